Context: an optimization exercise on an open-source flow, tuned for small area, a short achievable clock period and few clock cycles per item. The choices shown serve that exercise and are no tape-out recipe. RTL that was checked went through simulation tests only; none was proved equivalent to the original. Order is by start time. A run may have started before the one above it ended, and the first run may already hold edits. Not every run is shown, and edits may drop behaviour that the tests do not exercise. The RTL of runs 2 to 5, 10, 11 and 20 was laid out without a check of its function. Power is estimated from default activity; no workload was simulated.

File: design.v
module mdu36 (
    input  wire        clk,
    input  wire        rst,
    input  wire        start,
    input  wire [3:0]  op,
    input  wire        ctm,
    input  wire [35:0] a,
    input  wire [35:0] b,
    input  wire [71:0] c,
    output wire        ready,
    output reg         done,
    output reg  [35:0] result,
    output reg  [35:0] result_hi,
    output reg         dz,
    output reg         ovf,
    output reg         trap
);
    localparam [1:0] S_IDLE = 2'd0;
    localparam [1:0] S_RUN  = 2'd1;
    localparam [1:0] S_FIX  = 2'd2;
    localparam [1:0] S_MUL  = 2'd3;
    localparam [5:0] DIV_LAST  = 6'd35;    
    localparam [5:0] SQRT_LAST = 6'd17;    
    localparam [3:0] OP_MUL   = 4'd0;
    localparam [3:0] OP_MULQ  = 4'd1;
    localparam [3:0] OP_MULWS = 4'd2;
    localparam [3:0] OP_MULWU = 4'd3;
    localparam [3:0] OP_MACWS = 4'd4;
    localparam [3:0] OP_MACWU = 4'd5;
    localparam [3:0] OP_DIV   = 4'd8;
    localparam [3:0] OP_DIVU  = 4'd9;
    localparam [3:0] OP_REM   = 4'd10;
    localparam [3:0] OP_REMU  = 4'd11;
    localparam [3:0] OP_DIVT  = 4'd12;
    localparam [3:0] OP_DIVUT = 4'd13;
    reg [1:0]  state;
    reg [5:0]  cnt;
    reg [3:0]  op_r;
    reg        ctm_r;
    reg [35:0] a_r;
    reg [35:0] b_r;
    reg [71:0] c_r;
    reg        neg_q;        
    reg        neg_r;        
    reg        special;      
    reg        f_dz, f_ovf, f_trap;
    reg [35:0] div_d;        
    reg [35:0] div_q;        
    reg [36:0] div_r;        
    reg [35:0] sq_x;         
    reg [19:0] sq_r;         
    reg [17:0] sq_root;      
    wire in_mul    = ~op[3];
    wire in_sqrt   = (op[3:1] == 3'b111);
    wire in_signed = (op == OP_DIV) || (op == OP_REM) || (op == OP_DIVT);
    wire in_trapop = (op == OP_DIVT) || (op == OP_DIVUT);
    wire in_bzero  = (b == 36'd0);
    wire in_ovf    = in_signed && (a == 36'h800000000) && (b == 36'hFFFFFFFFF);
    wire [35:0] a_mag = (in_signed && a[35]) ? (~a + 36'd1) : a;
    wire [35:0] b_mag = (in_signed && b[35]) ? (~b + 36'd1) : b;
    wire        mul_signed = (op_r == OP_MULQ) || (op_r == OP_MULWS) || (op_r == OP_MACWS);
    wire signed [36:0] mul_a = {mul_signed & a_r[35], a_r};
    wire signed [36:0] mul_b = {mul_signed & b_r[35], b_r};
    wire signed [73:0] mul_p = mul_a * mul_b;
    wire [71:0] prod     = mul_p[71:0];
    wire [71:0] mac_sum  = c_r + prod;
    wire        q_neg    = prod[71];
    wire [71:0] q_mag    = q_neg ? (~prod + 72'd1) : prod;
    wire [71:0] q_rnd    = q_mag + (72'd1 << 34);
    wire [36:0] q_abs    = q_rnd[71:35];
    wire [35:0] mulq_res = (!q_neg && q_abs[36:35] != 2'b00) ? 36'h7FFFFFFFF :
                           q_neg ? (~q_abs[35:0] + 36'd1) : q_abs[35:0];
    reg [71:0] mul_out;
    always @(*) begin
        case (op_r)
            OP_MULQ:  mul_out = {36'd0, mulq_res};
            OP_MACWS,
            OP_MACWU: mul_out = mac_sum;
            default:  mul_out = prod;
        endcase
    end
    wire [36:0] div_shift = {div_r[35:0], div_q[35]};
    wire [37:0] div_diff  = {1'b0, div_shift} - {2'b00, div_d};
    wire        div_bit   = ~div_diff[37];
    wire [21:0] sq_shift = {sq_r, sq_x[35:34]};
    wire [21:0] sq_trial = {2'b00, sq_root, 2'b01};
    wire [22:0] sq_diff  = {1'b0, sq_shift} - {1'b0, sq_trial};
    wire        sq_bit   = ~sq_diff[22];
    wire op_sqrt = (op_r[3:1] == 3'b111);
    wire op_rem  = (op_r == OP_REM) || (op_r == OP_REMU);
    wire [5:0] run_last  = (ctm_r || !op_sqrt) ? DIV_LAST : SQRT_LAST;
    wire       sq_active = (cnt <= SQRT_LAST);
    assign ready = (state == S_IDLE);
    wire [35:0] q_out = neg_q ? (~div_q + 36'd1) : div_q;
    wire [35:0] r_out = neg_r ? (~div_r[35:0] + 36'd1) : div_r[35:0];
    reg  [35:0] final_result;
    always @(*) begin
        if (op_sqrt)
            final_result = {18'd0, sq_root};
        else if (special)
            final_result = a_r;
        else if (op_rem)
            final_result = r_out;
        else
            final_result = q_out;
    end
    always @(posedge clk) begin
        if (rst) begin
            state <= S_IDLE;
            done  <= 1'b0;
            cnt   <= 6'd0;
        end else begin
            done <= 1'b0;
            case (state)
                S_IDLE: begin
                    if (start) begin
                        op_r    <= op;
                        ctm_r   <= ctm;
                        a_r     <= a;
                        b_r     <= b;
                        c_r     <= c;
                        neg_q   <= in_signed && (a[35] ^ b[35]);
                        neg_r   <= in_signed && a[35];
                        special <= !in_sqrt && in_bzero;
                        f_dz    <= !in_sqrt && in_bzero && !in_trapop;
                        f_trap  <= !in_sqrt && in_bzero && in_trapop;
                        f_ovf   <= !in_sqrt && in_ovf;
                        div_d   <= b_mag;
                        div_q   <= a_mag;
                        div_r   <= 37'd0;
                        sq_x    <= a;
                        sq_r    <= 20'd0;
                        sq_root <= 18'd0;
                        cnt     <= 6'd0;
                        if (in_mul)
                            state <= S_MUL;
                        else if (!ctm && !in_sqrt && (in_bzero || in_ovf))
                            state <= S_FIX;
                        else
                            state <= S_RUN;
                    end
                end
                S_MUL: begin
                    result    <= mul_out[35:0];
                    result_hi <= mul_out[71:36];
                    dz        <= 1'b0;
                    ovf       <= 1'b0;
                    trap      <= 1'b0;
                    done      <= 1'b1;
                    state     <= S_IDLE;
                end
                S_RUN: begin
                    div_q <= {div_q[34:0], div_bit};
                    div_r <= div_bit ? div_diff[36:0] : div_shift;
                    if (sq_active) begin
                        sq_x    <= {sq_x[33:0], 2'b00};
                        sq_r    <= sq_bit ? sq_diff[19:0] : sq_shift[19:0];
                        sq_root <= {sq_root[16:0], sq_bit};
                    end
                    cnt <= cnt + 6'd1;
                    if (cnt == run_last)
                        state <= S_FIX;
                end
                S_FIX: begin
                    result    <= final_result;
                    result_hi <= 36'd0;
                    dz        <= f_dz;
                    ovf       <= f_ovf;
                    trap      <= f_trap;
                    done      <= 1'b1;
                    state     <= S_IDLE;
                end
                default: state <= S_IDLE;
            endcase
        end
    end
endmodule
File: run.sh
#!/bin/bash
# synth_recipe.tcl (not shown) runs the flow's synth.tcl, then flattens the netlist and writes it again
# the make line also repeats each setting of config.mk as NAME=value (left out here)
make -C /OpenROAD-flow-scripts/flow DESIGN_CONFIG=/design/flow/config.mk WORK_HOME=/design/flow/orfs CLKGATE_MAP_FILE= SYNTH_SCRIPT=/design/flow/synth_recipe.tcl finish
File: config.mk
export PLATFORM = sky130hd
export DESIGN_NAME = mdu36
export DESIGN_NICKNAME = mdu36
export VERILOG_FILES = /design/flow/design.v
export SDC_FILE = /design/flow/constraint.sdc
export NUM_CORES = 4
export LEC_CHECK = 0
export CAP_MARGIN = 20
export CORE_MARGIN = 2
export CORE_UTILIZATION = 40
export SLEW_MARGIN = 20
File: constraint.sdc
create_clock -name core_clock -period 13.0 [get_ports {clk}]
set_input_delay 2.6000 -clock core_clock [delete_from_list [all_inputs] [get_ports {clk}]]
set_output_delay 2.6000 -clock core_clock [all_outputs]
set_load 0.01 [all_outputs]
==> summary.md, run 1 <==
| Metric | Value |
|---|---|
| Num CTS Buffers | `49` |
| Fraction of layout cells with a size suffix above 1 | `6.024%` |
| WL/cell | `22.11 um` |
| Die H | `441.9 um` |
| Reg2reg path depth | `35` |
| Final Cycle Share | `96.47%` |
| Full die area | `around 200000 um^2` |
| Yosys reg bits | `between 400 and 500` |
| Slowest stage delay, CP | `0.77 ns` |
| Status | `finished clean` |
| Std cell rows | `160` |
| CP Class | `reg2reg` |
| Max-capacitance violation count | `0` |
| IO Port Bufs | `228` |
| Slew Limit Headroom | `20.37%` |
| CTS root buf | `clkbuf_16` |
| Fmax | `roughly 80 MHz` |
| CP dominant cell by count | `fa_1` |
| Die X | `around 440 um` |
| Sequential cell area | `12520 um^2` |
| Sequential area share after synthesis | `16.32%` |
| Mapped Nets | `between 10000 and 15000` |
| DP Cell Count | `10950` |
| Synth warnings | `1` |
| Total wire length | `244900 um` |
| Drc violations | `0` |
| Yosys cell types | `111` |
| Async SR Flop Fraction | `0%` |
| CTS Buffer Depth | `3` |
| Antenna-violating nets left | `0` |
| Starting Density | `40.29%` |
| Reg2reg end | `result[34]$_DFFE_PP_` |
| Clk_skew | `0.04337 ns` |
| Reg clk slew, reported paths | `0.06 ns` |
| CTS tree | `done` |
| First-pass GRT wire length | `approximately 380000 um` |
| Worst Hold Margin | `0.5020 ns` |
| Slew Limit Fails | `0` |
| Fillers | `18290` |
| 1st-pass router iterations | `6` |
| Critical-path top delay cell | `or4b_2` |
| Sink Count | `420` |
| GR Util All Layers | `between 20% and 30%` |
| Hold path start | `sq_x[29]$_DFFE_PP_` |
| Mapped Area | `between 70000 and 80000 um^2` |
| Post-layout util | `44.61%` |
| R2r setup slk | `0.46 ns` |
| Routed vias/inst | `5.435` |
| Routability-driven placement congestion ratio | `between 0.9 and 1` |
| Worst-path maximum fanout | `31` |
| R2r startpoint | `a_r[25]$_DFFE_PP_` |
| Hold Crit Endpoint | `sq_x[31]$_DFFE_PP_` |
| Cell Count, Final, Fillers Out | `11080` |
| Worst-margin pin slew | `1.187 ns` |
| Startpoint Class | `flop` |
| Initial drt markers | `5335` |
| Initial antenna violation count | `14` |
| WP buf/inv | `5` |
| CTS H-tree depth | `2` |
| Ports | `229` |
| Final min period | `12.54 ns` |
| Path type of the worst min-delay path | `reg2reg` |
| Critical Path End Type | `flop` |
| Synth Flop Type | `edfxtp_1` |
| Required time worst endpoint | `13.45 ns` |
| Final nets | `10480` |
| Post-synth EDFFs | `between 400 and 500` |
| Avg Cell Area, Syn | `9.130 um^2` |
| Overflow left after global routing | `0` |
| Multi-input gate area | `57040 um^2` |
| Vias in the first global route | `62790` |
| Area Growth Syn to Fin | `10.73%` |
| Critical path's top delay family | `adder cells` |
| Arrival time at the worst endpoint | `12.99 ns` |
| Cts hold-fix bufs | `0` |
| Core area | `190400 um^2` |
| Largest net degree at the start of global routing | `77` |
| Final setup violation count | `0` |
| Hold Path Depth | `2` |
| Endpoints failing hold | `0` |
| Vias | `60220` |
| Dpl hpwl | `206600 um` |
| Worst-skew pair later-pin latency | `~0.67 ns` |
| Mapped Cells | `8402` |
-- worst register-to-register path, delay by kind of cell (launching register included) --
| kind | cells | cell delay [ns] |
|---|---|---|
| XOR/XNOR | 1 | 0.22 |
| AND/OR/NAND/NOR | 8 | 2.63 |
| flip-flops | 1 | 0.72 |
| multiplexers | 1 | 0.44 |
| adder cells (fa/ha/maj) | 9 | 4.52 |
| buffers and inverters | 5 | 0.76 |
| AO/OA/AOI/OAI | 11 | 3.08 |
-- per-layer routing --
metal / track usage (%) / up-vias / share of wire [%]
met2: 39.22 / 2280 / 44
met5: 0 / - / 0.022
met3: 4.408 / 333 / 8.1
met1: 36.04 / 30850 / 44
met4: 8.084 / 10 / 3.6
li1: - / 26750 / -
-- registers in the layout (all words and copies together) (netlist names), 36 cells and up --
signal and cells:
result 36, c_r 72, sq_x 36, div_q 36
a_r 36, div_d 36, div_r 36, result_hi 36
-- metrics by stage --
stage	cell area [um^2]	worst slack, ns	TNS [ns]
floorplan	76790	0.01984	0
global placement	82530	0.1146	0
detailed placement	82560	0.0007017	0
CTS	84200	0.09997	0
global route	84930	-0.006173	-0.01126
finish	84940	0.4595	0
-- area by class of cell --
class                   count  share of cell area (%)
multi-input cells        6041                   67.16
clock inverters            35                  0.4729
diodes                      2                0.005892
well taps                2511                   3.699
clock buffers              53                   1.461
repair buffers            536                   5.910
flip-flops and latches    420                   14.74
inverters                1481                   6.550
-- cells in the mapped netlist (31+ instances only) --
cell,number,area [um^2]
nor4_1,34,212.7
ha_1,362,4529
a21oi_1,336,1682
nor2b_1,36,225.2
a21o_1,98,735.7
nand4_1,32,200.2
nor2_1,375,1408
and3_1,48,300.3
a31oi_1,38,237.7
nand2b_1,48,300.3
inv_1,1477,5544
xor2_1,134,1174
o21ai_0,221,1106
o31ai_1,47,352.8
or4_1,34,255.2
a22oi_1,38,285.3
edfxtp_1,411,12340
mux2i_1,34,340.3
a211oi_1,69,518.0
nor3_1,93,465.5
nand3_1,77,385.4
nand2_1,1432,5375
clkbuf_1,413,1550
a21boi_0,31,232.7
and2_1,313,1958
fa_1,1435,28730
o21a_1,35,262.8
or3_1,46,287.8
xnor2_1,239,2093
-- worst max-delay path by stage --
stage               cells past startpoint                   end  slack (ns)         startpoint
floorplan                              51  result[28]$_DFFE_PP_        0.02  op_r[2]$_DFFE_PP_
detailed placement                     38  result[34]$_DFFE_PP_      0.0007  op_r[2]$_DFFE_PP_
global route                           37  result[35]$_DFFE_PP_      -0.006   a_r[2]$_DFFE_PP_
CTS                                    38  result[34]$_DFFE_PP_         0.1  op_r[2]$_DFFE_PP_
global placement                       40  result[35]$_DFFE_PP_        0.11  op_r[2]$_DFFE_PP_
finish                                 35  result[34]$_DFFE_PP_        0.46  a_r[25]$_DFFE_PP_
-- cell families after synthesis --
group	count (synthesis)	share of synthesized area [%]
xor gates and xnor gates	375	4.301
adders and majority gates	1797	43.36
AOI/OAI and AO/OA	1161	9.890
and+or+nand+nor	2671	16.06
buffers and inverters	1941	9.565
DFF	420	16.32
muxes	37	0.5024
-- timing repair --
action                     4_1_cts  5_1_grt
setup endpoints to repair        2       40
pin swaps                        0        1
gates resized for setup          1       17
setup buffers                    0       38
cloned                           0        0
-- layout by cell type, fill, tap and decap left out, types with 133 or more instances in the layout --
master	netlist	final
ha_1	362	361
buf_4	0	273
a21oi_1	336	335
nand2_1	1432	1432
and2_1	313	311
clkdlybuf4s50_1	0	228
inv_1	1477	1475
edfxtp_1	411	411
o21ai_0	221	220
xnor2_1	239	235
nor2_1	375	370
fa_1	1435	1431
xor2_1	134	133
Testbench counts, summed over its fixed seeds: cycles 160,160, ops 16,000.
Power of run 1 is not shown: default switching activity piles up to over one toggle a cycle in this logic, so the estimate is an artifact.
--- run 2: outline of the changes from run 1 ---
design.v: 177 -> 3289 lines; modules unchanged: 0
  mdu36: edited, 177 -> 3289 lines, shown in part
==> module mdu36, changes in run 2, first 54 of 3430 lines <==
@@ -9,169 +9,3281 @@
     input  wire [71:0] c,
     output wire        ready,
     output reg         done,
-    output reg  [35:0] result,
-    output reg  [35:0] result_hi,
+    output wire [35:0] result,
+    output wire [35:0] result_hi,
     output reg         dz,
     output reg         ovf,
     output reg         trap
 );
-    localparam [1:0] S_IDLE = 2'd0;
-    localparam [1:0] S_RUN  = 2'd1;
-    localparam [1:0] S_FIX  = 2'd2;
-    localparam [1:0] S_MUL  = 2'd3;
-    localparam [5:0] DIV_LAST  = 6'd35;    
-    localparam [5:0] SQRT_LAST = 6'd17;    
-    localparam [3:0] OP_MUL   = 4'd0;
-    localparam [3:0] OP_MULQ  = 4'd1;
-    localparam [3:0] OP_MULWS = 4'd2;
-    localparam [3:0] OP_MULWU = 4'd3;
-    localparam [3:0] OP_MACWS = 4'd4;
-    localparam [3:0] OP_MACWU = 4'd5;
-    localparam [3:0] OP_DIV   = 4'd8;
-    localparam [3:0] OP_DIVU  = 4'd9;
-    localparam [3:0] OP_REM   = 4'd10;
-    localparam [3:0] OP_REMU  = 4'd11;
-    localparam [3:0] OP_DIVT  = 4'd12;
-    localparam [3:0] OP_DIVUT = 4'd13;
-    reg [1:0]  state;
-    reg [5:0]  cnt;
-    reg [3:0]  op_r;
-    reg        ctm_r;
-    reg [35:0] a_r;
-    reg [35:0] b_r;
-    reg [71:0] c_r;
-    reg        neg_q;        
-    reg        neg_r;        
-    reg        special;      
-    reg        f_dz, f_ovf, f_trap;
-    reg [35:0] div_d;        
-    reg [35:0] div_q;        
-    reg [36:0] div_r;        
-    reg [35:0] sq_x;         
-    reg [19:0] sq_r;         
-    reg [17:0] sq_root;      
+    reg         busy;
+    assign ready = ~busy;
+    wire        acc = start & ~busy;
     wire in_mul    = ~op[3];
+    wire in_msgn   = (op == 4'd1) | (op == 4'd2) | (op == 4'd4);
+    wire in_mac    = (op == 4'd4) | (op == 4'd5);
+    wire in_mulq   = (op == 4'd1);
==> summary.md, run 2 <==
| Metric | Value |
|---|---|
| Status | `finished clean` |
| Die X | `391.4 um (-11%)` |
| CTS root buf | `clkbuf_16` |
| Worst-skew pair later-pin latency | `0.63 ns (-0.04 ns)` |
| Multi-input gate area | `47630 um^2 (-16%)` |
| CP Class | `reg2reg` |
| Yosys reg bits | `275 (-35%)` |
| Synth cell count leaders | `885 x inv_1, 868 x xnor2_1, 660 x a22oi_1` |
| Num CTS Buffers | `40 (-18%)` |
| Setup Buffers After CTS | `0 (unchanged)` |
| Core area | `149400 um^2 (-22%)` |
| Vias in the first global route | `58740 (-6.4%)` |
| RSZ-0062 raised after global routing | `no` |
| IO Port Bufs | `228 (unchanged)` |
| Arrival time at the worst endpoint | `12.34 ns (-0.65 ns)` |
| Startpoint Class | `flop` |
| Final Cycle Share | `91.67% (-4.8 points)` |
| Mapped Area | `60020 um^2 (-22%)` |
| Cts repair resizes | `0 (-1)` |
| Most frequent cell after synthesis | `inv_1` |
| Synth top area cells | `fa_1 22%, xnor2_1 13%, a22oi_1 8.3%` |
| Multiplexer share of the synthesized area | `2.276% (+1.8 points)` |
| First-pass GRT wire length | `434800 um (+14%)` |
| Most common cell after layout, fill and taps aside | `inv_1` |
| Area share of fa/ha/maj cells after synthesis | `27.75% (-16 points)` |
| Clk_skew | `0.01902 ns (-0.02434 ns)` |
| Initial antenna violation count | `26 (+12)` |
| Routability-driven placement congestion ratio | `1.018 (+4.4%)` |
| CTS tree | `done` |
| Full die area | `153200 um^2 (-22%)` |
| Post-synth EDFFs | `125 (-70%)` |
| Worst-path maximum fanout | `87 (+180%)` |
| Path type of the worst min-delay path | `reg2reg` |
| Largest family of logic cells by synthesized area | `adder cells` |
| Overflow left after global routing | `0 (unchanged)` |
| Slowest stage delay, CP | `0.72 ns (-0.05 ns)` |
| Slew Limit Headroom | `23.57% (+3.2 points)` |
| Final setup TNS | `0 ns (unchanged)` |
| Required time worst endpoint | `13.42 ns (-0.03 ns)` |
| CTS H-tree depth | `2 (unchanged)` |
| Reg clk slew, reported paths | `0.07 ns (about the same)` |
| Mapped Cells | `7275 (-13%)` |
| CTS Buffer Depth | `3 (unchanged)` |
| Total wire length | `309200 um (+26%)` |
| GR Util All Layers | `39.41% (+14 points)` |
| Final setup violation count | `0 (unchanged)` |
| Fillers | `14960 (-18%)` |
| Ports | `229 (unchanged)` |
| Routed vias/inst | `6.571 (+21%)` |
| Die H | `391.4 um (-11%)` |
| Most frequent cells in the layout | `882 x inv_1, 868 x xnor2_1, 660 x a22oi_1, 657 x fa_1, 447 x a21oi_1` |
| Worst-margin pin slew | `1.138 ns (-0.04904 ns)` |
| Avg Cell Area, Syn | `8.250 um^2 (-9.6%)` |
| Vias | `60570 (+0.59%)` |
| Fraction of synthesized cell area in xor and xnor cells | `14.08% (+9.8 points)` |
| Yosys cell types | `110 (-0.90%)` |
| Sequential area share after synthesis | `11.26% (-5.1 points)` |
| 1st-pass router iterations | `7 (+1)` |
| Regs by FF count | `pc x72, ps x72, dd x38` |
| WL/cell | `33.54 um (+52%)` |
| Sink Count | `275 (-35%)` |
| Fraction of layout cells with a size suffix above 1 | `7.137% (+1.1 points)` |
| Largest net degree at the start of global routing | `88 (+14%)` |
| Simple-gate portion of the synthesized area | `10.30% (-5.8 points)` |
| Area Growth Syn to Fin | `9.281%` |
| CP dominant cell by count | `buf_4` |
| Fmax | `83.92 MHz (+5.2%)` |
| Final min period | `11.92 ns (-0.6237 ns)` |
| Endpoints failing hold | `0 (unchanged)` |
| Initial drt markers | `9633 (+81%)` |
| Synth Flop Type | `dfxtp_1` |
| Async SR Flop Fraction | `0% (unchanged)` |
| Dpl hpwl | `230000 um (+11%)` |
| Max-capacitance violation count | `0 (unchanged)` |
| Critical Path End Type | `flop` |
| Std cell rows | `142 (-11%)` |
| Cts hold-fix bufs | `0 (unchanged)` |
| Top-area cell type share of the netlist area | `21.91% (-16 points)` |
| Sequential cell area | `6756 um^2 (-46%)` |
| Leading area contributor after synthesis | `fa_1` |
| Starting Density | `40.17% (-0.12 points)` |
| Antenna-violating nets left | `0 (unchanged)` |
| Mapped Nets | `8364 (-19%)` |
| Final nets | `8246 (-21%)` |
| Critical-path top delay cell | `a211oi_1` |
| Compound-Gate Fraction of Synth Area | `24.63% (+15 points)` |
| Drc violations | `0 (unchanged)` |
| Synth warnings | `7 (+6)` |
| Slew Limit Fails | `0 (unchanged)` |
[run 2: per-layer routing]
layer	track usage (%)	up-vias	part of all wire, %
met3	12.82	1197	14
met1	50.71	29690	38
met2	57.02	4737	41
met5	0	-	0.037
met4	24.09	18	7.5
li1	-	24930	-
[run 2: critical path: cells and delay by family (launching register included)]
family | cells | cell delay [ns]
AO/OA/AOI/OAI | 23 | 6.23
buffers and inverters | 8 | 2.06
AND/OR/NAND/NOR | 8 | 1.46
adder cells (fa/ha/maj) | 3 | 1.29
flip-flops | 1 | 0.52
[run 2: cells by family (layout without fill, tap and decap cells)]
kind of cell / after synthesis / after routing
compound gates: 2176 / 2176
buf+inv: 1527 / 1440
simple gates: 1266 / 1266
xor+xnor: 963 / 963
fa+ha+maj: 937 / 937
flops: 275 / 275
mux: 131 / 131
other cells: 0 / 14
[run 2: final timing paths]
kind	start	endpoint	slack (ns)	cells past startpoint
hold reg to reg	itc[3]$_SDFFE_PP0P_	itc[2]$_SDFFE_PP0P_	0.55	2
setup reg to reg	sq_r$_DFFE_PP_	dd[22]$_DFFE_PP_	1.08	42
setup / recovery	sq_r$_DFFE_PP_	dd[22]$_DFFE_PP_	1.08	42
hold / removal	itc[3]$_SDFFE_PP0P_	itc[2]$_SDFFE_PP0P_	0.55	2
[run 2: cell type report]
type                    instances  share of cell area (%)
clock inverters                23                  0.4063
well taps                    2016                   3.846
diodes                         14                 0.05341
multi-input cells            5473                   72.61
clock buffers                  50                   1.629
repair buffers                470                   6.016
inverters                     897                   5.133
flip-flops and latches        275                   10.30
[run 2: metrics by stage]
stage                     cell area (um^2)  utilization (%)  worst slack (ns)  instances  hold WS [ns]
after floorplan                      60020                -             1.750       7275        0.4940
after global placement               64220            42.98             1.810       9130        0.5180
after detailed placement             64220            42.98             1.616       9130        0.5340
after CTS                            65550            43.87             1.522       9203        0.5485
after global routing                 65570            43.88            0.6526       9210        0.5865
final                                65590            43.90             1.083       9218        0.5500
Power of run 2 is not shown: the default activity estimate is doubtful for this run.
==> run 3: changes to the inputs <==
--- a/config.mk
+++ b/config.mk
@@ -8,4 +8,5 @@
 export CAP_MARGIN = 20
 export CORE_MARGIN = 2
 export CORE_UTILIZATION = 40
+export SETUP_SLACK_MARGIN = 5
 export SLEW_MARGIN = 20
==> summary.md, run 3 <==
| Metric | Value |
|---|---|
| Largest net degree at the start of global routing | `76 (-14%)` |
| RSZ-0062 raised after global routing | `yes` |
| Most frequent cells in the layout | `865 x inv_1, 814 x xnor2_1, 654 x fa_1, 651 x a22oi_1, 444 x buf_4` |
| Top-area cell type share of the netlist area | `21.91% (unchanged)` |
| Most frequent cell after synthesis | `inv_1` |
| Arrival time at the worst endpoint | `9.53 ns (-2.81 ns)` |
| Sequential cell area | `6760 um^2 (about the same)` |
| Num CTS Buffers | `39 (-2.5%)` |
| Synth warnings | `7 (unchanged)` |
| Fmax | `109.5 MHz (+30%)` |
| Total wire length | `310700 um (+0.51%)` |
| Regs by FF count | `pc x72, ps x72, dd x38` |
| Final nets | `8584 (+4.1%)` |
| Synth Flop Type | `dfxtp_1` |
| Initial antenna violation count | `23 (-12%)` |
| Core area | `149400 um^2 (unchanged)` |
| Reg2reg end | `dd[12]$_DFFE_PP_` |
| GR Util All Layers | `39.59% (+0.17 points)` |
| Die X | `391.4 um (unchanged)` |
| Hold Crit Endpoint | `itc[3]$_SDFFE_PP0P_` |
| Critical Path End Type | `flop` |
| IO Port Bufs | `228 (unchanged)` |
| Post-synth EDFFs | `125 (unchanged)` |
| Overflow left after global routing | `0 (unchanged)` |
| R2r setup slk | `3.87 ns (+2.78 ns)` |
| Routed vias/inst | `6.503 (-1.0%)` |
| CP Class | `reg2reg` |
| Most common cell after layout, fill and taps aside | `inv_1` |
| 1st-pass router iterations | `7 (unchanged)` |
| Startpoint Class | `flop` |
| Final Cycle Share | `70.25% (-21 points)` |
| Hold Path Depth | `2 (unchanged)` |
| Ports | `229 (unchanged)` |
| Synth top area cells | `fa_1 22%, xnor2_1 13%, a22oi_1 8.3%` |
| CTS root buf | `clkbuf_16` |
| Area Growth Syn to Fin | `22.54%` |
| Max-capacitance violation count | `0 (unchanged)` |
| Yosys reg bits | `275 (unchanged)` |
| Fraction of layout cells with a size suffix above 1 | `18.33% (+11 points)` |
| First-pass GRT wire length | `440700 um (+1.4%)` |
| CTS H-tree depth | `2 (unchanged)` |
| Required time worst endpoint | `13.40 ns (-0.02 ns)` |
| Hold path start | `itc[3]$_SDFFE_PP0P_` |
| Reg2reg path depth | `41 (-2.4%)` |
| Vias in the first global route | `61250 (+4.3%)` |
| Sequential area share after synthesis | `11.26% (unchanged)` |
| Slew Limit Headroom | `19.77% (-3.8 points)` |
| Starting Density | `40.17% (unchanged)` |
| CTS tree | `done` |
| Cts hold-fix bufs | `0 (unchanged)` |
| Mapped Nets | `8364 (unchanged)` |
| Dpl hpwl | `217700 um (-5.3%)` |
| Clk_skew | `0.04099 ns (+0.02197 ns)` |
| Worst-skew pair later-pin latency | `0.66 ns (+0.03 ns)` |
| Final min period | `9.132 ns (-2.784 ns)` |
| Avg Cell Area, Syn | `8.250 um^2 (unchanged)` |
| Endpoints failing hold | `0 (unchanged)` |
| Slowest stage delay, CP | `0.46 ns (-0.26 ns)` |
| Worst-path maximum fanout | `11 (-87%)` |
| Status | `finished clean` |
| Critical-path top delay cell | `a2111o_1` |
| R2r startpoint | `sq_r$_DFFE_PP_` |
| Async SR Flop Fraction | `0% (unchanged)` |
| Vias | `62160 (+2.6%)` |
| Final setup TNS | `0 ns (unchanged)` |
| Multi-input gate area | `51640 um^2 (+8.4%)` |
| Slew Limit Fails | `0 (unchanged)` |
| CTS Buffer Depth | `3 (unchanged)` |
| Reg clk slew, reported paths | `0.07 ns (about the same)` |
| Sink Count | `275 (unchanged)` |
| Mapped Area | `60020 um^2 (unchanged)` |
| Final setup violation count | `0 (unchanged)` |
| Antenna-violating nets left | `0 (unchanged)` |
| Mapped Cells | `7275 (unchanged)` |
| Initial drt markers | `9376 (-2.7%)` |
| Leading area contributor after synthesis | `fa_1` |
| Path type of the worst min-delay path | `reg2reg` |
| WL/cell | `32.51 um (-3.1%)` |
| Full die area | `153200 um^2 (unchanged)` |
| Die H | `391.4 um (unchanged)` |
| Yosys cell types | `110 (unchanged)` |
| Std cell rows | `142 (unchanged)` |
| Drc violations | `0 (unchanged)` |
| Fillers | `14190 (-5.1%)` |
| CP dominant cell by count | `buf_12` |
| Synth cell count leaders | `885 x inv_1, 868 x xnor2_1, 660 x a22oi_1` |
| Routability-driven placement congestion ratio | `1.035 (+1.7%)` |
| Worst-margin pin slew | `1.191 ns (+0.05259 ns)` |
## run 3: cell counts after synthesis
No cell type changed its count.
## run 3: per-layer routing
layer  global-route usage [%]  wire length (um)  vias to the layer above
met1                    50.66            115100                    30490
met3                    13.30             43460                     1226
met5                        0                69                        -
met2                    55.51            125000                     4812
met4                    28.12             27050                       10
li1                         -                 -                    25620
## run 3: how the worst max path moves through the flow
stage                        to  depth (start not counted)           start  slack (ns)
2_1_floorplan   dd[0]$_DFFE_PP_                         48  sq_r$_DFFE_PP_        3.93
3_3_place_gp   dd[33]$_DFFE_PP_                         30           op[3]        1.56
3_5_place_dp   dr[27]$_DFFE_PP_                         36  sq_r$_DFFE_PP_        1.57
4_1_cts        dr[23]$_DFFE_PP_                         43  sq_r$_DFFE_PP_        4.00
5_1_grt         dd[8]$_DFFE_PP_                         44  sq_r$_DFFE_PP_        3.61
6_report       dd[12]$_DFFE_PP_                         41  sq_r$_DFFE_PP_        3.87
## run 3: what timing repair did
| action | in CTS | in global routing |
|---|---|---|
| setup buffers | 308 | 67 |
| gates resized for setup | 750 | 211 |
| setup endpoints to repair | 168 | 137 |
| pin swaps | 237 | 113 |
| gates cloned | 27 | 4 |
## run 3: critical path: cells and delay by family, from the launching register on
| kind | cells | cell delay, ns |
|---|---|---|
| compound gates | 21 | 4.83 |
| buf+inv | 11 | 1.69 |
| simple gates | 5 | 0.83 |
| fa+ha+maj | 3 | 0.74 |
| flops | 1 | 0.45 |
| mux | 1 | 0.32 |
## run 3: cells by family (layout without fill, tap and decap cells)
family | Yosys count | count (layout) | share of synthesized area (%)
simple gates | 1266 | 1270 | 10.30
mux | 131 | 131 | 2.276
xor+xnor | 963 | 963 | 14.08
other cells | 0 | 18 | 0
compound gates | 2176 | 2177 | 24.63
flops | 275 | 275 | 11.26
fa+ha+maj | 937 | 937 | 27.75
buf+inv | 1527 | 1771 | 9.704
## run 3: final cells by class
| class | count | area share [%] |
|---|---|---|
| Sequential cell | 275 | 9.192 |
| Antenna cell | 18 | 0.06124 |
| Multi-Input combinational cell | 5478 | 70.22 |
| Tap cell | 2016 | 3.430 |
| Timing Repair Buffer | 802 | 10.51 |
| Timing Repair inverter | 2 | 0.02382 |
| Inverter | 897 | 4.709 |
| Clock buffer | 50 | 1.480 |
| Clock inverter | 20 | 0.3811 |
## run 3: metrics by stage
step                util, %  setup slack (ns)  area (um^2)  hold WS, ns  std cells
floorplan                 -             3.934        60970       0.4940       7275
global placement      42.99             1.564        64230       0.5256       9064
detailed placement    42.99             1.568        64240       0.5300       9064
CTS                   48.19             4.005        72000       0.5429       9469
global route          49.21             3.606        73530       0.5558       9552
finish                49.22             3.868        73550       0.5409       9558
Power of run 3 is not shown: the default activity estimate is doubtful for this run.
==> run 4: changes to the inputs <==
--- a/config.mk
+++ b/config.mk
@@ -8,5 +8,5 @@
 export CAP_MARGIN = 20
 export CORE_MARGIN = 2
 export CORE_UTILIZATION = 40
-export SETUP_SLACK_MARGIN = 5
+export SETUP_SLACK_MARGIN = 3
 export SLEW_MARGIN = 20
==> summary.md, run 4 <==
| Metric | Value |
|---|---|
| Avg Cell Area, Syn | `8.250 um^2 (unchanged)` |
| Die X | `391.4 um (unchanged)` |
| CTS tree | `done` |
| Final setup violation count | `0 (unchanged)` |
| Simple-gate portion of the synthesized area | `10.30% (unchanged)` |
| Endpoints failing hold | `0 (unchanged)` |
| Sequential area share after synthesis | `11.26% (unchanged)` |
| Vias | `60480 (-2.7%)` |
| Largest net degree at the start of global routing | `76 (unchanged)` |
| Clk_skew | `0.03327 ns (-0.007724 ns)` |
| Cts hold-fix bufs | `0 (unchanged)` |
| Fillers | `14890 (+5.0%)` |
| Sequential cell area | `6756 um^2 (about the same)` |
| Yosys reg bits | `275 (unchanged)` |
| Std cell rows | `142 (unchanged)` |
| Crit path to | `dd[30]$_DFFE_PP_` |
| Num CTS Buffers | `39 (unchanged)` |
| Initial drt markers | `8998 (-4.0%)` |
| Initial antenna violation count | `31 (+35%)` |
| Worst-skew pair later-pin latency | `0.62 ns (-0.04 ns)` |
| Worst-path maximum fanout | `23 (+12)` |
| Largest family of logic cells by synthesized area | `adder cells` |
| Routed vias/inst | `6.553 (+0.77%)` |
| Dpl hpwl | `225800 um (+3.7%)` |
| Routability-driven placement congestion ratio | `1.031 (-0.33%)` |
| Arrival time at the worst endpoint | `10.25 ns (+0.72 ns)` |
| Slew Limit Fails | `0 (unchanged)` |
| 1st-pass router iterations | `9 (+2)` |
| Slew Limit Headroom | `16.06% (-3.7 points)` |
| Async SR Flop Fraction | `0% (unchanged)` |
| Mapped Nets | `8364 (unchanged)` |
| WP buf/inv | `4 (-7)` |
| First-pass GRT wire length | `432900 um (-1.8%)` |
| Most common cell after layout, fill and taps aside | `inv_1` |
| Path type of the worst min-delay path | `reg2reg` |
| Final nets | `8264 (-3.7%)` |
| Synth top area cells | `fa_1 22%, xnor2_1 13%, a22oi_1 8.3%` |
| R2r startpoint | `sq_r$_DFFE_PP_` |
| Final Cycle Share | `76.36% (+6.1 points)` |
| CP Class | `in2reg` |
| Synth Flop Type | `dfxtp_1` |
| Fmax | `100.7 MHz (-8.0%)` |
| Critical path's top delay family | `compound AO/OA/AOI/OAI gates` |
| Starting Density | `40.17% (unchanged)` |
| Mapped Cells | `7275 (unchanged)` |
| Drc violations | `0 (unchanged)` |
| Required time worst endpoint | `13.32 ns (-0.08 ns)` |
| CTS H-tree depth | `2 (unchanged)` |
| Overflow left after global routing | `0 (unchanged)` |
| Total wire length | `305600 um (-1.7%)` |
| Antenna-violating nets left | `0 (unchanged)` |
| Reg clk slew, reported paths | `0.06 ns (about the same)` |
| Critical-path top delay cell | `clkdlybuf4s50_1` |
| Startpoint Class | `input port` |
| GR Util All Layers | `38.96% (-0.62 points)` |
| Fraction of synthesized cell area in xor and xnor cells | `14.08% (unchanged)` |
| Final setup TNS | `0 ns (unchanged)` |
| Leading area contributor after synthesis | `fa_1` |
| Final min period | `9.926 ns (+0.7939 ns)` |
| Reg2reg path depth | `41 (unchanged)` |
| RSZ-0062 raised after global routing | `yes` |
| Yosys cell types | `110 (unchanged)` |
| Multiplexer share of the synthesized area | `2.276% (unchanged)` |
| Ports | `229 (unchanged)` |
| Fraction of layout cells with a size suffix above 1 | `8.675% (-9.7 points)` |
| Vias in the first global route | `58860 (-3.9%)` |
| CTS Buffer Depth | `3 (unchanged)` |
| Status | `finished clean` |
| Multi-input gate area | `48180 um^2 (-6.7%)` |
| Area Growth Syn to Fin | `10.75%` |
| Compound-Gate Fraction of Synth Area | `24.63% (unchanged)` |
| CTS root buf | `clkbuf_16` |
| Area share of fa/ha/maj cells after synthesis | `27.75% (unchanged)` |
| Slowest stage delay, CP | `0.74 ns (+0.28 ns)` |
| Sink Count | `275 (unchanged)` |
| Most frequent cell after synthesis | `inv_1` |
| CP startpoint | `b[4]` |
| Worst-margin pin slew | `1.239 ns (+0.04858 ns)` |
| Die H | `391.4 um (unchanged)` |
| Most frequent cells in the layout | `880 x inv_1, 850 x xnor2_1, 659 x a22oi_1, 656 x fa_1, 440 x a21oi_1` |
| Regs by FF count | `pc x72, ps x72, dd x38` |
| Synth cell count leaders | `885 x inv_1, 868 x xnor2_1, 660 x a22oi_1` |
| Synth warnings | `7 (unchanged)` |
| R2r setup slk | `3.28 ns (-0.59 ns)` |
| Mapped Area | `60020 um^2 (unchanged)` |
| Critical Path End Type | `flop` |
| Max-capacitance violation count | `0 (unchanged)` |
| Post-synth EDFFs | `125 (unchanged)` |
| WL/cell | `33.11 um (+1.8%)` |
| CP dominant cell by count | `o21ai_0` |
| Reg2reg end | `dd[0]$_DFFE_PP_` |
| Top-area cell type share of the netlist area | `21.91% (unchanged)` |
| WP depth | `30 (-27%)` |
| Full die area | `153200 um^2 (unchanged)` |
| IO Port Bufs | `228 (unchanged)` |
| Core area | `149400 um^2 (unchanged)` |
run 4: changes by cell type in the layout (fill, tap and decap cells not counted), sizes merged:
cell | before | now
nand3 | 101 | 100
inv | 894 | 895
clkdlybuf4s15 | 1 | 0
buf | 610 | 301
dlygate4sd2 | 5 | 0
a21oi | 453 | 452
clkinv | 13 | 15
clkdlybuf4s50 | 162 | 181
nand2 | 350 | 347
dlymetal6s2s | 8 | 4
clkbuf | 58 | 49
diode | 18 | 8
clkinvlp | 7 | 5
bufbuf | 8 | 2
run 4: worst min-delay path by stage:
| stage | startpoint | to | slack [ns] | depth (start not counted) |
|---|---|---|---|---|
| floorplan | itc[2]$_SDFFE_PP0P_ | itc[2]$_SDFFE_PP0P_ | 0.49 | 2 |
| global placement | itc[3]$_SDFFE_PP0P_ | itc[3]$_SDFFE_PP0P_ | 0.52 | 2 |
| detailed placement | itc[3]$_SDFFE_PP0P_ | itc[3]$_SDFFE_PP0P_ | 0.53 | 2 |
| CTS | itc[3]$_SDFFE_PP0P_ | itc[3]$_SDFFE_PP0P_ | 0.54 | 2 |
| global route | itc[3]$_SDFFE_PP0P_ | itc[3]$_SDFFE_PP0P_ | 0.57 | 2 |
| finish | itc[3]$_SDFFE_PP0P_ | itc[3]$_SDFFE_PP0P_ | 0.53 | 2 |
run 4: metrics by stage:
stage | instances | setup slack [ns] | util [%] | hold slack (ns) | area, um^2
floorplan | 7275 | 3.034 | - | 0.4940 | 60070
global placement | 9115 | 1.606 | 42.89 | 0.5179 | 64090
detailed placement | 9115 | 1.456 | 42.89 | 0.5281 | 64090
CTS | 9194 | 3.006 | 44.04 | 0.5351 | 65810
global route | 9227 | 2.932 | 44.49 | 0.5678 | 66470
finish | 9229 | 3.074 | 44.49 | 0.5342 | 66480
run 4: per-layer routing:
metal	share of wire [%]	vias up	GRT usage, %
met1	39	29670	51.73
met3	14	1102	11.74
met2	40	4751	55.65
met5	0.046	-	0
li1	-	24930	-
met4	7.2	24	22.69
run 4: layout make-up:
type	instances	area share [%]
multi-input cells	5473	72.48
flip-flops and latches	275	10.16
repair buffers	489	6.390
inverters	897	5.086
well taps	2016	3.794
clock buffers	48	1.611
clock inverters	23	0.4461
diodes	8	0.03011
run 4: worst register-to-register path, delay by kind of cell, from the launching register on:
kind / cells / cell delay, ns
compound gates: 25 / 5.41
buf+inv: 7 / 1.40
fa+ha+maj: 3 / 1.14
simple gates: 6 / 1.11
flops: 1 / 0.44
run 4: repair_timing:
item                                    4_1_cts  5_1_grt
cloned                                        2        0
endpoints found under the setup margin       75       75
pin swaps                                     5       13
resized for setup                            50      100
setup buffers                                 6       27
endpoints found under the hold margin         0        0
run 4: cells by family (layout without fill, tap and decap cells):
kind of cell               count (synthesis)  count (layout)
AOI/OAI and AO/OA                       2176            2176
xor gates and xnor gates                 963             963
adders and majority gates                937             937
buffers and inverters                   1527            1457
DFF                                      275             275
muxes                                    131             131
other                                      0               8
and+or+nand+nor                         1266            1266
Power of run 4 is not shown: the default activity estimate is doubtful for this run.
==> run 5: changes to the inputs <==
--- a/design.v
+++ b/design.v
@@ -29,7 +29,7 @@
     wire [37:0] mx = {{2{in_msgn & a[35]}}, a};           
     wire [38:0] my = {{2{in_msgn & b[35]}}, b, 1'b0};     
     wire [18:0] bone, btwo, bneg;
-    genvar gj, gi;
+    genvar gj;
     generate
         for (gj = 0; gj < 19; gj = gj + 1) begin : g_booth
             wire y0 = my[2*gj];
@@ -3019,8 +3019,10 @@
         pc <= cs_c;
     end
     wire [71:0] psum = ps + pc;
-    wire [35:0] a_mag = (in_signed & a[35]) ? (~a + 36'd1) : a;
-    wire [35:0] b_mag = (in_signed & b[35]) ? (~b + 36'd1) : b;
+    wire        a_neg = in_signed & a[35];
+    wire        b_neg = in_signed & b[35];
+    wire [35:0] a_mag = a_neg ? (~a + 36'd1) : a;
+    wire [35:0] b_mag = b_neg ? (~b + 36'd1) : b;
     wire        bzero = (b == 36'd0);
     wire        in_ovf = in_signed & (a == 36'h800000000) & (b == 36'hFFFFFFFFF);
     function [5:0] lzc36(input [35:0] x);
@@ -3028,216 +3030,128 @@
         begin
             lzc36 = 6'd36;
             for (i = 0; i < 36; i = i + 1)
-                if (x[i]) lzc36 = 6'd35 - i[5:0];
+                if (x[i]) lzc36 = 6'd35 - i;
         end
     endfunction
-    wire [5:0]  lza = lzc36(a_mag);
-    wire [5:0]  lzb = lzc36(b_mag);
-    wire [6:0]  kd  = {1'b0, lzb} - {1'b0, lza};
+    wire [5:0]  lza = lzc36(a ^ {36{a_neg}});
+    wire [5:0]  lzb = lzc36(b ^ {36{b_neg}});
+    wire [6:0]  kd  = {1'b0, lzb} - {1'b0, lza} + {6'd0, a_neg};
     wire        kneg = kd[6];
-    reg  [5:0]  dsh;
-    reg  [3:0]  dit;
-    reg  [35:0] sqb;
+    wire [41:0] b_sh3  = {{(42-39){1'b0}}, b_mag, 3'b000};
+    wire [41:0] d_init = b_sh3 << {kd[5:2], 2'b00};
+    wire [3:0]  dit    = {1'b0, kd[5:2]} + 4'd1;
+    reg  [41:0] sqb;
     reg  [3:0]  sqit;
     always @(*) begin
-        case (kd[5:0])
-            0: dsh = 6'd2;
-            1: dsh = 6'd2;
-            2: dsh = 6'd2;
-            3: dsh = 6'd5;
-            4: dsh = 6'd5;
-            5: dsh = 6'd5;
-            6: dsh = 6'd8;
-            7: dsh = 6'd8;
-            8: dsh = 6'd8;
-            9: dsh = 6'd11;
-            10: dsh = 6'd11;
-            11: dsh = 6'd11;
-            12: dsh = 6'd14;
-            13: dsh = 6'd14;
-            14: dsh = 6'd14;
-            15: dsh = 6'd17;
-            16: dsh = 6'd17;
-            17: dsh = 6'd17;
-            18: dsh = 6'd20;
-            19: dsh = 6'd20;
-            20: dsh = 6'd20;
-            21: dsh = 6'd23;
-            22: dsh = 6'd23;
-            23: dsh = 6'd23;
-            24: dsh = 6'd26;
-            25: dsh = 6'd26;
-            26: dsh = 6'd26;
-            27: dsh = 6'd29;
-            28: dsh = 6'd29;
-            29: dsh = 6'd29;
-            30: dsh = 6'd32;
-            31: dsh = 6'd32;
-            32: dsh = 6'd32;
-            33: dsh = 6'd35;
-            34: dsh = 6'd35;
-            35: dsh = 6'd35;
-            default: dsh = 0;
-        endcase
-        case (kd[5:0])
-            0: dit = 4'd1;
-            1: dit = 4'd1;
-            2: dit = 4'd1;
-            3: dit = 4'd2;
-            4: dit = 4'd2;
-            5: dit = 4'd2;
-            6: dit = 4'd3;
-            7: dit = 4'd3;
-            8: dit = 4'd3;
-            9: dit = 4'd4;
-            10: dit = 4'd4;
-            11: dit = 4'd4;
-            12: dit = 4'd5;
-            13: dit = 4'd5;
-            14: dit = 4'd5;
-            15: dit = 4'd6;
-            16: dit = 4'd6;
-            17: dit = 4'd6;
-            18: dit = 4'd7;
-            19: dit = 4'd7;
-            20: dit = 4'd7;
-            21: dit = 4'd8;
-            22: dit = 4'd8;
-            23: dit = 4'd8;
-            24: dit = 4'd9;
-            25: dit = 4'd9;
-            26: dit = 4'd9;
-            27: dit = 4'd10;
-            28: dit = 4'd10;
-            29: dit = 4'd10;
-            30: dit = 4'd11;
-            31: dit = 4'd11;
-            32: dit = 4'd11;
-            33: dit = 4'd12;
-            34: dit = 4'd12;
-            35: dit = 4'd12;
-            default: dit = 0;
-        endcase
-        case (lza)
-            0: sqb = {{(36-1){1'b0}}, 1'b1} << 34;
-            1: sqb = {{(36-1){1'b0}}, 1'b1} << 34;
-            2: sqb = {{(36-1){1'b0}}, 1'b1} << 34;
-            3: sqb = {{(36-1){1'b0}}, 1'b1} << 34;
-            4: sqb = {{(36-1){1'b0}}, 1'b1} << 34;
-            5: sqb = {{(36-1){1'b0}}, 1'b1} << 34;
-            6: sqb = {{(36-1){1'b0}}, 1'b1} << 28;
-            7: sqb = {{(36-1){1'b0}}, 1'b1} << 28;
-            8: sqb = {{(36-1){1'b0}}, 1'b1} << 28;
-            9: sqb = {{(36-1){1'b0}}, 1'b1} << 28;
-            10: sqb = {{(36-1){1'b0}}, 1'b1} << 28;
-            11: sqb = {{(36-1){1'b0}}, 1'b1} << 28;
-            12: sqb = {{(36-1){1'b0}}, 1'b1} << 22;
-            13: sqb = {{(36-1){1'b0}}, 1'b1} << 22;
-            14: sqb = {{(36-1){1'b0}}, 1'b1} << 22;
-            15: sqb = {{(36-1){1'b0}}, 1'b1} << 22;
-            16: sqb = {{(36-1){1'b0}}, 1'b1} << 22;
-            17: sqb = {{(36-1){1'b0}}, 1'b1} << 22;
-            18: sqb = {{(36-1){1'b0}}, 1'b1} << 16;
-            19: sqb = {{(36-1){1'b0}}, 1'b1} << 16;
-            20: sqb = {{(36-1){1'b0}}, 1'b1} << 16;
-            21: sqb = {{(36-1){1'b0}}, 1'b1} << 16;
-            22: sqb = {{(36-1){1'b0}}, 1'b1} << 16;
-            23: sqb = {{(36-1){1'b0}}, 1'b1} << 16;
-            24: sqb = {{(36-1){1'b0}}, 1'b1} << 10;
-            25: sqb = {{(36-1){1'b0}}, 1'b1} << 10;
-            26: sqb = {{(36-1){1'b0}}, 1'b1} << 10;
-            27: sqb = {{(36-1){1'b0}}, 1'b1} << 10;
-            28: sqb = {{(36-1){1'b0}}, 1'b1} << 10;
-            29: sqb = {{(36-1){1'b0}}, 1'b1} << 10;
-            30: sqb = {{(36-1){1'b0}}, 1'b1} << 4;
-            31: sqb = {{(36-1){1'b0}}, 1'b1} << 4;
-            32: sqb = {{(36-1){1'b0}}, 1'b1} << 4;
-            33: sqb = {{(36-1){1'b0}}, 1'b1} << 4;
-            34: sqb = {{(36-1){1'b0}}, 1'b1} << 4;
-            35: sqb = {{(36-1){1'b0}}, 1'b1} << 4;
-            36: sqb = 36'd0;
-            default: sqb = 0;
-        endcase
         case (lza)
-            0: sqit = 4'd6;
-            1: sqit = 4'd6;
-            2: sqit = 4'd6;
-            3: sqit = 4'd6;
-            4: sqit = 4'd6;
-            5: sqit = 4'd6;
-            6: sqit = 4'd5;
-            7: sqit = 4'd5;
-            8: sqit = 4'd5;
-            9: sqit = 4'd5;
-            10: sqit = 4'd5;
-            11: sqit = 4'd5;
-            12: sqit = 4'd4;
-            13: sqit = 4'd4;
-            14: sqit = 4'd4;
-            15: sqit = 4'd4;
-            16: sqit = 4'd4;
-            17: sqit = 4'd4;
-            18: sqit = 4'd3;
-            19: sqit = 4'd3;
-            20: sqit = 4'd3;
-            21: sqit = 4'd3;
-            22: sqit = 4'd3;
-            23: sqit = 4'd3;
-            24: sqit = 4'd2;
-            25: sqit = 4'd2;
-            26: sqit = 4'd2;
-            27: sqit = 4'd2;
-            28: sqit = 4'd2;
-            29: sqit = 4'd2;
-            30: sqit = 4'd1;
-            31: sqit = 4'd1;
-            32: sqit = 4'd1;
-            33: sqit = 4'd1;
-            34: sqit = 4'd1;
-            35: sqit = 4'd1;
-            36: sqit = 4'd0;
-            default: sqit = 0;
+            6'd0: begin sqb = {{(42-1){1'b0}}, 1'b1} << 38; sqit = 4'd5; end
+            6'd1: begin sqb = {{(42-1){1'b0}}, 1'b1} << 38; sqit = 4'd5; end
+            6'd2: begin sqb = {{(42-1){1'b0}}, 1'b1} << 38; sqit = 4'd5; end
+            6'd3: begin sqb = {{(42-1){1'b0}}, 1'b1} << 38; sqit = 4'd5; end
+            6'd4: begin sqb = {{(42-1){1'b0}}, 1'b1} << 30; sqit = 4'd4; end
+            6'd5: begin sqb = {{(42-1){1'b0}}, 1'b1} << 30; sqit = 4'd4; end
+            6'd6: begin sqb = {{(42-1){1'b0}}, 1'b1} << 30; sqit = 4'd4; end
+            6'd7: begin sqb = {{(42-1){1'b0}}, 1'b1} << 30; sqit = 4'd4; end
+            6'd8: begin sqb = {{(42-1){1'b0}}, 1'b1} << 30; sqit = 4'd4; end
+            6'd9: begin sqb = {{(42-1){1'b0}}, 1'b1} << 30; sqit = 4'd4; end
+            6'd10: begin sqb = {{(42-1){1'b0}}, 1'b1} << 30; sqit = 4'd4; end
+            6'd11: begin sqb = {{(42-1){1'b0}}, 1'b1} << 30; sqit = 4'd4; end
+            6'd12: begin sqb = {{(42-1){1'b0}}, 1'b1} << 22; sqit = 4'd3; end
+            6'd13: begin sqb = {{(42-1){1'b0}}, 1'b1} << 22; sqit = 4'd3; end
+            6'd14: begin sqb = {{(42-1){1'b0}}, 1'b1} << 22; sqit = 4'd3; end
+            6'd15: begin sqb = {{(42-1){1'b0}}, 1'b1} << 22; sqit = 4'd3; end
+            6'd16: begin sqb = {{(42-1){1'b0}}, 1'b1} << 22; sqit = 4'd3; end
+            6'd17: begin sqb = {{(42-1){1'b0}}, 1'b1} << 22; sqit = 4'd3; end
+            6'd18: begin sqb = {{(42-1){1'b0}}, 1'b1} << 22; sqit = 4'd3; end
+            6'd19: begin sqb = {{(42-1){1'b0}}, 1'b1} << 22; sqit = 4'd3; end
+            6'd20: begin sqb = {{(42-1){1'b0}}, 1'b1} << 14; sqit = 4'd2; end
+            6'd21: begin sqb = {{(42-1){1'b0}}, 1'b1} << 14; sqit = 4'd2; end
+            6'd22: begin sqb = {{(42-1){1'b0}}, 1'b1} << 14; sqit = 4'd2; end
+            6'd23: begin sqb = {{(42-1){1'b0}}, 1'b1} << 14; sqit = 4'd2; end
+            6'd24: begin sqb = {{(42-1){1'b0}}, 1'b1} << 14; sqit = 4'd2; end
+            6'd25: begin sqb = {{(42-1){1'b0}}, 1'b1} << 14; sqit = 4'd2; end
+            6'd26: begin sqb = {{(42-1){1'b0}}, 1'b1} << 14; sqit = 4'd2; end
+            6'd27: begin sqb = {{(42-1){1'b0}}, 1'b1} << 14; sqit = 4'd2; end
+            6'd28: begin sqb = {{(42-1){1'b0}}, 1'b1} << 6; sqit = 4'd1; end
+            6'd29: begin sqb = {{(42-1){1'b0}}, 1'b1} << 6; sqit = 4'd1; end
+            6'd30: begin sqb = {{(42-1){1'b0}}, 1'b1} << 6; sqit = 4'd1; end
+            6'd31: begin sqb = {{(42-1){1'b0}}, 1'b1} << 6; sqit = 4'd1; end
+            6'd32: begin sqb = {{(42-1){1'b0}}, 1'b1} << 6; sqit = 4'd1; end
+            6'd33: begin sqb = {{(42-1){1'b0}}, 1'b1} << 6; sqit = 4'd1; end
+            6'd34: begin sqb = {{(42-1){1'b0}}, 1'b1} << 6; sqit = 4'd1; end
+            6'd35: begin sqb = {{(42-1){1'b0}}, 1'b1} << 6; sqit = 4'd1; end
+            6'd36: begin sqb = 42'd0; sqit = 4'd0; end
+            default: begin sqb = 42'd0; sqit = 4'd0; end
         endcase
     end
-    wire [37:0] d_init = {{(38-36){1'b0}}, b_mag} << dsh;
     wire [3:0]  it_init = in_sqrt ? sqit : ((bzero | kneg) ? 4'd0 : dit);
     reg  [35:0] dr;           
-    reg  [37:0] dd;           
-    reg  [35:0] dq;           
+    reg  [41:0] dd;           
+    reg  [41:0] dq;           
     reg  [3:0]  itc;          
     reg  [3:0]  tcnt;         
     reg         ctm_r, negq_r, negr_r;
-    wire [35:0] st_r0 = dr;
-    wire [37:0] st_d0 = dd;
-    wire [35:0] st_q0 = dq;
-    wire [38:0] st_sub0  = {1'b0, st_d0} | ({39{sq_r}} & {1'b0, st_q0[37:0]});
-    wire [39:0] st_dif0 = {4'b0, st_r0} - {1'b0, st_sub0};
-    wire        st_ge0  = ~st_dif0[39];
-    wire [35:0] st_r1  = st_ge0 ? st_dif0[35:0] : st_r0;
-    wire [37:0] st_d1  = {1'b0, st_d0[37:1]} | (sq_r & st_ge0 ? st_q0[37:0] : 38'd0);
-    wire [35:0] st_q1  = sq_r ? {2'b00, st_q0[35:2]} : {st_q0[34:0], st_ge0};
-    wire [38:0] st_sub1  = {1'b0, st_d1} | ({39{sq_r}} & {1'b0, st_q1[37:0]});
-    wire [39:0] st_dif1 = {4'b0, st_r1} - {1'b0, st_sub1};
-    wire        st_ge1  = ~st_dif1[39];
-    wire [35:0] st_r2  = st_ge1 ? st_dif1[35:0] : st_r1;
-    wire [37:0] st_d2  = {1'b0, st_d1[37:1]} | (sq_r & st_ge1 ? st_q1[37:0] : 38'd0);
-    wire [35:0] st_q2  = sq_r ? {2'b00, st_q1[35:2]} : {st_q1[34:0], st_ge1};
-    wire [38:0] st_sub2  = {1'b0, st_d2} | ({39{sq_r}} & {1'b0, st_q2[37:0]});
-    wire [39:0] st_dif2 = {4'b0, st_r2} - {1'b0, st_sub2};
-    wire        st_ge2  = ~st_dif2[39];
-    wire [35:0] st_r3  = st_ge2 ? st_dif2[35:0] : st_r2;
-    wire [37:0] st_d3  = {1'b0, st_d2[37:1]} | (sq_r & st_ge2 ? st_q2[37:0] : 38'd0);
-    wire [35:0] st_q3  = sq_r ? {2'b00, st_q2[35:2]} : {st_q2[34:0], st_ge2};
+    wire [35:0] r0 = dr;
+    wire [41:0] d0 = dd;
+    wire [41:0] q0 = dq;
+    wire [41:0] s0_x1  = d0 | ({42{sq_r}} & q0);
+    wire [41:0] s0_x2a = {1'b0, d0[41:1]} | ({42{sq_r}} & {2'b00, q0[41:2]});
+    wire [41:0] s0_x2b = {1'b0, d0[41:1]} | ({42{sq_r}} & (q0 | {2'b00, q0[41:2]}));
+    wire        s0_o1  = |s0_x1[41:36];
+    wire        s0_o2a = |s0_x2a[41:36];
+    wire        s0_o2b = |s0_x2b[41:36];
+    wire [36:0] s0_t1  = {1'b0, r0} - {1'b0, s0_x1[35:0]};
+    wire [36:0] s0_t2a = {1'b0, r0} - {1'b0, s0_x2a[35:0]};
+    wire [37:0] s0_ca = {2'b00, s0_x1[35:0]};
+    wire [37:0] s0_cb = {2'b00, s0_x2b[35:0]};
+    wire [37:0] s0_cc = ~{2'b00, r0};
+    wire [37:0] s0_cs = s0_ca ^ s0_cb ^ s0_cc;
+    wire [37:0] s0_cy = (s0_ca & s0_cb) | (s0_ca & s0_cc) | (s0_cb & s0_cc);
+    wire [37:0] s0_u   = s0_cs + {s0_cy[36:0], 1'b0};
+    wire        s0_c1  = ~s0_o1 & ~s0_t1[36];
+    wire        s0_c2a = ~s0_o2a & ~s0_t2a[36];
+    wire        s0_c2b = ~s0_o1 & ~s0_o2b & s0_u[37];
+    wire        s0_g2  = s0_c1 ? s0_c2b : s0_c2a;
+    wire [35:0] r1 = s0_c1 ? (s0_c2b ? ~s0_u[35:0] : s0_t1[35:0])
+                              : (s0_c2a ? s0_t2a[35:0] : r0);
+    wire [41:0] d1 = {2'b00, d0[41:2]} |
+                      ({42{sq_r & s0_c1}} & {1'b0, q0[41:1]}) |
+                      ({42{sq_r & s0_g2}} & {2'b00, q0[41:2]});
+    wire [41:0] q1 = sq_r ? {4'b0000, q0[41:4]} : {q0[39:0], s0_c1, s0_g2};
+    wire [41:0] s1_x1  = d1 | ({42{sq_r}} & q1);
+    wire [41:0] s1_x2a = {1'b0, d1[41:1]} | ({42{sq_r}} & {2'b00, q1[41:2]});
+    wire [41:0] s1_x2b = {1'b0, d1[41:1]} | ({42{sq_r}} & (q1 | {2'b00, q1[41:2]}));
+    wire        s1_o1  = |s1_x1[41:36];
+    wire        s1_o2a = |s1_x2a[41:36];
+    wire        s1_o2b = |s1_x2b[41:36];
+    wire [36:0] s1_t1  = {1'b0, r1} - {1'b0, s1_x1[35:0]};
+    wire [36:0] s1_t2a = {1'b0, r1} - {1'b0, s1_x2a[35:0]};
+    wire [37:0] s1_ca = {2'b00, s1_x1[35:0]};
+    wire [37:0] s1_cb = {2'b00, s1_x2b[35:0]};
+    wire [37:0] s1_cc = ~{2'b00, r1};
+    wire [37:0] s1_cs = s1_ca ^ s1_cb ^ s1_cc;
+    wire [37:0] s1_cy = (s1_ca & s1_cb) | (s1_ca & s1_cc) | (s1_cb & s1_cc);
+    wire [37:0] s1_u   = s1_cs + {s1_cy[36:0], 1'b0};
+    wire        s1_c1  = ~s1_o1 & ~s1_t1[36];
+    wire        s1_c2a = ~s1_o2a & ~s1_t2a[36];
+    wire        s1_c2b = ~s1_o1 & ~s1_o2b & s1_u[37];
+    wire        s1_g2  = s1_c1 ? s1_c2b : s1_c2a;
+    wire [35:0] r2 = s1_c1 ? (s1_c2b ? ~s1_u[35:0] : s1_t1[35:0])
+                              : (s1_c2a ? s1_t2a[35:0] : r1);
+    wire [41:0] d2 = {2'b00, d1[41:2]} |
+                      ({42{sq_r & s1_c1}} & {1'b0, q1[41:1]}) |
+                      ({42{sq_r & s1_g2}} & {2'b00, q1[41:2]});
+    wire [41:0] q2 = sq_r ? {4'b0000, q1[41:4]} : {q1[39:0], s1_c1, s1_g2};
     wire        running = busy & (itc != 4'd0);
     always @(posedge clk) begin
         if (acc & ~in_mul) begin
             dr <= a_mag;
-            dd <= in_sqrt ? 38'd0 : d_init;
-            dq <= in_sqrt ? sqb : (bzero ? {{(36-36){1'b0}}, a_mag} : 36'd0);
+            dd <= in_sqrt ? 42'd0 : d_init;
+            dq <= in_sqrt ? sqb : (bzero ? {{(42-36){1'b0}}, a_mag} : 42'd0);
         end else if (running) begin
-            dr <= st_r3;
-            dd <= st_d3;
-            dq <= st_q3;
+            dr <= r2;
+            dd <= d2;
+            dq <= q2;
         end
     end
     always @(posedge clk) begin
@@ -3249,7 +3163,7 @@
             sq_r   <= in_sqrt;
             ctm_r  <= ctm;
             negq_r <= in_signed & (bzero ? a[35] : (a[35] ^ b[35]));
-            negr_r <= in_signed & a[35];
+            negr_r <= a_neg;
             dz     <= ~in_mul & ~in_sqrt & bzero & ~in_trapop;
             trap   <= ~in_mul & ~in_sqrt & bzero & in_trapop;
             ovf    <= ~in_mul & in_ovf;
@@ -3264,7 +3178,7 @@
             done <= 1'b0;
             if (acc) begin
                 itc  <= in_mul ? 4'd0 : it_init;
-                tcnt <= 4'd12;
+                tcnt <= 4'd10;
                 if (in_mul | (~ctm & (it_init == 4'd0)))
                     done <= 1'b1;
                 else
@@ -3272,8 +3186,8 @@
             end else if (busy) begin
                 if (itc != 4'd0)
                     itc <= itc - 4'd1;
-                tcnt <= tcnt - 1'b1;
-                if (ctm_r ? (tcnt == 1) : (itc == 4'd1)) begin
+                tcnt <= tcnt - 4'd1;
+                if (ctm_r ? (tcnt == 4'd1) : (itc == 4'd1)) begin
                     busy <= 1'b0;
                     done <= 1'b1;
                 end
--- a/config.mk
+++ b/config.mk
@@ -8,5 +8,5 @@
 export CAP_MARGIN = 20
 export CORE_MARGIN = 2
 export CORE_UTILIZATION = 40
-export SETUP_SLACK_MARGIN = 3
+export SETUP_SLACK_MARGIN = 4
 export SLEW_MARGIN = 20
==> summary.md, run 5 <==
| Metric | Value |
|---|---|
| Status | `finished clean` |
| Async SR Flop Fraction | `0% (unchanged)` |
| Most common cell after layout, fill and taps aside | `inv_1` |
| Fillers | `16780 (+13%)` |
| Final nets | `9818 (+19%)` |
| Total wire length | `334900 um (+9.6%)` |
| CP dominant cell by count | `buf_6` |
| Initial drt markers | `8912 (-0.96%)` |
| Vias in the first global route | `67610 (+15%)` |
| Full die area | `174200 um^2 (+14%)` |
| Starting Density | `40.29% (+0.12 points)` |
| Final setup violation count | `0 (unchanged)` |
| Leakage | `33.39 nW` |
| Pwr Density | `262.8 nW/um^2` |
| Cts hold-fix bufs | `0 (unchanged)` |
| Core area | `169700 um^2 (+14%)` |
| Endpoints failing hold | `0 (unchanged)` |
| Synth Flop Type | `dfxtp_1` |
| Std cell rows | `151 (+6.3%)` |
| Arrival time at the worst endpoint | `9.43 ns (-0.82 ns)` |
| Die H | `417.4 um (+6.6%)` |
| Post-synth EDFFs | `135 (+8.0%)` |
| Cell area after layout | `77310 um^2 (+16%)` |
| CP Class | `reg2reg` |
| WL/cell | `31.22 um (-5.7%)` |
| CTS tree | `done` |
| Placed cell area | `72590 um^2 (+13%)` |
| Top-area cell type share of the netlist area | `21.41% (-0.50 points)` |
| Routed vias/inst | `6.389 (-2.5%)` |
| Most frequent cell after synthesis | `inv_1` |
| Avg Cell Area, Syn | `8.068 um^2 (-2.2%)` |
| Sequential area share after synthesis | `10.32% (-0.93 points)` |
| Antenna-violating nets left | `0 (unchanged)` |
| Slew Limit Headroom | `18.18% (+2.1 points)` |
| Largest net degree at the start of global routing | `71 (-6.6%)` |
| 1st-pass router iterations | `9 (unchanged)` |
| Leading area contributor after synthesis | `fa_1` |
| Synth warnings | `1 (-6)` |
| Synth top area cells | `fa_1 21%, xnor2_1 11%, ha_1 8.5%` |
| Sequential cell area | `7057 um^2 (+4.4%)` |
| Drc violations | `0 (unchanged)` |
| Clk_skew | `0.02565 ns (-0.007621 ns)` |
| First-pass GRT wire length | `474000 um (+9.5%)` |
| Path type of the worst min-delay path | `reg2reg` |
| Routability-driven placement congestion ratio | `1.036 (+0.48%)` |
| Startpoint Class | `flop` |
| RSZ-0062 raised after global routing | `yes` |
| Worst-margin pin slew | `1.219 ns (-0.02092 ns)` |
| Critical-path top delay cell | `o41a_4` |
| Yosys reg bits | `285 (+3.6%)` |
| Worst-path maximum fanout | `25 (+8.7%)` |
| Max-capacitance violation count | `0 (unchanged)` |
| Dpl hpwl | `245000 um (+8.5%)` |
| Fraction of layout cells with a size suffix above 1 | `9.756% (+1.1 points)` |
| Reg clk slew, reported paths | `0.07 ns (about the same)` |
| Die X | `417.4 um (+6.6%)` |
| Num CTS Buffers | `37 (-5.1%)` |
| Slew Limit Fails | `0 (unchanged)` |
| Initial antenna violation count | `17 (-45%)` |
| IO Port Bufs | `228 (unchanged)` |
| GR Util All Layers | `36.98% (-2.0 points)` |
| CTS H-tree depth | `2 (unchanged)` |
| Peak VDD IR | `0.0003775 V` |
| Overflow left after global routing | `0 (unchanged)` |
| Fmax | `111.2 MHz (+10%)` |
| Synth cell count leaders | `1126 x inv_1, 879 x xnor2_1, 731 x fa_1` |
| Area Growth Syn to Fin | `13.10%` |
| CTS root buf | `clkbuf_16` |
| Yosys cell types | `91 (-17%)` |
| Worst Hold Margin | `0.5787 ns (+0.04447 ns)` |
| CTS Buffer Depth | `3 (unchanged)` |
| Final setup TNS | `0 ns (unchanged)` |
| Slowest stage delay, CP | `0.74 ns (about the same)` |
| Mapped Area | `68350 um^2 (+14%)` |
| Regs by FF count | `pc x72, ps x72` |
| Multi-input gate area | `56380 um^2 (+17%)` |
| Final min period | `8.995 ns (-0.9316 ns)` |
| Final Cycle Share | `69.19% (-7.2 points)` |
| Mapped Nets | `9819 (+17%)` |
| Worst-skew pair later-pin latency | `0.61 ns (about the same)` |
| Required time worst endpoint | `13.43 ns (+0.11 ns)` |
| Critical Path End Type | `flop` |
| Vias | `68550 (+13%)` |
| Ports | `229 (unchanged)` |
| Mapped Cells | `8472 (+16%)` |
| Most frequent cells in the layout | `1116 x inv_1, 876 x xnor2_1, 727 x fa_1, 650 x a22oi_1, 456 x nor2_1` |
| Sink Count | `285 (+3.6%)` |
run 5: what timing repair did:
item / CTS / global route
cloned: 10 / 11
hold endpoints to repair: 0 / 0
gates resized for setup: 167 / 230
setup endpoints to repair: 93 / 101
pin swaps: 34 / 67
setup buffers: 67 / 78
run 5: worst paths after layout:
| path | from | endpoint | slack, ns | cells past startpoint |
|---|---|---|---|---|
| worst max-delay path | sq_r$_DFFE_PP_ | dd[14]$_DFFE_PP_ | 4.01 | 29 |
| worst min-delay path | itc[3]$_SDFFE_PP0P_ | itc[3]$_SDFFE_PP0P_ | 0.58 | 2 |
| worst max register to register | sq_r$_DFFE_PP_ | dd[14]$_DFFE_PP_ | 4.01 | 29 |
| worst min register to register | itc[3]$_SDFFE_PP0P_ | itc[3]$_SDFFE_PP0P_ | 0.58 | 2 |
run 5: layer usage:
layer / global-route usage (%) / vias to the layer above / wire [um]
li1: - / 28850 / -
met1: 44.28 / 33470 / 118600
met2: 57.47 / 4840 / 147200
met3: 8.468 / 1384 / 36800
met4: 28.68 / 4 / 32210
met5: 0 / - / 28
run 5: stage by stage:
stage	cells	total power (W)	utilization [%]	setup slack [ns]
2_1_floorplan	8472	0.01160	-	4.004
3_3_place_gp	10480	0.01803	42.78	1.956
3_5_place_dp	10480	0.01824	42.78	1.915
4_1_cts	10620	0.01959	44.42	3.879
5_1_grt	10720	0.02185	45.55	3.851
6_report	10730	0.02031	45.57	4.005
run 5: power by group:
part	internal, W	switching (W)	leakage, nW	total, W
logic	0.00665	0.0107	30.2	0.0174
registers	0.00152	0.000271	2.55	0.00179
clock network	0.000652	0.000488	0.626	0.00114
run 5: kinds of logic (layout without fill, tap and decap cells):
| group | after synthesis | in the layout | share of synthesized area [%] |
|---|---|---|---|
| flops | 285 | 285 | 10.32 |
| simple gates | 1639 | 1639 | 11.27 |
| xor+xnor | 1026 | 1026 | 13.16 |
| fa+ha+maj | 1195 | 1195 | 29.90 |
| buf+inv | 1775 | 1797 | 9.791 |
| compound gates | 2460 | 2463 | 24.17 |
| mux | 92 | 92 | 1.380 |
| other cells | 0 | 13 | 0 |
run 5: area by class of cell:
class	instances	area share [%]
diodes	13	0.04208
clock buffers	48	1.345
clock inverters	17	0.2913
inverters	1135	5.574
multi-input cells	6415	72.93
flip-flops and latches	285	9.128
well taps	2218	3.590
repair buffers	595	7.087
repair inverters	2	0.01295
run 5: critical path, delay by kind of cell (launching register included):
| family | cells | cell delay, ns |
|---|---|---|
| AO/OA/AOI/OAI | 10 | 3.02 |
| AND/OR/NAND/NOR | 9 | 3.00 |
| buffers and inverters | 8 | 1.59 |
| flip-flops | 1 | 0.44 |
| adder cells (fa/ha/maj) | 1 | 0.39 |
| multiplexers | 1 | 0.32 |
==> run 6: changes to the inputs <==
--- a/design.v
+++ b/design.v
@@ -1392,150 +1392,6 @@
     wire fc1327;
     wire fs1328;
     wire fc1329;
-    wire hs1330;
-    wire hc1331;
-    wire hs1332;
-    wire hc1333;
-    wire fs1334;
-    wire fc1335;
-    wire fs1336;
-    wire fc1337;
-    wire fs1338;
-    wire fc1339;
-    wire fs1340;
-    wire fc1341;
-    wire fs1342;
-    wire fc1343;
-    wire fs1344;
-    wire fc1345;
-    wire fs1346;
-    wire fc1347;
-    wire fs1348;
-    wire fc1349;
-    wire fs1350;
-    wire fc1351;
-    wire fs1352;
-    wire fc1353;
-    wire fs1354;
-    wire fc1355;
-    wire fs1356;
-    wire fc1357;
-    wire fs1358;
-    wire fc1359;
-    wire fs1360;
-    wire fc1361;
-    wire fs1362;
-    wire fc1363;
-    wire fs1364;
-    wire fc1365;
-    wire fs1366;
-    wire fc1367;
-    wire fs1368;
-    wire fc1369;
-    wire fs1370;
-    wire fc1371;
-    wire fs1372;
-    wire fc1373;
-    wire fs1374;
-    wire fc1375;
-    wire fs1376;
-    wire fc1377;
-    wire fs1378;
-    wire fc1379;
-    wire fs1380;
-    wire fc1381;
-    wire fs1382;
-    wire fc1383;
-    wire fs1384;
-    wire fc1385;
-    wire fs1386;
-    wire fc1387;
-    wire fs1388;
-    wire fc1389;
-    wire fs1390;
-    wire fc1391;
-    wire fs1392;
-    wire fc1393;
-    wire fs1394;
-    wire fc1395;
-    wire fs1396;
-    wire fc1397;
-    wire fs1398;
-    wire fc1399;
-    wire fs1400;
-    wire fc1401;
-    wire fs1402;
-    wire fc1403;
-    wire fs1404;
-    wire fc1405;
-    wire fs1406;
-    wire fc1407;
-    wire fs1408;
-    wire fc1409;
-    wire fs1410;
-    wire fc1411;
-    wire fs1412;
-    wire fc1413;
-    wire fs1414;
-    wire fc1415;
-    wire fs1416;
-    wire fc1417;
-    wire fs1418;
-    wire fc1419;
-    wire fs1420;
-    wire fc1421;
-    wire fs1422;
-    wire fc1423;
-    wire fs1424;
-    wire fc1425;
-    wire fs1426;
-    wire fc1427;
-    wire fs1428;
-    wire fc1429;
-    wire fs1430;
-    wire fc1431;
-    wire fs1432;
-    wire fc1433;
-    wire fs1434;
-    wire fc1435;
-    wire fs1436;
-    wire fc1437;
-    wire fs1438;
-    wire fc1439;
-    wire fs1440;
-    wire fc1441;
-    wire fs1442;
-    wire fc1443;
-    wire fs1444;
-    wire fc1445;
-    wire fs1446;
-    wire fc1447;
-    wire fs1448;
-    wire fc1449;
-    wire fs1450;
-    wire fc1451;
-    wire fs1452;
-    wire fc1453;
-    wire fs1454;
-    wire fc1455;
-    wire fs1456;
-    wire fc1457;
-    wire fs1458;
-    wire fc1459;
-    wire fs1460;
-    wire fc1461;
-    wire fs1462;
-    wire fc1463;
-    wire fs1464;
-    wire fc1465;
-    wire fs1466;
-    wire fc1467;
-    wire fs1468;
-    wire fc1469;
-    wire fs1470;
-    wire fc1471;
-    wire fs1472;
-    wire fc1473;
     assign hs0 = pp0[34] ^ pp1[32];
     assign hc1 = pp0[34] & pp1[32];
     assign hs2 = pp0[35] ^ pp1[33];
@@ -2866,159 +2722,20 @@
     assign fc1327 = (fc1187 & hs1188) | (fc1187 & addend[70]) | (hs1188 & addend[70]);
     assign fs1328 = hc1189 ^ ~pp17[37] ^ pp18[35];
     assign fc1329 = (hc1189 & ~pp17[37]) | (hc1189 & pp18[35]) | (~pp17[37] & pp18[35]);
-    assign hs1330 = pp0[0] ^ bneg[0];
-    assign hc1331 = pp0[0] & bneg[0];
-    assign hs1332 = pp0[1] ^ addend[1];
-    assign hc1333 = pp0[1] & addend[1];
-    assign fs1334 = hs1190 ^ bneg[1] ^ addend[2];
-    assign fc1335 = (hs1190 & bneg[1]) | (hs1190 & addend[2]) | (bneg[1] & addend[2]);
-    assign fs1336 = hc1191 ^ hs1192 ^ addend[3];
-    assign fc1337 = (hc1191 & hs1192) | (hc1191 & addend[3]) | (hs1192 & addend[3]);
-    assign fs1338 = hc1193 ^ fs1194 ^ addend[4];
-    assign fc1339 = (hc1193 & fs1194) | (hc1193 & addend[4]) | (fs1194 & addend[4]);
-    assign fs1340 = fc1195 ^ fs1196 ^ addend[5];
-    assign fc1341 = (fc1195 & fs1196) | (fc1195 & addend[5]) | (fs1196 & addend[5]);
-    assign fs1342 = fc1197 ^ fs1198 ^ addend[6];
-    assign fc1343 = (fc1197 & fs1198) | (fc1197 & addend[6]) | (fs1198 & addend[6]);
-    assign fs1344 = fc1199 ^ fs1200 ^ hs940;
-    assign fc1345 = (fc1199 & fs1200) | (fc1199 & hs940) | (fs1200 & hs940);
-    assign fs1346 = fc1201 ^ fs1202 ^ fs944;
-    assign fc1347 = (fc1201 & fs1202) | (fc1201 & fs944) | (fs1202 & fs944);
-    assign fs1348 = fc1203 ^ fs1204 ^ fs948;
-    assign fc1349 = (fc1203 & fs1204) | (fc1203 & fs948) | (fs1204 & fs948);
-    assign fs1350 = fc1205 ^ fs1206 ^ fs952;
-    assign fc1351 = (fc1205 & fs1206) | (fc1205 & fs952) | (fs1206 & fs952);
-    assign fs1352 = fc1207 ^ fs1208 ^ fs956;
-    assign fc1353 = (fc1207 & fs1208) | (fc1207 & fs956) | (fs1208 & fs956);
-    assign fs1354 = fc1209 ^ fs1210 ^ fs960;
-    assign fc1355 = (fc1209 & fs1210) | (fc1209 & fs960) | (fs1210 & fs960);
-    assign fs1356 = fc1211 ^ fs1212 ^ fs964;
-    assign fc1357 = (fc1211 & fs1212) | (fc1211 & fs964) | (fs1212 & fs964);
-    assign fs1358 = fc1213 ^ fs1214 ^ fs968;
-    assign fc1359 = (fc1213 & fs1214) | (fc1213 & fs968) | (fs1214 & fs968);
-    assign fs1360 = fc1215 ^ fs1216 ^ fs972;
-    assign fc1361 = (fc1215 & fs1216) | (fc1215 & fs972) | (fs1216 & fs972);
-    assign fs1362 = fc1217 ^ fs1218 ^ fs976;
-    assign fc1363 = (fc1217 & fs1218) | (fc1217 & fs976) | (fs1218 & fs976);
-    assign fs1364 = fc1219 ^ fs1220 ^ fs980;
-    assign fc1365 = (fc1219 & fs1220) | (fc1219 & fs980) | (fs1220 & fs980);
-    assign fs1366 = fc1221 ^ fs1222 ^ fs984;
-    assign fc1367 = (fc1221 & fs1222) | (fc1221 & fs984) | (fs1222 & fs984);
-    assign fs1368 = fc1223 ^ fs1224 ^ fs988;
-    assign fc1369 = (fc1223 & fs1224) | (fc1223 & fs988) | (fs1224 & fs988);
-    assign fs1370 = fc1225 ^ fs1226 ^ fs992;
-    assign fc1371 = (fc1225 & fs1226) | (fc1225 & fs992) | (fs1226 & fs992);
-    assign fs1372 = fc1227 ^ fs1228 ^ fs996;
-    assign fc1373 = (fc1227 & fs1228) | (fc1227 & fs996) | (fs1228 & fs996);
-    assign fs1374 = fc1229 ^ fs1230 ^ fs1000;
-    assign fc1375 = (fc1229 & fs1230) | (fc1229 & fs1000) | (fs1230 & fs1000);
-    assign fs1376 = fc1231 ^ fs1232 ^ fs1004;
-    assign fc1377 = (fc1231 & fs1232) | (fc1231 & fs1004) | (fs1232 & fs1004);
-    assign fs1378 = fc1233 ^ fs1234 ^ fs1008;
-    assign fc1379 = (fc1233 & fs1234) | (fc1233 & fs1008) | (fs1234 & fs1008);
-    assign fs1380 = fc1235 ^ fs1236 ^ fs1012;
-    assign fc1381 = (fc1235 & fs1236) | (fc1235 & fs1012) | (fs1236 & fs1012);
-    assign fs1382 = fc1237 ^ fs1238 ^ fs1016;
-    assign fc1383 = (fc1237 & fs1238) | (fc1237 & fs1016) | (fs1238 & fs1016);
-    assign fs1384 = fc1239 ^ fs1240 ^ fs1020;
-    assign fc1385 = (fc1239 & fs1240) | (fc1239 & fs1020) | (fs1240 & fs1020);
-    assign fs1386 = fc1241 ^ fs1242 ^ fs1024;
-    assign fc1387 = (fc1241 & fs1242) | (fc1241 & fs1024) | (fs1242 & fs1024);
-    assign fs1388 = fc1243 ^ fs1244 ^ fs1028;
-    assign fc1389 = (fc1243 & fs1244) | (fc1243 & fs1028) | (fs1244 & fs1028);
-    assign fs1390 = fc1245 ^ fs1246 ^ fs1032;
-    assign fc1391 = (fc1245 & fs1246) | (fc1245 & fs1032) | (fs1246 & fs1032);
-    assign fs1392 = fc1247 ^ fs1248 ^ fs1036;
-    assign fc1393 = (fc1247 & fs1248) | (fc1247 & fs1036) | (fs1248 & fs1036);
-    assign fs1394 = fc1249 ^ fs1250 ^ fs1040;
-    assign fc1395 = (fc1249 & fs1250) | (fc1249 & fs1040) | (fs1250 & fs1040);
-    assign fs1396 = fc1251 ^ fs1252 ^ fs1044;
-    assign fc1397 = (fc1251 & fs1252) | (fc1251 & fs1044) | (fs1252 & fs1044);
-    assign fs1398 = fc1253 ^ fs1254 ^ fs1048;
-    assign fc1399 = (fc1253 & fs1254) | (fc1253 & fs1048) | (fs1254 & fs1048);
-    assign fs1400 = fc1255 ^ fs1256 ^ fs1052;
-    assign fc1401 = (fc1255 & fs1256) | (fc1255 & fs1052) | (fs1256 & fs1052);
-    assign fs1402 = fc1257 ^ fs1258 ^ fs1056;
-    assign fc1403 = (fc1257 & fs1258) | (fc1257 & fs1056) | (fs1258 & fs1056);
-    assign fs1404 = fc1259 ^ fs1260 ^ fs1060;
-    assign fc1405 = (fc1259 & fs1260) | (fc1259 & fs1060) | (fs1260 & fs1060);
-    assign fs1406 = fc1261 ^ fs1262 ^ fs1064;
-    assign fc1407 = (fc1261 & fs1262) | (fc1261 & fs1064) | (fs1262 & fs1064);
-    assign fs1408 = fc1263 ^ fs1264 ^ fs1068;
-    assign fc1409 = (fc1263 & fs1264) | (fc1263 & fs1068) | (fs1264 & fs1068);
-    assign fs1410 = fc1265 ^ fs1266 ^ fs1072;
-    assign fc1411 = (fc1265 & fs1266) | (fc1265 & fs1072) | (fs1266 & fs1072);
-    assign fs1412 = fc1267 ^ fs1268 ^ fs1076;
-    assign fc1413 = (fc1267 & fs1268) | (fc1267 & fs1076) | (fs1268 & fs1076);
-    assign fs1414 = fc1269 ^ fs1270 ^ fs1080;
-    assign fc1415 = (fc1269 & fs1270) | (fc1269 & fs1080) | (fs1270 & fs1080);
-    assign fs1416 = fc1271 ^ fs1272 ^ fs1084;
-    assign fc1417 = (fc1271 & fs1272) | (fc1271 & fs1084) | (fs1272 & fs1084);
-    assign fs1418 = fc1273 ^ fs1274 ^ fs1088;
-    assign fc1419 = (fc1273 & fs1274) | (fc1273 & fs1088) | (fs1274 & fs1088);
-    assign fs1420 = fc1275 ^ fs1276 ^ fs1092;
-    assign fc1421 = (fc1275 & fs1276) | (fc1275 & fs1092) | (fs1276 & fs1092);
-    assign fs1422 = fc1277 ^ fs1278 ^ fs1096;
-    assign fc1423 = (fc1277 & fs1278) | (fc1277 & fs1096) | (fs1278 & fs1096);
-    assign fs1424 = fc1279 ^ fs1280 ^ fs1100;
-    assign fc1425 = (fc1279 & fs1280) | (fc1279 & fs1100) | (fs1280 & fs1100);
-    assign fs1426 = fc1281 ^ fs1282 ^ fs1104;
-    assign fc1427 = (fc1281 & fs1282) | (fc1281 & fs1104) | (fs1282 & fs1104);
-    assign fs1428 = fc1283 ^ fs1284 ^ fs1108;
-    assign fc1429 = (fc1283 & fs1284) | (fc1283 & fs1108) | (fs1284 & fs1108);
-    assign fs1430 = fc1285 ^ fs1286 ^ fs1112;
-    assign fc1431 = (fc1285 & fs1286) | (fc1285 & fs1112) | (fs1286 & fs1112);
-    assign fs1432 = fc1287 ^ fs1288 ^ fs1116;
-    assign fc1433 = (fc1287 & fs1288) | (fc1287 & fs1116) | (fs1288 & fs1116);
-    assign fs1434 = fc1289 ^ fs1290 ^ fs1120;
-    assign fc1435 = (fc1289 & fs1290) | (fc1289 & fs1120) | (fs1290 & fs1120);
-    assign fs1436 = fc1291 ^ fs1292 ^ fs1124;
-    assign fc1437 = (fc1291 & fs1292) | (fc1291 & fs1124) | (fs1292 & fs1124);
-    assign fs1438 = fc1293 ^ fs1294 ^ fs1128;
-    assign fc1439 = (fc1293 & fs1294) | (fc1293 & fs1128) | (fs1294 & fs1128);
-    assign fs1440 = fc1295 ^ fs1296 ^ fs1132;
-    assign fc1441 = (fc1295 & fs1296) | (fc1295 & fs1132) | (fs1296 & fs1132);
-    assign fs1442 = fc1297 ^ fs1298 ^ fs1136;
-    assign fc1443 = (fc1297 & fs1298) | (fc1297 & fs1136) | (fs1298 & fs1136);
-    assign fs1444 = fc1299 ^ fs1300 ^ fs1140;
-    assign fc1445 = (fc1299 & fs1300) | (fc1299 & fs1140) | (fs1300 & fs1140);
-    assign fs1446 = fc1301 ^ fs1302 ^ fs1144;
-    assign fc1447 = (fc1301 & fs1302) | (fc1301 & fs1144) | (fs1302 & fs1144);
-    assign fs1448 = fc1303 ^ fs1304 ^ fs1148;
-    assign fc1449 = (fc1303 & fs1304) | (fc1303 & fs1148) | (fs1304 & fs1148);
-    assign fs1450 = fc1305 ^ fs1306 ^ fs1152;
-    assign fc1451 = (fc1305 & fs1306) | (fc1305 & fs1152) | (fs1306 & fs1152);
-    assign fs1452 = fc1307 ^ fs1308 ^ fs1156;
-    assign fc1453 = (fc1307 & fs1308) | (fc1307 & fs1156) | (fs1308 & fs1156);
-    assign fs1454 = fc1309 ^ fs1310 ^ fs1160;
-    assign fc1455 = (fc1309 & fs1310) | (fc1309 & fs1160) | (fs1310 & fs1160);
-    assign fs1456 = fc1311 ^ fs1312 ^ fs1164;
-    assign fc1457 = (fc1311 & fs1312) | (fc1311 & fs1164) | (fs1312 & fs1164);
-    assign fs1458 = fc1313 ^ fs1314 ^ fs1168;
-    assign fc1459 = (fc1313 & fs1314) | (fc1313 & fs1168) | (fs1314 & fs1168);
-    assign fs1460 = fc1315 ^ fs1316 ^ fs1172;
-    assign fc1461 = (fc1315 & fs1316) | (fc1315 & fs1172) | (fs1316 & fs1172);
-    assign fs1462 = fc1317 ^ fs1318 ^ fs1176;
-    assign fc1463 = (fc1317 & fs1318) | (fc1317 & fs1176) | (fs1318 & fs1176);
-    assign fs1464 = fc1319 ^ fs1320 ^ fs1180;
-    assign fc1465 = (fc1319 & fs1320) | (fc1319 & fs1180) | (fs1320 & fs1180);
-    assign fs1466 = fc1321 ^ fs1322 ^ hs1184;
-    assign fc1467 = (fc1321 & fs1322) | (fc1321 & hs1184) | (fs1322 & hs1184);
-    assign fs1468 = fc1323 ^ fs1324 ^ addend[69];
-    assign fc1469 = (fc1323 & fs1324) | (fc1323 & addend[69]) | (fs1324 & addend[69]);
-    assign fs1470 = fc1325 ^ fs1326 ^ 1'b1;
-    assign fc1471 = (fc1325 & fs1326) | (fc1325 & 1'b1) | (fs1326 & 1'b1);
-    assign fs1472 = fc1327 ^ fs1328 ^ addend[71];
-    assign fc1473 = (fc1327 & fs1328) | (fc1327 & addend[71]) | (fs1328 & addend[71]);
-    wire [71:0] cs_s = {fc1471, fc1469, fc1467, fc1465, fc1463, fc1461, fc1459, fc1457, fc1455, fc1453, fc1451, fc1449, fc1447, fc1445, fc1443, fc1441, fc1439, fc1437, fc1435, fc1433, fc1431, fc1429, fc1427, fc1425, fc1423, fc1421, fc1419, fc1417, fc1415, fc1413, fc1411, fc1409, fc1407, fc1405, fc1403, fc1401, fc1399, fc1397, fc1395, fc1393, fc1391, fc1389, fc1387, fc1385, fc1383, fc1381, fc1379, fc1377, fc1375, fc1373, fc1371, fc1369, fc1367, fc1365, fc1363, fc1361, fc1359, fc1357, fc1355, fc1353, fc1351, fc1349, fc1347, fc1345, fc1343, fc1341, fc1339, fc1337, fc1335, hc1333, hc1331, hs1330};
-    wire [71:0] cs_c = {fs1472, fs1470, fs1468, fs1466, fs1464, fs1462, fs1460, fs1458, fs1456, fs1454, fs1452, fs1450, fs1448, fs1446, fs1444, fs1442, fs1440, fs1438, fs1436, fs1434, fs1432, fs1430, fs1428, fs1426, fs1424, fs1422, fs1420, fs1418, fs1416, fs1414, fs1412, fs1410, fs1408, fs1406, fs1404, fs1402, fs1400, fs1398, fs1396, fs1394, fs1392, fs1390, fs1388, fs1386, fs1384, fs1382, fs1380, fs1378, fs1376, fs1374, fs1372, fs1370, fs1368, fs1366, fs1364, fs1362, fs1360, fs1358, fs1356, fs1354, fs1352, fs1350, fs1348, fs1346, fs1344, fs1342, fs1340, fs1338, fs1336, fs1334, hs1332, addend[0]};
+    wire [71:0] cs_s = {fc1327, fc1325, fc1323, fc1321, fc1319, fc1317, fc1315, fc1313, fc1311, fc1309, fc1307, fc1305, fc1303, fc1301, fc1299, fc1297, fc1295, fc1293, fc1291, fc1289, fc1287, fc1285, fc1283, fc1281, fc1279, fc1277, fc1275, fc1273, fc1271, fc1269, fc1267, fc1265, fc1263, fc1261, fc1259, fc1257, fc1255, fc1253, fc1251, fc1249, fc1247, fc1245, fc1243, fc1241, fc1239, fc1237, fc1235, fc1233, fc1231, fc1229, fc1227, fc1225, fc1223, fc1221, fc1219, fc1217, fc1215, fc1213, fc1211, fc1209, fc1207, fc1205, fc1203, fc1201, fc1199, fc1197, fc1195, hc1193, hc1191, hs1190, pp0[1], pp0[0]};
+    wire [71:0] cs_c = {fs1328, fs1326, fs1324, fs1322, fs1320, fs1318, fs1316, fs1314, fs1312, fs1310, fs1308, fs1306, fs1304, fs1302, fs1300, fs1298, fs1296, fs1294, fs1292, fs1290, fs1288, fs1286, fs1284, fs1282, fs1280, fs1278, fs1276, fs1274, fs1272, fs1270, fs1268, fs1266, fs1264, fs1262, fs1260, fs1258, fs1256, fs1254, fs1252, fs1250, fs1248, fs1246, fs1244, fs1242, fs1240, fs1238, fs1236, fs1234, fs1232, fs1230, fs1228, fs1226, fs1224, fs1222, fs1220, fs1218, fs1216, fs1214, fs1212, fs1210, fs1208, fs1206, fs1204, fs1202, fs1200, fs1198, fs1196, fs1194, hs1192, bneg[1], addend[1], bneg[0]};
+    wire [71:0] cs_t = {addend[71], 1'b1, addend[69], hs1184, fs1180, fs1176, fs1172, fs1168, fs1164, fs1160, fs1156, fs1152, fs1148, fs1144, fs1140, fs1136, fs1132, fs1128, fs1124, fs1120, fs1116, fs1112, fs1108, fs1104, fs1100, fs1096, fs1092, fs1088, fs1084, fs1080, fs1076, fs1072, fs1068, fs1064, fs1060, fs1056, fs1052, fs1048, fs1044, fs1040, fs1036, fs1032, fs1028, fs1024, fs1020, fs1016, fs1012, fs1008, fs1004, fs1000, fs996, fs992, fs988, fs984, fs980, fs976, fs972, fs968, fs964, fs960, fs956, fs952, fs948, fs944, hs940, addend[6], addend[5], addend[4], addend[3], addend[2], 1'b0, addend[0]};
     reg  [71:0] ps, pc;
     reg         mq_r, sat_r, mul_r, rem_r, sq_r;
     always @(posedge clk) begin
         ps <= cs_s;
         pc <= cs_c;
+        pt <= cs_t;
     end
-    wire [71:0] psum = ps + pc;
+    reg  [71:0] pt;
+    wire [71:0] f_s = ps ^ pc ^ pt;
+    wire [71:0] f_c = (ps & pc) | (ps & pt) | (pc & pt);
+    wire [71:0] psum = f_s + {f_c[70:0], 1'b0};
     wire        a_neg = in_signed & a[35];
     wire        b_neg = in_signed & b[35];
     wire [35:0] a_mag = a_neg ? (~a + 36'd1) : a;
@@ -3044,42 +2761,42 @@
     reg  [3:0]  sqit;
     always @(*) begin
         case (lza)
-            6'd0: begin sqb = {{(42-1){1'b0}}, 1'b1} << 38; sqit = 4'd5; end
-            6'd1: begin sqb = {{(42-1){1'b0}}, 1'b1} << 38; sqit = 4'd5; end
-            6'd2: begin sqb = {{(42-1){1'b0}}, 1'b1} << 38; sqit = 4'd5; end
-            6'd3: begin sqb = {{(42-1){1'b0}}, 1'b1} << 38; sqit = 4'd5; end
-            6'd4: begin sqb = {{(42-1){1'b0}}, 1'b1} << 30; sqit = 4'd4; end
-            6'd5: begin sqb = {{(42-1){1'b0}}, 1'b1} << 30; sqit = 4'd4; end
-            6'd6: begin sqb = {{(42-1){1'b0}}, 1'b1} << 30; sqit = 4'd4; end
-            6'd7: begin sqb = {{(42-1){1'b0}}, 1'b1} << 30; sqit = 4'd4; end
-            6'd8: begin sqb = {{(42-1){1'b0}}, 1'b1} << 30; sqit = 4'd4; end
-            6'd9: begin sqb = {{(42-1){1'b0}}, 1'b1} << 30; sqit = 4'd4; end
-            6'd10: begin sqb = {{(42-1){1'b0}}, 1'b1} << 30; sqit = 4'd4; end
-            6'd11: begin sqb = {{(42-1){1'b0}}, 1'b1} << 30; sqit = 4'd4; end
-            6'd12: begin sqb = {{(42-1){1'b0}}, 1'b1} << 22; sqit = 4'd3; end
-            6'd13: begin sqb = {{(42-1){1'b0}}, 1'b1} << 22; sqit = 4'd3; end
-            6'd14: begin sqb = {{(42-1){1'b0}}, 1'b1} << 22; sqit = 4'd3; end
-            6'd15: begin sqb = {{(42-1){1'b0}}, 1'b1} << 22; sqit = 4'd3; end
-            6'd16: begin sqb = {{(42-1){1'b0}}, 1'b1} << 22; sqit = 4'd3; end
-            6'd17: begin sqb = {{(42-1){1'b0}}, 1'b1} << 22; sqit = 4'd3; end
-            6'd18: begin sqb = {{(42-1){1'b0}}, 1'b1} << 22; sqit = 4'd3; end
-            6'd19: begin sqb = {{(42-1){1'b0}}, 1'b1} << 22; sqit = 4'd3; end
-            6'd20: begin sqb = {{(42-1){1'b0}}, 1'b1} << 14; sqit = 4'd2; end
-            6'd21: begin sqb = {{(42-1){1'b0}}, 1'b1} << 14; sqit = 4'd2; end
-            6'd22: begin sqb = {{(42-1){1'b0}}, 1'b1} << 14; sqit = 4'd2; end
-            6'd23: begin sqb = {{(42-1){1'b0}}, 1'b1} << 14; sqit = 4'd2; end
-            6'd24: begin sqb = {{(42-1){1'b0}}, 1'b1} << 14; sqit = 4'd2; end
-            6'd25: begin sqb = {{(42-1){1'b0}}, 1'b1} << 14; sqit = 4'd2; end
-            6'd26: begin sqb = {{(42-1){1'b0}}, 1'b1} << 14; sqit = 4'd2; end
-            6'd27: begin sqb = {{(42-1){1'b0}}, 1'b1} << 14; sqit = 4'd2; end
-            6'd28: begin sqb = {{(42-1){1'b0}}, 1'b1} << 6; sqit = 4'd1; end
-            6'd29: begin sqb = {{(42-1){1'b0}}, 1'b1} << 6; sqit = 4'd1; end
-            6'd30: begin sqb = {{(42-1){1'b0}}, 1'b1} << 6; sqit = 4'd1; end
-            6'd31: begin sqb = {{(42-1){1'b0}}, 1'b1} << 6; sqit = 4'd1; end
-            6'd32: begin sqb = {{(42-1){1'b0}}, 1'b1} << 6; sqit = 4'd1; end
-            6'd33: begin sqb = {{(42-1){1'b0}}, 1'b1} << 6; sqit = 4'd1; end
-            6'd34: begin sqb = {{(42-1){1'b0}}, 1'b1} << 6; sqit = 4'd1; end
-            6'd35: begin sqb = {{(42-1){1'b0}}, 1'b1} << 6; sqit = 4'd1; end
+            6'd0: begin sqb = 42'h4000000000; sqit = 4'd5; end
+            6'd1: begin sqb = 42'h4000000000; sqit = 4'd5; end
+            6'd2: begin sqb = 42'h4000000000; sqit = 4'd5; end
+            6'd3: begin sqb = 42'h4000000000; sqit = 4'd5; end
+            6'd4: begin sqb = 42'h40000000; sqit = 4'd4; end
+            6'd5: begin sqb = 42'h40000000; sqit = 4'd4; end
+            6'd6: begin sqb = 42'h40000000; sqit = 4'd4; end
+            6'd7: begin sqb = 42'h40000000; sqit = 4'd4; end
+            6'd8: begin sqb = 42'h40000000; sqit = 4'd4; end
+            6'd9: begin sqb = 42'h40000000; sqit = 4'd4; end
+            6'd10: begin sqb = 42'h40000000; sqit = 4'd4; end
+            6'd11: begin sqb = 42'h40000000; sqit = 4'd4; end
+            6'd12: begin sqb = 42'h400000; sqit = 4'd3; end
+            6'd13: begin sqb = 42'h400000; sqit = 4'd3; end
+            6'd14: begin sqb = 42'h400000; sqit = 4'd3; end
+            6'd15: begin sqb = 42'h400000; sqit = 4'd3; end
+            6'd16: begin sqb = 42'h400000; sqit = 4'd3; end
+            6'd17: begin sqb = 42'h400000; sqit = 4'd3; end
+            6'd18: begin sqb = 42'h400000; sqit = 4'd3; end
+            6'd19: begin sqb = 42'h400000; sqit = 4'd3; end
+            6'd20: begin sqb = 42'h4000; sqit = 4'd2; end
+            6'd21: begin sqb = 42'h4000; sqit = 4'd2; end
+            6'd22: begin sqb = 42'h4000; sqit = 4'd2; end
+            6'd23: begin sqb = 42'h4000; sqit = 4'd2; end
+            6'd24: begin sqb = 42'h4000; sqit = 4'd2; end
+            6'd25: begin sqb = 42'h4000; sqit = 4'd2; end
+            6'd26: begin sqb = 42'h4000; sqit = 4'd2; end
+            6'd27: begin sqb = 42'h4000; sqit = 4'd2; end
+            6'd28: begin sqb = 42'h40; sqit = 4'd1; end
+            6'd29: begin sqb = 42'h40; sqit = 4'd1; end
+            6'd30: begin sqb = 42'h40; sqit = 4'd1; end
+            6'd31: begin sqb = 42'h40; sqit = 4'd1; end
+            6'd32: begin sqb = 42'h40; sqit = 4'd1; end
+            6'd33: begin sqb = 42'h40; sqit = 4'd1; end
+            6'd34: begin sqb = 42'h40; sqit = 4'd1; end
+            6'd35: begin sqb = 42'h40; sqit = 4'd1; end
             6'd36: begin sqb = 42'd0; sqit = 4'd0; end
             default: begin sqb = 42'd0; sqit = 4'd0; end
         endcase
--- a/config.mk
+++ b/config.mk
@@ -8,5 +8,5 @@
 export CAP_MARGIN = 20
 export CORE_MARGIN = 2
 export CORE_UTILIZATION = 40
-export SETUP_SLACK_MARGIN = 4
+export SETUP_SLACK_MARGIN = 3
 export SLEW_MARGIN = 20
==> summary.md, run 6 <==
| Metric | Value |
|---|---|
| Num CTS Buffers | `47 (+27%)` |
| Top-area cell type share of the netlist area | `20.92% (-0.49 points)` |
| IO Port Bufs | `228 (unchanged)` |
| Async SR Flop Fraction | `0% (unchanged)` |
| Clk_skew | `0.03409 ns (+0.008446 ns)` |
| Final min period | `10.19 ns (+1.191 ns)` |
| Antenna-violating nets left | `0 (unchanged)` |
| Met3 usage | `9.647% (+1.2 points)` |
| Max-capacitance violation count | `0 (unchanged)` |
| Fraction of layout cells with a size suffix above 1 | `6.572% (-3.2 points)` |
| Core area | `173800 um^2 (+2.5%)` |
| Path type of the worst min-delay path | `reg2reg` |
| 1st-pass router iterations | `8 (-1)` |
| Mapped Area | `70040 um^2 (+2.5%)` |
| Most frequent cell after synthesis | `xnor2_1` |
| CTS Buffer Depth | `3 (unchanged)` |
| Synth warnings | `1 (unchanged)` |
| Vias in the first global route | `67650 (+0.058%)` |
| Sequential area share after synthesis | `12.08% (+1.8 points)` |
| WL/cell | `31.32 um (+0.35%)` |
| Final setup violation count | `0 (unchanged)` |
| Drc violations | `0 (unchanged)` |
| Critical path cell sequence | `fa_1 -> ha_1 -> nand2_1 -> or3_1 -> nor3_1 -> and3_1 -> nand3_1 -> nor3_2 -> nor2_1 -> o31ai_1 -> xor2_1 -> o221ai_1 -> o21ai_0 -> clkdlybuf4s50_1` |
| RSZ-0062 raised after global routing | `yes` |
| Fillers | `17390 (+3.6%)` |
| Yosys cell types | `114 (+25%)` |
| Critical path's top delay family | `simple AND/OR/NAND/NOR gates` |
| Yosys reg bits | `355 (+25%)` |
| Critical Path End Type | `output pin` |
| WP buf/inv | `1 (-7)` |
| Required time worst endpoint | `10.40 ns (-3.03 ns)` |
| Overflow left after global routing | `0 (unchanged)` |
| Die X | `422.4 um (+1.2%)` |
| Regs by FF count | `pc x72, ps x72, pt x70` |
| CTS tree | `done` |
| Final nets | `9510 (-3.1%)` |
| Synth top area cells | `fa_1 21%, xnor2_1 11%, ha_1 8.3%` |
| Post-synth EDFFs | `135 (unchanged)` |
| M2 GR Usage | `55.89% (-1.6 points)` |
| Final setup TNS | `0 ns (unchanged)` |
| GR peak layer | `met2` |
| Synth cell count leaders | `884 x xnor2_1, 806 x inv_1, 732 x fa_1` |
| Routed vias/inst | `6.455 (+1.0%)` |
| Ports | `229 (unchanged)` |
| CTS H-tree depth | `2 (unchanged)` |
| Vias | `68020 (-0.77%)` |
| Final Cycle Share | `78.35% (+9.2 points)` |
| Worst-skew pair later-pin latency | `0.69 ns (+0.08 ns)` |
| Std cell rows | `153 (+1.3%)` |
| Reg clk slew, reported paths | `0.07 ns (about the same)` |
| First-pass GRT wire length | `474900 um (+0.18%)` |
| GR Util All Layers | `36.08% (-0.90 points)` |
| Die H | `422.4 um (+1.2%)` |
| Endpoints failing hold | `0 (unchanged)` |
| Mapped Cells | `8340 (-1.6%)` |
| Cts hold-fix bufs | `0 (unchanged)` |
| Most common cell after layout, fill and taps aside | `xnor2_1` |
| Largest net degree at the start of global routing | `101 (+42%)` |
| Synth Flop Type | `dfxtp_1` |
| Status | `finished clean` |
| Startpoint Class | `flop` |
| Worst-margin pin slew | `1.318 ns (+0.09967 ns)` |
| Slew Limit Fails | `0 (unchanged)` |
| Total wire length | `330000 um (-1.4%)` |
| Mapped Nets | `9686 (-1.4%)` |
| Initial drt markers | `8472 (-4.9%)` |
| Cell area after layout | `76050 um^2 (-1.6%)` |
| Area Growth Syn to Fin | `8.588%` |
| Placed cell area | `74010 um^2 (+2.0%)` |
| Arrival time at the worst endpoint | `7.59 ns (-1.84 ns)` |
| Most frequent cells in the layout | `876 x xnor2_1, 798 x inv_1, 732 x fa_1, 677 x a22oi_1, 500 x a21oi_1` |
| Fmax | `98.18 MHz (-12%)` |
| Initial antenna violation count | `19 (+2)` |
| Avg Cell Area, Syn | `8.398 um^2 (+4.1%)` |
| Critical-path top delay cell | `xor2_1` |
| Full die area | `178500 um^2 (+2.4%)` |
| Sink Count | `355 (+25%)` |
| Worst-path maximum fanout | `6 (-76%)` |
| Dpl hpwl | `245700 um (+0.29%)` |
| CTS root buf | `clkbuf_16` |
| Met1 usage | `41.87% (-2.4 points)` |
| Routability-driven placement congestion ratio | `1.064 (+2.7%)` |
| Leading area contributor after synthesis | `fa_1` |
| Starting Density | `40.29% (about the same)` |
| Slew Limit Headroom | `11.79% (-6.4 points)` |
| CP Class | `reg2out` |
| Slowest stage delay, CP | `0.90 ns (+0.16 ns)` |
run 6: changes by cell type after synthesis, sizes merged, moves of 21 or more:
| cell | change |
|---|---|
| o21ai | -74 |
| nand2 | +33 |
| and2 | +52 |
| nor2 | -71 |
| buf | +21 |
| a221oi | -21 |
| inv | -313 |
| a22o | +26 |
| a21boi | +21 |
| a21oi | +55 |
| dfxtp | +70 |
run 6: worst min-delay path, delay by kind of cell, from the launching register on:
kind	cells	cell delay [ns]
flops	1	0.34
buf+inv	1	0.06
compound gates	1	0.05
run 6: final cells by class:
type / instances / area (um^2) / share of cell area, %
multi-input combinational: 6509 / 56340 / 74.08
clock inverter: 34 / 389.1 / 0.5117
tap: 2325 / 2909 / 3.825
timing repair buffer: 426 / 3601 / 4.735
inverter: 824 / 3100 / 4.077
sequential: 355 / 8458 / 11.12
clock buffer: 53 / 1229 / 1.616
antenna: 9 / 22.52 / 0.02961
timing repair inverter: 1 / 5.005 / 0.006581
run 6: final timing paths:
kind                            depth (start not counted)  slack, ns                 from             endpoint
worst min-delay path                                    2       0.50  itc[2]$_SDFFE_PP0P_  itc[2]$_SDFFE_PP0P_
worst min register to register                          2       0.50  itc[2]$_SDFFE_PP0P_  itc[2]$_SDFFE_PP0P_
worst max-delay path                                   14       2.81       ps[25]$_DFF_P_            result[2]
worst max register to register                         33       3.27       sq_r$_DFFE_PP_     dr[29]$_DFFE_PP_
run 6: cell families after synthesis:
kind of cell	share of synthesized area, %
adders and majority gates	29.18
muxes	1.770
and+or+nand+nor	11.48
buffers and inverters	8.104
DFF	12.08
xor gates and xnor gates	12.80
AOI/OAI and AO/OA	24.59
run 6: timing repair:
action | 4_1_cts | 5_1_grt
endpoints found under the hold margin | 0 | 0
gates resized for setup | 3 | 28
setup buffers | 2 | 9
setup endpoints to repair | 73 | 75
pin swaps | 0 | 4
gates cloned | 1 | 4
run 6: stage by stage:
step	instances	hold slack (ns)	utilization (%)	setup WS, ns
after CTS	10510	0.4978	43.54	3.023
final	10540	0.5034	43.75	2.815
after global placement	10420	0.4913	42.57	2.346
after detailed placement	10420	0.4869	42.58	2.177
after global routing	10530	0.5553	43.74	3.005
after floorplan	8340	0.4582	-	3.536
run 6: metal layers:
layer,share of wire [%],vias up
met3,11,1387
met2,44,4766
li1,-,28550
met1,35,33290
met5,0.028,-
met4,10,16
Testbench counts for the RTL of run 6, summed over its fixed seeds: cycles 24,010, ops 16,000.
Power of run 6 is not shown: the default activity estimate is doubtful for this run.
==> run 7: changes to the inputs <==
--- a/config.mk
+++ b/config.mk
@@ -8,5 +8,5 @@
 export CAP_MARGIN = 20
 export CORE_MARGIN = 2
 export CORE_UTILIZATION = 40
-export SETUP_SLACK_MARGIN = 3
+export SETUP_SLACK_MARGIN = 4.5
 export SLEW_MARGIN = 20
==> summary.md, run 7 <==
| Metric | Value |
|---|---|
| 1st-pass router iterations | `7 (-1)` |
| Critical path's top delay family | `compound AO/OA/AOI/OAI gates` |
| Avg Cell Area, Syn | `8.398 um^2 (unchanged)` |
| Cell Count, Final, Fillers Out | `10700 (+1.5%)` |
| Full die area | `178500 um^2 (unchanged)` |
| Mapped Cells | `8340 (unchanged)` |
| Reg clk slew, reported paths | `0.06 ns (about the same)` |
| Worst-margin pin slew | `1.236 ns (-0.08233 ns)` |
| Die H | `422.4 um (unchanged)` |
| Drc violations | `0 (unchanged)` |
| RSZ-0062 raised after global routing | `yes` |
| Largest net degree at the start of global routing | `58 (-43%)` |
| Regs by FF count | `pc x72, ps x72, pt x70` |
| Path type of the worst min-delay path | `reg2reg` |
| Initial drt markers | `8891 (+4.9%)` |
| Multi-input gate area | `58150 um^2 (+3.2%)` |
| Top-area cell type share of the netlist area | `20.92% (unchanged)` |
| Synth cell count leaders | `884 x xnor2_1, 806 x inv_1, 732 x fa_1` |
| Ports | `229 (unchanged)` |
| Dpl hpwl | `269900 um (+9.9%)` |
| CTS tree | `done` |
| Sequential cell area | `8461 um^2 (about the same)` |
| Status | `finished clean` |
| Vias in the first global route | `69030 (+2.0%)` |
| Critical-path top delay cell | `clkdlybuf4s50_1` |
| Critical path cell sequence | `fa_1 -> ha_1 -> a21oi_2 -> o2111a_1 -> o22ai_1 -> a221oi_2 -> buf_4 -> nor3b_2 -> o211ai_4 -> o21ai_1 -> xor2_2 -> o221ai_1 -> o21ai_0 -> clkdlybuf4s50_1` |
| First-pass GRT wire length | `507200 um (+6.8%)` |
| IO Port Bufs | `228 (unchanged)` |
| WL/cell | `33.56 um (+7.1%)` |
| Arrival time at the worst endpoint | `5.92 ns (-1.67 ns)` |
| Worst-path maximum fanout | `3 (-3)` |
| CP Class | `reg2out` |
| Startpoint Class | `flop` |
| Clk_skew | `0.01678 ns (-0.01732 ns)` |
| Slew Limit Fails | `0 (unchanged)` |
| DP Cell Count | `10440 (+0.22%)` |
| Num CTS Buffers | `49 (+4.3%)` |
| Post-synth EDFFs | `135 (unchanged)` |
| Area Growth Syn to Fin | `13.65%` |
| Final min period | `8.519 ns (-1.666 ns)` |
| Sequential area share after synthesis | `12.08% (unchanged)` |
| Yosys reg bits | `355 (unchanged)` |
| Overflow left after global routing | `0 (unchanged)` |
| Endpoints failing hold | `0 (unchanged)` |
| Most frequent cell after synthesis | `xnor2_1` |
| Std cell rows | `153 (unchanged)` |
| Routability-driven placement congestion ratio | `1.151 (+8.1%)` |
| Max-capacitance violation count | `0 (unchanged)` |
| Vias | `69250 (+1.8%)` |
| WP buf/inv | `2 (+1)` |
| Mapped Nets | `9686 (unchanged)` |
| Fillers | `17210 (-1.0%)` |
| Starting Density | `40.29% (unchanged)` |
| Final setup violation count | `0 (unchanged)` |
| Synth warnings | `1 (unchanged)` |
| Final Cycle Share | `65.53% (-13 points)` |
| GR Util All Layers | `39.16% (+3.1 points)` |
| Worst Hold Margin | `0.5066 ns (+0.003258 ns)` |
| Final setup TNS | `0 ns (unchanged)` |
| Core area | `173800 um^2 (unchanged)` |
| Worst-skew pair later-pin latency | `0.68 ns (about the same)` |
| Routed vias/inst | `6.475 (+0.30%)` |
| Most common cell after layout, fill and taps aside | `xnor2_1` |
| Antenna-violating nets left | `0 (unchanged)` |
| Leading area contributor after synthesis | `fa_1` |
| Die X | `422.4 um (unchanged)` |
| CTS Buffer Depth | `3 (unchanged)` |
| Fmax | `117.4 MHz (+20%)` |
| Slew Limit Headroom | `16.74% (+4.9 points)` |
| Yosys cell types | `114 (unchanged)` |
| Slowest stage delay, CP | `0.70 ns (-0.20 ns)` |
| Total wire length | `359000 um (+8.8%)` |
| Fraction of layout cells with a size suffix above 1 | `11.58% (+5.0 points)` |
| Sink Count | `355 (unchanged)` |
| Synth top area cells | `fa_1 21%, xnor2_1 11%, ha_1 8.3%` |
| Final nets | `9671 (+1.7%)` |
| CTS root buf | `clkbuf_16` |
| CTS H-tree depth | `2 (unchanged)` |
| Critical Path End Type | `output pin` |
| Mapped Area | `70040 um^2 (unchanged)` |
| Async SR Flop Fraction | `0% (unchanged)` |
| Required time worst endpoint | `10.40 ns (about the same)` |
| Most frequent cells in the layout | `856 x xnor2_1, 797 x inv_1, 725 x fa_1, 676 x a22oi_1, 472 x a21oi_1` |
| Initial antenna violation count | `19 (unchanged)` |
| Synth Flop Type | `dfxtp_1` |
-- run 7: cell counts after synthesis --
Identical to the previous run, type by type.
-- run 7: logic make-up (layout without fill, tap and decap cells) --
| family | after synthesis | count (layout) | share of synthesized area (%) |
|---|---|---|---|
| AO/OA/AOI/OAI | 2518 | 2519 | 24.59 |
| XOR/XNOR | 1023 | 1024 | 12.80 |
| adder cells (fa/ha/maj) | 1194 | 1194 | 29.18 |
| buffers and inverters | 1479 | 1496 | 8.104 |
| flip-flops | 355 | 355 | 12.08 |
| multiplexers | 118 | 118 | 1.770 |
| other | 0 | 8 | 0 |
| AND/OR/NAND/NOR | 1653 | 1656 | 11.48 |
-- run 7: per-stage QoR --
step / instance area, um^2 / utilization (%) / worst slack [ns]
after floorplan: 70120 / - / 4.504
after global placement: 74250 / 42.72 / 1.947
after detailed placement: 74290 / 42.74 / 1.982
after CTS: 78130 / 44.95 / 4.453
after global routing: 79580 / 45.78 / 4.432
final: 79590 / 45.79 / 4.481
-- run 7: final timing paths --
check | from | endpoint | slack, ns | cells after the start
worst min-delay path | itc[2]$_SDFFE_PP0P_ | itc[2]$_SDFFE_PP0P_ | 0.51 | 2
worst max register to register | sq_r$_DFFE_PP_ | dr[27]$_DFFE_PP_ | 4.52 | 39
worst min register to register | itc[2]$_SDFFE_PP0P_ | itc[2]$_SDFFE_PP0P_ | 0.51 | 2
worst max-delay path | pt[3]$_DFF_P_ | result[13] | 4.48 | 14
-- run 7: cell type report --
| cell class | count | share of cell area [%] |
|---|---|---|
| diodes | 8 | 0.02515 |
| clock buffers | 59 | 1.666 |
| clock inverters | 29 | 0.4669 |
| inverters | 824 | 3.914 |
| multi-input cells | 6511 | 73.06 |
| flip-flops and latches | 355 | 10.63 |
| well taps | 2325 | 3.655 |
| repair buffers | 583 | 6.573 |
| repair inverters | 1 | 0.009432 |
-- run 7: what timing repair did --
action / CTS / global route
endpoints found under the setup margin: 134 / 116
endpoints found under the hold margin: 0 / 0
gates cloned: 14 / 2
pin swaps: 33 / 62
hold buffers: 0 / 0
gates resized for setup: 268 / 203
setup buffers: 83 / 55
-- run 7: metal layers --
layer  track usage [%]  share of wire [%]  up-vias
met1             44.41                 35    33990
met3             10.36                 10     1608
met5                 0              0.013        -
li1                  -                  -    28930
met4             36.06                 12        6
met2             60.10                 43     4718
-- run 7: tightest hold or removal path: stages (launching register included) --
cell and delay [ns]:
dfxtp_1 0.34, inv_1 0.06, a211oi_1 0.06
Power of run 7 is not shown: the default activity estimate is doubtful for this run.
==> run 8: changes to the inputs <==
--- a/config.mk
+++ b/config.mk
@@ -8,5 +8,5 @@
 export CAP_MARGIN = 20
 export CORE_MARGIN = 2
 export CORE_UTILIZATION = 40
-export SETUP_SLACK_MARGIN = 4.5
+export SETUP_SLACK_MARGIN = 5
 export SLEW_MARGIN = 20
==> summary.md, run 8 <==
| Metric | Value |
|---|---|
| Status | `finished clean` |
| Full die area | `178500 um^2 (unchanged)` |
| Routed vias/inst | `6.523 (+0.75%)` |
| Std cell rows | `153 (unchanged)` |
| Final setup TNS | `0 ns (unchanged)` |
| WL/cell | `33.22 um (-1.0%)` |
| Max-capacitance violation count | `0 (unchanged)` |
| Routability-driven placement congestion ratio | `1.154 (+0.24%)` |
| Yosys cell types | `114 (unchanged)` |
| Fmax | `117.3 MHz (about the same)` |
| Sink Count | `355 (unchanged)` |
| Hold Crit Endpoint | `itc[2]$_SDFFE_PP0P_` |
| Regs by FF count | `pc x72, ps x72, pt x70` |
| Top-area cell type share of the netlist area | `20.92% (unchanged)` |
| Synth warnings | `1 (unchanged)` |
| Endpoints failing hold | `0 (unchanged)` |
| Critical Path End Type | `flop` |
| Reg2reg path depth | `41 (+5.1%)` |
| R2r startpoint | `sq_r$_DFFE_PP_` |
| Synth top area cells | `fa_1 21%, xnor2_1 11%, ha_1 8.3%` |
| Area Growth Syn to Fin | `17.88%` |
| Synth cell count leaders | `884 x xnor2_1, 806 x inv_1, 732 x fa_1` |
| RSZ-0062 raised after global routing | `yes` |
| Final nets | `9789 (+1.2%)` |
| Starting Density | `40.29% (unchanged)` |
| Hold Path Depth | `2 (unchanged)` |
| Die X | `422.4 um (unchanged)` |
| Overflow left after global routing | `0 (unchanged)` |
| First-pass GRT wire length | `504400 um (-0.55%)` |
| Mapped Cells | `8340 (unchanged)` |
| DP Cell Count | `10430 (-0.096%)` |
| Clk_skew | `0.02697 ns (+0.01019 ns)` |
| Ports | `229 (unchanged)` |
| Place WS | `2.413 ns (+0.4309 ns)` |
| Core area | `173800 um^2 (unchanged)` |
| Reg clk slew, reported paths | `0.06 ns (about the same)` |
| Slowest stage delay, CP | `0.51 ns (-0.19 ns)` |
| IO Port Bufs | `228 (unchanged)` |
| Vias | `70570 (+1.9%)` |
| Fraction of layout cells with a size suffix above 1 | `15.22% (+3.6 points)` |
| CTS Buffer Depth | `3 (unchanged)` |
| Worst-path maximum fanout | `7 (+4)` |
| Antenna-violating nets left | `0 (unchanged)` |
| Drc violations | `0 (unchanged)` |
| Final min period | `8.523 ns (+0.003770 ns)` |
| CTS root buf | `clkbuf_16` |
| Critical path's top delay family | `compound AO/OA/AOI/OAI gates` |
| Cts hold-fix bufs | `0 (unchanged)` |
| Slew Limit Fails | `0 (unchanged)` |
| Top layer in use | `met5` |
| WL met1 | `121400 um (-3.1%)` |
| Num CTS Buffers | `49 (unchanged)` |
| Initial antenna violation count | `8 (-11)` |
| CTS H-tree depth | `2 (unchanged)` |
| R2r setup slk | `4.48 ns (-0.04 ns)` |
| Reg2reg end | `dd[14]$_DFFE_PP_` |
| Synth Flop Type | `dfxtp_1` |
| Most common cell after layout, fill and taps aside | `xnor2_1` |
| WP buf/inv | `12 (+10)` |
| Worst Hold Margin | `0.5109 ns (+0.004252 ns)` |
| Vias in the first global route | `69610 (+0.85%)` |
| Die H | `422.4 um (unchanged)` |
| Mapped Nets | `9686 (unchanged)` |
| DR WL met2 | `154300 um (-0.84%)` |
| Most frequent cells in the layout | `852 x xnor2_1, 794 x inv_1, 721 x fa_1, 660 x a22oi_1, 445 x a21oi_1` |
| Avg Cell Area, Syn | `8.398 um^2 (unchanged)` |
| Critical-path top delay cell | `fa_1` |
| Initial drt markers | `8733 (-1.8%)` |
| Yosys reg bits | `355 (unchanged)` |
| Worst-margin pin slew | `1.355 ns (+0.1188 ns)` |
| Arrival time at the worst endpoint | `9.04 ns (+3.12 ns)` |
| Met3 wire len | `41240 um (+12%)` |
| Hold path start | `itc[2]$_SDFFE_PP0P_` |
| 1st-pass router iterations | `7 (unchanged)` |
| Total wire length | `359400 um (+0.12%)` |
| CTS tree | `done` |
| Required time worst endpoint | `13.52 ns (+3.12 ns)` |
| Cell Count, Final, Fillers Out | `10820 (+1.2%)` |
| Slew Limit Headroom | `9.379% (-7.4 points)` |
| Most frequent cell after synthesis | `xnor2_1` |
| Final setup margin | `4.477 ns (-0.003770 ns)` |
| Final setup violation count | `0 (unchanged)` |
| Dpl hpwl | `260100 um (-3.6%)` |
| Post-synth EDFFs | `135 (unchanged)` |
| CP Class | `reg2reg` |
| Leading area contributor after synthesis | `fa_1` |
| Final Cycle Share | `65.56% (about the same)` |
| Path type of the worst min-delay path | `reg2reg` |
| Sequential area share after synthesis | `12.08% (unchanged)` |
| Mapped Area | `70040 um^2 (unchanged)` |
| Worst-skew pair later-pin latency | `0.70 ns (+0.02 ns)` |
| Largest net degree at the start of global routing | `62 (+6.9%)` |
| Async SR Flop Fraction | `0% (unchanged)` |
| GR Util All Layers | `38.78% (-0.37 points)` |
| Startpoint Class | `flop` |
[run 8: cell counts after synthesis]
Identical to the previous run, type by type.
[run 8: layer usage]
layer | track usage [%] | vias up
met2 | 58.80 | 5080
met5 | 0 | -
met1 | 42.84 | 34490
li1 | - | 29180
met3 | 12.20 | 1809
met4 | 37.10 | 12
[run 8: stage by stage]
| stage | instance area, um^2 | utilization, % |
|---|---|---|
| finish | 82560 | 47.50 |
| global route | 82530 | 47.48 |
| CTS | 79670 | 45.83 |
| detailed placement | 74240 | 42.71 |
| global placement | 74230 | 42.71 |
| floorplan | 70230 | - |
[run 8: worst reg2reg max path: cells and delay by family, from the launching register on]
kind | cells | cell delay (ns)
AND/OR/NAND/NOR | 5 | 0.76
AO/OA/AOI/OAI | 16 | 3.16
adder cells (fa/ha/maj) | 6 | 2.06
flip-flops | 1 | 0.38
multiplexers | 2 | 0.36
buffers and inverters | 12 | 1.66
[run 8: cell type report]
| class | instances | area, um^2 |
|---|---|---|
| fill | 16840 | 91270 |
| multi-input combinational | 6512 | 59780 |
| sequential | 355 | 8468 |
| timing repair buffer | 700 | 6585 |
| inverter | 824 | 3117 |
| tap | 2325 | 2909 |
| clock buffer | 60 | 1350 |
| clock inverter | 29 | 305.3 |
| antenna | 12 | 30.03 |
| timing repair inverter | 1 | 7.507 |
[run 8: logic make-up (layout without fill, tap and decap cells)]
kind of cell / count (synthesis) / in the layout / synth area share [%]
compound gates: 2518 / 2519 / 24.59
xor+xnor: 1023 / 1025 / 12.80
fa+ha+maj: 1194 / 1194 / 29.18
buf+inv: 1479 / 1614 / 8.104
flops: 355 / 355 / 12.08
mux: 118 / 118 / 1.770
other cells: 0 / 12 / 0
simple gates: 1653 / 1656 / 11.48
[run 8: worst max-delay path by stage]
stage | from | endpoint | slack (ns) | cells after the start
after detailed placement | sq_r$_DFFE_PP_ | dr[26]$_DFFE_PP_ | 2.41 | 33
final | sq_r$_DFFE_PP_ | dd[14]$_DFFE_PP_ | 4.48 | 41
after global placement | sq_r$_DFFE_PP_ | dr[26]$_DFFE_PP_ | 2.54 | 33
after CTS | sq_r$_DFFE_PP_ | dr[13]$_DFFE_PP_ | 4.52 | 39
after floorplan | sq_r$_DFFE_PP_ | dr[27]$_DFFE_PP_ | 5.01 | 41
after global routing | sq_r$_DFFE_PP_ | dd[14]$_DFFE_PP_ | 4.27 | 40
[run 8: timing repair]
action / CTS / global route
resized for setup: 458 / 384
endpoints found under the setup margin: 168 / 124
gates cloned: 18 / 11
pin swaps: 81 / 183
setup buffers: 141 / 110
Power of run 8 is not shown: the default activity estimate is doubtful for this run.
==> run 9: changes to the inputs <==
--- a/design.v
+++ b/design.v
@@ -2742,16 +2742,9 @@
     wire [35:0] b_mag = b_neg ? (~b + 36'd1) : b;
     wire        bzero = (b == 36'd0);
     wire        in_ovf = in_signed & (a == 36'h800000000) & (b == 36'hFFFFFFFFF);
-    function [5:0] lzc36(input [35:0] x);
-        integer i;
-        begin
-            lzc36 = 6'd36;
-            for (i = 0; i < 36; i = i + 1)
-                if (x[i]) lzc36 = 6'd35 - i;
-        end
-    endfunction
-    wire [5:0]  lza = lzc36(a ^ {36{a_neg}});
-    wire [5:0]  lzb = lzc36(b ^ {36{b_neg}});
+    wire [5:0]  lza, lzb;
+    mdu36_lzc u_lza (.x(a ^ {36{a_neg}}), .n(lza));
+    mdu36_lzc u_lzb (.x(b ^ {36{b_neg}}), .n(lzb));
     wire [6:0]  kd  = {1'b0, lzb} - {1'b0, lza} + {6'd0, a_neg};
     wire        kneg = kd[6];
     wire [41:0] b_sh3  = {{(42-39){1'b0}}, b_mag, 3'b000};
@@ -2805,15 +2798,17 @@
     reg  [35:0] dr;           
     reg  [41:0] dd;           
     reg  [41:0] dq;           
+    reg  [35:0] dz_q;         
     reg  [3:0]  itc;          
     reg  [3:0]  tcnt;         
     reg         ctm_r, negq_r, negr_r;
     wire [35:0] r0 = dr;
     wire [41:0] d0 = dd;
     wire [41:0] q0 = dq;
-    wire [41:0] s0_x1  = d0 | ({42{sq_r}} & q0);
-    wire [41:0] s0_x2a = {1'b0, d0[41:1]} | ({42{sq_r}} & {2'b00, q0[41:2]});
-    wire [41:0] s0_x2b = {1'b0, d0[41:1]} | ({42{sq_r}} & (q0 | {2'b00, q0[41:2]}));
+    wire [35:0] z0 = dz_q;
+    wire [41:0] s0_x1  = d0 | q0;
+    wire [41:0] s0_x2a = {1'b0, d0[41:1]} | {2'b00, q0[41:2]};
+    wire [41:0] s0_x2b = {1'b0, d0[41:1]} | q0 | {2'b00, q0[41:2]};
     wire        s0_o1  = |s0_x1[41:36];
     wire        s0_o2a = |s0_x2a[41:36];
     wire        s0_o2b = |s0_x2b[41:36];
@@ -2832,12 +2827,13 @@
     wire [35:0] r1 = s0_c1 ? (s0_c2b ? ~s0_u[35:0] : s0_t1[35:0])
                               : (s0_c2a ? s0_t2a[35:0] : r0);
     wire [41:0] d1 = {2'b00, d0[41:2]} |
-                      ({42{sq_r & s0_c1}} & {1'b0, q0[41:1]}) |
-                      ({42{sq_r & s0_g2}} & {2'b00, q0[41:2]});
-    wire [41:0] q1 = sq_r ? {4'b0000, q0[41:4]} : {q0[39:0], s0_c1, s0_g2};
-    wire [41:0] s1_x1  = d1 | ({42{sq_r}} & q1);
-    wire [41:0] s1_x2a = {1'b0, d1[41:1]} | ({42{sq_r}} & {2'b00, q1[41:2]});
-    wire [41:0] s1_x2b = {1'b0, d1[41:1]} | ({42{sq_r}} & (q1 | {2'b00, q1[41:2]}));
+                      ({42{s0_c1}} & {1'b0, q0[41:1]}) |
+                      ({42{s0_g2}} & {2'b00, q0[41:2]});
+    wire [41:0] q1 = {4'b0000, q0[41:4]};
+    wire [35:0] z1 = {z0[33:0], s0_c1, s0_g2};
+    wire [41:0] s1_x1  = d1 | q1;
+    wire [41:0] s1_x2a = {1'b0, d1[41:1]} | {2'b00, q1[41:2]};
+    wire [41:0] s1_x2b = {1'b0, d1[41:1]} | q1 | {2'b00, q1[41:2]};
     wire        s1_o1  = |s1_x1[41:36];
     wire        s1_o2a = |s1_x2a[41:36];
     wire        s1_o2b = |s1_x2b[41:36];
@@ -2856,19 +2852,22 @@
     wire [35:0] r2 = s1_c1 ? (s1_c2b ? ~s1_u[35:0] : s1_t1[35:0])
                               : (s1_c2a ? s1_t2a[35:0] : r1);
     wire [41:0] d2 = {2'b00, d1[41:2]} |
-                      ({42{sq_r & s1_c1}} & {1'b0, q1[41:1]}) |
-                      ({42{sq_r & s1_g2}} & {2'b00, q1[41:2]});
-    wire [41:0] q2 = sq_r ? {4'b0000, q1[41:4]} : {q1[39:0], s1_c1, s1_g2};
+                      ({42{s1_c1}} & {1'b0, q1[41:1]}) |
+                      ({42{s1_g2}} & {2'b00, q1[41:2]});
+    wire [41:0] q2 = {4'b0000, q1[41:4]};
+    wire [35:0] z2 = {z1[33:0], s1_c1, s1_g2};
     wire        running = busy & (itc != 4'd0);
     always @(posedge clk) begin
         if (acc & ~in_mul) begin
             dr <= a_mag;
             dd <= in_sqrt ? 42'd0 : d_init;
-            dq <= in_sqrt ? sqb : (bzero ? {{(42-36){1'b0}}, a_mag} : 42'd0);
+            dq <= in_sqrt ? sqb : 42'd0;
+            dz_q <= bzero ? a_mag : 36'd0;
         end else if (running) begin
             dr <= r2;
             dd <= d2;
             dq <= q2;
+            dz_q <= z2;
         end
     end
     always @(posedge clk) begin
@@ -2911,10 +2910,50 @@
             end
         end
     end
-    wire [35:0] dsel   = rem_r ? dr : (sq_r ? dd[35:0] : dq[35:0]);
+    wire [35:0] dsel   = rem_r ? dr : (sq_r ? dd[35:0] : dz_q);
     wire        dneg   = rem_r ? negr_r : negq_r;
     wire [35:0] divres = dneg ? (~dsel + 36'd1) : dsel;
     wire [35:0] mqres  = sat_r ? 36'h7FFFFFFFF : psum[70:35];
     assign result    = mul_r ? (mq_r ? mqres : psum[35:0]) : divres;
     assign result_hi = psum[71:36];
 endmodule
+module mdu36_lzc (
+    input  wire [35:0] x,
+    output wire [5:0]  n
+);
+    wire [63:0] w = {x, 1'b1, 27'd0};
+    wire [31:0] v1;
+    wire [31:0] c1;
+    wire [15:0] v2;
+    wire [31:0] c2;
+    wire [7:0]  v3;
+    wire [23:0] c3;
+    wire [3:0]  v4;
+    wire [15:0] c4;
+    wire [1:0]  v5;
+    wire [9:0]  c5;
+    genvar i;
+    generate
+        for (i = 0; i < 32; i = i + 1) begin : g1
+            assign v1[i] = w[2*i+1] | w[2*i];
+            assign c1[i] = ~w[2*i+1];
+        end
+        for (i = 0; i < 16; i = i + 1) begin : g2
+            assign v2[i] = v1[2*i+1] | v1[2*i];
+            assign c2[2*i+1:2*i] = v1[2*i+1] ? {1'b0, c1[2*i+1]} : {1'b1, c1[2*i]};
+        end
+        for (i = 0; i < 8; i = i + 1) begin : g3
+            assign v3[i] = v2[2*i+1] | v2[2*i];
+            assign c3[3*i+2:3*i] = v2[2*i+1] ? {1'b0, c2[4*i+3:4*i+2]} : {1'b1, c2[4*i+1:4*i]};
+        end
+        for (i = 0; i < 4; i = i + 1) begin : g4
+            assign v4[i] = v3[2*i+1] | v3[2*i];
+            assign c4[4*i+3:4*i] = v3[2*i+1] ? {1'b0, c3[6*i+5:6*i+3]} : {1'b1, c3[6*i+2:6*i]};
+        end
+        for (i = 0; i < 2; i = i + 1) begin : g5
+            assign v5[i] = v4[2*i+1] | v4[2*i];
+            assign c5[5*i+4:5*i] = v4[2*i+1] ? {1'b0, c4[8*i+7:8*i+4]} : {1'b1, c4[8*i+3:8*i]};
+        end
+    endgenerate
+    assign n = v5[1] ? {1'b0, c5[9:5]} : {1'b1, c5[4:0]};
+endmodule
==> summary.md, run 9 <==
| Metric | Value |
|---|---|
| Compound-Gate Fraction of Synth Area | `22.63% (-2.0 points)` |
| Final min period | `7.948 ns (-0.5750 ns)` |
| R2r startpoint | `dq[14]$_DFFE_PP_` |
| Top-area cell type share of the netlist area | `22.00% (+1.1 points)` |
| Initial drt markers | `7760 (-11%)` |
| Cts hold-fix bufs | `0 (unchanged)` |
| Final Cycle Share | `61.14% (-4.4 points)` |
| Synth Flop Type | `dfxtp_1` |
| Final setup TNS | `0 ns (unchanged)` |
| Fillers | `16170 (-4.0%)` |
| Starting Density | `40.31% (about the same)` |
| Routability-driven placement congestion ratio | `1.018 (-12%)` |
| Reg2reg path depth | `28 (-32%)` |
| Path type of the worst min-delay path | `reg2reg` |
| Startpoint Class | `flop` |
| First-pass GRT wire length | `439800 um (-13%)` |
| Area Growth Syn to Fin | `11.31%` |
| Multi-input gate area | `53600 um^2 (-10%)` |
| Yosys cell types | `105 (-7.9%)` |
| Max-capacitance violation count | `0 (unchanged)` |
| R2r setup slk | `5.24 ns (+0.76 ns)` |
| Overflow left after global routing | `0 (unchanged)` |
| Endpoints failing hold | `0 (unchanged)` |
| Slew Limit Fails | `0 (unchanged)` |
| Routed vias/inst | `6.316 (-3.2%)` |
| Final nets | `9152 (-6.5%)` |
| Ports | `229 (unchanged)` |
| Sink Count | `354 (-0.28%)` |
| Most frequent cells in the layout | `888 x xnor2_1, 835 x inv_1, 730 x fa_1, 642 x a22oi_1, 468 x ha_1` |
| Clk_skew | `0.03566 ns (+0.008687 ns)` |
| Vias in the first global route | `62960 (-9.6%)` |
| Final setup violation count | `0 (unchanged)` |
| Initial antenna violation count | `23 (+15)` |
| Total wire length | `308300 um (-14%)` |
| Worst-path maximum fanout | `7 (unchanged)` |
| IO Port Bufs | `228 (unchanged)` |
| Synth cell count leaders | `903 x xnor2_1, 848 x inv_1, 731 x fa_1` |
| Mapped Nets | `9171 (-5.3%)` |
| 1st-pass router iterations | `6 (-1)` |
| Core area | `165000 um^2 (-5.1%)` |
| CTS root buf | `clkbuf_16` |
| Mapped Area | `66510 um^2 (-5.0%)` |
| Reg clk slew, reported paths | `0.07 ns (about the same)` |
| Required time worst endpoint | `10.40 ns (-3.12 ns)` |
| Die X | `411.8 um (-2.5%)` |
| Die H | `411.8 um (-2.5%)` |
| Simple-gate portion of the synthesized area | `9.780% (-1.7 points)` |
| Worst-margin pin slew | `1.173 ns (-0.1818 ns)` |
| CP startpoint | `ps[21]$_DFF_P_` |
| Full die area | `169600 um^2 (-5.0%)` |
| Crit path to | `result[17]` |
| Leading area contributor after synthesis | `fa_1` |
| Synth warnings | `1 (unchanged)` |
| Vias | `63290 (-10%)` |
| Multiplexer share of the synthesized area | `1.819% (+0.049 points)` |
| CTS Buffer Depth | `3 (unchanged)` |
| Fraction of synthesized cell area in xor and xnor cells | `13.71% (+0.90 points)` |
| Avg Cell Area, Syn | `8.519 um^2 (+1.4%)` |
| RSZ-0062 raised after global routing | `yes` |
| GR Util All Layers | `35.43% (-3.4 points)` |
| Synth top area cells | `fa_1 22%, xnor2_1 12%, ha_1 9.0%` |
| Sequential area share after synthesis | `12.67% (+0.60 points)` |
| WL/cell | `30.76 um (-7.4%)` |
| CP Class | `reg2out` |
| Largest family of logic cells by synthesized area | `adder cells` |
| Largest net degree at the start of global routing | `70 (+13%)` |
| Dpl hpwl | `221400 um (-15%)` |
| Worst-skew pair later-pin latency | `0.65 ns (-0.05 ns)` |
| Fraction of layout cells with a size suffix above 1 | `9.022% (-6.2 points)` |
| CTS tree | `done` |
| CTS H-tree depth | `2 (unchanged)` |
| Hold path start | `itc[3]$_SDFFE_PP0P_` |
| Drc violations | `0 (unchanged)` |
| Most frequent cell after synthesis | `xnor2_1` |
| Std cell rows | `149 (-2.6%)` |
| Area share of fa/ha/maj cells after synthesis | `31.05% (+1.9 points)` |
| Post-synth EDFFs | `134 (-0.74%)` |
| Num CTS Buffers | `46 (-6.1%)` |
| Antenna-violating nets left | `0 (unchanged)` |
| Arrival time at the worst endpoint | `5.35 ns (-3.69 ns)` |
| Sequential cell area | `8428 um^2 (-0.47%)` |
| Critical Path End Type | `output pin` |
| Most common cell after layout, fill and taps aside | `xnor2_1` |
| Slew Limit Headroom | `21.80% (+12 points)` |
| Status | `finished clean` |
| Reg2reg end | `dr[35]$_DFFE_PP_` |
| Mapped Cells | `7807 (-6.4%)` |
| Regs by FF count | `pc x72, ps x72, pt x70` |
| Yosys reg bits | `354 (-0.28%)` |
| Async SR Flop Fraction | `0% (unchanged)` |
| Fmax | `125.8 MHz (+7.2%)` |
-- run 9: cell count changes after synthesis, moves of 33 or more --
cell      change
and2_1       -63
a21o_1       -59
nor2_1       -48
inv_1        +42
clkbuf_1     -40
a22oi_1      -35
nand2b_1     -34
o21a_1       -33
o221ai_1     -33
-- run 9: how the worst min path moves through the flow --
stage                                to  slack, ns  depth (start not counted)
floorplan           itc[2]$_SDFFE_PP0P_       0.49                          2
global placement     dz_q[16]$_DFFE_PP_       0.54                          2
detailed placement  itc[3]$_SDFFE_PP0P_       0.53                          2
CTS                 itc[3]$_SDFFE_PP0P_       0.54                          2
global route        itc[3]$_SDFFE_PP0P_       0.58                          2
finish              itc[3]$_SDFFE_PP0P_       0.55                          2
-- run 9: worst max-delay path: stages (launching register included) --
cell and delay, ns:
dfxtp_1 0.32, fa_1 0.55, ha_1 0.49, a21oi_1 0.12, o21bai_1 0.35, nand4_1 0.20
a21oi_2 0.29, a31o_2 0.19, a31o_2 0.17, a21oi_4 0.12, o31ai_1 0.38, xor2_2 0.34
nor2_1 0.26, nor2_4 0.32, clkdlybuf4s50_1 0.58
-- run 9: area by class of cell --
class | instances | area share (%)
Multi-Input combinational cell | 6001 | 72.40
Clock inverter | 31 | 0.3549
Timing Repair inverter | 2 | 0.02028
Clock buffer | 54 | 1.653
Tap cell | 2189 | 3.700
Timing Repair Buffer | 521 | 6.032
Sequential cell | 354 | 11.38
Inverter | 862 | 4.428
Antenna cell | 7 | 0.02366
-- run 9: per-stage QoR --
step | worst slack, ns | utilization, % | cell area, um^2 | instances | hold WS (ns)
final | 5.052 | 44.87 | 74030 | 10020 | 0.5462
after global routing | 4.892 | 44.86 | 74020 | 10020 | 0.5765
after CTS | 4.978 | 44.35 | 73180 | 9962 | 0.5406
after detailed placement | 2.572 | 42.79 | 70590 | 9816 | 0.5305
after global placement | 2.613 | 42.78 | 70580 | 9816 | 0.5387
after floorplan | 5.469 | - | 66510 | 7807 | 0.4930
-- run 9: metal layers --
metal	vias up	track usage [%]	share of wire (%)
li1	26730	-	-
met1	31090	44.12	37
met2	4336	54.56	43
met3	1120	8.688	12
met4	16	23.01	8.1
met5	-	0	0.075
-- run 9: timing repair --
item	in CTS	in global routing
gates resized for setup	147	123
pin swaps	21	17
setup buffers	58	49
endpoints found under the setup margin	148	144
gates cloned	3	3
-- run 9: cell families after synthesis --
family                     Yosys count
and+or+nand+nor                   1382
adders and majority gates         1212
muxes                              118
DFF                                354
AOI/OAI and AO/OA                 2247
xor gates and xnor gates          1040
buffers and inverters             1454
Testbench counts for the RTL of run 9, summed over its fixed seeds: cycles 24,010, ops 16,000.
Power of run 9 is not shown: the default activity estimate is doubtful for this run.
==> run 10: too many edits to list; what changed since run 9 <==
design.v: 2959 -> 2955 lines; modules unchanged: 1
  mdu36: edited, 2919 -> 2915 lines, shown in part
==> module mdu36, changes in run 10, first 66 of 3156 lines <==
@@ -37,7 +37,7 @@
             wire y2 = my[2*gj+2];
             assign bone[gj] = y0 ^ y1;
             assign btwo[gj] = (y2 & ~y1 & ~y0) | (~y2 & y1 & y0);
-            assign bneg[gj] = y2;
+            assign bneg[gj] = y2 & ~(y1 & y0);    
         end
     endgenerate
     wire [37:0] pp0 = (({38{bone[0]}} & mx) | ({38{btwo[0]}} & {mx[36:0], 1'b0})) ^ {38{bneg[0]}};
@@ -58,7 +58,7 @@
     wire [37:0] pp15 = (({38{bone[15]}} & mx) | ({38{btwo[15]}} & {mx[36:0], 1'b0})) ^ {38{bneg[15]}};
     wire [37:0] pp16 = (({38{bone[16]}} & mx) | ({38{btwo[16]}} & {mx[36:0], 1'b0})) ^ {38{bneg[16]}};
     wire [37:0] pp17 = (({38{bone[17]}} & mx) | ({38{btwo[17]}} & {mx[36:0], 1'b0})) ^ {38{bneg[17]}};
-    wire [37:0] pp18 = (({38{bone[18]}} & mx) | ({38{btwo[18]}} & {mx[36:0], 1'b0})) ^ {38{bneg[18]}};
+    wire [37:0] pp18 = {38{~in_msgn & b[35]}} & mx;
     wire        q_negp = a[35] ^ b[35];
     wire [71:0] q_k    = q_negp ? 72'h3FFFFFFFF : 72'h400000000;
     wire [71:0] addend = in_mac ? c : (in_mulq ? q_k : 72'd0);
@@ -68,80 +68,80 @@
     wire hc3;
     wire fs4;
     wire fc5;
-    wire hs6;
-    wire hc7;
-    wire fs8;
-    wire fc9;
+    wire fs6;
+    wire fc7;
+    wire hs8;
+    wire hc9;
     wire fs10;
     wire fc11;
-    wire fs12;
-    wire fc13;
-    wire hs14;
-    wire hc15;
-    wire fs16;
-    wire fc17;
+    wire hs12;
+    wire hc13;
+    wire fs14;
+    wire fc15;
+    wire hs16;
+    wire hc17;
     wire hs18;
     wire hc19;
     wire hs20;
     wire hc21;
-    wire hs22;
-    wire hc23;
-    wire fs24;
-    wire fc25;
-    wire hs26;
-    wire hc27;
-    wire fs28;
-    wire fc29;
-    wire hs30;
-    wire hc31;
+    wire fs22;
+    wire fc23;
+    wire hs24;
+    wire hc25;
+    wire fs26;
+    wire fc27;
+    wire hs28;
+    wire hc29;
==> summary.md, run 10 <==
| Metric | Value |
|---|---|
| Status | `finished clean` |
| Area Growth Syn to Fin | `12.62%` |
| Reg clk slew, reported paths | `0.06 ns (about the same)` |
| Vias in the first global route | `65800 (+4.5%)` |
| Required time worst endpoint | `10.40 ns (about the same)` |
| Yosys reg bits | `354 (unchanged)` |
| Final setup violation count | `0 (unchanged)` |
| Synth warnings | `1 (unchanged)` |
| Num CTS Buffers | `46 (unchanged)` |
| Fraction of layout cells with a size suffix above 1 | `9.639% (+0.62 points)` |
| Initial drt markers | `7172 (-7.6%)` |
| Full die area | `172300 um^2 (+1.6%)` |
| RSZ-0062 raised after global routing | `yes` |
| Post-synth EDFFs | `134 (unchanged)` |
| Arrival time at the worst endpoint | `5.40 ns (+0.05 ns)` |
| Most frequent cell after synthesis | `inv_1` |
| Top-area cell type share of the netlist area | `21.65% (-0.35 points)` |
| Synth Flop Type | `dfxtp_1` |
| Avg Cell Area, Syn | `8.450 um^2 (-0.82%)` |
| Starting Density | `40.37% (+0.057 points)` |
| Mapped Nets | `9379 (+2.3%)` |
| Cts hold-fix bufs | `0 (unchanged)` |
| Synth top area cells | `fa_1 22%, ha_1 9.2%, a22oi_1 7.2%` |
| Path type of the worst min-delay path | `reg2reg` |
| Vias | `64930 (+2.6%)` |
| Synth cell count leaders | `868 x inv_1, 731 x fa_1, 646 x a22oi_1` |
| Leading area contributor after synthesis | `fa_1` |
| CTS root buf | `clkbuf_16` |
| CTS tree | `done` |
| Max-capacitance violation count | `0 (unchanged)` |
| Critical Path End Type | `output pin` |
| Slew Limit Fails | `0 (unchanged)` |
| Sink Count | `354 (unchanged)` |
| WL/cell | `31.15 um (+1.3%)` |
| Total wire length | `318100 um (+3.2%)` |
| First-pass GRT wire length | `456000 um (+3.7%)` |
| CTS H-tree depth | `2 (unchanged)` |
| Most common cell after layout, fill and taps aside | `inv_1` |
| Largest net degree at the start of global routing | `68 (-2.9%)` |
| Routed vias/inst | `6.358 (+0.68%)` |
| CTS Buffer Depth | `3 (unchanged)` |
| Mapped Cells | `7998 (+2.4%)` |
| Worst-path maximum fanout | `44 (+37)` |
| Initial antenna violation count | `18 (-22%)` |
| Final setup TNS | `0 ns (unchanged)` |
| Dpl hpwl | `227300 um (+2.7%)` |
| Endpoints failing hold | `0 (unchanged)` |
| Slew Limit Headroom | `5.949% (-16 points)` |
| Final nets | `9342 (+2.1%)` |
| GR Util All Layers | `35.78% (+0.35 points)` |
| Routability-driven placement congestion ratio | `1.017 (-0.15%)` |
| Antenna-violating nets left | `0 (unchanged)` |
| Ports | `229 (unchanged)` |
| Regs by FF count | `pc x72, ps x72, pt x70` |
| Std cell rows | `150 (+0.67%)` |
| Die X | `415.0 um (+0.79%)` |
| R2r setup slk | `5.10 ns (-0.14 ns)` |
| IO Port Bufs | `228 (unchanged)` |
| 1st-pass router iterations | `6 (unchanged)` |
| Fmax | `125.0 MHz (-0.64%)` |
| Clk_skew | `0.04247 ns (+0.006811 ns)` |
| Drc violations | `0 (unchanged)` |
| Die H | `415.0 um (+0.79%)` |
| Final Cycle Share | `61.53% (+0.40 points)` |
| Overflow left after global routing | `0 (unchanged)` |
| Worst-margin pin slew | `1.401 ns (+0.2277 ns)` |
| Async SR Flop Fraction | `0% (unchanged)` |
| Yosys cell types | `98 (-6.7%)` |
| Most frequent cells in the layout | `854 x inv_1, 729 x fa_1, 643 x a22oi_1, 519 x xor2_1, 503 x nand2_1` |
| Worst-skew pair later-pin latency | `0.69 ns (+0.04 ns)` |
| Mapped Area | `67580 um^2 (+1.6%)` |
| Startpoint Class | `flop` |
| CP Class | `reg2out` |
| Core area | `167400 um^2 (+1.5%)` |
| Final min period | `8.000 ns (+0.05155 ns)` |
| Sequential area share after synthesis | `12.47% (-0.20 points)` |
[run 10: cell count changes in the layout (fill, tap and decap cells not counted), sizes merged, moves of 21 or more]
cell,previous run,this run
a211oi,51,79
a21oi,480,457
nand2,458,509
nor2,351,381
o211ai,68,47
xnor2,904,513
xor2,136,533
[run 10: per-stage QoR]
step	instances	hold WS (ns)	utilization, %	cell area [um^2]	worst slack [ns]
after floorplan	7998	0.4691	-	67580	5.045
after global placement	9987	0.5071	42.87	71760	2.926
after detailed placement	9987	0.5120	42.87	71770	2.872
after CTS	10130	0.5186	44.60	74670	4.988
after global routing	10210	0.5440	45.45	76090	4.880
final	10210	0.5191	45.46	76110	5.000
[run 10: worst max-delay path, stage by stage (launching register included)]
cell	delay, ns
edfxtp_1	0.35
buf_4	0.30
buf_12	0.33
nor2_1	0.10
a2111oi_0	0.84
nand2_1	0.16
or2_2	0.34
or3_1	0.43
o21ai_0	0.29
xor2_2	0.60
o22ai_1	0.26
nor2_1	0.15
clkdlybuf4s50_1	0.56
[run 10: cell families after synthesis]
| family | synth area share (%) |
|---|---|
| AOI/OAI and AO/OA | 22.44 |
| xor gates and xnor gates | 13.58 |
| adders and majority gates | 30.87 |
| buffers and inverters | 8.274 |
| DFF | 12.47 |
| muxes | 1.831 |
| and+or+nand+nor | 10.53 |
[run 10: repair_timing]
action,CTS,global route
resized for setup,168,194
setup buffers,58,65
cloned,2,5
setup endpoints to repair,142,118
endpoints found under the hold margin,0,0
pin swaps,26,30
[run 10: cell type report]
type / count / area (um^2)
fillers: 16420 / 91300
multi-input cells: 6168 / 55340
flip-flops and latches: 354 / 8428
repair buffers: 516 / 4563
inverters: 874 / 3329
well taps: 2204 / 2758
clock buffers: 49 / 1172
clock inverters: 37 / 490.5
diodes: 9 / 22.52
repair inverters: 1 / 5.005
[run 10: routing by layer]
| metal | vias to the layer above | share of wire (%) | global-route usage, % |
|---|---|---|---|
| li1 | 27370 | - | - |
| met1 | 32090 | 37 | 43.14 |
| met2 | 4081 | 45 | 56.34 |
| met3 | 1383 | 10 | 8.422 |
| met4 | 14 | 8.3 | 24.97 |
| met5 | - | 0.038 | 0.1389 |
[run 10: worst paths after layout]
| kind | from | endpoint | depth (start not counted) |
|---|---|---|---|
| worst max register to register | dq[22]$_DFFE_PP_ | dr[0]$_DFFE_PP_ | 29 |
| worst max-delay path | rem_r$_DFFE_PP_ | result[31] | 12 |
| worst min register to register | itc[2]$_SDFFE_PP0P_ | itc[2]$_SDFFE_PP0P_ | 2 |
| worst min-delay path | itc[2]$_SDFFE_PP0P_ | itc[2]$_SDFFE_PP0P_ | 2 |
Power of run 10 is not shown: the default activity estimate is doubtful for this run.
==> run 11: changes to the inputs <==
==> flow/run.sh (new file) <==
#!/bin/bash
set -euo pipefail
bash standard.sh BUFFER_PORTS_ARGS="-buffer_cell sky130_fd_sc_hd__buf_4" SETUP_SLACK_MARGIN=6 finish > standard_flow.log 2>&1
==> standard.sh (new file) <==
#!/bin/bash
# synth_recipe.tcl (not shown) runs the flow's synth.tcl, then flattens the netlist and writes it again
# the make line also repeats each setting of config.mk as NAME=value (left out here)
make -C /OpenROAD-flow-scripts/flow DESIGN_CONFIG=/design/flow/config.mk WORK_HOME=/design/flow/orfs CLKGATE_MAP_FILE= SYNTH_SCRIPT=/design/flow/synth_recipe.tcl "${@:-finish}"
removed: run.sh
==> summary.md, run 11 <==
| Metric | Value |
|---|---|
| Status | `finished clean` |
| Place WS | `3.448 ns (+0.5762 ns)` |
| Hold path start | `itc[2]$_SDFFE_PP0P_` |
| Critical-path top delay cell | `a2111o_1` |
| Synth warnings | `1 (unchanged)` |
| CTS root buf | `clkbuf_16` |
| Vias in the first global route | `68460 (+4.0%)` |
| Hold Crit Endpoint | `itc[2]$_SDFFE_PP0P_` |
| Full die area | `172300 um^2 (unchanged)` |
| Final nets | `9621 (+3.0%)` |
| Routability-driven placement congestion ratio | `1.025 (+0.86%)` |
| Required time worst endpoint | `10.40 ns (about the same)` |
| Top-area cell type share of the netlist area | `21.65% (unchanged)` |
| Reg clk slew, reported paths | `0.06 ns (about the same)` |
| IO Port Bufs | `228 (unchanged)` |
| Final setup TNS | `0 ns (unchanged)` |
| Mapped Area | `67580 um^2 (unchanged)` |
| Antenna-violating nets left | `0 (unchanged)` |
| CP dominant cell by count | `buf_6` |
| Largest net degree at the start of global routing | `67 (-1.5%)` |
| Slew Limit Headroom | `11.05% (+5.1 points)` |
| Fraction of layout cells with a size suffix above 1 | `20.33% (+11 points)` |
| Worst-skew pair later-pin latency | `0.72 ns (+0.03 ns)` |
| Worst-margin pin slew | `1.320 ns (-0.08033 ns)` |
| Slew Limit Fails | `0 (unchanged)` |
| WL/cell | `32.11 um (+3.1%)` |
| R2r startpoint | `dd[19]$_DFFE_PP_` |
| Startpoint Class | `flop` |
| Avg Cell Area, Syn | `8.450 um^2 (unchanged)` |
| Overflow left after global routing | `0 (unchanged)` |
| Final Cycle Share | `57.38% (-4.2 points)` |
| Std cell rows | `150 (unchanged)` |
| Drc violations | `0 (unchanged)` |
| Arrival time at the worst endpoint | `4.86 ns (-0.54 ns)` |
| Mapped Nets | `9379 (unchanged)` |
| Slowest stage delay, CP | `0.57 ns (-0.27 ns)` |
| Starting Density | `40.37% (unchanged)` |
| Yosys reg bits | `354 (unchanged)` |
| Final setup margin | `5.540 ns (+0.5399 ns)` |
| Final min period | `7.460 ns (-0.5399 ns)` |
| Cts hold-fix bufs | `0 (unchanged)` |
| Die X | `415.0 um (unchanged)` |
| Mapped Cells | `7998 (unchanged)` |
| Endpoints failing hold | `0 (unchanged)` |
| Most frequent cells in the layout | `830 x inv_1, 707 x fa_1, 642 x a22oi_1, 629 x buf_4, 509 x xor2_1` |
| CTS tree | `done` |
| Fillers | `15980 (-2.6%)` |
| 1st-pass router iterations | `9 (+3)` |
| Fmax | `134.1 MHz (+7.2%)` |
| Vias | `67560 (+4.0%)` |
| Critical path's top delay family | `compound AO/OA/AOI/OAI gates` |
| Path type of the worst min-delay path | `reg2reg` |
| Total wire length | `336800 um (+5.9%)` |
| Num CTS Buffers | `45 (-2.2%)` |
| First-pass GRT wire length | `479600 um (+5.2%)` |
| Initial drt markers | `7689 (+7.2%)` |
| Regs by FF count | `pc x72, ps x72, pt x70` |
| Final setup violation count | `0 (unchanged)` |
| CTS Buffer Depth | `3 (unchanged)` |
| Leading area contributor after synthesis | `fa_1` |
| Critical path cell sequence | `fa_1 -> ha_4 -> nand2_1 -> nor2_2 -> o21ai_4 -> a2111oi_4 -> buf_6 -> o211ai_1 -> a2111o_1 -> a31oi_4 -> o31ai_4 -> buf_6 -> o31ai_4 -> xor2_2 -> buf_6 -> o21a_1 -> buf_6` |
| Reg2reg path depth | `35 (+21%)` |
| Core area | `167400 um^2 (unchanged)` |
| Dpl hpwl | `236500 um (+4.1%)` |
| Sequential area share after synthesis | `12.47% (unchanged)` |
| Most frequent cell after synthesis | `inv_1` |
| Multi-input gate area | `58750 um^2 (+6.2%)` |
| CP Class | `reg2out` |
| Hold Path Depth | `2 (unchanged)` |
| Clk_skew | `0.06791 ns (+0.02544 ns)` |
| Synth top area cells | `fa_1 22%, ha_1 9.2%, a22oi_1 7.2%` |
| CTS H-tree depth | `2 (unchanged)` |
| Max-capacitance violation count | `0 (unchanged)` |
| Post-synth EDFFs | `134 (unchanged)` |
| Yosys cell types | `98 (unchanged)` |
| Sink Count | `354 (unchanged)` |
| Area Growth Syn to Fin | `21.45%` |
| Worst-path maximum fanout | `5 (-89%)` |
| Reg2reg end | `dd[0]$_SDFFCE_PP0P_` |
| Most common cell after layout, fill and taps aside | `inv_1` |
| Critical Path End Type | `output pin` |
| Die H | `415.0 um (unchanged)` |
| Async SR Flop Fraction | `0% (unchanged)` |
| GR Util All Layers | `37.76% (+2.0 points)` |
| WP buf/inv | `4 (+1)` |
| Synth Flop Type | `dfxtp_1` |
| Sequential cell area | `8447 um^2 (+0.22%)` |
| R2r setup slk | `5.59 ns (+0.49 ns)` |
| Initial antenna violation count | `15 (-3)` |
| RSZ-0062 raised after global routing | `yes` |
| Synth cell count leaders | `868 x inv_1, 731 x fa_1, 646 x a22oi_1` |
| Routed vias/inst | `6.441 (+1.3%)` |
| Ports | `229 (unchanged)` |
[run 11: cell types whose count changed in the layout (fill, tap and decap cells not counted), moves of 32 or more]
cell	change
a21oi_1	-47
a21oi_2	+33
buf_2	-32
buf_4	+365
buf_6	+90
clkdlybuf4s50_1	-178
ha_1	-56
ha_4	+58
nor2_1	-32
o21ai_0	-62
[run 11: area by class of cell]
cell class                 instances  area share, %
inverter                         874          4.099
clock buffer                      53          1.473
tap                             2204          3.360
timing repair buffer             795          8.812
timing repair inverter             1       0.006097
clock inverter                    31         0.3598
sequential                       354          10.29
multi-input combinational       6169          71.58
antenna                            7        0.02134
[run 11: per-stage QoR]
stage	instances	instance area (um^2)	utilization, %	hold slack [ns]
CTS	10340	79420	47.44	0.5159
detailed placement	9961	71320	42.60	0.5058
global route	10490	82080	49.03	0.5356
global placement	9960	71290	42.59	0.4988
floorplan	7998	67770	-	0.4691
finish	10490	82080	49.03	0.5186
[run 11: logic make-up after synthesis]
logic type                 after synthesis  share of synthesized area [%]
buffers and inverters                 1476                          8.274
and+or+nand+nor                       1509                          10.53
DFF                                    354                          12.47
adders and majority gates             1229                          30.87
xor gates and xnor gates              1046                          13.58
muxes                                  120                          1.831
AOI/OAI and AO/OA                     2264                          22.44
[run 11: metal layers]
layer / vias up / wire [um] / global-route usage (%)
met5: - / 157 / 0.1945
met4: 18 / 29260 / 26.51
met3: 1498 / 35670 / 9.598
met2: 4610 / 148400 / 58.98
met1: 33490 / 123300 / 45.43
li1: 27940 / - / -
[run 11: timing repair]
action	in CTS	in global routing
setup buffers	285	132
resized for setup	852	339
pin swaps	233	203
cloned	14	5
endpoints found under the setup margin	207	151
[run 11: how the worst max path moves through the flow]
stage,startpoint,slack [ns],cells after the start,endpoint
after floorplan,a[18],5.64,25,busy$_SDFFE_PP0P_
after global placement,op[3],3.16,22,dd[18]$_DFFE_PP_
after detailed placement,op[3],3.45,23,dd[18]$_DFFE_PP_
after CTS,pt[9]$_DFF_P_,5.72,16,result[22]
after global routing,dd[19]$_DFFE_PP_,5.45,35,dd[0]$_SDFFCE_PP0P_
final,ps[7]$_DFF_P_,5.54,17,result[22]
[run 11: worst min-delay path, delay by kind of cell (launching register included)]
kind,cells,cell delay [ns]
flip-flops,1,0.33
AND/OR/NAND/NOR,1,0.06
AO/OA/AOI/OAI,1,0.08
Power of run 11 is not shown: the default activity estimate is doubtful for this run.
==> run 12: changes to the inputs <==
--- a/design.v
+++ b/design.v
@@ -2808,14 +2808,19 @@
     wire        s0_o1  = |s0_x1[41:36];
     wire        s0_o2a = |s0_x2a[41:36];
     wire        s0_o2b = |s0_x2b[41:36];
-    wire [36:0] s0_t1  = {1'b0, r0} - {1'b0, s0_x1[35:0]};
-    wire [36:0] s0_t2a = {1'b0, r0} - {1'b0, s0_x2a[35:0]};
+    wire [35:0] s0_d1, s0_d2a;
+    wire        s0_k1, s0_k2a;
+    mdu36_add36 u_s0_t1  (.a(r0), .b(~s0_x1[35:0]),  .ci(1'b1), .s(s0_d1),  .co(s0_k1));
+    mdu36_add36 u_s0_t2a (.a(r0), .b(~s0_x2a[35:0]), .ci(1'b1), .s(s0_d2a), .co(s0_k2a));
+    wire [36:0] s0_t1  = {~s0_k1, s0_d1};
+    wire [36:0] s0_t2a = {~s0_k2a, s0_d2a};
     wire [37:0] s0_ca = {2'b00, s0_x1[35:0]};
     wire [37:0] s0_cb = {2'b00, s0_x2b[35:0]};
     wire [37:0] s0_cc = ~{2'b00, r0};
     wire [37:0] s0_cs = s0_ca ^ s0_cb ^ s0_cc;
     wire [37:0] s0_cy = (s0_ca & s0_cb) | (s0_ca & s0_cc) | (s0_cb & s0_cc);
-    wire [37:0] s0_u   = s0_cs + {s0_cy[36:0], 1'b0};
+    wire [37:0] s0_u;
+    mdu36_add38 u_s0_u (.a(s0_cs), .b({s0_cy[36:0], 1'b0}), .ci(1'b0), .s(s0_u), .co());
     wire        s0_c1  = ~s0_o1 & ~s0_t1[36];
     wire        s0_c2a = ~s0_o2a & ~s0_t2a[36];
     wire        s0_c2b = ~s0_o1 & ~s0_o2b & s0_u[37];
@@ -2833,14 +2838,19 @@
     wire        s1_o1  = |s1_x1[41:36];
     wire        s1_o2a = |s1_x2a[41:36];
     wire        s1_o2b = |s1_x2b[41:36];
-    wire [36:0] s1_t1  = {1'b0, r1} - {1'b0, s1_x1[35:0]};
-    wire [36:0] s1_t2a = {1'b0, r1} - {1'b0, s1_x2a[35:0]};
+    wire [35:0] s1_d1, s1_d2a;
+    wire        s1_k1, s1_k2a;
+    mdu36_add36 u_s1_t1  (.a(r1), .b(~s1_x1[35:0]),  .ci(1'b1), .s(s1_d1),  .co(s1_k1));
+    mdu36_add36 u_s1_t2a (.a(r1), .b(~s1_x2a[35:0]), .ci(1'b1), .s(s1_d2a), .co(s1_k2a));
+    wire [36:0] s1_t1  = {~s1_k1, s1_d1};
+    wire [36:0] s1_t2a = {~s1_k2a, s1_d2a};
     wire [37:0] s1_ca = {2'b00, s1_x1[35:0]};
     wire [37:0] s1_cb = {2'b00, s1_x2b[35:0]};
     wire [37:0] s1_cc = ~{2'b00, r1};
     wire [37:0] s1_cs = s1_ca ^ s1_cb ^ s1_cc;
     wire [37:0] s1_cy = (s1_ca & s1_cb) | (s1_ca & s1_cc) | (s1_cb & s1_cc);
-    wire [37:0] s1_u   = s1_cs + {s1_cy[36:0], 1'b0};
+    wire [37:0] s1_u;
+    mdu36_add38 u_s1_u (.a(s1_cs), .b({s1_cy[36:0], 1'b0}), .ci(1'b0), .s(s1_u), .co());
     wire        s1_c1  = ~s1_o1 & ~s1_t1[36];
     wire        s1_c2a = ~s1_o2a & ~s1_t2a[36];
     wire        s1_c2b = ~s1_o1 & ~s1_o2b & s1_u[37];
@@ -2953,3 +2963,363 @@
     endgenerate
     assign n = v5[1] ? {1'b0, c5[9:5]} : {1'b1, c5[4:0]};
 endmodule
+module mdu36_add36 (
+    input  wire [35:0] a,
+    input  wire [35:0] b,
+    input  wire        ci,
+    output wire [35:0] s,
+    output wire        co
+);
+    wire [35:0] g = a & b;
+    wire [35:0] p = a ^ b;
+    wire gc0 = g[0] | (p[0] & ci);
+    wire gn0 = g[1] | (p[1] & gc0);
+    wire pn0 = p[1] & p[0];
+    wire gn1 = g[3] | (p[3] & g[2]);
+    wire pn1 = p[3] & p[2];
+    wire gn2 = g[5] | (p[5] & g[4]);
+    wire pn2 = p[5] & p[4];
+    wire gn3 = g[7] | (p[7] & g[6]);
+    wire pn3 = p[7] & p[6];
+    wire gn4 = g[9] | (p[9] & g[8]);
+    wire pn4 = p[9] & p[8];
+    wire gn5 = g[11] | (p[11] & g[10]);
+    wire pn5 = p[11] & p[10];
+    wire gn6 = g[13] | (p[13] & g[12]);
+    wire pn6 = p[13] & p[12];
+    wire gn7 = g[15] | (p[15] & g[14]);
+    wire pn7 = p[15] & p[14];
+    wire gn8 = g[17] | (p[17] & g[16]);
+    wire pn8 = p[17] & p[16];
+    wire gn9 = g[19] | (p[19] & g[18]);
+    wire pn9 = p[19] & p[18];
+    wire gn10 = g[21] | (p[21] & g[20]);
+    wire pn10 = p[21] & p[20];
+    wire gn11 = g[23] | (p[23] & g[22]);
+    wire pn11 = p[23] & p[22];
+    wire gn12 = g[25] | (p[25] & g[24]);
+    wire pn12 = p[25] & p[24];
+    wire gn13 = g[27] | (p[27] & g[26]);
+    wire pn13 = p[27] & p[26];
+    wire gn14 = g[29] | (p[29] & g[28]);
+    wire pn14 = p[29] & p[28];
+    wire gn15 = g[31] | (p[31] & g[30]);
+    wire pn15 = p[31] & p[30];
+    wire gn16 = g[33] | (p[33] & g[32]);
+    wire pn16 = p[33] & p[32];
+    wire gn17 = g[35] | (p[35] & g[34]);
+    wire pn17 = p[35] & p[34];
+    wire gn18 = gn1 | (pn1 & gn0);
+    wire pn18 = pn1 & pn0;
+    wire gn19 = gn3 | (pn3 & gn2);
+    wire pn19 = pn3 & pn2;
+    wire gn20 = gn5 | (pn5 & gn4);
+    wire pn20 = pn5 & pn4;
+    wire gn21 = gn7 | (pn7 & gn6);
+    wire pn21 = pn7 & pn6;
+    wire gn22 = gn9 | (pn9 & gn8);
+    wire pn22 = pn9 & pn8;
+    wire gn23 = gn11 | (pn11 & gn10);
+    wire pn23 = pn11 & pn10;
+    wire gn24 = gn13 | (pn13 & gn12);
+    wire pn24 = pn13 & pn12;
+    wire gn25 = gn15 | (pn15 & gn14);
+    wire pn25 = pn15 & pn14;
+    wire gn26 = gn17 | (pn17 & gn16);
+    wire pn26 = pn17 & pn16;
+    wire gn27 = gn19 | (pn19 & gn18);
+    wire pn27 = pn19 & pn18;
+    wire gn28 = gn21 | (pn21 & gn20);
+    wire pn28 = pn21 & pn20;
+    wire gn29 = gn23 | (pn23 & gn22);
+    wire pn29 = pn23 & pn22;
+    wire gn30 = gn25 | (pn25 & gn24);
+    wire pn30 = pn25 & pn24;
+    wire gn31 = gn28 | (pn28 & gn27);
+    wire pn31 = pn28 & pn27;
+    wire gn32 = gn30 | (pn30 & gn29);
+    wire pn32 = pn30 & pn29;
+    wire gn33 = gn32 | (pn32 & gn31);
+    wire pn33 = pn32 & pn31;
+    wire gn34 = gn29 | (pn29 & gn31);
+    wire pn34 = pn29 & pn31;
+    wire gn35 = gn20 | (pn20 & gn27);
+    wire pn35 = pn20 & pn27;
+    wire gn36 = gn22 | (pn22 & gn31);
+    wire pn36 = pn22 & pn31;
+    wire gn37 = gn24 | (pn24 & gn34);
+    wire pn37 = pn24 & pn34;
+    wire gn38 = gn26 | (pn26 & gn33);
+    wire pn38 = pn26 & pn33;
+    wire gn39 = gn2 | (pn2 & gn18);
+    wire pn39 = pn2 & pn18;
+    wire gn40 = gn4 | (pn4 & gn27);
+    wire pn40 = pn4 & pn27;
+    wire gn41 = gn6 | (pn6 & gn35);
+    wire pn41 = pn6 & pn35;
+    wire gn42 = gn8 | (pn8 & gn31);
+    wire pn42 = pn8 & pn31;
+    wire gn43 = gn10 | (pn10 & gn36);
+    wire pn43 = pn10 & pn36;
+    wire gn44 = gn12 | (pn12 & gn34);
+    wire pn44 = pn12 & pn34;
+    wire gn45 = gn14 | (pn14 & gn37);
+    wire pn45 = pn14 & pn37;
+    wire gn46 = gn16 | (pn16 & gn33);
+    wire pn46 = pn16 & pn33;
+    wire gn47 = g[2] | (p[2] & gn0);
+    wire pn47 = p[2] & pn0;
+    wire gn48 = g[4] | (p[4] & gn18);
+    wire pn48 = p[4] & pn18;
+    wire gn49 = g[6] | (p[6] & gn39);
+    wire pn49 = p[6] & pn39;
+    wire gn50 = g[8] | (p[8] & gn27);
+    wire pn50 = p[8] & pn27;
+    wire gn51 = g[10] | (p[10] & gn40);
+    wire pn51 = p[10] & pn40;
+    wire gn52 = g[12] | (p[12] & gn35);
+    wire pn52 = p[12] & pn35;
+    wire gn53 = g[14] | (p[14] & gn41);
+    wire pn53 = p[14] & pn41;
+    wire gn54 = g[16] | (p[16] & gn31);
+    wire pn54 = p[16] & pn31;
+    wire gn55 = g[18] | (p[18] & gn42);
+    wire pn55 = p[18] & pn42;
+    wire gn56 = g[20] | (p[20] & gn36);
+    wire pn56 = p[20] & pn36;
+    wire gn57 = g[22] | (p[22] & gn43);
+    wire pn57 = p[22] & pn43;
+    wire gn58 = g[24] | (p[24] & gn34);
+    wire pn58 = p[24] & pn34;
+    wire gn59 = g[26] | (p[26] & gn44);
+    wire pn59 = p[26] & pn44;
+    wire gn60 = g[28] | (p[28] & gn37);
+    wire pn60 = p[28] & pn37;
+    wire gn61 = g[30] | (p[30] & gn45);
+    wire pn61 = p[30] & pn45;
+    wire gn62 = g[32] | (p[32] & gn33);
+    wire pn62 = p[32] & pn33;
+    wire gn63 = g[34] | (p[34] & gn46);
+    wire pn63 = p[34] & pn46;
+    assign s[0] = p[0] ^ ci;
+    assign s[1] = p[1] ^ gc0;
+    assign s[2] = p[2] ^ gn0;
+    assign s[3] = p[3] ^ gn47;
+    assign s[4] = p[4] ^ gn18;
+    assign s[5] = p[5] ^ gn48;
+    assign s[6] = p[6] ^ gn39;
+    assign s[7] = p[7] ^ gn49;
+    assign s[8] = p[8] ^ gn27;
+    assign s[9] = p[9] ^ gn50;
+    assign s[10] = p[10] ^ gn40;
+    assign s[11] = p[11] ^ gn51;
+    assign s[12] = p[12] ^ gn35;
+    assign s[13] = p[13] ^ gn52;
+    assign s[14] = p[14] ^ gn41;
+    assign s[15] = p[15] ^ gn53;
+    assign s[16] = p[16] ^ gn31;
+    assign s[17] = p[17] ^ gn54;
+    assign s[18] = p[18] ^ gn42;
+    assign s[19] = p[19] ^ gn55;
+    assign s[20] = p[20] ^ gn36;
+    assign s[21] = p[21] ^ gn56;
+    assign s[22] = p[22] ^ gn43;
+    assign s[23] = p[23] ^ gn57;
+    assign s[24] = p[24] ^ gn34;
+    assign s[25] = p[25] ^ gn58;
+    assign s[26] = p[26] ^ gn44;
+    assign s[27] = p[27] ^ gn59;
+    assign s[28] = p[28] ^ gn37;
+    assign s[29] = p[29] ^ gn60;
+    assign s[30] = p[30] ^ gn45;
+    assign s[31] = p[31] ^ gn61;
+    assign s[32] = p[32] ^ gn33;
+    assign s[33] = p[33] ^ gn62;
+    assign s[34] = p[34] ^ gn46;
+    assign s[35] = p[35] ^ gn63;
+    assign co = gn38;
+endmodule
+module mdu36_add38 (
+    input  wire [37:0] a,
+    input  wire [37:0] b,
+    input  wire        ci,
+    output wire [37:0] s,
+    output wire        co
+);
+    wire [37:0] g = a & b;
+    wire [37:0] p = a ^ b;
+    wire gc0 = g[0] | (p[0] & ci);
+    wire gn0 = g[1] | (p[1] & gc0);
+    wire pn0 = p[1] & p[0];
+    wire gn1 = g[3] | (p[3] & g[2]);
+    wire pn1 = p[3] & p[2];
+    wire gn2 = g[5] | (p[5] & g[4]);
+    wire pn2 = p[5] & p[4];
+    wire gn3 = g[7] | (p[7] & g[6]);
+    wire pn3 = p[7] & p[6];
+    wire gn4 = g[9] | (p[9] & g[8]);
+    wire pn4 = p[9] & p[8];
+    wire gn5 = g[11] | (p[11] & g[10]);
+    wire pn5 = p[11] & p[10];
+    wire gn6 = g[13] | (p[13] & g[12]);
+    wire pn6 = p[13] & p[12];
+    wire gn7 = g[15] | (p[15] & g[14]);
+    wire pn7 = p[15] & p[14];
+    wire gn8 = g[17] | (p[17] & g[16]);
+    wire pn8 = p[17] & p[16];
+    wire gn9 = g[19] | (p[19] & g[18]);
+    wire pn9 = p[19] & p[18];
+    wire gn10 = g[21] | (p[21] & g[20]);
+    wire pn10 = p[21] & p[20];
+    wire gn11 = g[23] | (p[23] & g[22]);
+    wire pn11 = p[23] & p[22];
+    wire gn12 = g[25] | (p[25] & g[24]);
+    wire pn12 = p[25] & p[24];
+    wire gn13 = g[27] | (p[27] & g[26]);
+    wire pn13 = p[27] & p[26];
+    wire gn14 = g[29] | (p[29] & g[28]);
+    wire pn14 = p[29] & p[28];
+    wire gn15 = g[31] | (p[31] & g[30]);
+    wire pn15 = p[31] & p[30];
+    wire gn16 = g[33] | (p[33] & g[32]);
+    wire pn16 = p[33] & p[32];
+    wire gn17 = g[35] | (p[35] & g[34]);
+    wire pn17 = p[35] & p[34];
+    wire gn18 = g[37] | (p[37] & g[36]);
+    wire pn18 = p[37] & p[36];
+    wire gn19 = gn1 | (pn1 & gn0);
+    wire pn19 = pn1 & pn0;
+    wire gn20 = gn3 | (pn3 & gn2);
+    wire pn20 = pn3 & pn2;
+    wire gn21 = gn5 | (pn5 & gn4);
+    wire pn21 = pn5 & pn4;
+    wire gn22 = gn7 | (pn7 & gn6);
+    wire pn22 = pn7 & pn6;
+    wire gn23 = gn9 | (pn9 & gn8);
+    wire pn23 = pn9 & pn8;
+    wire gn24 = gn11 | (pn11 & gn10);
+    wire pn24 = pn11 & pn10;
+    wire gn25 = gn13 | (pn13 & gn12);
+    wire pn25 = pn13 & pn12;
+    wire gn26 = gn15 | (pn15 & gn14);
+    wire pn26 = pn15 & pn14;
+    wire gn27 = gn17 | (pn17 & gn16);
+    wire pn27 = pn17 & pn16;
+    wire gn28 = gn20 | (pn20 & gn19);
+    wire pn28 = pn20 & pn19;
+    wire gn29 = gn22 | (pn22 & gn21);
+    wire pn29 = pn22 & pn21;
+    wire gn30 = gn24 | (pn24 & gn23);
+    wire pn30 = pn24 & pn23;
+    wire gn31 = gn26 | (pn26 & gn25);
+    wire pn31 = pn26 & pn25;
+    wire gn32 = gn29 | (pn29 & gn28);
+    wire pn32 = pn29 & pn28;
+    wire gn33 = gn31 | (pn31 & gn30);
+    wire pn33 = pn31 & pn30;
+    wire gn34 = gn33 | (pn33 & gn32);
+    wire pn34 = pn33 & pn32;
+    wire gn35 = gn30 | (pn30 & gn32);
+    wire pn35 = pn30 & pn32;
+    wire gn36 = gn21 | (pn21 & gn28);
+    wire pn36 = pn21 & pn28;
+    wire gn37 = gn23 | (pn23 & gn32);
+    wire pn37 = pn23 & pn32;
+    wire gn38 = gn25 | (pn25 & gn35);
+    wire pn38 = pn25 & pn35;
+    wire gn39 = gn27 | (pn27 & gn34);
+    wire pn39 = pn27 & pn34;
+    wire gn40 = gn2 | (pn2 & gn19);
+    wire pn40 = pn2 & pn19;
+    wire gn41 = gn4 | (pn4 & gn28);
+    wire pn41 = pn4 & pn28;
+    wire gn42 = gn6 | (pn6 & gn36);
+    wire pn42 = pn6 & pn36;
+    wire gn43 = gn8 | (pn8 & gn32);
+    wire pn43 = pn8 & pn32;
+    wire gn44 = gn10 | (pn10 & gn37);
+    wire pn44 = pn10 & pn37;
+    wire gn45 = gn12 | (pn12 & gn35);
+    wire pn45 = pn12 & pn35;
+    wire gn46 = gn14 | (pn14 & gn38);
+    wire pn46 = pn14 & pn38;
+    wire gn47 = gn16 | (pn16 & gn34);
+    wire pn47 = pn16 & pn34;
+    wire gn48 = gn18 | (pn18 & gn39);
+    wire pn48 = pn18 & pn39;
+    wire gn49 = g[2] | (p[2] & gn0);
+    wire pn49 = p[2] & pn0;
+    wire gn50 = g[4] | (p[4] & gn19);
+    wire pn50 = p[4] & pn19;
+    wire gn51 = g[6] | (p[6] & gn40);
+    wire pn51 = p[6] & pn40;
+    wire gn52 = g[8] | (p[8] & gn28);
+    wire pn52 = p[8] & pn28;
+    wire gn53 = g[10] | (p[10] & gn41);
+    wire pn53 = p[10] & pn41;
+    wire gn54 = g[12] | (p[12] & gn36);
+    wire pn54 = p[12] & pn36;
+    wire gn55 = g[14] | (p[14] & gn42);
+    wire pn55 = p[14] & pn42;
+    wire gn56 = g[16] | (p[16] & gn32);
+    wire pn56 = p[16] & pn32;
+    wire gn57 = g[18] | (p[18] & gn43);
+    wire pn57 = p[18] & pn43;
+    wire gn58 = g[20] | (p[20] & gn37);
+    wire pn58 = p[20] & pn37;
+    wire gn59 = g[22] | (p[22] & gn44);
+    wire pn59 = p[22] & pn44;
+    wire gn60 = g[24] | (p[24] & gn35);
+    wire pn60 = p[24] & pn35;
+    wire gn61 = g[26] | (p[26] & gn45);
+    wire pn61 = p[26] & pn45;
+    wire gn62 = g[28] | (p[28] & gn38);
+    wire pn62 = p[28] & pn38;
+    wire gn63 = g[30] | (p[30] & gn46);
+    wire pn63 = p[30] & pn46;
+    wire gn64 = g[32] | (p[32] & gn34);
+    wire pn64 = p[32] & pn34;
+    wire gn65 = g[34] | (p[34] & gn47);
+    wire pn65 = p[34] & pn47;
+    wire gn66 = g[36] | (p[36] & gn39);
+    wire pn66 = p[36] & pn39;
+    assign s[0] = p[0] ^ ci;
+    assign s[1] = p[1] ^ gc0;
+    assign s[2] = p[2] ^ gn0;
+    assign s[3] = p[3] ^ gn49;
+    assign s[4] = p[4] ^ gn19;
+    assign s[5] = p[5] ^ gn50;
+    assign s[6] = p[6] ^ gn40;
+    assign s[7] = p[7] ^ gn51;
+    assign s[8] = p[8] ^ gn28;
+    assign s[9] = p[9] ^ gn52;
+    assign s[10] = p[10] ^ gn41;
+    assign s[11] = p[11] ^ gn53;
+    assign s[12] = p[12] ^ gn36;
+    assign s[13] = p[13] ^ gn54;
+    assign s[14] = p[14] ^ gn42;
+    assign s[15] = p[15] ^ gn55;
+    assign s[16] = p[16] ^ gn32;
+    assign s[17] = p[17] ^ gn56;
+    assign s[18] = p[18] ^ gn43;
+    assign s[19] = p[19] ^ gn57;
+    assign s[20] = p[20] ^ gn37;
+    assign s[21] = p[21] ^ gn58;
+    assign s[22] = p[22] ^ gn44;
+    assign s[23] = p[23] ^ gn59;
+    assign s[24] = p[24] ^ gn35;
+    assign s[25] = p[25] ^ gn60;
+    assign s[26] = p[26] ^ gn45;
+    assign s[27] = p[27] ^ gn61;
+    assign s[28] = p[28] ^ gn38;
+    assign s[29] = p[29] ^ gn62;
+    assign s[30] = p[30] ^ gn46;
+    assign s[31] = p[31] ^ gn63;
+    assign s[32] = p[32] ^ gn34;
+    assign s[33] = p[33] ^ gn64;
+    assign s[34] = p[34] ^ gn47;
+    assign s[35] = p[35] ^ gn65;
+    assign s[36] = p[36] ^ gn39;
+    assign s[37] = p[37] ^ gn66;
+    assign co = gn48;
+endmodule
==> run.sh (new file) <==
#!/bin/bash
# synth_recipe.tcl (not shown) runs the flow's synth.tcl, then flattens the netlist and writes it again
# the make line also repeats each setting of config.mk as NAME=value (left out here)
make -C /OpenROAD-flow-scripts/flow DESIGN_CONFIG=/design/flow/config.mk WORK_HOME=/design/flow/orfs CLKGATE_MAP_FILE= SYNTH_SCRIPT=/design/flow/synth_recipe.tcl finish
--- a/config.mk
+++ b/config.mk
@@ -7,6 +7,6 @@
 export LEC_CHECK = 0
 export CAP_MARGIN = 20
 export CORE_MARGIN = 2
-export CORE_UTILIZATION = 40
+export CORE_UTILIZATION = 55
 export SETUP_SLACK_MARGIN = 5
 export SLEW_MARGIN = 20
removed: flow/run.sh
removed: standard.sh
==> summary.md, run 12 <==
| Metric | Value |
|---|---|
| Status | `finished clean` |
| Sequential area share after synthesis | `13.00% (+0.53 points)` |
| Required time worst endpoint | `10.40 ns (about the same)` |
| Endpoints failing hold | `0 (unchanged)` |
| Overflow left after global routing | `0 (unchanged)` |
| Ports | `229 (unchanged)` |
| Clk_skew | `0.01961 ns (-0.04830 ns)` |
| Area share of fa/ha/maj cells after synthesis | `35.24% (+4.4 points)` |
| Drc violations | `0 (unchanged)` |
| Vias | `60850 (-9.9%)` |
| Synth cell count leaders | `869 x inv_1, 832 x fa_1, 648 x a22oi_1` |
| Slew Limit Fails | `0 (unchanged)` |
| Final nets | `8878 (-7.7%)` |
| Routed vias/inst | `6.789 (+5.4%)` |
| Full die area | `120700 um^2 (-30%)` |
| CTS root buf | `clkbuf_16` |
| Simple-gate portion of the synthesized area | `8.252% (-2.3 points)` |
| Critical Path End Type | `output pin` |
| Avg Cell Area, Syn | `8.865 um^2 (+4.9%)` |
| Vias in the first global route | `60390 (-12%)` |
| Most frequent cells in the layout | `838 x inv_1, 826 x fa_1, 645 x a22oi_1, 502 x xor2_1, 475 x ha_1` |
| CTS tree | `done` |
| Post-synth EDFFs | `134 (unchanged)` |
| Fmax | `124.9 MHz (-6.9%)` |
| WL/cell | `31.80 um (-0.95%)` |
| Synth warnings | `1 (unchanged)` |
| Reg clk slew, reported paths | `0.06 ns (about the same)` |
| Arrival time at the worst endpoint | `5.41 ns (+0.55 ns)` |
| Starting Density | `55.66% (+15 points)` |
| Startpoint Class | `flop` |
| Leading area contributor after synthesis | `fa_1` |
| RSZ-0062 raised after global routing | `yes` |
| Multiplexer share of the synthesized area | `1.767% (-0.064 points)` |
| Final min period | `8.008 ns (+0.5486 ns)` |
| Async SR Flop Fraction | `0% (unchanged)` |
| Final Cycle Share | `61.60% (+4.2 points)` |
| First-pass GRT wire length | `411400 um (-14%)` |
| Die H | `347.4 um (-16%)` |
| Path type of the worst min-delay path | `reg2reg` |
| Final setup violation count | `0 (unchanged)` |
| Total wire length | `285100 um (-15%)` |
| CTS Buffer Depth | `3 (unchanged)` |
| Slowest stage delay, CP | `0.61 ns (+0.04 ns)` |
| Mapped Area | `64850 um^2 (-4.0%)` |
| Multi-input gate area | `52930 um^2 (-9.9%)` |
| Slew Limit Headroom | `9.757% (-1.3 points)` |
| Max-capacitance violation count | `0 (unchanged)` |
| Critical path's top delay family | `simple AND/OR/NAND/NOR gates` |
| Antenna-violating nets left | `0 (unchanged)` |
| Mapped Cells | `7315 (-8.5%)` |
| Synth Flop Type | `dfxtp_1` |
| IO Port Bufs | `228 (unchanged)` |
| Core area | `116500 um^2 (-30%)` |
| Sink Count | `354 (unchanged)` |
| CTS H-tree depth | `2 (unchanged)` |
| Worst-path maximum fanout | `36 (+31)` |
| Critical path cell sequence | `clkbuf_8 -> mux2i_1 -> o21ai_0 -> nor4_2 -> nand4_1 -> nor4_4 -> a31oi_1 -> xor2_1 -> nor2_1 -> inv_1 -> o2111a_1 -> a211oi_4 -> clkdlybuf4s50_1` |
| Dpl hpwl | `200200 um (-15%)` |
| Worst-margin pin slew | `1.339 ns (+0.01913 ns)` |
| Yosys cell types | `86 (-12%)` |
| Largest net degree at the start of global routing | `71 (+6.0%)` |
| Final setup TNS | `0 ns (unchanged)` |
| WP buf/inv | `3 (-1)` |
| GR Util All Layers | `46.26% (+8.5 points)` |
| Fraction of synthesized cell area in xor and xnor cells | `13.11% (-0.46 points)` |
| Routability-driven placement congestion ratio | `1.027 (+0.13%)` |
| Num CTS Buffers | `47 (+4.4%)` |
| Initial drt markers | `8640 (+12%)` |
| Most common cell after layout, fill and taps aside | `inv_1` |
| Compound-Gate Fraction of Synth Area | `20.19% (-2.3 points)` |
| Area Growth Syn to Fin | `13.53%` |
| Top-area cell type share of the netlist area | `25.68% (+4.0 points)` |
| Synth top area cells | `fa_1 26%, ha_1 9.6%, a22oi_1 7.5%` |
| Mapped Nets | `8794 (-6.2%)` |
| Worst-skew pair later-pin latency | `0.65 ns (-0.07 ns)` |
| Regs by FF count | `pc x72, ps x72, pt x70` |
| Fillers | `9976 (-38%)` |
| Sequential cell area | `8428 um^2 (-0.22%)` |
| Fraction of layout cells with a size suffix above 1 | `11.88% (-8.5 points)` |
| Most frequent cell after synthesis | `inv_1` |
| Cts hold-fix bufs | `0 (unchanged)` |
| Critical-path top delay cell | `clkdlybuf4s50_1` |
| Std cell rows | `125 (-17%)` |
| Yosys reg bits | `354 (unchanged)` |
| CP Class | `reg2out` |
| Initial antenna violation count | `10 (-5)` |
| Largest family of logic cells by synthesized area | `adder cells` |
| 1st-pass router iterations | `9 (unchanged)` |
| Die X | `347.4 um (-16%)` |
run 12: cell count changes in the layout (fill, tap and decap cells not counted), sizes merged, moves of 46 or more:
cell / change
buf: -374
clkdlybuf4s50: +184
nor2: -112
a21oi: -102
fa: +101
nand2: -68
xnor2: -57
a211oi: -47
nor3: -47
o21ai: -46
run 12: area by class of cell:
class                   instances  area share [%]
multi-input cells            5512           71.89
clock inverters                18          0.3790
flip-flops and latches        354           11.45
clock buffers                  64           1.852
diodes                          8         0.02719
repair buffers                609           7.247
inverters                     872           4.539
well taps                    1524           2.590
repair inverters                3         0.02719
run 12: what timing repair did:
action / CTS / global route
pin swaps: 32 / 85
gates resized for setup: 207 / 222
setup buffers: 99 / 112
gates cloned: 5 / 5
setup endpoints to repair: 132 / 132
run 12: logic make-up after synthesis:
kind of cell	after synthesis
buffers and inverters	1451
DFF	354
AOI/OAI and AO/OA	1953
and+or+nand+nor	1146
xor gates and xnor gates	971
muxes	113
adders and majority gates	1327
run 12: path summary, 6_finish.rpt:
check | startpoint | endpoint | slack (ns) | cells after the start
hold reg to reg | itc[2]$_SDFFE_PP0P_ | itc[2]$_SDFFE_PP0P_ | 0.55 | 2
setup / recovery | sq_r$_DFFE_PP_ | result[31] | 4.99 | 13
hold / removal | itc[2]$_SDFFE_PP0P_ | itc[2]$_SDFFE_PP0P_ | 0.55 | 2
setup reg to reg | dd[17]$_DFFE_PP_ | dr[35]$_DFFE_PP_ | 5.10 | 36
run 12: layer usage:
metal,track usage [%],wire length (um),vias to the layer above
met1,61.09,107100,29860
met2,65.49,116600,4948
met5,0.04002,77,-
met4,24.60,17970,12
li1,-,-,24930
met3,17.45,43310,1106
run 12: tightest hold or removal path: stages (launching register included):
cell and delay, ns:
dfxtp_1 0.34, nand2b_1 0.08, a311oi_1 0.08
run 12: stage by stage:
stage | setup WS, ns | cell area (um^2) | std cells | hold slack [ns] | util, %
after floorplan | 5.141 | 64850 | 7315 | 0.4930 | -
after global placement | 2.096 | 68310 | 8652 | 0.5198 | 58.62
after detailed placement | 2.194 | 68320 | 8653 | 0.5244 | 58.63
after CTS | 4.812 | 71640 | 8839 | 0.5430 | 61.48
after global routing | 4.915 | 73600 | 8956 | 0.5632 | 63.17
final | 4.992 | 73620 | 8964 | 0.5458 | 63.19
Testbench counts for the RTL of run 12, summed over its fixed seeds: cycles 24,010, ops 16,000.
Power of run 12 is not shown: the default activity estimate is doubtful for this run.
==> run 13: changes to the inputs <==
==> flow/run.sh (new file) <==
#!/bin/bash
set -euo pipefail
bash standard.sh BUFFER_PORTS_ARGS="-buffer_cell sky130_fd_sc_hd__buf_2" finish > standard_flow.log 2>&1
==> standard.sh (new file) <==
#!/bin/bash
# synth_recipe.tcl (not shown) runs the flow's synth.tcl, then flattens the netlist and writes it again
# the make line also repeats each setting of config.mk as NAME=value (left out here)
make -C /OpenROAD-flow-scripts/flow DESIGN_CONFIG=/design/flow/config.mk WORK_HOME=/design/flow/orfs CLKGATE_MAP_FILE= SYNTH_SCRIPT=/design/flow/synth_recipe.tcl "${@:-finish}"
--- a/config.mk
+++ b/config.mk
@@ -7,6 +7,6 @@
 export LEC_CHECK = 0
 export CAP_MARGIN = 20
 export CORE_MARGIN = 2
-export CORE_UTILIZATION = 55
+export CORE_UTILIZATION = 40
 export SETUP_SLACK_MARGIN = 5
 export SLEW_MARGIN = 20
removed: run.sh
==> summary.md, run 13 <==
| Metric | Value |
|---|---|
| Status | `finished clean` |
| Largest net degree at the start of global routing | `77 (+8.5%)` |
| Multi-input gate area | `52350 um^2 (-1.1%)` |
| Hold Crit Endpoint | `itc[3]$_SDFFE_PP0P_` |
| Slew Limit Headroom | `18.46% (+8.7 points)` |
| Final Cycle Share | `61.46% (-0.15 points)` |
| DP Cell Count | `9291 (+7.4%)` |
| Vias in the first global route | `61140 (+1.2%)` |
| CTS root buf | `clkbuf_16` |
| Compound-Gate Fraction of Synth Area | `20.19% (unchanged)` |
| Num CTS Buffers | `48 (+2.1%)` |
| Ports | `229 (unchanged)` |
| Final setup TNS | `0 ns (unchanged)` |
| CTS tree | `done` |
| Fillers | `15750 (+58%)` |
| CTS Buffer Depth | `3 (unchanged)` |
| R2r startpoint | `dq[14]$_DFFE_PP_` |
| Die H | `406.6 um (+17%)` |
| Std cell rows | `147 (+18%)` |
| Most frequent cells in the layout | `847 x inv_1, 831 x fa_1, 645 x a22oi_1, 503 x xor2_1, 483 x ha_1` |
| Dpl hpwl | `211200 um (+5.5%)` |
| Yosys cell types | `86 (unchanged)` |
| WL met1 | `106800 um (-0.32%)` |
| Reg2reg end | `dr[35]$_DFFE_PP_` |
| Top-area cell type share of the netlist area | `25.68% (unchanged)` |
| Most common cell after layout, fill and taps aside | `inv_1` |
| Hold path start | `itc[3]$_SDFFE_PP0P_` |
| Mapped Cells | `7315 (unchanged)` |
| Placed cell area | `68120 um^2 (-0.30%)` |
| Starting Density | `40.34% (-15 points)` |
| Simple-gate portion of the synthesized area | `8.252% (unchanged)` |
| Path type of the worst min-delay path | `reg2reg` |
| Area Growth Syn to Fin | `11.45%` |
| Synth warnings | `1 (unchanged)` |
| Area share of fa/ha/maj cells after synthesis | `35.24% (unchanged)` |
| Initial antenna violation count | `22 (+12)` |
| Slowest stage delay, CP | `0.50 ns (-0.11 ns)` |
| Fmax | `125.2 MHz (+0.24%)` |
| Multiplexer share of the synthesized area | `1.767% (unchanged)` |
| Vias | `60000 (-1.4%)` |
| Routed vias/inst | `6.275 (-7.6%)` |
| Final nets | `8829 (-0.55%)` |
| Fraction of layout cells with a size suffix above 1 | `12.89% (+1.0 points)` |
| Worst Hold Margin | `0.5382 ns (-0.007606 ns)` |
| Sequential area share after synthesis | `13.00% (unchanged)` |
| Worst-margin pin slew | `1.210 ns (-0.1291 ns)` |
| Arrival time at the worst endpoint | `8.39 ns (+2.98 ns)` |
| Post-synth EDFFs | `134 (unchanged)` |
| Initial drt markers | `7468 (-14%)` |
| Reg clk slew, reported paths | `0.07 ns (about the same)` |
| Worst-path maximum fanout | `7 (-81%)` |
| IO Port Bufs | `228 (unchanged)` |
| Mapped Area | `64850 um^2 (unchanged)` |
| Full die area | `165400 um^2 (+37%)` |
| DR WL met2 | `126500 um (+8.5%)` |
| First-pass GRT wire length | `422700 um (+2.7%)` |
| Critical Path End Type | `flop` |
| Core area | `160800 um^2 (+38%)` |
| R2r setup slk | `5.01 ns (-0.09 ns)` |
| Most frequent cell after synthesis | `inv_1` |
| Worst-skew pair later-pin latency | `0.72 ns (+0.07 ns)` |
| Largest family of logic cells by synthesized area | `adder cells` |
| Clk_skew | `0.05823 ns (+0.03862 ns)` |
| Cell area after layout | `72280 um^2 (-1.8%)` |
| Yosys reg bits | `354 (unchanged)` |
| Sequential cell area | `8428 um^2 (unchanged)` |
| Critical-path top delay cell | `edfxtp_1` |
| Async SR Flop Fraction | `0% (unchanged)` |
| Avg Cell Area, Syn | `8.865 um^2 (unchanged)` |
| CTS H-tree depth | `2 (unchanged)` |
| GR Util All Layers | `35.03% (-11 points)` |
| Synth Flop Type | `dfxtp_1` |
| WL/cell | `30.73 um (-3.4%)` |
| Drc violations | `0 (unchanged)` |
| CP Class | `reg2reg` |
| Overflow left after global routing | `0 (unchanged)` |
| Met3 wire len | `34760 um (-20%)` |
| Regs by FF count | `pc x72, ps x72, pt x70` |
| Leading area contributor after synthesis | `fa_1` |
| Startpoint Class | `flop` |
| Reg2reg path depth | `35 (-2.8%)` |
| Routability-driven placement congestion ratio | `1.003 (-2.3%)` |
| RSZ-0062 raised after global routing | `yes` |
| Hold Path Depth | `2 (unchanged)` |
| Die X | `406.6 um (+17%)` |
| 1st-pass router iterations | `9 (unchanged)` |
| Cts hold-fix bufs | `0 (unchanged)` |
| Required time worst endpoint | `13.40 ns (+3.00 ns)` |
| Total wire length | `293800 um (+3.1%)` |
| Sink Count | `354 (unchanged)` |
| Max-capacitance violation count | `0 (unchanged)` |
| Cell Count, Final, Fillers Out | `9562 (+6.7%)` |
| Top layer in use | `met5` |
| Fraction of synthesized cell area in xor and xnor cells | `13.11% (unchanged)` |
| Slew Limit Fails | `0 (unchanged)` |
| Synth top area cells | `fa_1 26%, ha_1 9.6%, a22oi_1 7.5%` |
| Final setup violation count | `0 (unchanged)` |
| Endpoints failing hold | `0 (unchanged)` |
| Synth cell count leaders | `869 x inv_1, 832 x fa_1, 648 x a22oi_1` |
| Antenna-violating nets left | `0 (unchanged)` |
| Final min period | `7.989 ns (-0.01892 ns)` |
| Mapped Nets | `8794 (unchanged)` |
## run 13: changes by cell type in the layout (fill, tap and decap cells not counted), sizes merged
| cell | previous run | this run |
|---|---|---|
| diode | 8 | 14 |
| nor2 | 269 | 268 |
| dlymetal6s2s | 2 | 0 |
| clkinvlp | 20 | 25 |
| buf | 412 | 556 |
| clkdlybuf4s50 | 184 | 0 |
| bufbuf | 1 | 0 |
| clkinv | 9 | 12 |
| o21ba | 2 | 3 |
| clkbuf | 72 | 61 |
| dlygate4sd2 | 2 | 0 |
| inv | 857 | 867 |
| bufinv | 7 | 1 |
## run 13: worst max-delay path by stage
stage,from,end,depth (start not counted)
global placement,a[35],dd[7]$_DFFE_PP_,28
CTS,dq[14]$_DFFE_PP_,dr[35]$_DFFE_PP_,39
global route,dd[8]$_DFFE_PP_,dr[35]$_DFFE_PP_,33
finish,dq[14]$_DFFE_PP_,dr[35]$_DFFE_PP_,35
detailed placement,a[35],dd[24]$_DFFE_PP_,24
floorplan,op[2],done$_SDFF_PP0_,26
## run 13: kinds of logic after synthesis
logic type                 after synthesis
AOI/OAI and AO/OA                     1953
buffers and inverters                 1451
adders and majority gates             1327
and+or+nand+nor                       1146
xor gates and xnor gates               971
DFF                                    354
muxes                                  113
## run 13: critical path, delay by kind of cell (launching register included)
| kind | cells | cell delay, ns |
|---|---|---|
| AO/OA/AOI/OAI | 15 | 3.02 |
| adder cells (fa/ha/maj) | 5 | 1.83 |
| multiplexers | 1 | 0.23 |
| XOR/XNOR | 1 | 0.14 |
| buffers and inverters | 6 | 0.90 |
| AND/OR/NAND/NOR | 7 | 1.06 |
| flip-flops | 1 | 0.50 |
## run 13: what timing repair did
action                                  in CTS  in global routing
setup buffers                               60                101
cloned                                       4                  4
gates resized for setup                    118                156
endpoints found under the setup margin     117                106
pin swaps                                   20                 45
endpoints found under the hold margin        0                  0
## run 13: final cells by class
cell class	instances	share of cell area, %
inverter	872	4.617
clock buffer	59	1.818
timing repair buffer	558	5.205
multi-input combinational	5512	72.43
clock inverter	29	0.4449
antenna	14	0.04847
timing repair inverter	4	0.03462
sequential	354	11.66
tap	2160	3.739
## run 13: per-layer routing
layer  global-route usage, %  vias up
met5                       0        -
met4                   25.43       12
met3                   9.383     1205
met2                   52.55     4275
met1                   43.34    29690
li1                        -    24820
## run 13: stage by stage
stage	util [%]	setup WS [ns]
2_1_floorplan	-	5.141
3_3_place_gp	42.36	2.705
3_5_place_dp	42.37	3.128
4_1_cts	44.01	4.867
5_1_grt	44.95	4.808
6_report	44.96	5.011
Power of run 13 is not shown: the default activity estimate is doubtful for this run.
==> run 14: changes to the inputs <==
==> run.sh (new file) <==
#!/bin/bash
# synth_recipe.tcl (not shown) runs the flow's synth.tcl, then flattens the netlist and writes it again
# the make line also repeats each setting of config.mk as NAME=value (left out here)
make -C /OpenROAD-flow-scripts/flow DESIGN_CONFIG=/design/flow/config.mk WORK_HOME=/design/flow/orfs CLKGATE_MAP_FILE= SYNTH_SCRIPT=/design/flow/synth_recipe.tcl finish
--- a/config.mk
+++ b/config.mk
@@ -10,3 +10,4 @@
 export CORE_UTILIZATION = 40
 export SETUP_SLACK_MARGIN = 5
 export SLEW_MARGIN = 20
+export TNS_END_PERCENT = 0
removed: flow/run.sh
removed: standard.sh
==> summary.md, run 14 <==
| Metric | Value |
|---|---|
| Synth cell count leaders | `869 x inv_1, 832 x fa_1, 648 x a22oi_1` |
| Starting Density | `40.34% (unchanged)` |
| Routability-driven placement congestion ratio | `1.015 (+1.2%)` |
| Endpoints failing hold | `0 (unchanged)` |
| CTS Buffer Depth | `3 (unchanged)` |
| Post-synth EDFFs | `134 (unchanged)` |
| Die H | `406.6 um (unchanged)` |
| Synth Flop Type | `dfxtp_1` |
| GR Util All Layers | `35.34% (+0.31 points)` |
| Overflow left after global routing | `0 (unchanged)` |
| Max-capacitance violation count | `0 (unchanged)` |
| Worst-path maximum fanout | `9 (+2)` |
| Die X | `406.6 um (unchanged)` |
| Most frequent cells in the layout | `855 x inv_1, 832 x fa_1, 646 x a22oi_1, 502 x xor2_1, 494 x ha_1` |
| CP Class | `reg2out` |
| Worst Hold Margin | `0.5436 ns (+0.005475 ns)` |
| Leading area contributor after synthesis | `fa_1` |
| Final setup violation count | `0 (unchanged)` |
| Startpoint Class | `flop` |
| Initial drt markers | `7466 (-0.027%)` |
| Sequential area share after synthesis | `13.00% (unchanged)` |
| Sink Count | `354 (unchanged)` |
| Async SR Flop Fraction | `0% (unchanged)` |
| Num CTS Buffers | `46 (-4.2%)` |
| Antenna-violating nets left | `0 (unchanged)` |
| Post-layout util | `44.82% (-0.14 points)` |
| Vias | `59640 (-0.61%)` |
| RSZ-0062 raised after global routing | `yes` |
| WL/cell | `31.23 um (+1.6%)` |
| Top-area cell type share of the netlist area | `25.68% (unchanged)` |
| Worst-margin pin slew | `1.170 ns (-0.04011 ns)` |
| Yosys reg bits | `354 (unchanged)` |
| Std cell rows | `147 (unchanged)` |
| Final min period | `8.365 ns (+0.3753 ns)` |
| Drc violations | `0 (unchanged)` |
| Area Growth Syn to Fin | `11.12%` |
| First-pass GRT wire length | `424300 um (+0.38%)` |
| Required time worst endpoint | `10.40 ns (-3.00 ns)` |
| Avg Cell Area, Syn | `8.865 um^2 (unchanged)` |
| IO Port Bufs | `228 (unchanged)` |
| CTS root buf | `clkbuf_16` |
| Fillers | `15730 (-0.089%)` |
| Mapped Cells | `7315 (unchanged)` |
| Arrival time at the worst endpoint | `5.76 ns (-2.63 ns)` |
| Mapped Nets | `8794 (unchanged)` |
| Core area | `160800 um^2 (unchanged)` |
| Final nets | `8732 (-1.1%)` |
| Synth top area cells | `fa_1 26%, ha_1 9.6%, a22oi_1 7.5%` |
| CTS tree | `done` |
| Final setup TNS | `0 ns (unchanged)` |
| Most common cell after layout, fill and taps aside | `inv_1` |
| Reg clk slew, reported paths | `0.06 ns (about the same)` |
| Full die area | `165400 um^2 (unchanged)` |
| Slew Limit Fails | `0 (unchanged)` |
| Initial antenna violation count | `25 (+14%)` |
| Final Cycle Share | `64.34% (+2.9 points)` |
| Path type of the worst min-delay path | `reg2reg` |
| CTS H-tree depth | `2 (unchanged)` |
| Routed vias/inst | `6.305 (+0.47%)` |
| Sequential cell area | `8428 um^2 (unchanged)` |
| 1st-pass router iterations | `7 (-2)` |
| Critical Path End Type | `output pin` |
| Yosys cell types | `86 (unchanged)` |
| Fraction of layout cells with a size suffix above 1 | `8.340% (-4.5 points)` |
| Cell area after layout | `72060 um^2 (-0.30%)` |
| Most frequent cell after synthesis | `inv_1` |
| Clk_skew | `0.04509 ns (-0.01315 ns)` |
| Vias in the first global route | `61290 (+0.24%)` |
| Fmax | `119.6 MHz (-4.5%)` |
| Regs by FF count | `pc x72, ps x72, pt x70` |
| Total wire length | `295400 um (+0.54%)` |
| Placed cell area | `68980 um^2 (+1.3%)` |
| Synth warnings | `1 (unchanged)` |
| Status | `finished clean` |
| Slew Limit Headroom | `21.32% (+2.9 points)` |
| Dpl hpwl | `208500 um (-1.3%)` |
| Ports | `229 (unchanged)` |
| Mapped Area | `64850 um^2 (unchanged)` |
| Worst-skew pair later-pin latency | `0.68 ns (-0.04 ns)` |
| Largest net degree at the start of global routing | `75 (-2.6%)` |
| Multi-input gate area | `52010 um^2 (-0.65%)` |
[run 14: cell type report]
type | count | share of cell area (%)
diodes | 9 | 0.03126
clock buffers | 53 | 1.667
clock inverters | 32 | 0.5748
inverters | 872 | 4.595
multi-input cells | 5513 | 72.18
flip-flops and latches | 354 | 11.70
well taps | 2160 | 3.751
repair buffers | 464 | 5.484
repair inverters | 2 | 0.01736
[run 14: final timing paths]
kind / startpoint / endpoint / slack [ns] / cells past startpoint
setup / recovery: ps[27]$_DFF_P_ / result[26] / 4.64 / 14
hold / removal: itc[3]$_SDFFE_PP0P_ / itc[3]$_SDFFE_PP0P_ / 0.54 / 2
setup reg to reg: dd[9]$_DFFE_PP_ / dr[16]$_DFFE_PP_ / 4.80 / 31
hold reg to reg: itc[3]$_SDFFE_PP0P_ / itc[3]$_SDFFE_PP0P_ / 0.54 / 2
[run 14: cells by family (layout without fill, tap and decap cells)]
family | after synthesis | count (layout) | synth area share [%]
AND/OR/NAND/NOR | 1146 | 1148 | 8.252
other | 0 | 9 | 0
multiplexers | 113 | 113 | 1.767
buffers and inverters | 1451 | 1423 | 8.445
AO/OA/AOI/OAI | 1953 | 1954 | 20.19
XOR/XNOR | 971 | 971 | 13.11
flip-flops | 354 | 354 | 13.00
adder cells (fa/ha/maj) | 1327 | 1327 | 35.24
[run 14: metrics by stage]
| step | cells | setup slack (ns) |
|---|---|---|
| floorplan | 7315 | 5.141 |
| global placement | 9283 | 2.295 |
| detailed placement | 9283 | 2.395 |
| CTS | 9421 | 4.771 |
| global route | 9455 | 4.547 |
| finish | 9459 | 4.635 |
[run 14: repair_timing]
item / CTS / global route
cloned: 4 / 1
pin swaps: 15 / 18
endpoints found under the setup margin: 134 / 140
hold endpoints to repair: 0 / 0
setup buffers: 49 / 28
hold buffers: 0 / 0
resized for setup: 105 / 88
[run 14: layer usage]
metal  track usage (%)  vias up  share of wire, %
met3             10.50     1260                12
met2             52.95     4203                43
li1                  -    24600                 -
met4             25.12       14               8.7
met1             43.32    29560                37
met5                 0        -             0.031
[run 14: worst max-delay path, stage by stage, from the launching register on]
cell	delay [ns]
dfxtp_1	0.31
fa_1	0.47
ha_1	0.51
nand4_1	0.17
nor3_1	0.37
nand3_1	0.16
nor4_1	0.25
a211oi_2	0.11
buf_4	0.18
a21oi_2	0.34
a31oi_1	0.25
xnor2_1	0.87
o221ai_1	0.34
o21ai_0	0.17
clkdlybuf4s50_1	0.60
Power of run 14 is not shown: the default activity estimate is doubtful for this run.
==> run 15: changes to the inputs <==
--- a/config.mk
+++ b/config.mk
@@ -10,4 +10,4 @@
 export CORE_UTILIZATION = 40
 export SETUP_SLACK_MARGIN = 5
 export SLEW_MARGIN = 20
-export TNS_END_PERCENT = 0
+export TNS_END_PERCENT = 20
==> summary.md, run 15 <==
| Metric | Value |
|---|---|
| CTS H-tree depth | `2 (unchanged)` |
| Initial drt markers | `7308 (-2.1%)` |
| Post-synth EDFFs | `134 (unchanged)` |
| Synth cell count leaders | `869 x inv_1, 832 x fa_1, 648 x a22oi_1` |
| Yosys cell types | `86 (unchanged)` |
| Mapped Nets | `8794 (unchanged)` |
| Mapped Area | `64850 um^2 (unchanged)` |
| Max-capacitance violation count | `0 (unchanged)` |
| IO Port Bufs | `228 (unchanged)` |
| Starting Density | `40.34% (unchanged)` |
| Startpoint Class | `flop` |
| CTS tree | `done` |
| GR Util All Layers | `35.38% (+0.040 points)` |
| Endpoints failing hold | `0 (unchanged)` |
| Reg clk slew, reported paths | `0.06 ns (about the same)` |
| Clk_skew | `0.05006 ns (+0.004970 ns)` |
| Core area | `160800 um^2 (unchanged)` |
| Fmax | `120.1 MHz (+0.43%)` |
| Full die area | `165400 um^2 (unchanged)` |
| Final setup TNS | `0 ns (unchanged)` |
| Fraction of layout cells with a size suffix above 1 | `10.46% (+2.1 points)` |
| Sequential cell area | `8428 um^2 (unchanged)` |
| Drc violations | `0 (unchanged)` |
| Initial antenna violation count | `26 (+4.0%)` |
| RSZ-0062 raised after global routing | `yes` |
| Worst-path maximum fanout | `9 (unchanged)` |
| Largest net degree at the start of global routing | `75 (unchanged)` |
| Path type of the worst min-delay path | `reg2reg` |
| Place WS | `2.395 ns (unchanged)` |
| Slew Limit Headroom | `15.20% (-6.1 points)` |
| Async SR Flop Fraction | `0% (unchanged)` |
| WL/cell | `31.09 um (-0.43%)` |
| Sequential area share after synthesis | `13.00% (unchanged)` |
| Slew Limit Fails | `0 (unchanged)` |
| Critical Path End Type | `output pin` |
| Ports | `229 (unchanged)` |
| Synth Flop Type | `dfxtp_1` |
| Vias in the first global route | `61270 (-0.031%)` |
| Antenna-violating nets left | `0 (unchanged)` |
| Top-area cell type share of the netlist area | `25.68% (unchanged)` |
| CTS root buf | `clkbuf_16` |
| Area Growth Syn to Fin | `13.05%` |
| Die X | `406.6 um (unchanged)` |
| Cts hold-fix bufs | `0 (unchanged)` |
| Mapped Cells | `7315 (unchanged)` |
| Synth top area cells | `fa_1 26%, ha_1 9.6%, a22oi_1 7.5%` |
| Avg Cell Area, Syn | `8.865 um^2 (unchanged)` |
| Routed vias/inst | `6.273 (-0.50%)` |
| 1st-pass router iterations | `9 (+2)` |
| Multi-input gate area | `52460 um^2 (+0.86%)` |
| Final min period | `8.329 ns (-0.03599 ns)` |
| Worst-margin pin slew | `1.261 ns (+0.09095 ns)` |
| CTS Buffer Depth | `3 (unchanged)` |
| Most frequent cell after synthesis | `inv_1` |
| Sink Count | `354 (unchanged)` |
| Total wire length | `297100 um (+0.57%)` |
| First-pass GRT wire length | `424800 um (+0.12%)` |
| Regs by FF count | `pc x72, ps x72, pt x70` |
| Std cell rows | `147 (unchanged)` |
| Vias | `59930 (+0.50%)` |
| Die H | `406.6 um (unchanged)` |
| Routability-driven placement congestion ratio | `1.015 (unchanged)` |
| Most frequent cells in the layout | `845 x inv_1, 830 x fa_1, 644 x a22oi_1, 502 x xor2_1, 483 x ha_1` |
| CP Class | `reg2out` |
| Final setup violation count | `0 (unchanged)` |
| Synth warnings | `1 (unchanged)` |
| Final nets | `8826 (+1.1%)` |
| Fillers | `15650 (-0.54%)` |
| Cell area after layout | `73310 um^2 (+1.7%)` |
| Final setup margin | `4.671 ns (+0.03599 ns)` |
| Worst-skew pair later-pin latency | `0.69 ns (about the same)` |
| Most common cell after layout, fill and taps aside | `inv_1` |
| Overflow left after global routing | `0 (unchanged)` |
| Placed cell area | `68980 um^2 (unchanged)` |
| Num CTS Buffers | `46 (unchanged)` |
| Arrival time at the worst endpoint | `5.73 ns (-0.03 ns)` |
| Yosys reg bits | `354 (unchanged)` |
| Dpl hpwl | `208500 um (unchanged)` |
| Cell Count, Final, Fillers Out | `9554 (+1.0%)` |
| Leading area contributor after synthesis | `fa_1` |
| Status | `finished clean` |
| DP Cell Count | `9283 (unchanged)` |
| Final Cycle Share | `64.07% (-0.28 points)` |
| Required time worst endpoint | `10.40 ns (about the same)` |
## run 15: worst max-delay path, stage by stage (launching register included)
cell,delay [ns]
dfxtp_1,0.31
fa_1,0.47
ha_1,0.51
nand4_1,0.18
nor3_1,0.38
nand3_1,0.16
nor4_1,0.24
a211oi_2,0.11
buf_4,0.18
a21oi_2,0.34
a31oi_1,0.25
xnor2_1,0.83
o221ai_1,0.32
o21ai_0,0.16
clkdlybuf4s50_1,0.60
## run 15: per-layer routing
layer / wire, um / track usage, % / vias to the layer above
met4: 25850 / 25.09 / 18
met5: 146 / 0 / -
met2: 127100 / 52.98 / 4243
met3: 35390 / 10.52 / 1232
li1: - / - / 24810
met1: 108600 / 43.40 / 29630
## run 15: cells by family (layout without fill, tap and decap cells)
logic type / Yosys count / after routing / share of synthesized area [%]
flip-flops: 354 / 354 / 13.00
AO/OA/AOI/OAI: 1953 / 1954 / 20.19
AND/OR/NAND/NOR: 1146 / 1148 / 8.252
XOR/XNOR: 971 / 971 / 13.11
adder cells (fa/ha/maj): 1327 / 1327 / 35.24
buffers and inverters: 1451 / 1517 / 8.445
other: 0 / 10 / 0
multiplexers: 113 / 113 / 1.767
## run 15: final cells by class
type,count,share of cell area (%)
sequential,354,11.50
timing repair inverter,2,0.01365
clock buffer,53,1.638
clock inverter,32,0.5649
timing repair buffer,558,6.480
multi-input combinational,5513,71.56
antenna,10,0.03413
inverter,872,4.531
tap,2160,3.686
## run 15: final timing paths
kind / slack (ns) / cells past startpoint / end / start
hold / removal: 0.56 / 2 / itc[3]$_SDFFE_PP0P_ / itc[3]$_SDFFE_PP0P_
setup / recovery: 4.67 / 14 / result[26] / ps[27]$_DFF_P_
hold reg to reg: 0.56 / 2 / itc[3]$_SDFFE_PP0P_ / itc[3]$_SDFFE_PP0P_
setup reg to reg: 5.17 / 39 / dr[35]$_DFFE_PP_ / dd[9]$_DFFE_PP_
## run 15: metrics by stage
step           utilization [%]  hold WS (ns)
2_1_floorplan                -        0.4930
3_3_place_gp             42.90        0.5304
3_5_place_dp             42.91        0.5371
4_1_cts                  44.62        0.5432
5_1_grt                  45.60        0.5787
6_report                 45.61        0.5561
## run 15: timing repair
item,4_1_cts,5_1_grt
setup buffers,66,103
endpoints found under the setup margin,134,140
endpoints found under the hold margin,0,0
cloned,4,3
pin swaps,21,41
resized for setup,144,172
Power of run 15 is not shown: the default activity estimate is doubtful for this run.
==> run 16: changes to the inputs <==
==> config.mk (replaced) <==
export PLATFORM = sky130hd
export DESIGN_NAME = mdu36
export DESIGN_NICKNAME = mdu36
export VERILOG_FILES = /design/flow/design.v
export SDC_FILE = /design/flow/constraint.sdc
export NUM_CORES = 4
export LEC_CHECK = 0
export CAP_MARGIN = 0
export CORE_MARGIN = 2
export CORE_UTILIZATION = 40
export SETUP_SLACK_MARGIN = 5
export SLEW_MARGIN = 0
==> summary.md, run 16 <==
| Metric | Value |
|---|---|
| Synth top area cells | `fa_1 26%, ha_1 9.6%, a22oi_1 7.5%` |
| Starting Density | `40.34% (unchanged)` |
| Endpoints failing hold | `0 (unchanged)` |
| Async SR Flop Fraction | `0% (unchanged)` |
| Required time worst endpoint | `10.40 ns (about the same)` |
| CTS Buffer Depth | `3 (unchanged)` |
| Initial drt markers | `7040 (-3.7%)` |
| Die X | `406.6 um (unchanged)` |
| Vias in the first global route | `61270 (-0.0016%)` |
| R2r startpoint | `dd[6]$_DFFE_PP_` |
| Clk_skew | `0.03444 ns (-0.01562 ns)` |
| Post-synth EDFFs | `134 (unchanged)` |
| Area Growth Syn to Fin | `13.48%` |
| Final min period | `7.999 ns (-0.3300 ns)` |
| Routed vias/inst | `6.247 (-0.42%)` |
| Full die area | `165400 um^2 (unchanged)` |
| Max-capacitance violation count | `0 (unchanged)` |
| Slew Limit Headroom | `20.45% (+5.3 points)` |
| Met1 usage | `43.57% (+0.17 points)` |
| Top-area cell type share of the netlist area | `25.68% (unchanged)` |
| Cell area after layout | `73590 um^2 (+0.37%)` |
| Hold path start | `itc[3]$_SDFFE_PP0P_` |
| Ports | `229 (unchanged)` |
| RSZ-0062 raised after global routing | `yes` |
| Die H | `406.6 um (unchanged)` |
| Routability-driven placement congestion ratio | `1.015 (unchanged)` |
| R2r setup slk | `5.21 ns (+0.04 ns)` |
| GR Util All Layers | `35.35% (about the same)` |
| Multiplexer share of the synthesized area | `1.767% (unchanged)` |
| CP Class | `reg2out` |
| Leading area contributor after synthesis | `fa_1` |
| Largest family of logic cells by synthesized area | `adder cells` |
| Final setup violation count | `0 (unchanged)` |
| WL/cell | `30.94 um (-0.49%)` |
| Dpl hpwl | `208500 um (about the same)` |
| Reg2reg end | `dr[16]$_DFFE_PP_` |
| Sink Count | `354 (unchanged)` |
| Final nets | `8831 (+0.057%)` |
| Compound-Gate Fraction of Synth Area | `20.19% (unchanged)` |
| CTS H-tree depth | `2 (unchanged)` |
| Synth warnings | `1 (unchanged)` |
| Synth Flop Type | `dfxtp_1` |
| 1st-pass router iterations | `7 (-2)` |
| GR peak layer | `met2` |
| Sequential cell area | `8428 um^2 (unchanged)` |
| Avg Cell Area, Syn | `8.865 um^2 (unchanged)` |
| Regs by FF count | `pc x72, ps x72, pt x70` |
| Area share of fa/ha/maj cells after synthesis | `35.24% (unchanged)` |
| Reg2reg path depth | `32 (-18%)` |
| Initial antenna violation count | `23 (-12%)` |
| IO Port Bufs | `228 (unchanged)` |
| Yosys reg bits | `354 (unchanged)` |
| Total wire length | `295900 um (-0.38%)` |
| Final Cycle Share | `61.53% (-2.5 points)` |
| Simple-gate portion of the synthesized area | `8.252% (unchanged)` |
| Multi-input gate area | `52540 um^2 (+0.16%)` |
| First-pass GRT wire length | `425200 um (+0.11%)` |
| Std cell rows | `147 (unchanged)` |
| Num CTS Buffers | `48 (+4.3%)` |
| Hold Path Depth | `2 (unchanged)` |
| Hold Crit Endpoint | `itc[3]$_SDFFE_PP0P_` |
| Sequential area share after synthesis | `13.00% (unchanged)` |
| Largest net degree at the start of global routing | `75 (unchanged)` |
| Yosys cell types | `86 (unchanged)` |
| Post-layout util | `45.78% (+0.17 points)` |
| Fmax | `125.0 MHz (+4.1%)` |
| Critical Path End Type | `output pin` |
| Core area | `160800 um^2 (unchanged)` |
| Mapped Cells | `7315 (unchanged)` |
| Worst-margin pin slew | `1.193 ns (-0.06802 ns)` |
| Drc violations | `0 (unchanged)` |
| Most frequent cells in the layout | `846 x inv_1, 829 x fa_1, 644 x a22oi_1, 498 x xor2_1, 480 x ha_1` |
| Worst-path maximum fanout | `5 (-4)` |
| Status | `finished clean` |
| Antenna-violating nets left | `0 (unchanged)` |
| Mapped Nets | `8794 (unchanged)` |
| CTS tree | `done` |
| Mapped Area | `64850 um^2 (unchanged)` |
| Fraction of layout cells with a size suffix above 1 | `10.84% (+0.38 points)` |
| Most common cell after layout, fill and taps aside | `inv_1` |
| Arrival time at the worst endpoint | `5.40 ns (-0.33 ns)` |
| Startpoint Class | `flop` |
| Worst-skew pair later-pin latency | `0.69 ns (about the same)` |
| Placed cell area | `68960 um^2 (about the same)` |
| Most frequent cell after synthesis | `inv_1` |
| Overflow left after global routing | `0 (unchanged)` |
| CTS root buf | `clkbuf_16` |
| M2 GR Usage | `53.13% (+0.15 points)` |
| Path type of the worst min-delay path | `reg2reg` |
| Final setup TNS | `0 ns (unchanged)` |
| Reg clk slew, reported paths | `0.06 ns (about the same)` |
| Fillers | `15570 (-0.47%)` |
| Synth cell count leaders | `869 x inv_1, 832 x fa_1, 648 x a22oi_1` |
| Fraction of synthesized cell area in xor and xnor cells | `13.11% (unchanged)` |
| Slew Limit Fails | `0 (unchanged)` |
| Vias | `59750 (-0.31%)` |
| Met3 usage | `9.442% (-1.1 points)` |
| Cts hold-fix bufs | `0 (unchanged)` |
[run 16: cell types whose count changed in the layout (fill, tap and decap cells not counted), moves of 4 or more]
cell / change
buf_6: +5
xnor2_2: +6
clkdlybuf4s50_1: -6
dlygate4sd2_1: +4
xor2_1: -4
xnor2_1: -5
[run 16: how the worst max path moves through the flow]
stage,start,slack [ns],to,depth (start not counted)
3_5_place_dp,op[3],2.06,dd[5]$_DFFE_PP_,27
2_1_floorplan,op[2],5.14,done$_SDFF_PP0_,26
6_report,ps[1]$_DFF_P_,5.00,result[30],17
5_1_grt,ps[1]$_DFF_P_,4.92,result[30],17
4_1_cts,ps[1]$_DFF_P_,4.80,result[35],17
3_3_place_gp,op[3],2.29,dd[5]$_DFFE_PP_,27
[run 16: critical path, cell delays in order, from the launching register on]
cell and delay, ns:
dfxtp_1 0.31, ha_1 0.29, ha_1 0.24, fa_1 0.48, a21o_1 0.19, a221o_1 0.34, a211oi_2 0.30, nor3b_2 0.14
a211oi_2 0.24, buf_4 0.19, a21oi_4 0.11, a31oi_2 0.34, o21bai_1 0.19, xnor2_2 0.17, buf_4 0.18, o221ai_1 0.33
o21ai_0 0.15, clkdlybuf4s50_1 0.52
[run 16: cells by family after synthesis]
family	count (synthesis)
multiplexers	113
AO/OA/AOI/OAI	1953
flip-flops	354
buffers and inverters	1451
AND/OR/NAND/NOR	1146
adder cells (fa/ha/maj)	1327
XOR/XNOR	971
[run 16: per-stage QoR]
step,instances,hold slack [ns],setup slack (ns)
CTS,9447,0.5424,4.799
finish,9564,0.5424,5.001
floorplan,7315,0.4930,5.141
global placement,9283,0.5304,2.295
detailed placement,9283,0.5337,2.057
global route,9557,0.5945,4.917
[run 16: what timing repair did]
item | CTS | global route
endpoints found under the setup margin | 134 | 131
cloned | 4 | 2
pin swaps | 27 | 35
setup buffers | 71 | 102
resized for setup | 171 | 176
endpoints found under the hold margin | 0 | 0
[run 16: area by class of cell]
type                    instances  share of cell area (%)
well taps                    2160                   3.673
multi-input cells            5513                   71.40
repair buffers                561                   6.507
clock buffers                  57                   1.734
inverters                     872                   4.519
flip-flops and latches        354                   11.45
clock inverters                32                  0.6495
repair inverters                2                 0.01700
diodes                         13                 0.04421
[run 16: layer usage]
metal	share of wire, %	vias to the layer above
met5	0.021	-
met4	9.0	10
met3	12	1235
met2	43	4068
met1	37	29630
li1	-	24800
Power of run 16 is not shown: the default activity estimate is doubtful for this run.
==> run 17: changes to the inputs <==
--- a/config.mk
+++ b/config.mk
@@ -5,8 +5,8 @@
 export SDC_FILE = /design/flow/constraint.sdc
 export NUM_CORES = 4
 export LEC_CHECK = 0
-export CAP_MARGIN = 0
+export CAP_MARGIN = 20
 export CORE_MARGIN = 2
 export CORE_UTILIZATION = 40
 export SETUP_SLACK_MARGIN = 5
-export SLEW_MARGIN = 0
+export SLEW_MARGIN = 20
==> summary.md, run 17 <==
| Metric | Value |
|---|---|
| Starting Density | `40.34% (unchanged)` |
| Async SR Flop Fraction | `0% (unchanged)` |
| WP buf/inv | `4 (+1)` |
| RSZ-0062 raised after global routing | `yes` |
| Mapped Area | `64850 um^2 (unchanged)` |
| Overflow left after global routing | `0 (unchanged)` |
| Area Growth Syn to Fin | `13.57% (about the same)` |
| Synth Flop Type | `dfxtp_1` |
| Critical Path End Type | `output pin` |
| Status | `finished clean` |
| Fillers | `15650 (+0.47%)` |
| Most frequent cells in the layout | `842 x inv_1, 826 x fa_1, 644 x a22oi_1, 498 x xor2_1, 482 x ha_1` |
| IO Port Bufs | `228 (unchanged)` |
| Final min period | `7.890 ns (-0.1083 ns)` |
| Slew Limit Fails | `0 (unchanged)` |
| Antenna-violating nets left | `0 (unchanged)` |
| Die H | `406.6 um (unchanged)` |
| Fraction of layout cells with a size suffix above 1 | `11.11% (+0.27 points)` |
| Critical path's top delay family | `compound AO/OA/AOI/OAI gates` |
| Slowest stage delay, CP | `0.53 ns (about the same)` |
| Avg Cell Area, Syn | `8.865 um^2 (unchanged)` |
| Critical-path top delay cell | `clkdlybuf4s50_1` |
| Final setup violation count | `0 (unchanged)` |
| Dpl hpwl | `208500 um (about the same)` |
| Max-capacitance violation count | `0 (unchanged)` |
| GR Util All Layers | `35.48% (+0.13 points)` |
| Synth top area cells | `fa_1 26%, ha_1 9.6%, a22oi_1 7.5%` |
| Final setup TNS | `0 ns (unchanged)` |
| Yosys cell types | `86 (unchanged)` |
| First-pass GRT wire length | `425700 um (+0.12%)` |
| Total wire length | `298000 um (+0.70%)` |
| 1st-pass router iterations | `9 (+2)` |
| Most frequent cell after synthesis | `inv_1` |
| Place WS | `2.395 ns (+0.3374 ns)` |
| Cell Count, Final, Fillers Out | `9578 (+0.15%)` |
| Reg clk slew, reported paths | `0.06 ns (about the same)` |
| CP Class | `reg2out` |
| Vias in the first global route | `61270 (+0.0049%)` |
| CTS Buffer Depth | `3 (unchanged)` |
| Path type of the worst min-delay path | `reg2reg` |
| Die X | `406.6 um (unchanged)` |
| Final setup margin | `5.110 ns (+0.1083 ns)` |
| GR peak layer | `met2` |
| CP startpoint | `ps[0]$_DFF_P_` |
| Worst-path maximum fanout | `5 (unchanged)` |
| Vias | `60210 (+0.77%)` |
| Fmax | `126.7 MHz (+1.4%)` |
| Initial antenna violation count | `28 (+22%)` |
| Top-area cell type share of the netlist area | `25.68% (unchanged)` |
| Sink Count | `354 (unchanged)` |
| Met3 usage | `10.56% (+1.1 points)` |
| Num CTS Buffers | `46 (-4.2%)` |
| Post-synth EDFFs | `134 (unchanged)` |
| Required time worst endpoint | `10.40 ns (about the same)` |
| DP Cell Count | `9283 (unchanged)` |
| Routed vias/inst | `6.286 (+0.62%)` |
| Mapped Nets | `8794 (unchanged)` |
| WL/cell | `31.11 um (+0.55%)` |
| Final Cycle Share | `60.69% (-0.83 points)` |
| M2 GR Usage | `53.19% (+0.054 points)` |
| Mapped Cells | `7315 (unchanged)` |
| Initial drt markers | `7373 (+4.7%)` |
| Critical path cell sequence | `inv_1 -> fa_1 -> inv_1 -> ha_1 -> fa_1 -> a21o_1 -> a221o_1 -> a211oi_2 -> nor3b_2 -> nor3_1 -> buf_4 -> o31ai_4 -> a31o_2 -> a21oi_1 -> xnor2_2 -> o221a_2 -> clkdlybuf4s50_1` |
| Std cell rows | `147 (unchanged)` |
| CTS H-tree depth | `2 (unchanged)` |
| Endpoints failing hold | `0 (unchanged)` |
| R2r startpoint | `dd[25]$_DFFE_PP_` |
| Full die area | `165400 um^2 (unchanged)` |
| Core area | `160800 um^2 (unchanged)` |
| Worst-skew pair later-pin latency | `0.69 ns (about the same)` |
| CTS root buf | `clkbuf_16` |
| Drc violations | `0 (unchanged)` |
| Yosys reg bits | `354 (unchanged)` |
| Slew Limit Headroom | `14.78% (-5.7 points)` |
| Synth cell count leaders | `869 x inv_1, 832 x fa_1, 648 x a22oi_1` |
| Ports | `229 (unchanged)` |
| Met1 usage | `43.61% (about the same)` |
| Most common cell after layout, fill and taps aside | `inv_1` |
| Cts hold-fix bufs | `0 (unchanged)` |
| Largest net degree at the start of global routing | `75 (unchanged)` |
| CTS tree | `done` |
| Hold path start | `itc[3]$_SDFFE_PP0P_` |
| Final nets | `8849 (+0.20%)` |
| Arrival time at the worst endpoint | `5.29 ns (-0.11 ns)` |
| Routability-driven placement congestion ratio | `1.015 (unchanged)` |
| Sequential area share after synthesis | `13.00% (unchanged)` |
| Worst-margin pin slew | `1.267 ns (+0.07428 ns)` |
| Regs by FF count | `pc x72, ps x72, pt x70` |
| Clk_skew | `0.04929 ns (+0.01486 ns)` |
| Startpoint Class | `flop` |
| Leading area contributor after synthesis | `fa_1` |
| Synth warnings | `1 (unchanged)` |
run 17: final timing paths:
path | cells after the start | end | slack [ns]
max | 17 | result[28] | 5.11
min | 2 | itc[3]$_SDFFE_PP0P_ | 0.55
max reg2reg | 30 | dr[26]$_DFFE_PP_ | 5.15
min reg2reg | 2 | itc[3]$_SDFFE_PP0P_ | 0.55
run 17: area by class of cell:
cell class	count	area (um^2)	area share, %
Sequential cell	354	8428	11.44
Timing Repair inverter	2	12.51	0.01699
Clock buffer	53	1201	1.631
Inverter	872	3332	4.524
Tap cell	2160	2703	3.669
Antenna cell	11	27.53	0.03737
Clock inverter	32	414.1	0.5623
Multi-Input combinational cell	5513	52600	71.42
Timing Repair Buffer	581	4930	6.693
run 17: worst reg2reg max path, delay by kind of cell (launching register included):
family / cells / cell delay (ns)
adder cells (fa/ha/maj): 4 / 1.54
AO/OA/AOI/OAI: 10 / 2.25
multiplexers: 2 / 0.55
flip-flops: 1 / 0.44
buffers and inverters: 9 / 1.94
AND/OR/NAND/NOR: 5 / 1.00
run 17: timing repair:
action,CTS,global route
pin swaps,25,52
hold endpoints to repair,0,0
setup buffers,70,122
setup endpoints to repair,134,136
gates cloned,4,3
resized for setup,175,191
run 17: kinds of logic after synthesis:
family / Yosys count / share of synthesized area (%)
DFF: 354 / 13.00
AOI/OAI and AO/OA: 1953 / 20.19
xor gates and xnor gates: 971 / 13.11
muxes: 113 / 1.767
buffers and inverters: 1451 / 8.445
adders and majority gates: 1327 / 35.24
and+or+nand+nor: 1146 / 8.252
run 17: per-stage QoR:
stage	util (%)	area [um^2]	hold slack, ns
after detailed placement	42.91	68980	0.5371
final	45.82	73650	0.5498
after global routing	45.81	73640	0.5787
after global placement	42.90	68960	0.5304
after floorplan	-	64850	0.4930
after CTS	44.72	71900	0.5432
run 17: layer usage:
metal | vias to the layer above | part of all wire (%)
li1 | 24860 | -
met3 | 1243 | 12
met2 | 4274 | 43
met1 | 29810 | 37
met5 | - | 0.047
met4 | 18 | 8.6
Power of run 17 is not shown: the default activity estimate is doubtful for this run.
==> run 18: changes to the inputs <==
--- a/config.mk
+++ b/config.mk
@@ -8,5 +8,6 @@
 export CAP_MARGIN = 20
 export CORE_MARGIN = 2
 export CORE_UTILIZATION = 40
+export GPL_ROUTABILITY_DRIVEN = 0
 export SETUP_SLACK_MARGIN = 5
 export SLEW_MARGIN = 20
==> summary.md, run 18 <==
| Metric | Value |
|---|---|
| Cell Count, Final, Fillers Out | `9552 (-0.27%)` |
| Dpl hpwl | `202600 um (-2.8%)` |
| Worst-skew pair later-pin latency | `0.66 ns (-0.03 ns)` |
| Critical path's top delay family | `compound AO/OA/AOI/OAI gates` |
| Std cell rows | `147 (unchanged)` |
| Routed vias/inst | `6.265 (-0.33%)` |
| Largest net degree at the start of global routing | `75 (unchanged)` |
| Mapped Nets | `8794 (unchanged)` |
| Startpoint Class | `flop` |
| Status | `finished clean` |
| Overflow left after global routing | `0 (unchanged)` |
| Sink Count | `354 (unchanged)` |
| IO Port Bufs | `228 (unchanged)` |
| CTS Buffer Depth | `3 (unchanged)` |
| Synth warnings | `1 (unchanged)` |
| Initial antenna violation count | `25 (-11%)` |
| Clk_skew | `0.01987 ns (-0.02943 ns)` |
| Starting Density | `40.34% (unchanged)` |
| Fraction of layout cells with a size suffix above 1 | `10.70% (-0.41 points)` |
| Cts hold-fix bufs | `0 (unchanged)` |
| CTS H-tree depth | `2 (unchanged)` |
| Final nets | `8826 (-0.26%)` |
| GR Util All Layers | `33.86% (-1.6 points)` |
| Worst-path maximum fanout | `7 (+2)` |
| 1st-pass router iterations | `9 (unchanged)` |
| Core area | `160800 um^2 (unchanged)` |
| Reg clk slew, reported paths | `0.06 ns (about the same)` |
| Synth top area cells | `fa_1 26%, ha_1 9.6%, a22oi_1 7.5%` |
| Worst-margin pin slew | `1.272 ns (+0.004193 ns)` |
| DP Cell Count | `9270 (-0.14%)` |
| Slew Limit Fails | `0 (unchanged)` |
| Area Growth Syn to Fin | `13.22%` |
| Required time worst endpoint | `10.40 ns (about the same)` |
| First-pass GRT wire length | `410200 um (-3.7%)` |
| R2r setup slk | `5.21 ns (+0.06 ns)` |
| Path type of the worst min-delay path | `reg2reg` |
| Vias in the first global route | `60630 (-1.0%)` |
| Antenna-violating nets left | `0 (unchanged)` |
| Avg Cell Area, Syn | `8.865 um^2 (unchanged)` |
| Placed cell area | `68890 um^2 (-0.13%)` |
| Synth cell count leaders | `869 x inv_1, 832 x fa_1, 648 x a22oi_1` |
| Slowest stage delay, CP | `0.61 ns (+0.08 ns)` |
| Critical path cell sequence | `fa_1 -> ha_1 -> nand4_1 -> nor4_2 -> nand2_1 -> o2111ai_1 -> o2111ai_2 -> o41a_1 -> o21ai_1 -> xor2_2 -> o221ai_1 -> o21ai_0 -> clkdlybuf4s50_1` |
| Yosys cell types | `86 (unchanged)` |
| Most common cell after layout, fill and taps aside | `inv_1` |
| Final setup violation count | `0 (unchanged)` |
| Final min period | `7.969 ns (+0.07880 ns)` |
| Cell area after layout | `73420 um^2 (-0.31%)` |
| Most frequent cell after synthesis | `inv_1` |
| Reg2reg path depth | `30 (unchanged)` |
| Fillers | `15540 (-0.70%)` |
| Final Cycle Share | `61.30% (+0.61 points)` |
| Vias | `59850 (-0.60%)` |
| Mapped Area | `64850 um^2 (unchanged)` |
| Mapped Cells | `7315 (unchanged)` |
| RSZ-0062 raised after global routing | `yes` |
| Total wire length | `285100 um (-4.3%)` |
| Critical Path End Type | `output pin` |
| Slew Limit Headroom | `14.33% (-0.45 points)` |
| Final setup TNS | `0 ns (unchanged)` |
| CTS tree | `done` |
| WP buf/inv | `1 (-3)` |
| Critical-path top delay cell | `clkdlybuf4s50_1` |
| Synth Flop Type | `dfxtp_1` |
| Leading area contributor after synthesis | `fa_1` |
| Post-synth EDFFs | `134 (unchanged)` |
| Endpoints failing hold | `0 (unchanged)` |
| Async SR Flop Fraction | `0% (unchanged)` |
| Yosys reg bits | `354 (unchanged)` |
| Sequential area share after synthesis | `13.00% (unchanged)` |
| Top-area cell type share of the netlist area | `25.68% (unchanged)` |
| Drc violations | `0 (unchanged)` |
| Fmax | `125.5 MHz (-0.99%)` |
| Most frequent cells in the layout | `842 x inv_1, 828 x fa_1, 647 x a22oi_1, 499 x xor2_1, 487 x ha_1` |
| Die X | `406.6 um (unchanged)` |
| Hold Path Depth | `2 (unchanged)` |
| Regs by FF count | `pc x72, ps x72, pt x70` |
| Initial drt markers | `7632 (+3.5%)` |
| Full die area | `165400 um^2 (unchanged)` |
| Die H | `406.6 um (unchanged)` |
| Num CTS Buffers | `46 (unchanged)` |
| WL/cell | `29.85 um (-4.1%)` |
| CTS root buf | `clkbuf_16` |
| Ports | `229 (unchanged)` |
| Arrival time at the worst endpoint | `5.37 ns (+0.08 ns)` |
| WP depth | `13 (-4)` |
| Max-capacitance violation count | `0 (unchanged)` |
| CP Class | `reg2out` |
-- run 18: cell count changes in the layout (fill, tap and decap cells not counted), sizes merged --
cell           delta
clkdlybuf4s15     -2
inv               -3
buf              -23
xor2              +1
bufinv            -3
clkdlybuf4s50     +3
clkinvlp          +2
clkinv            -6
diode             -3
clkbuf            +9
nor2              -1
-- run 18: area by class of cell --
type,instances,area [um^2],share of cell area [%]
Timing Repair Buffer,559,4787,6.520
Clock inverter,23,264.0,0.3596
Clock buffer,62,1275,1.737
Timing Repair inverter,1,5.005,0.006817
Tap cell,2160,2703,3.681
Antenna cell,8,20.02,0.02727
Multi-Input combinational cell,5513,52600,71.65
Inverter,872,3336,4.543
Sequential cell,354,8428,11.48
-- run 18: worst reg2reg max path, delay by kind of cell (launching register included) --
kind / cells / cell delay (ns)
buf+inv: 6 / 0.88
flops: 1 / 0.61
fa+ha+maj: 5 / 1.99
simple gates: 4 / 0.78
compound gates: 14 / 3.00
mux: 1 / 0.29
-- run 18: worst paths after layout --
| kind | start | to |
|---|---|---|
| worst min-delay path | itc[3]$_SDFFE_PP0P_ | itc[3]$_SDFFE_PP0P_ |
| worst max-delay path | ps[25]$_DFF_P_ | result[11] |
| worst max register to register | dd[19]$_DFFE_PP_ | dr[15]$_DFFE_PP_ |
| worst min register to register | itc[3]$_SDFFE_PP0P_ | itc[3]$_SDFFE_PP0P_ |
-- run 18: kinds of logic (layout without fill, tap and decap cells) --
kind of cell | count (synthesis) | after routing | synth area share, %
multiplexers | 113 | 113 | 1.767
adder cells (fa/ha/maj) | 1327 | 1327 | 35.24
XOR/XNOR | 971 | 972 | 13.11
buffers and inverters | 1451 | 1517 | 8.445
flip-flops | 354 | 354 | 13.00
other | 0 | 8 | 0
AO/OA/AOI/OAI | 1953 | 1954 | 20.19
AND/OR/NAND/NOR | 1146 | 1147 | 8.252
-- run 18: stage by stage --
stage	hold slack, ns	util [%]	worst slack [ns]
floorplan	0.4930	-	5.141
global placement	0.5296	42.84	2.243
detailed placement	0.5323	42.85	2.043
CTS	0.5404	44.68	4.894
global route	0.5569	45.67	4.857
finish	0.5519	45.67	5.031
-- run 18: what timing repair did --
item / 4_1_cts / 5_1_grt
pin swaps: 28 / 46
setup buffers: 90 / 93
endpoints found under the setup margin: 130 / 124
resized for setup: 159 / 180
gates cloned: 3 / 3
-- run 18: metal layers --
metal	routed length (um)	vias up	track usage, %
met5	119	-	0.02974
met4	25750	18	25.50
met3	35370	1222	9.924
met2	121900	4387	50.36
met1	102000	29390	41.37
li1	-	24830	-
Power of run 18 is not shown: the default activity estimate is doubtful for this run.
==> run 19: changes to the inputs <==
--- a/config.mk
+++ b/config.mk
@@ -8,6 +8,6 @@
 export CAP_MARGIN = 20
 export CORE_MARGIN = 2
 export CORE_UTILIZATION = 40
-export GPL_ROUTABILITY_DRIVEN = 0
+export PLACE_DENSITY = 0.75
 export SETUP_SLACK_MARGIN = 5
 export SLEW_MARGIN = 20
==> summary.md, run 19 <==
| Metric | Value |
|---|---|
| R2r startpoint | `dr[2]$_DFFE_PP_` |
| Ports | `229 (unchanged)` |
| Area Growth Syn to Fin | `13.68%` |
| Final min period | `8.123 ns (+0.1544 ns)` |
| Post-synth EDFFs | `134 (unchanged)` |
| WP buf/inv | `1 (unchanged)` |
| Yosys reg bits | `354 (unchanged)` |
| Largest net degree at the start of global routing | `75 (unchanged)` |
| Status | `finished clean` |
| Async SR Flop Fraction | `0% (unchanged)` |
| Fmax | `123.1 MHz (-1.9%)` |
| GR Util All Layers | `34.63% (+0.77 points)` |
| Most common cell after layout, fill and taps aside | `inv_1` |
| Max-capacitance violation count | `0 (unchanged)` |
| Clk_skew | `0.04734 ns (+0.02747 ns)` |
| 1st-pass router iterations | `12 (+3)` |
| Num CTS Buffers | `48 (+4.3%)` |
| Mapped Area | `64850 um^2 (unchanged)` |
| Endpoints failing hold | `0 (unchanged)` |
| Leading area contributor after synthesis | `fa_1` |
| Fraction of layout cells with a size suffix above 1 | `10.94% (+0.24 points)` |
| Critical path cell sequence | `fa_1 -> ha_1 -> nand2_1 -> o21ai_0 -> a21o_1 -> a21boi_0 -> a22o_1 -> a21oi_4 -> a31oi_2 -> o21a_2 -> o21a_1 -> xnor2_4 -> o221a_2 -> clkdlybuf4s50_1` |
| Sequential area share after synthesis | `13.00% (unchanged)` |
| Antenna-violating nets left | `0 (unchanged)` |
| Synth cell count leaders | `869 x inv_1, 832 x fa_1, 648 x a22oi_1` |
| Slew Limit Fails | `0 (unchanged)` |
| CTS H-tree depth | `2 (unchanged)` |
| Worst-skew pair later-pin latency | `0.68 ns (+0.02 ns)` |
| Initial drt markers | `8957 (+17%)` |
| Core area | `160800 um^2 (unchanged)` |
| CTS root buf | `clkbuf_16` |
| Worst-margin pin slew | `1.274 ns (+0.002088 ns)` |
| Final Cycle Share | `62.49% (+1.2 points)` |
| First-pass GRT wire length | `421100 um (+2.7%)` |
| Routability-driven placement congestion ratio | `1.080` |
| Critical Path End Type | `output pin` |
| CTS tree | `done` |
| Sink Count | `354 (unchanged)` |
| Avg Cell Area, Syn | `8.865 um^2 (unchanged)` |
| Critical path's top delay family | `compound AO/OA/AOI/OAI gates` |
| RSZ-0062 raised after global routing | `yes` |
| Synth Flop Type | `dfxtp_1` |
| Dpl hpwl | `207200 um (+2.3%)` |
| Total wire length | `293500 um (+2.9%)` |
| Slew Limit Headroom | `14.47% (+0.15 points)` |
| Yosys cell types | `86 (unchanged)` |
| Regs by FF count | `pc x72, ps x72, pt x70` |
| Most frequent cell after synthesis | `inv_1` |
| Starting Density | `40.34% (unchanged)` |
| Top-area cell type share of the netlist area | `25.68% (unchanged)` |
| Vias | `61820 (+3.3%)` |
| Worst-path maximum fanout | `7 (unchanged)` |
| WL/cell | `30.61 um (+2.6%)` |
| Die X | `406.6 um (unchanged)` |
| Full die area | `165400 um^2 (unchanged)` |
| CP Class | `reg2out` |
| Synth warnings | `1 (unchanged)` |
| CP startpoint | `pt[36]$_DFF_P_` |
| Initial antenna violation count | `30 (+20%)` |
| Hold path start | `itc[2]$_SDFFE_PP0P_` |
| Startpoint Class | `flop` |
| Final setup TNS | `0 ns (unchanged)` |
| Path type of the worst min-delay path | `reg2reg` |
| Required time worst endpoint | `10.40 ns (about the same)` |
| Fillers | `15270 (-1.7%)` |
| Cts hold-fix bufs | `0 (unchanged)` |
| Routed vias/inst | `6.447 (+2.9%)` |
| IO Port Bufs | `228 (unchanged)` |
| Std cell rows | `147 (unchanged)` |
| Overflow left after global routing | `0 (unchanged)` |
| Synth top area cells | `fa_1 26%, ha_1 9.6%, a22oi_1 7.5%` |
| Drc violations | `0 (unchanged)` |
| Arrival time at the worst endpoint | `5.52 ns (+0.15 ns)` |
| Critical-path top delay cell | `clkdlybuf4s50_1` |
| Vias in the first global route | `62560 (+3.2%)` |
| Slowest stage delay, CP | `0.58 ns (-0.03 ns)` |
| Final nets | `8848 (+0.25%)` |
| Die H | `406.6 um (unchanged)` |
| Mapped Cells | `7315 (unchanged)` |
| Reg clk slew, reported paths | `0.06 ns (about the same)` |
| Most frequent cells in the layout | `844 x inv_1, 829 x fa_1, 646 x a22oi_1, 500 x xor2_1, 481 x ha_1` |
| Mapped Nets | `8794 (unchanged)` |
| CTS Buffer Depth | `3 (unchanged)` |
| Final setup violation count | `0 (unchanged)` |
[run 19: cell counts after synthesis]
Identical to the previous run, type by type.
[run 19: metrics by stage]
stage	setup WS (ns)	hold slack [ns]	area [um^2]	instances	utilization, %
4_1_cts	4.891	0.5399	72150	9463	44.89
5_1_grt	4.749	0.5668	73680	9574	45.84
3_3_place_gp	2.076	0.5248	69010	9290	42.93
6_report	4.877	0.5460	73720	9589	45.86
2_1_floorplan	5.141	0.4930	64850	7315	-
3_5_place_dp	2.507	0.5305	69040	9291	42.95
[run 19: final cells by class]
cell class | instances | area, um^2 | area share, %
Antenna cell | 22 | 55.05 | 0.07468
Clock buffer | 58 | 1274 | 1.728
Clock inverter | 30 | 357.8 | 0.4854
Inverter | 872 | 3341 | 4.531
Multi-Input combinational cell | 5512 | 52560 | 71.29
Sequential cell | 354 | 8428 | 11.43
Tap cell | 2160 | 2703 | 3.666
Timing Repair Buffer | 579 | 4994 | 6.773
Timing Repair inverter | 2 | 15.01 | 0.02037
[run 19: cell families (layout without fill, tap and decap cells)]
| family | count (synthesis) | count (layout) | synth area share [%] |
|---|---|---|---|
| flip-flops | 354 | 354 | 13.00 |
| other | 0 | 22 | 0 |
| AND/OR/NAND/NOR | 1146 | 1147 | 8.252 |
| XOR/XNOR | 971 | 971 | 13.11 |
| adder cells (fa/ha/maj) | 1327 | 1327 | 35.24 |
| multiplexers | 113 | 113 | 1.767 |
| AO/OA/AOI/OAI | 1953 | 1954 | 20.19 |
| buffers and inverters | 1451 | 1541 | 8.445 |
[run 19: worst min-delay path, stage by stage (launching register included)]
cell	delay [ns]
dfxtp_1	0.34
nand2b_1	0.08
a311oi_1	0.07
[run 19: what timing repair did]
action	in CTS	in global routing
setup endpoints to repair	134	119
pin swaps	28	61
gates cloned	4	3
resized for setup	176	175
setup buffers	80	100
[run 19: final timing paths]
kind                         endpoint  slack, ns  cells after the start
hold / removal    itc[2]$_SDFFE_PP0P_       0.55                      2
hold reg to reg   itc[2]$_SDFFE_PP0P_       0.55                      2
setup / recovery           result[18]       4.88                     14
setup reg to reg      dr[7]$_DFFE_PP_       5.09                     31
[run 19: metal layers]
layer | track usage (%) | vias up | share of wire [%] | wire, um
met5 | 1.189 | - | 0.15 | 454
met4 | 24.78 | 26 | 9.0 | 26360
met3 | 13.60 | 1599 | 14 | 42210
met2 | 50.56 | 5160 | 42 | 122500
met1 | 41.31 | 30160 | 35 | 102000
li1 | - | 24870 | - | -
Power of run 19 is not shown: the default activity estimate is doubtful for this run.
==> run 20: changes to the inputs <==
--- a/design.v
+++ b/design.v
@@ -2746,61 +2746,71 @@
     wire [41:0] b_sh3  = {{(42-39){1'b0}}, b_mag, 3'b000};
     wire [41:0] d_init = b_sh3 << {kd[5:2], 2'b00};
     wire [3:0]  dit    = {1'b0, kd[5:2]} + 4'd1;
-    reg  [41:0] sqb;
     reg  [3:0]  sqit;
     always @(*) begin
         case (lza)
-            6'd0: begin sqb = 42'h4000000000; sqit = 4'd5; end
-            6'd1: begin sqb = 42'h4000000000; sqit = 4'd5; end
-            6'd2: begin sqb = 42'h4000000000; sqit = 4'd5; end
-            6'd3: begin sqb = 42'h4000000000; sqit = 4'd5; end
-            6'd4: begin sqb = 42'h40000000; sqit = 4'd4; end
-            6'd5: begin sqb = 42'h40000000; sqit = 4'd4; end
-            6'd6: begin sqb = 42'h40000000; sqit = 4'd4; end
-            6'd7: begin sqb = 42'h40000000; sqit = 4'd4; end
-            6'd8: begin sqb = 42'h40000000; sqit = 4'd4; end
-            6'd9: begin sqb = 42'h40000000; sqit = 4'd4; end
-            6'd10: begin sqb = 42'h40000000; sqit = 4'd4; end
-            6'd11: begin sqb = 42'h40000000; sqit = 4'd4; end
-            6'd12: begin sqb = 42'h400000; sqit = 4'd3; end
-            6'd13: begin sqb = 42'h400000; sqit = 4'd3; end
-            6'd14: begin sqb = 42'h400000; sqit = 4'd3; end
-            6'd15: begin sqb = 42'h400000; sqit = 4'd3; end
-            6'd16: begin sqb = 42'h400000; sqit = 4'd3; end
-            6'd17: begin sqb = 42'h400000; sqit = 4'd3; end
-            6'd18: begin sqb = 42'h400000; sqit = 4'd3; end
-            6'd19: begin sqb = 42'h400000; sqit = 4'd3; end
-            6'd20: begin sqb = 42'h4000; sqit = 4'd2; end
-            6'd21: begin sqb = 42'h4000; sqit = 4'd2; end
-            6'd22: begin sqb = 42'h4000; sqit = 4'd2; end
-            6'd23: begin sqb = 42'h4000; sqit = 4'd2; end
-            6'd24: begin sqb = 42'h4000; sqit = 4'd2; end
-            6'd25: begin sqb = 42'h4000; sqit = 4'd2; end
-            6'd26: begin sqb = 42'h4000; sqit = 4'd2; end
-            6'd27: begin sqb = 42'h4000; sqit = 4'd2; end
-            6'd28: begin sqb = 42'h40; sqit = 4'd1; end
-            6'd29: begin sqb = 42'h40; sqit = 4'd1; end
-            6'd30: begin sqb = 42'h40; sqit = 4'd1; end
-            6'd31: begin sqb = 42'h40; sqit = 4'd1; end
-            6'd32: begin sqb = 42'h40; sqit = 4'd1; end
-            6'd33: begin sqb = 42'h40; sqit = 4'd1; end
-            6'd34: begin sqb = 42'h40; sqit = 4'd1; end
-            6'd35: begin sqb = 42'h40; sqit = 4'd1; end
-            6'd36: begin sqb = 42'd0; sqit = 4'd0; end
-            default: begin sqb = 42'd0; sqit = 4'd0; end
+            6'd0: sqit = 4'd5;
+            6'd1: sqit = 4'd5;
+            6'd2: sqit = 4'd5;
+            6'd3: sqit = 4'd5;
+            6'd4: sqit = 4'd4;
+            6'd5: sqit = 4'd4;
+            6'd6: sqit = 4'd4;
+            6'd7: sqit = 4'd4;
+            6'd8: sqit = 4'd4;
+            6'd9: sqit = 4'd4;
+            6'd10: sqit = 4'd4;
+            6'd11: sqit = 4'd4;
+            6'd12: sqit = 4'd3;
+            6'd13: sqit = 4'd3;
+            6'd14: sqit = 4'd3;
+            6'd15: sqit = 4'd3;
+            6'd16: sqit = 4'd3;
+            6'd17: sqit = 4'd3;
+            6'd18: sqit = 4'd3;
+            6'd19: sqit = 4'd3;
+            6'd20: sqit = 4'd2;
+            6'd21: sqit = 4'd2;
+            6'd22: sqit = 4'd2;
+            6'd23: sqit = 4'd2;
+            6'd24: sqit = 4'd2;
+            6'd25: sqit = 4'd2;
+            6'd26: sqit = 4'd2;
+            6'd27: sqit = 4'd2;
+            6'd28: sqit = 4'd1;
+            6'd29: sqit = 4'd1;
+            6'd30: sqit = 4'd1;
+            6'd31: sqit = 4'd1;
+            6'd32: sqit = 4'd1;
+            6'd33: sqit = 4'd1;
+            6'd34: sqit = 4'd1;
+            6'd35: sqit = 4'd1;
+            6'd36: sqit = 4'd0;
+            default: sqit = 4'd0;
         endcase
     end
     wire [3:0]  it_init = in_sqrt ? sqit : ((bzero | kneg) ? 4'd0 : dit);
     reg  [35:0] dr;           
     reg  [41:0] dd;           
-    reg  [41:0] dq;           
     reg  [35:0] dz_q;         
     reg  [3:0]  itc;          
     reg  [3:0]  tcnt;         
     reg         ctm_r, negq_r, negr_r;
     wire [35:0] r0 = dr;
     wire [41:0] d0 = dd;
-    wire [41:0] q0 = dq;
+    reg  [41:0] q0;
+    always @(*) begin
+        q0 = 42'd0;
+        if (sq_r)
+            case (itc)
+                4'd1: q0 = 42'h40;
+                4'd2: q0 = 42'h4000;
+                4'd3: q0 = 42'h400000;
+                4'd4: q0 = 42'h40000000;
+                4'd5: q0 = 42'h4000000000;
+                default: q0 = 42'd0;
+            endcase
+    end
     wire [35:0] z0 = dz_q;
     wire [41:0] s0_x1  = d0 | q0;
     wire [41:0] s0_x2a = {1'b0, d0[41:1]} | {2'b00, q0[41:2]};
@@ -2867,12 +2877,10 @@
         if (acc & ~in_mul) begin
             dr <= a_mag;
             dd <= in_sqrt ? 42'd0 : d_init;
-            dq <= in_sqrt ? sqb : 42'd0;
             dz_q <= bzero ? a_mag : 36'd0;
         end else if (running) begin
             dr <= r2;
             dd <= d2;
-            dq <= q2;
             dz_q <= z2;
         end
     end
--- a/config.mk
+++ b/config.mk
@@ -8,6 +8,5 @@
 export CAP_MARGIN = 20
 export CORE_MARGIN = 2
 export CORE_UTILIZATION = 40
-export PLACE_DENSITY = 0.75
 export SETUP_SLACK_MARGIN = 5
 export SLEW_MARGIN = 20
==> summary.md, run 20 <==
| Metric | Value |
|---|---|
| Worst-margin pin slew | `1.316 ns (+0.04192 ns)` |
| CTS Buffer Depth | `3 (unchanged)` |
| Ports | `229 (unchanged)` |
| Num CTS Buffers | `47 (-2.1%)` |
| Top-area cell type share of the netlist area | `25.73% (+0.044 points)` |
| Status | `finished clean` |
| Slew Limit Headroom | `12.29% (-2.2 points)` |
| Synth top area cells | `fa_1 26%, ha_1 9.6%, a22oi_1 7.5%` |
| Startpoint Class | `flop` |
| Async SR Flop Fraction | `0% (unchanged)` |
| Die H | `406.3 um (about the same)` |
| Largest net degree at the start of global routing | `63 (-16%)` |
| Leading area contributor after synthesis | `fa_1` |
| Final setup TNS | `0 ns (unchanged)` |
| Routed vias/inst | `6.196 (-3.9%)` |
| Cts hold-fix bufs | `0 (unchanged)` |
| Required time worst endpoint | `13.39 ns (+2.99 ns)` |
| Std cell rows | `147 (unchanged)` |
| Cell area after layout | `73940 um^2 (+0.30%)` |
| Synth cell count leaders | `868 x inv_1, 832 x fa_1, 648 x a22oi_1` |
| Path type of the worst min-delay path | `reg2reg` |
| Post-synth EDFFs | `129 (-3.7%)` |
| 1st-pass router iterations | `9 (-3)` |
| GR Util All Layers | `34.60% (-0.036 points)` |
| Critical Path End Type | `flop` |
| Slew Limit Fails | `0 (unchanged)` |
| Critical-path top delay cell | `fa_1` |
| Place WS | `2.994 ns (+0.4863 ns)` |
| Final nets | `8799 (-0.55%)` |
| Most frequent cells in the layout | `846 x inv_1, 822 x fa_1, 648 x a22oi_1, 489 x xor2_1, 472 x ha_1` |
| Regs by FF count | `pc x72, ps x72, pt x70` |
| CTS H-tree depth | `2 (unchanged)` |
| Final setup violation count | `0 (unchanged)` |
| Placed cell area | `69050 um^2 (about the same)` |
| Final Cycle Share | `61.45% (-1.0 points)` |
| CTS tree | `done` |
| Drc violations | `0 (unchanged)` |
| Area Growth Syn to Fin | `14.21%` |
| Most common cell after layout, fill and taps aside | `inv_1` |
| IO Port Bufs | `228 (unchanged)` |
| Mapped Cells | `7268 (-0.64%)` |
| Die X | `406.3 um (about the same)` |
| Vias in the first global route | `60270 (-3.7%)` |
| Yosys cell types | `108 (+26%)` |
| Slowest stage delay, CP | `0.50 ns (-0.08 ns)` |
| Mapped Nets | `8750 (-0.50%)` |
| Fraction of layout cells with a size suffix above 1 | `11.62% (+0.69 points)` |
| Overflow left after global routing | `0 (unchanged)` |
| Final setup margin | `5.012 ns (+0.1351 ns)` |
| Full die area | `165100 um^2 (-0.17%)` |
| Fillers | `15500 (+1.5%)` |
| First-pass GRT wire length | `417200 um (-0.92%)` |
| Multi-input gate area | `52940 um^2 (+0.74%)` |
| Avg Cell Area, Syn | `8.907 um^2 (+0.48%)` |
| Arrival time at the worst endpoint | `8.38 ns (+2.86 ns)` |
| Mapped Area | `64740 um^2 (-0.17%)` |
| Yosys reg bits | `349 (-1.4%)` |
| Antenna-violating nets left | `0 (unchanged)` |
| Worst-path maximum fanout | `9 (+2)` |
| Initial antenna violation count | `15 (-50%)` |
| Synth warnings | `1 (unchanged)` |
| Clk_skew | `0.01587 ns (-0.03146 ns)` |
| Total wire length | `290700 um (-0.96%)` |
| Sink Count | `349 (-1.4%)` |
| Routability-driven placement congestion ratio | `1.039 (-3.8%)` |
| Synth Flop Type | `dfxtp_1` |
| WL/cell | `30.53 um (-0.27%)` |
| Reg clk slew, reported paths | `0.06 ns (about the same)` |
| CP Class | `reg2reg` |
| Dpl hpwl | `210700 um (+1.7%)` |
| Endpoints failing hold | `0 (unchanged)` |
| Sequential area share after synthesis | `12.79% (-0.21 points)` |
| Worst-skew pair later-pin latency | `0.65 ns (-0.03 ns)` |
| CTS root buf | `clkbuf_16` |
| Final min period | `7.988 ns (-0.1351 ns)` |
| Fmax | `125.2 MHz (+1.7%)` |
| Max-capacitance violation count | `0 (unchanged)` |
| Core area | `160600 um^2 (-0.11%)` |
| Most frequent cell after synthesis | `inv_1` |
| Starting Density | `40.32% (about the same)` |
| Initial drt markers | `6723 (-25%)` |
| Sequential cell area | `8288 um^2 (-1.7%)` |
| RSZ-0062 raised after global routing | `yes` |
| Vias | `59000 (-4.6%)` |
## run 20: cell types whose count changed in the layout (fill, tap and decap cells not counted), moves of 11 or more
cell        before  now
nand3_1         77   66
diode_2         22    7
xor2_1         500  489
or3_1           17    5
o21ai_0        271  244
o221ai_2         1   12
a21oi_2         27   43
buf_4          324  280
a21o_1         167  152
clkinvlp_4      24   13
a31oi_1         52   35
o31a_1           3   17
## run 20: worst paths after layout
path	slack [ns]	cells past startpoint	to	start
setup reg to reg	5.01	39	dr[35]$_DFFE_PP_	itc[0]$_SDFFE_PP0P_
setup / recovery	5.01	39	dr[35]$_DFFE_PP_	itc[0]$_SDFFE_PP0P_
hold reg to reg	0.57	2	dz_q[33]$_DFFE_PP_	dz_q[29]$_DFFE_PP_
hold / removal	0.57	2	dz_q[33]$_DFFE_PP_	dz_q[29]$_DFFE_PP_
## run 20: layout make-up
cell class / instances / area share (%)
antenna: 7 / 0.02369
clock buffer: 61 / 1.846
clock inverter: 26 / 0.3977
inverter: 877 / 4.518
multi-input combinational: 5492 / 71.60
sequential: 349 / 11.21
tap: 2160 / 3.655
timing repair buffer: 549 / 6.735
timing repair inverter: 1 / 0.01015
## run 20: timing repair
item / in CTS / in global routing
pin swaps: 40 / 100
resized for setup: 147 / 237
setup endpoints to repair: 139 / 128
setup buffers: 74 / 77
cloned: 4 / 10
## run 20: cell families after synthesis
logic type                 share of synthesized area [%]
buffers and inverters                              8.392
muxes                                              1.759
AOI/OAI and AO/OA                                  20.15
DFF                                                12.79
adders and majority gates                          35.35
xor gates and xnor gates                           13.07
and+or+nand+nor                                    8.494
## run 20: worst max-delay path, delay by kind of cell (launching register included)
family	cells	cell delay, ns
compound gates	15	2.41
xor+xnor	1	0.15
fa+ha+maj	6	2.12
buf+inv	7	0.76
flops	1	0.38
simple gates	10	1.89
## run 20: metrics by stage
step | util (%) | hold slack [ns] | cells
after floorplan | - | 0.5178 | 7268
after global placement | 42.99 | 0.5341 | 9263
after detailed placement | 43.00 | 0.5562 | 9263
after CTS | 44.91 | 0.5744 | 9428
after global routing | 46.04 | 0.6046 | 9516
final | 46.05 | 0.5741 | 9522
## run 20: layer usage
metal | share of wire [%] | vias up | global-route usage (%)
li1 | - | 24720 | -
met1 | 38 | 29600 | 44.42
met2 | 44 | 3728 | 52.75
met3 | 11 | 952 | 8.036
met4 | 7.4 | 10 | 21.07
met5 | 0.023 | - | 0
Power of run 20 is not shown: the default activity estimate is doubtful for this run.
==> run 21: changes to the inputs <==
==> design.v: back to that of run 12 <==
--- a/config.mk
+++ b/config.mk
@@ -7,6 +7,6 @@
 export LEC_CHECK = 0
 export CAP_MARGIN = 20
 export CORE_MARGIN = 2
-export CORE_UTILIZATION = 40
+export CORE_UTILIZATION = 35
 export SETUP_SLACK_MARGIN = 5
 export SLEW_MARGIN = 20
==> summary.md, run 21 <==
| Metric | Value |
|---|---|
| Synth top area cells | `fa_1 26%, ha_1 9.6%, a22oi_1 7.5%` |
| Path type of the worst min-delay path | `reg2reg` |
| Sink Count | `354 (+1.4%)` |
| Endpoints failing hold | `0 (unchanged)` |
| Final setup violation count | `0 (unchanged)` |
| Initial antenna violation count | `8 (-7)` |
| Full die area | `188700 um^2 (+14%)` |
| Final Cycle Share | `61.99% (+0.54 points)` |
| Mapped Area | `64850 um^2 (+0.17%)` |
| Vias in the first global route | `61110 (+1.4%)` |
| Antenna-violating nets left | `0 (unchanged)` |
| Vias | `59200 (+0.33%)` |
| Sequential area share after synthesis | `13.00% (+0.21 points)` |
| Routability-driven placement congestion ratio | `1.006 (-3.2%)` |
| Reg clk slew, reported paths | `0.07 ns (about the same)` |
| Fmax | `124.1 MHz (-0.88%)` |
| Final min period | `8.059 ns (+0.07072 ns)` |
| Fraction of layout cells with a size suffix above 1 | `11.08% (-0.55 points)` |
| Top-area cell type share of the netlist area | `25.68% (-0.044 points)` |
| Final setup TNS | `0 ns (unchanged)` |
| Die X | `434.4 um (+6.9%)` |
| First-pass GRT wire length | `421200 um (+0.94%)` |
| Largest net degree at the start of global routing | `75 (+19%)` |
| Starting Density | `35.31% (-5.0 points)` |
| Critical Path End Type | `output pin` |
| Startpoint Class | `flop` |
| Slew Limit Fails | `0 (unchanged)` |
| CTS root buf | `clkbuf_16` |
| Overflow left after global routing | `0 (unchanged)` |
| Async SR Flop Fraction | `0% (unchanged)` |
| Regs by FF count | `pc x72, ps x72, pt x70` |
| Synth cell count leaders | `869 x inv_1, 832 x fa_1, 648 x a22oi_1` |
| Fillers | `18290 (+18%)` |
| Routed vias/inst | `6.000 (-3.2%)` |
| Yosys reg bits | `354 (+1.4%)` |
| Most frequent cells in the layout | `846 x inv_1, 830 x fa_1, 645 x a22oi_1, 501 x xor2_1, 480 x ha_1` |
| WL/cell | `29.67 um (-2.8%)` |
| Total wire length | `292700 um (+0.71%)` |
| Drc violations | `0 (unchanged)` |
| Mapped Cells | `7315 (+0.65%)` |
| Clk_skew | `0.02650 ns (+0.01062 ns)` |
| Most common cell after layout, fill and taps aside | `inv_1` |
| Post-synth EDFFs | `134 (+3.9%)` |
| Slew Limit Headroom | `17.64% (+5.4 points)` |
| Yosys cell types | `86 (-20%)` |
| Std cell rows | `157 (+6.8%)` |
| RSZ-0062 raised after global routing | `yes` |
| Leading area contributor after synthesis | `fa_1` |
| Initial drt markers | `6953 (+3.4%)` |
| IO Port Bufs | `228 (unchanged)` |
| GR Util All Layers | `30.42% (-4.2 points)` |
| Avg Cell Area, Syn | `8.865 um^2 (-0.47%)` |
| CP Class | `reg2out` |
| R2r setup slk | `5.05 ns (+0.04 ns)` |
| CTS H-tree depth | `2 (unchanged)` |
| Required time worst endpoint | `10.40 ns (-2.99 ns)` |
| Cts hold-fix bufs | `0 (unchanged)` |
| Synth warnings | `1 (unchanged)` |
| Area Growth Syn to Fin | `14.36%` |
| Ports | `229 (unchanged)` |
| Arrival time at the worst endpoint | `5.46 ns (-2.92 ns)` |
| Reg2reg path depth | `35 (-10%)` |
| Num CTS Buffers | `46 (-2.1%)` |
| Status | `finished clean` |
| Reg2reg end | `dr[35]$_DFFE_PP_` |
| Final nets | `8836 (+0.42%)` |
| Hold Crit Endpoint | `itc[2]$_SDFFE_PP0P_` |
| Dpl hpwl | `212400 um (+0.81%)` |
| Worst-skew pair later-pin latency | `0.67 ns (+0.02 ns)` |
| Hold Path Depth | `2 (unchanged)` |
| Hold path start | `itc[2]$_SDFFE_PP0P_` |
| Die H | `434.4 um (+6.9%)` |
| 1st-pass router iterations | `7 (-2)` |
| Post-layout util | `40.38% (-5.7 points)` |
| Max-capacitance violation count | `0 (unchanged)` |
| Core area | `183700 um^2 (+14%)` |
| R2r startpoint | `dd[9]$_DFFE_PP_` |
| Most frequent cell after synthesis | `inv_1` |
| CTS Buffer Depth | `3 (unchanged)` |
| CTS tree | `done` |
| Synth Flop Type | `dfxtp_1` |
| Worst-margin pin slew | `1.222 ns (-0.09325 ns)` |
| Worst-path maximum fanout | `5 (-4)` |
| Mapped Nets | `8794 (+0.50%)` |
==> run 21: changes by cell type after synthesis, moves of 14 or more <==
cell	delta
xor2_1	+15
clkbuf_1	+44
o21ai_0	+34
a31oi_1	+19
nor3_1	-15
a21oi_1	-14
==> run 21: layout make-up <==
type / count / area [um^2] / area share [%]
antenna: 7 / 17.52 / 0.02362
clock buffer: 58 / 1269 / 1.711
clock inverter: 28 / 360.3 / 0.4859
inverter: 872 / 3337 / 4.499
multi-input combinational: 5512 / 52800 / 71.19
sequential: 354 / 8428 / 11.36
tap: 2464 / 3083 / 4.157
timing repair buffer: 568 / 4851 / 6.541
timing repair inverter: 3 / 17.52 / 0.02362
==> run 21: per-layer routing <==
metal / up-vias / routed length (um) / track usage, %
li1: 24820 / - / -
met1: 29580 / 104900 / 35.48
met2: 3658 / 134100 / 49.13
met3: 1128 / 28230 / 6.946
met4: 12 / 25420 / 22.00
met5: - / 170 / 0.3842
==> run 21: how the worst max path moves through the flow <==
stage	from	end	slack, ns	cells past startpoint
after floorplan	op[2]	done$_SDFF_PP0_	5.14	26
after global placement	op[3]	dd[7]$_DFFE_PP_	2.08	24
after detailed placement	op[3]	dd[28]$_DFFE_PP_	2.45	25
after CTS	ps[18]$_DFF_P_	result[7]	4.85	13
after global routing	dq[6]$_DFFE_PP_	dr[35]$_DFFE_PP_	4.82	34
final	ps[41]$_DFF_P_	result_hi[23]	4.94	12
==> run 21: worst max-delay path, stage by stage, from the launching register on <==
cell and delay, ns:
dfxtp_1 0.32, fa_1 0.47, ha_2 0.55, nand2_1 0.29
o21ai_0 0.67, a31oi_1 0.16, o21ai_0 0.22, a31oi_1 0.09
o21ai_0 0.23, a31o_4 0.23, a21oi_1 0.11, xnor2_1 0.74
clkdlybuf4s50_1 0.69
==> run 21: logic make-up (layout without fill, tap and decap cells) <==
family          Yosys count  after routing  share of synthesized area [%]
fa+ha+maj              1327           1327                          35.24
compound gates         1953           1953                          20.19
flops                   354            354                          13.00
xor+xnor                971            971                          13.11
simple gates           1146           1148                          8.252
buf+inv                1451           1529                          8.445
other cells               0              7                              0
mux                     113            113                          1.767
==> run 21: per-stage QoR <==
step	hold WS, ns	std cells	setup WS (ns)	instance area (um^2)
after floorplan	0.4930	7315	5.141	64850
after CTS	0.5407	9772	4.853	72790
after global placement	0.5211	9605	2.081	69570
final	0.5507	9866	4.941	74160
after global routing	0.5852	9860	4.817	74150
after detailed placement	0.5314	9606	2.446	69590
==> run 21: timing repair <==
| action | in CTS | in global routing |
|---|---|---|
| resized for setup | 200 | 175 |
| setup buffers | 76 | 85 |
| cloned | 4 | 2 |
| endpoints found under the setup margin | 146 | 123 |
| pin swaps | 29 | 44 |
Testbench counts for the RTL of run 21, summed over its fixed seeds: cycles 24,010, ops 16,000.
Power of run 21 is not shown: the default activity estimate is doubtful for this run.
==> run 22: changes to the inputs <==
==> flow/run.sh (new file) <==
#!/bin/bash
set -euo pipefail
bash standard.sh BUFFER_PORTS_ARGS="-buffer_cell sky130_fd_sc_hd__buf_4" SETUP_SLACK_MARGIN=5.5 finish > standard_flow.log 2>&1
==> standard.sh (new file) <==
#!/bin/bash
# synth_recipe.tcl (not shown) runs the flow's synth.tcl, then flattens the netlist and writes it again
# the make line also repeats each setting of config.mk as NAME=value (left out here)
make -C /OpenROAD-flow-scripts/flow DESIGN_CONFIG=/design/flow/config.mk WORK_HOME=/design/flow/orfs CLKGATE_MAP_FILE= SYNTH_SCRIPT=/design/flow/synth_recipe.tcl "${@:-finish}"
--- a/config.mk
+++ b/config.mk
@@ -7,6 +7,6 @@
 export LEC_CHECK = 0
 export CAP_MARGIN = 20
 export CORE_MARGIN = 2
-export CORE_UTILIZATION = 35
+export CORE_UTILIZATION = 40
 export SETUP_SLACK_MARGIN = 5
 export SLEW_MARGIN = 20
removed: run.sh
==> summary.md, run 22 <==
| Metric | Value |
|---|---|
| CTS root buf | `clkbuf_16` |
| Synth warnings | `1 (unchanged)` |
| Vias in the first global route | `60960 (-0.24%)` |
| Arrival time at the worst endpoint | `8.02 ns (+2.56 ns)` |
| Endpoints failing hold | `0 (unchanged)` |
| Fillers | `15500 (-15%)` |
| Sink Count | `354 (unchanged)` |
| Post-synth EDFFs | `134 (unchanged)` |
| Antenna-violating nets left | `0 (unchanged)` |
| CTS tree | `done` |
| Worst-path maximum fanout | `17 (+12)` |
| Cell Count, Final, Fillers Out | `9609 (-2.6%)` |
| Fmax | `131.1 MHz (+5.6%)` |
| Final Cycle Share | `58.68% (-3.3 points)` |
| Most common cell after layout, fill and taps aside | `inv_1` |
| 1st-pass router iterations | `9 (+2)` |
| First-pass GRT wire length | `421800 um (+0.16%)` |
| Worst-skew pair later-pin latency | `0.71 ns (+0.04 ns)` |
| Met1 usage | `42.76% (+7.3 points)` |
| Slew Limit Fails | `0 (unchanged)` |
| Fraction of layout cells with a size suffix above 1 | `15.52% (+4.4 points)` |
| Full die area | `165400 um^2 (-12%)` |
| CTS Buffer Depth | `3 (unchanged)` |
| M2 GR Usage | `52.80% (+3.7 points)` |
| Yosys cell types | `86 (unchanged)` |
| IO Port Bufs | `228 (unchanged)` |
| Leading area contributor after synthesis | `fa_1` |
| Async SR Flop Fraction | `0% (unchanged)` |
| Starting Density | `40.34% (+5.0 points)` |
| Path type of the worst min-delay path | `reg2reg` |
| Initial antenna violation count | `24 (+16)` |
| GR Util All Layers | `35.02% (+4.6 points)` |
| Num CTS Buffers | `47 (+2.2%)` |
| Worst-margin pin slew | `1.274 ns (+0.05124 ns)` |
| Area Growth Syn to Fin | `15.37%` |
| Mapped Nets | `8794 (unchanged)` |
| RSZ-0062 raised after global routing | `yes` |
| Final setup margin | `5.371 ns (+0.4301 ns)` |
| Std cell rows | `147 (-6.4%)` |
| Status | `finished clean` |
| Synth top area cells | `fa_1 26%, ha_1 9.6%, a22oi_1 7.5%` |
| Regs by FF count | `pc x72, ps x72, pt x70` |
| Largest net degree at the start of global routing | `75 (unchanged)` |
| CTS H-tree depth | `2 (unchanged)` |
| Multi-input gate area | `53490 um^2 (+1.3%)` |
| GR peak layer | `met2` |
| WL/cell | `30.68 um (+3.4%)` |
| Clk_skew | `0.04544 ns (+0.01895 ns)` |
| Most frequent cell after synthesis | `inv_1` |
| Slowest stage delay, CP | `0.51 ns (-0.23 ns)` |
| Startpoint Class | `flop` |
| Overflow left after global routing | `0 (unchanged)` |
| Sequential cell area | `8428 um^2 (unchanged)` |
| Place WS | `3.270 ns (+0.8235 ns)` |
| Routed vias/inst | `6.231 (+3.8%)` |
| Most frequent cells in the layout | `837 x inv_1, 824 x fa_1, 647 x a22oi_1, 541 x buf_4, 499 x xor2_1` |
| Yosys reg bits | `354 (unchanged)` |
| Sequential area share after synthesis | `13.00% (unchanged)` |
| Vias | `59870 (+1.1%)` |
| Synth cell count leaders | `869 x inv_1, 832 x fa_1, 648 x a22oi_1` |
| Final setup TNS | `0 ns (unchanged)` |
| CP dominant cell by count | `buf_4` |
| Core area | `160800 um^2 (-12%)` |
| Initial drt markers | `7474 (+7.5%)` |
| R2r setup slk | `5.37 ns (+0.32 ns)` |
| DP Cell Count | `9254 (-3.7%)` |
| Die H | `406.6 um (-6.4%)` |
| Max-capacitance violation count | `0 (unchanged)` |
| Reg clk slew, reported paths | `0.07 ns (about the same)` |
| Final min period | `7.629 ns (-0.4301 ns)` |
| Final setup violation count | `0 (unchanged)` |
| Die X | `406.6 um (-6.4%)` |
| Routability-driven placement congestion ratio | `1.007 (+0.16%)` |
| Avg Cell Area, Syn | `8.865 um^2 (unchanged)` |
| Total wire length | `294800 um (+0.72%)` |
| Synth Flop Type | `dfxtp_1` |
| Top-area cell type share of the netlist area | `25.68% (unchanged)` |
| Met3 usage | `10.20% (+3.3 points)` |
| Critical Path End Type | `flop` |
| Ports | `229 (unchanged)` |
| Slew Limit Headroom | `14.19% (-3.5 points)` |
| Mapped Area | `64850 um^2 (unchanged)` |
| CP Class | `reg2reg` |
| Mapped Cells | `7315 (unchanged)` |
| Final nets | `8874 (+0.43%)` |
| Critical-path top delay cell | `edfxtp_1` |
| Post-layout util | `46.54% (+6.2 points)` |
| Drc violations | `0 (unchanged)` |
| Dpl hpwl | `207100 um (-2.5%)` |
| Required time worst endpoint | `13.39 ns (+2.99 ns)` |
[run 22: cells by family after synthesis]
group,count (synthesis),synth area share [%]
flip-flops,354,13.00
adder cells (fa/ha/maj),1327,35.24
buffers and inverters,1451,8.445
XOR/XNOR,971,13.11
AND/OR/NAND/NOR,1146,8.252
AO/OA/AOI/OAI,1953,20.19
multiplexers,113,1.767
[run 22: per-stage QoR]
step	area, um^2	hold slack, ns
floorplan	64900	0.4930
global placement	68420	0.5345
detailed placement	68420	0.5330
CTS	72700	0.5471
global route	74800	0.5751
finish	74810	0.5496
[run 22: path summary, 6_finish.rpt]
path / startpoint / endpoint / cells past startpoint
hold reg to reg: itc[3]$_SDFFE_PP0P_ / itc[3]$_SDFFE_PP0P_ / 2
hold / removal: itc[3]$_SDFFE_PP0P_ / itc[3]$_SDFFE_PP0P_ / 2
setup reg to reg: dd[6]$_DFFE_PP_ / dr[19]$_DFFE_PP_ / 32
setup / recovery: dd[6]$_DFFE_PP_ / dr[19]$_DFFE_PP_ / 32
[run 22: metal layers]
layer  share of wire [%]  vias up
met3                  12     1134
met4                 8.6       18
li1                    -    24910
met2                  43     4034
met1                  37    29780
met5               0.038        -
[run 22: layout make-up]
type | instances | area share, %
sequential | 354 | 11.27
timing repair buffer | 605 | 6.708
antenna | 15 | 0.05017
tap | 2160 | 3.612
multi-input combinational | 5514 | 71.50
clock inverter | 35 | 0.7258
timing repair inverter | 1 | 0.01003
inverter | 872 | 4.454
clock buffer | 53 | 1.676
[run 22: critical path, delay by kind of cell, from the launching register on]
kind,cells,cell delay [ns]
flip-flops,1,0.51
AND/OR/NAND/NOR,8,1.22
buffers and inverters,10,1.79
adder cells (fa/ha/maj),3,1.08
AO/OA/AOI/OAI,11,2.67
[run 22: what timing repair did]
item / in CTS / in global routing
setup buffers: 144 / 96
hold buffers: 0 / 0
pin swaps: 63 / 122
gates cloned: 7 / 5
endpoints found under the setup margin: 150 / 121
gates resized for setup: 306 / 255
Power of run 22 is not shown: the default activity estimate is doubtful for this run.
==> run 23: changes to the inputs <==
==> flow/run.sh (replaced) <==
#!/bin/bash
set -euo pipefail
bash standard.sh BUFFER_PORTS_ARGS="-buffer_cell sky130_fd_sc_hd__buf_2" SETUP_SLACK_MARGIN=5.5 finish > standard_flow.log 2>&1
==> summary.md, run 23 <==
| Metric | Value |
|---|---|
| Status | `finished clean` |
| Final setup TNS | `0 ns (unchanged)` |
| Most frequent cells in the layout | `821 x inv_1, 815 x fa_1, 645 x a22oi_1, 495 x xor2_1, 442 x ha_1` |
| Largest net degree at the start of global routing | `75 (unchanged)` |
| RSZ-0062 raised after global routing | `yes` |
| Leading area contributor after synthesis | `fa_1` |
| R2r startpoint | `dd[33]$_DFFE_PP_` |
| Sequential area share after synthesis | `13.00% (unchanged)` |
| Reg2reg path depth | `33 (+3.1%)` |
| 1st-pass router iterations | `9 (unchanged)` |
| Placed cell area | `68070 um^2 (-0.52%)` |
| Final Cycle Share | `58.67% (about the same)` |
| CP Class | `reg2out` |
| Fraction of layout cells with a size suffix above 1 | `17.49% (+2.0 points)` |
| Final min period | `7.627 ns (-0.002250 ns)` |
| Simple-gate portion of the synthesized area | `8.252% (unchanged)` |
| CTS Buffer Depth | `3 (unchanged)` |
| Synth warnings | `1 (unchanged)` |
| Slew Limit Fails | `0 (unchanged)` |
| Endpoints failing hold | `0 (unchanged)` |
| Yosys cell types | `86 (unchanged)` |
| Routed vias/inst | `6.252 (+0.34%)` |
| Slowest stage delay, CP | `0.79 ns (+0.28 ns)` |
| Max-capacitance violation count | `0 (unchanged)` |
| Mapped Cells | `7315 (unchanged)` |
| Mapped Nets | `8794 (unchanged)` |
| R2r setup slk | `5.50 ns (+0.13 ns)` |
| Dpl hpwl | `209300 um (+1.1%)` |
| Largest family of logic cells by synthesized area | `adder cells` |
| Hold Crit Endpoint | `itc[2]$_SDFFE_PP0P_` |
| Synth top area cells | `fa_1 26%, ha_1 9.6%, a22oi_1 7.5%` |
| Vias | `60630 (+1.3%)` |
| IO Port Bufs | `228 (unchanged)` |
| Worst-margin pin slew | `1.117 ns (-0.1563 ns)` |
| Most frequent cell after synthesis | `inv_1` |
| WP depth | `15 (-53%)` |
| Full die area | `165400 um^2 (unchanged)` |
| DR WL met2 | `127600 um (+0.58%)` |
| Initial drt markers | `8179 (+9.4%)` |
| Most common cell after layout, fill and taps aside | `inv_1` |
| Ports | `229 (unchanged)` |
| Area Growth Syn to Fin | `16.37%` |
| Num CTS Buffers | `47 (unchanged)` |
| First-pass GRT wire length | `424600 um (+0.65%)` |
| CTS tree | `done` |
| Critical path cell sequence | `fa_2 -> ha_1 -> a21o_1 -> a21o_1 -> a21oi_1 -> o21ai_0 -> a21oi_1 -> o21ai_0 -> a31oi_2 -> o21bai_1 -> xnor2_2 -> buf_4 -> o221ai_1 -> o21ai_0 -> buf_2` |
| Avg Cell Area, Syn | `8.865 um^2 (unchanged)` |
| Hold Path Depth | `2 (unchanged)` |
| Top-area cell type share of the netlist area | `25.68% (unchanged)` |
| Met3 wire len | `35670 um (+4.4%)` |
| WL met1 | `108700 um (+0.32%)` |
| WL/cell | `30.62 um (-0.20%)` |
| Compound-Gate Fraction of Synth Area | `20.19% (unchanged)` |
| Routability-driven placement congestion ratio | `1.010 (+0.27%)` |
| Cts hold-fix bufs | `0 (unchanged)` |
| Reg2reg end | `dr[35]$_DFFE_PP_` |
| Arrival time at the worst endpoint | `5.03 ns (-2.99 ns)` |
| Critical Path End Type | `output pin` |
| Starting Density | `40.34% (unchanged)` |
| Initial antenna violation count | `23 (-4.2%)` |
| Drc violations | `0 (unchanged)` |
| Required time worst endpoint | `10.40 ns (-2.99 ns)` |
| GR Util All Layers | `35.17% (+0.15 points)` |
| CP dominant cell by count | `o21ai_0` |
| Yosys reg bits | `354 (unchanged)` |
| Critical-path top delay cell | `fa_2` |
| Critical path's top delay family | `compound AO/OA/AOI/OAI gates` |
| Worst-path maximum fanout | `10 (-7)` |
| Synth Flop Type | `dfxtp_1` |
| Startpoint Class | `flop` |
| Hold path start | `itc[2]$_SDFFE_PP0P_` |
| Multiplexer share of the synthesized area | `1.767% (unchanged)` |
| Fraction of synthesized cell area in xor and xnor cells | `13.11% (unchanged)` |
| Cell area after layout | `75460 um^2 (+0.87%)` |
| Regs by FF count | `pc x72, ps x72, pt x70` |
| Top layer in use | `met5` |
| Worst-skew pair later-pin latency | `0.69 ns (-0.02 ns)` |
| Sink Count | `354 (unchanged)` |
| Die X | `406.6 um (unchanged)` |
| Final nets | `8968 (+1.1%)` |
| Antenna-violating nets left | `0 (unchanged)` |
| Mapped Area | `64850 um^2 (unchanged)` |
| Overflow left after global routing | `0 (unchanged)` |
| Fmax | `131.1 MHz (about the same)` |
| Post-layout util | `46.94% (+0.40 points)` |
| Post-synth EDFFs | `134 (unchanged)` |
| Vias in the first global route | `61580 (+1.0%)` |
| Slew Limit Headroom | `25.51% (+11 points)` |
| Clk_skew | `0.02111 ns (-0.02434 ns)` |
| Core area | `160800 um^2 (unchanged)` |
| CTS H-tree depth | `2 (unchanged)` |
| Final setup violation count | `0 (unchanged)` |
| Area share of fa/ha/maj cells after synthesis | `35.24% (unchanged)` |
| Async SR Flop Fraction | `0% (unchanged)` |
| Std cell rows | `147 (unchanged)` |
| WP buf/inv | `2 (-8)` |
| Synth cell count leaders | `869 x inv_1, 832 x fa_1, 648 x a22oi_1` |
| Total wire length | `296900 um (+0.72%)` |
| Path type of the worst min-delay path | `reg2reg` |
| Reg clk slew, reported paths | `0.08 ns (about the same)` |
| Die H | `406.6 um (unchanged)` |
| CTS root buf | `clkbuf_16` |
-- run 23: timing repair --
| action | 4_1_cts | 5_1_grt |
|---|---|---|
| endpoints found under the setup margin | 158 | 134 |
| resized for setup | 335 | 374 |
| pin swaps | 81 | 173 |
| setup buffers | 173 | 133 |
| hold endpoints to repair | 0 | 0 |
| cloned | 6 | 7 |
-- run 23: cell type report --
cell class / count / area [um^2]
Antenna cell: 11 / 27.53
Timing Repair Buffer: 703 / 5453
Clock inverter: 29 / 285.3
Multi-Input combinational cell: 5510 / 53980
Timing Repair inverter: 1 / 7.507
Inverter: 872 / 3358
Tap cell: 2160 / 2703
Clock buffer: 57 / 1224
Sequential cell: 354 / 8431
Fill cell: 15450 / 85290
-- run 23: per-layer routing --
layer / global-route usage [%] / vias to the layer above
li1: - / 25110
met1: 43.46 / 30070
met2: 52.68 / 4255
met3: 10.41 / 1184
met4: 24.24 / 14
met5: 0.05947 / -
-- run 23: worst max path at each step --
stage	start	slack, ns	endpoint
3_3_place_gp	op[3]	2.63	dd[4]$_DFFE_PP_
4_1_cts	dq[30]$_DFFE_PP_	5.46	dr[35]$_DFFE_PP_
5_1_grt	ps[50]$_DFF_P_	5.23	result[30]
3_5_place_dp	op[2]	2.99	dd[4]$_DFFE_PP_
2_1_floorplan	op[2]	5.49	done$_SDFF_PP0_
6_report	ps[50]$_DFF_P_	5.37	result[30]
-- run 23: cell families (layout without fill, tap and decap cells) --
family | count (synthesis) | count (layout)
adders and majority gates | 1327 | 1327
buffers and inverters | 1451 | 1662
and+or+nand+nor | 1146 | 1146
xor gates and xnor gates | 971 | 971
other | 0 | 11
AOI/OAI and AO/OA | 1953 | 1953
DFF | 354 | 354
muxes | 113 | 113
-- run 23: tightest hold or removal path, cell delays in order, from the launching register on --
cell and delay (ns):
dfxtp_1 0.33, nand2b_1 0.08, a311oi_1 0.08
-- run 23: through the flow --
step | hold WS, ns | worst slack [ns] | std cells
finish | 0.5414 | 5.373 | 9697
global route | 0.5864 | 5.234 | 9691
CTS | 0.5452 | 5.459 | 9546
detailed placement | 0.5340 | 2.985 | 9281
global placement | 0.5239 | 2.633 | 9281
floorplan | 0.4930 | 5.491 | 7315
Power of run 23 is not shown: the default activity estimate is doubtful for this run.

==> separate check: timing with driven ports <==
In the flow no input, the clock included, has a driving cell. The finished layouts below were timed again as built, in two steps.
Step 1 assumes that a clkbuf_16 drives the clock port and a buf_2 every other input.
Step 2 times the ports against the registers' clock, not the clock port: input delays grow and output delays shrink by t, the midpoint of the rising clock arrivals with the driver on.
a / b / c = ideal ports / drivers / drivers and shift; a / b = the first two.
| run | t (ns) | setup WS [ns] | pins driven straight from the clock port |
|---|---|---|---|
| run 1 | 0.729 | 0.459 / 0.459 / 0.459 | 1 |
| run 2 | 0.708 | 1.083 / 1.083 / 1.083 | 1 |
| run 3 | 0.728 | 3.868 / 3.868 / 3.737 | 1 |
| run 4 | 0.692 | 3.074 / 3.065 / 2.373 | 1 |
| run 5 | 0.665 | 4.005 / 4.005 / 3.545 | 1 |
| run 6 | 0.752 | 2.815 / 2.733 / 2.780 | 1 |
| run 7 | 0.753 | 4.481 / 4.392 / 3.977 | 1 |
| run 8 | 0.768 | 4.477 / 4.477 / 4.337 | 1 |
| run 9 | 0.718 | 5.052 / 4.964 / 4.443 | 1 |
| run 10 | 0.780 | 5.000 / 4.899 / 4.517 | 1 |
| run 11 | 0.772 | 5.540 / 5.457 / 5.016 | 1 |
| run 12 | 0.722 | 4.992 / 4.907 / 4.452 | 1 |
| run 13 | 0.780 | 5.011 / 4.939 / 4.556 | 1 |
| run 14 | 0.744 | 4.635 / 4.552 / 4.216 | 1 |
| run 15 | 0.746 | 4.671 / 4.589 / 4.240 | 1 |
| run 16 | 0.751 | 5.001 / 4.921 / 4.420 | 1 |
| run 17 | 0.746 | 5.110 / 5.026 / 4.444 | 1 |
| run 18 | 0.728 | 5.031 / 4.949 / 4.427 | 1 |
| run 19 | 0.747 | 4.877 / 4.799 / 4.454 | 1 |
| run 20 | 0.729 | 5.012 / 5.012 / 4.449 | 1 |
| run 21 | 0.750 | 4.941 / 4.855 / 4.411 | 1 |
| run 22 | 0.760 | 5.371 / 5.371 / 4.887 | 1 |
| run 23 | 0.748 | 5.373 / 5.292 / 4.870 | 1 |
After both steps setup and hold are still met in every run listed. The setup slack of run 4, which loses most, moves by -0.009 ns with the drivers and by -0.701 ns with both steps.
